Context: an optimization exercise on an open-source flow, tuned for small area, a short achievable clock period and few clock cycles per item. The choices shown serve that exercise and are no tape-out recipe. Where RTL was checked, it was by simulation tests only, not by an equivalence proof against the original. Order is by start time. A run may have started before the one above it ended, and the first run may already hold edits. Some runs may be left out. An edit can pass the tests and still lose a function that they never use. For runs 1 to 7, 10, 11, 14, 15 and 21, only the layout was checked, not whether the RTL still works. Power figures rest on the tool's default switching activity, not on a simulated workload.

==> flow/design.v <==
module can_fd_tx (
    input  wire        clk,
    input  wire        rst,
    input  wire        wr_en,
    input  wire [5:0]  wr_addr,
    input  wire [7:0]  wr_data,
    input  wire        start,
    input  wire [28:0] ident,
    input  wire        ide,
    input  wire        rtr,
    input  wire        fdf,
    input  wire        brs,
    input  wire        esi,
    input  wire [3:0]  dlc,
    output reg         busy,
    output reg         tx_valid,
    input  wire        tx_ready,
    output reg         tx_bit,
    output reg  [4:0]  tx_field,
    output reg         tx_stuff,
    output reg         tx_fast,
    output reg         tx_last
);
    localparam [4:0] F_SOF         = 5'h00;
    localparam [4:0] F_BASE_ID     = 5'h01;
    localparam [4:0] F_RTR_SRR     = 5'h02;
    localparam [4:0] F_IDE         = 5'h03;
    localparam [4:0] F_EXT_ID      = 5'h04;
    localparam [4:0] F_RTR2        = 5'h05;
    localparam [4:0] F_FDF         = 5'h06;
    localparam [4:0] F_RES         = 5'h07;
    localparam [4:0] F_BRS         = 5'h08;
    localparam [4:0] F_ESI         = 5'h09;
    localparam [4:0] F_DLC         = 5'h0A;
    localparam [4:0] F_DATA        = 5'h0B;
    localparam [4:0] F_STUFF_COUNT = 5'h0C;
    localparam [4:0] F_CRC         = 5'h0D;
    localparam [4:0] F_CRC_DELIM   = 5'h0E;
    localparam [4:0] F_ACK         = 5'h0F;
    localparam [4:0] F_ACK_DELIM   = 5'h10;
    localparam [4:0] F_EOF         = 5'h11;
    localparam [4:0] S_IDLE  = 5'd0;
    localparam [4:0] S_SOF   = 5'd1;
    localparam [4:0] S_BASE  = 5'd2;
    localparam [4:0] S_RTR1  = 5'd3;
    localparam [4:0] S_IDE   = 5'd4;
    localparam [4:0] S_EXT   = 5'd5;
    localparam [4:0] S_RTR2  = 5'd6;
    localparam [4:0] S_FDF   = 5'd7;
    localparam [4:0] S_RES   = 5'd8;
    localparam [4:0] S_BRS   = 5'd9;
    localparam [4:0] S_ESI   = 5'd10;
    localparam [4:0] S_DLC   = 5'd11;
    localparam [4:0] S_DATA  = 5'd12;
    localparam [4:0] S_CRC15 = 5'd13;
    localparam [4:0] S_FSB0  = 5'd14;
    localparam [4:0] S_FDCRC = 5'd15;
    localparam [4:0] S_CDEL  = 5'd16;
    localparam [4:0] S_ACK   = 5'd17;
    localparam [4:0] S_ADEL  = 5'd18;
    localparam [4:0] S_EOF   = 5'd19;
    localparam [4:0] S_DONE  = 5'd20;
    localparam [14:0] POLY15 = 15'h4599;
    localparam [16:0] POLY17 = 17'h1685B;
    localparam [20:0] POLY21 = 21'h102899;
    function [6:0] data_len;
        input [3:0] d;
        input       fd;
        input       remote;
        begin
            if (fd) begin
                case (d)
                    4'd9:    data_len = 7'd12;
                    4'd10:   data_len = 7'd16;
                    4'd11:   data_len = 7'd20;
                    4'd12:   data_len = 7'd24;
                    4'd13:   data_len = 7'd32;
                    4'd14:   data_len = 7'd48;
                    4'd15:   data_len = 7'd64;
                    default: data_len = {3'd0, d};
                endcase
            end else if (remote) begin
                data_len = 7'd0;
            end else if (d > 4'd8) begin
                data_len = 7'd8;
            end else begin
                data_len = {3'd0, d};
            end
        end
    endfunction
    reg [7:0] buffer [0:63];
    always @(posedge clk) begin
        if (wr_en && !busy)
            buffer[wr_addr] <= wr_data;
    end
    reg [10:0] h_base;
    reg [17:0] h_ext;
    reg        h_ide;
    reg        h_rtr;      
    reg        h_fdf;
    reg        h_brs;
    reg        h_esi;
    reg [3:0]  h_dlc;
    reg [6:0]  h_len;
    wire accept = start && !busy;
    reg [4:0]  state;
    reg [9:0]  cnt;         
    reg [2:0]  run;         
    reg        stuff_due;   
    reg        fsb_due;     
    reg [2:0]  stuff_cnt;   
    reg [14:0] crc15;
    reg [16:0] crc17;
    reg [20:0] crc21;
    wire        fast_phase = h_fdf && h_brs;
    wire [9:0]  data_bits  = {h_len, 3'b000};
    wire [7:0]  cur_byte   = buffer[cnt[8:3]];
    wire [2:0]  sc_gray    = stuff_cnt ^ (stuff_cnt >> 1);
    wire [3:0]  sc_bits    = {sc_gray, ^sc_gray};
    wire        fd_wide    = (h_len > 7'd16);
    wire [5:0]  fdcrc_bits = fd_wide ? 6'd25 : 6'd21;    
    wire [9:0]  crc_idx    = cnt - 10'd4;
    reg        g_lvl;
    reg [4:0]  g_fld;
    reg        g_fast;
    reg        g_dyn;        
    reg        g_dyn_end;    
    reg        g_crc15;      
    reg        g_fdcrc;      
    reg        g_last;
    reg [4:0]  g_state;
    reg [9:0]  g_cnt;
    always @* begin
        g_lvl     = 1'b1;
        g_fld     = F_EOF;
        g_fast    = 1'b0;
        g_dyn     = 1'b0;
        g_dyn_end = 1'b0;
        g_crc15   = 1'b0;
        g_fdcrc   = 1'b0;
        g_last    = 1'b0;
        g_state   = state;
        g_cnt     = cnt + 10'd1;
        case (state)
            S_SOF: begin
                g_lvl = 1'b0; g_fld = F_SOF; g_dyn = 1'b1; g_crc15 = 1'b1;
                g_state = S_BASE; g_cnt = 10'd0;
            end
            S_BASE: begin
                g_lvl = h_base[10 - cnt[3:0]]; g_fld = F_BASE_ID;
                g_dyn = 1'b1; g_crc15 = 1'b1;
                if (cnt == 10'd10) begin g_state = S_RTR1; g_cnt = 10'd0; end
            end
            S_RTR1: begin
                g_lvl = h_ide ? 1'b1 : h_rtr; g_fld = F_RTR_SRR;
                g_dyn = 1'b1; g_crc15 = 1'b1;
                g_state = S_IDE; g_cnt = 10'd0;
            end
            S_IDE: begin
                g_lvl = h_ide; g_fld = F_IDE; g_dyn = 1'b1; g_crc15 = 1'b1;
                g_state = h_ide ? S_EXT : S_FDF; g_cnt = 10'd0;
            end
            S_EXT: begin
                g_lvl = h_ext[17 - cnt[4:0]]; g_fld = F_EXT_ID;
                g_dyn = 1'b1; g_crc15 = 1'b1;
                if (cnt == 10'd17) begin g_state = S_RTR2; g_cnt = 10'd0; end
            end
            S_RTR2: begin
                g_lvl = h_rtr; g_fld = F_RTR2; g_dyn = 1'b1; g_crc15 = 1'b1;
                g_state = S_FDF; g_cnt = 10'd0;
            end
            S_FDF: begin
                g_lvl = h_fdf; g_fld = F_FDF; g_dyn = 1'b1; g_crc15 = 1'b1;
                g_state = (h_fdf || h_ide) ? S_RES : S_DLC; g_cnt = 10'd0;
            end
            S_RES: begin
                g_lvl = 1'b0; g_fld = F_RES; g_dyn = 1'b1; g_crc15 = 1'b1;
                g_state = h_fdf ? S_BRS : S_DLC; g_cnt = 10'd0;
            end
            S_BRS: begin
                g_lvl = h_brs; g_fld = F_BRS; g_dyn = 1'b1; g_crc15 = 1'b1;
                g_state = S_ESI; g_cnt = 10'd0;
            end
            S_ESI: begin
                g_lvl = h_esi; g_fld = F_ESI; g_fast = fast_phase;
                g_dyn = 1'b1; g_crc15 = 1'b1;
                g_state = S_DLC; g_cnt = 10'd0;
            end
            S_DLC: begin
                g_lvl = h_dlc[3 - cnt[1:0]]; g_fld = F_DLC; g_fast = fast_phase;
                g_dyn = 1'b1; g_crc15 = 1'b1;
                if (cnt == 10'd3) begin
                    g_cnt = 10'd0;
                    if (h_len != 7'd0)
                        g_state = S_DATA;
                    else if (h_fdf) begin
                        g_state = S_FSB0; g_dyn_end = 1'b1;
                    end else
                        g_state = S_CRC15;
                end
            end
            S_DATA: begin
                g_lvl = cur_byte[3'd7 - cnt[2:0]]; g_fld = F_DATA; g_fast = fast_phase;
                g_dyn = 1'b1; g_crc15 = 1'b1;
                if (cnt == data_bits - 10'd1) begin
                    g_cnt = 10'd0;
                    if (h_fdf) begin
                        g_state = S_FSB0; g_dyn_end = 1'b1;
                    end else
                        g_state = S_CRC15;
                end
            end
            S_CRC15: begin
                g_lvl = crc15[14 - cnt[3:0]]; g_fld = F_CRC; g_dyn = 1'b1;
                if (cnt == 10'd14) begin g_state = S_CDEL; g_cnt = 10'd0; end
            end
            S_FSB0: begin
                g_fld = F_STUFF_COUNT; g_fast = fast_phase;
                g_state = S_FDCRC; g_cnt = 10'd0;
            end
            S_FDCRC: begin
                g_fast = fast_phase;
                if (cnt < 10'd4) begin
                    g_lvl = sc_bits[3 - cnt[1:0]]; g_fld = F_STUFF_COUNT; g_fdcrc = 1'b1;
                end else begin
                    g_lvl = fd_wide ? crc21[20 - crc_idx[4:0]] : crc17[16 - crc_idx[4:0]];
                    g_fld = F_CRC;
                end
                if (cnt == {4'd0, fdcrc_bits} - 10'd1) begin
                    g_state = S_CDEL; g_cnt = 10'd0;
                end
            end
            S_CDEL: begin
                g_fld = F_CRC_DELIM; g_state = S_ACK; g_cnt = 10'd0;
            end
            S_ACK: begin
                g_fld = F_ACK; g_state = S_ADEL; g_cnt = 10'd0;
            end
            S_ADEL: begin
                g_fld = F_ACK_DELIM; g_state = S_EOF; g_cnt = 10'd0;
            end
            S_EOF: begin
                g_fld = F_EOF;
                if (cnt == 10'd6) begin g_last = 1'b1; g_state = S_DONE; end
            end
            default: begin
                g_state = state; g_cnt = cnt;
            end
        endcase
    end
    function [14:0] crc15_step;
        input [14:0] c;
        input        b;
        begin
            crc15_step = {c[13:0], 1'b0} ^ ((b ^ c[14]) ? POLY15 : 15'd0);
        end
    endfunction
    function [16:0] crc17_step;
        input [16:0] c;
        input        b;
        begin
            crc17_step = {c[15:0], 1'b0} ^ ((b ^ c[16]) ? POLY17 : 17'd0);
        end
    endfunction
    function [20:0] crc21_step;
        input [20:0] c;
        input        b;
        begin
            crc21_step = {c[19:0], 1'b0} ^ ((b ^ c[20]) ? POLY21 : 21'd0);
        end
    endfunction
    wire load = busy && (!tx_valid || tx_ready) && (state != S_DONE);
    wire [2:0] g_run = (state == S_SOF || g_lvl != tx_bit) ? 3'd1 : run + 3'd1;
    always @(posedge clk) begin
        if (rst) begin
            busy     <= 1'b0;
            tx_valid <= 1'b0;
            state    <= S_IDLE;
        end else if (accept) begin
            h_base    <= ide ? ident[28:18] : ident[10:0];
            h_ext     <= ident[17:0];
            h_ide     <= ide;
            h_rtr     <= fdf ? 1'b0 : rtr;
            h_fdf     <= fdf;
            h_brs     <= fdf ? brs : 1'b0;
            h_esi     <= esi;
            h_dlc     <= dlc;
            h_len     <= data_len(dlc, fdf, rtr);
            busy      <= 1'b1;
            tx_valid  <= 1'b0;
            state     <= S_SOF;
            cnt       <= 10'd0;
            run       <= 3'd0;
            stuff_due <= 1'b0;
            fsb_due   <= 1'b0;
            stuff_cnt <= 3'd0;
            crc15     <= 15'd0;
            crc17     <= 17'h10000;
            crc21     <= 21'h100000;
        end else if (busy) begin
            if (tx_valid && tx_ready && tx_last) begin
                busy     <= 1'b0;
                tx_valid <= 1'b0;
                state    <= S_IDLE;
            end else if (load) begin
                tx_valid <= 1'b1;
                if (stuff_due) begin
                    tx_bit    <= ~tx_bit;
                    tx_stuff  <= 1'b1;
                    tx_fast   <= g_fast;
                    tx_last   <= 1'b0;
                    run       <= 3'd1;
                    stuff_due <= 1'b0;
                    stuff_cnt <= stuff_cnt + 3'd1;
                    crc17     <= crc17_step(crc17, ~tx_bit);
                    crc21     <= crc21_step(crc21, ~tx_bit);
                end else if (fsb_due || state == S_FSB0) begin
                    tx_bit    <= ~tx_bit;
                    tx_stuff  <= 1'b1;
                    tx_fast   <= fast_phase;
                    tx_last   <= 1'b0;
                    fsb_due   <= 1'b0;
                    if (state == S_FSB0) begin
                        tx_field <= F_STUFF_COUNT;
                        state    <= g_state;
                        cnt      <= g_cnt;
                    end
                end else begin
                    tx_bit   <= g_lvl;
                    tx_field <= g_fld;
                    tx_stuff <= 1'b0;
                    tx_fast  <= g_fast;
                    tx_last  <= g_last;
                    state    <= g_state;
                    cnt      <= g_cnt;
                    run      <= g_run;
                    stuff_due <= g_dyn && !g_dyn_end && (g_run == 3'd5);
                    if (state == S_FDCRC && cnt[1:0] == 2'd3 &&
                        cnt != {4'd0, fdcrc_bits} - 10'd1)
                        fsb_due <= 1'b1;
                    if (g_crc15)
                        crc15 <= crc15_step(crc15, g_lvl);
                    if ((g_dyn && !(state == S_CRC15)) || g_fdcrc) begin
                        crc17 <= crc17_step(crc17, g_lvl);
                        crc21 <= crc21_step(crc21, g_lvl);
                    end
                end
            end
        end
    end
endmodule
==> flow/run.sh <==
#!/bin/bash
# synth_recipe.tcl (not shown) runs the flow's synth.tcl, then flattens the netlist and writes it again
# the make line also repeats each setting of config.mk as NAME=value (left out here)
make -C /OpenROAD-flow-scripts/flow DESIGN_CONFIG=/design/flow/config.mk WORK_HOME=/design/flow/orfs CLKGATE_MAP_FILE= SYNTH_SCRIPT=/design/flow/synth_recipe.tcl finish
==> flow/config.mk <==
export PLATFORM = sky130hd
export DESIGN_NAME = can_fd_tx
export DESIGN_NICKNAME = can_fd_tx
export VERILOG_FILES = /design/flow/design.v
export SDC_FILE = /design/flow/constraint.sdc
export NUM_CORES = 4
export LEC_CHECK = 0
export CAP_MARGIN = 20
export CORE_MARGIN = 2
export CORE_UTILIZATION = 40
export PLACE_DENSITY = 0.6
export SLEW_MARGIN = 20
==> flow/constraint.sdc <==
create_clock -name core_clock -period 5.0 [get_ports {clk}]
set_input_delay 1.0000 -clock core_clock [delete_from_list [all_inputs] [get_ports {clk}]]
set_output_delay 1.0000 -clock core_clock [all_outputs]
set_load 0.01 [all_outputs]
==> summary.txt, run 1 <==
RSZ-0062 raised after global routing=false; pre-CTS setup slack=0.574 ns; #FFs+latches synth=650; slew margin rel.=28.8%; hold buffers post-CTS=0; post-CTS setup repair buffer count=0; CP Capture Type=flop; register clock-pin slew on the reported worst setup and hold paths=0.06 ns; Syn Nets=1906; # fillers=6139; Netlist cell types=75; H-tree levels=3; setup TNS=0 ns; synthesized area=28200 µm²; global-route wire length before repair=107000 µm; DIE WIDTH=269 µm; Power Density=378 nW/µm²; largest net degree at the start of global routing=70; M1 GR Usage=27.9%; FMAX=225 MHz; Leakage=10.8 nW; core area=69900 µm²; Post-synth ARST share=0%; dominant combinational cell family by area after synthesis=multiplexers; clock sinks=650; GR Util met3=4.10%; adder-cell share of the synthesized area=0.799%; Die Y-Extent=269 µm; initial antenna violation count=2; post-DP HPWL=46500 µm; Main synth FF type=edfxtp_1; worst-path fanout max=21; share of cells above drive strength 1=13.6%; sequential area share after synthesis=68.8%; mean post-synth cell area=15.4 µm²; number of global-route vias before repair=16300; post-cts sizing count=0; WP data arrival=4.79 ns; Final period util=89.0%; grt ovf=0; path type of the worst setup path=flop to flop; CTS root buf=clkbuf_16; Final WS setup=0.550 ns; Final Max Tran Viols=0; Req. time, crit path=5.34 ns; worst-skew pair later-pin latency=0.62 ns; Initial Util=40.3%; actual slew at the worst max-slew pin=1.07 ns; Area Growth Syn to Fin=14.7%; simple-gate share of the synthesized area=7.09%; Hold Path Cell Cnt=1; post-synthesis mux area share=12.9%; Finished Cell Area=32300 µm²; Total Power=12.2 mW; Hold Path Class=flop to flop; crit path time final=4.45 ns; xor/xnor cell area share of the yosys netlist=1.08%; drt wl/cell=24.4 µm; Die ar.=72600 µm²; endpoints failing hold=0; multi-input logic area=8230 µm²; drt drc=0; Register Area=19400 µm²; Ys Warns=1; Critical Path Start Type=flop; Routed WL=71400 µm; post-layout util=46.2%; Placed Area=30100 µm²; Final ANT Viol Nets=0; Setup-failing EPs final=0; Worst IR Drop VDD=0.223 mV; I/O Buffers=67; TritonRoute pass-1 iters=5; TritonCTS buffer count=68; number of max-cap violations=0; routed vias=16600; CTS tree=done; compound-cell area share of the yosys netlist=7.31%; Hold WS=0.547 ns; final cell count without fillers=2929; Synth Instances=1831; Reg2Reg Depth=10; routability cong.=0.894; Top Usage Layer GRT=met2; row cnt=97; IO Count=68; # placed instances=2804; post-DR vias/cell=5.65; reg-to-reg slack, setup=0.55 ns; Post-synth EDFFs=637; synth top area cells=edfxtp_1 68%, mux2i_1 8.4%, mux4_2 3.9%, a22oi_1 2.7%, nor2_1 1.7%; initial drt markers=1782; outcome=complete, no violations; total global-route track usage=19.5%; Final Skew=0.0243 ns; met2 Resource Use GR=30.1%; Yosys top cell by area=edfxtp_1; Max clock buf depth=3; Nets=2010; post-synth top area share=67.9%
==> per-layer routing <==
metal  share of wire, %  routed length (µm)
met3                8.3                5950
met5              0.018                  13
met2                 46               32900
met1                 43               30900
met4                2.2                1580
==> Yosys cell counts, drive strengths merged (10+ instances only) <==
library cell    n
edfxtp        637
mux2i         237
nor2          131
a22oi         103
nand2          79
a21oi          77
clkbuf         62
mux4           49
buf            45
and2           41
nand3          32
nand2b         31
o21ai          25
nor2b          23
xnor2          22
inv            21
ha             18
nor3           15
o41ai          14
dfxtp          13
mux2           13
xor2           12
a31oi          10
nand4          10
==> logic make-up after synthesis <==
kind of cell | count (synthesis)
compound gates | 297
fa+ha+maj | 18
simple gates | 404
mux | 299
buf+inv | 129
flops | 650
xor+xnor | 34
==> placed cells by master, fill, tap and decap left out, types with 6 or more instances in the layout <==
cell and count:
nor3_1 14, mux2i_1 237, clkdlybuf4s50_1 59, ha_1 18, o22ai_1 6, nand2b_1 30, nor2_1 129, nand2_1 79
mux4_2 49, xor2_1 12, a31oi_1 10, nor2b_1 21, xnor2_1 21, dfxtp_1 10, nand4_1 10, o21ai_0 23
inv_1 21, nand3_1 32, bufinv_16 6, a22oi_1 103, o41ai_1 14, a211oi_1 6, clkinv_2 12, buf_2 8
and2_1 40, mux2_2 12, buf_4 70, a21oi_1 76, clkinv_1 13, or3_1 7, edfxtp_1 637, and3_1 9
nand3b_1 6, clkbuf_16 70, clkbuf_1 11
==> state kept, by name, summed over array words and instances, names as in the netlist, 3 cells and up, named ones only <==
register / flops
tx_field: 5
cnt: 10
h_dlc: 4
crc21: 21
crc15: 15
run: 3
crc17: 17
buffer: 512
h_ext: 18
h_len: 7
state: 5
h_base: 11
stuff_cnt: 3
==> power by group <==
| part | switching, mW | internal (mW) | leakage, nW |
|---|---|---|---|
| sequential | 0.0701 | 6.08 | 5.89 |
| clock | 2.10 | 2.93 | 1.07 |
| combinational | 0.642 | 0.409 | 3.80 |
==> final cells by class <==
| type | count | share of cell area [%] |
|---|---|---|
| Sequential cell | 650 | 60.0 |
| Multi-Input combinational cell | 1052 | 25.5 |
| Clock buffer | 84 | 5.67 |
| Timing Repair Buffer | 141 | 3.80 |
| Tap cell | 940 | 3.64 |
| Clock inverter | 39 | 1.16 |
| Inverter | 22 | 0.255 |
| Antenna cell | 1 | 0.00774 |
==> path summary, 6_finish.rpt <==
path / to / from
setup / recovery: crc15[10] / flop
hold / removal: crc17[12] / crc17[11]
setup reg to reg: crc15[10] / flop
hold reg to reg: crc17[12] / crc17[11]
==> critical path, stage by stage, from the launching register on <==
cell	delay (ns)
dfxtp_2	0.69
nor2b_2	0.33
buf_4	0.31
a22oi_1	0.23
a21oi_1	0.15
o41ai_1	0.68
a41oi_1	0.26
a311oi_2	0.69
a21oi_2	0.21
xnor2_2	0.45
mux2i_1	0.14
==> run 2, diff against run 1 <==
==> flow/design.v (replaced) <==
module can_fd_tx (
    input  wire        clk,
    input  wire        rst,
    input  wire        wr_en,
    input  wire [5:0]  wr_addr,
    input  wire [7:0]  wr_data,
    input  wire        start,
    input  wire [28:0] ident,
    input  wire        ide,
    input  wire        rtr,
    input  wire        fdf,
    input  wire        brs,
    input  wire        esi,
    input  wire [3:0]  dlc,
    output reg         busy,
    output wire        tx_valid,
    input  wire        tx_ready,
    output reg         tx_bit,
    output reg  [4:0]  tx_field,
    output reg         tx_stuff,
    output reg         tx_fast,
    output reg         tx_last
);
    localparam [4:0] F_SOF         = 5'h00;
    localparam [4:0] F_BASE_ID     = 5'h01;
    localparam [4:0] F_RTR_SRR     = 5'h02;
    localparam [4:0] F_IDE         = 5'h03;
    localparam [4:0] F_EXT_ID      = 5'h04;
    localparam [4:0] F_RTR2        = 5'h05;
    localparam [4:0] F_FDF         = 5'h06;
    localparam [4:0] F_RES         = 5'h07;
    localparam [4:0] F_BRS         = 5'h08;
    localparam [4:0] F_ESI         = 5'h09;
    localparam [4:0] F_DLC         = 5'h0A;
    localparam [4:0] F_DATA        = 5'h0B;
    localparam [4:0] F_STUFF_COUNT = 5'h0C;
    localparam [4:0] F_CRC         = 5'h0D;
    localparam [4:0] F_CRC_DELIM   = 5'h0E;
    localparam [4:0] F_ACK         = 5'h0F;
    localparam [4:0] F_ACK_DELIM   = 5'h10;
    localparam [4:0] F_EOF         = 5'h11;
    localparam [2:0] S_HDR  = 3'd0;    
    localparam [2:0] S_DATA = 3'd1;
    localparam [2:0] S_CRC  = 3'd2;    
    localparam [2:0] S_FDC  = 3'd3;    
    localparam [2:0] S_TAIL = 3'd4;    
    localparam [20:0] PM15 = 21'h4599 << 6;
    localparam [20:0] PM17 = 21'h1685B << 4;
    localparam [20:0] PM21 = 21'h102899;
    reg [7:0] buffer [0:63];
    always @(posedge clk) begin
        if (wr_en && !busy)
            buffer[wr_addr] <= wr_data;
    end
    assign tx_valid = busy;
    reg [10:0] h_base;
    reg [17:0] h_ext;
    reg        h_p12;      
    reg        h_ide;
    reg        h_rtr;      
    reg        h_fdf;
    reg        h_brs;      
    reg        h_esi;
    reg [3:0]  h_dlc;
    reg        h_wide;     
    wire accept = start && !busy;
    reg [5:0] lm1;
    reg       len0;
    always @* begin
        len0 = 1'b0;
        lm1  = {2'b00, h_dlc} - 6'd1;
        if (h_fdf) begin
            case (h_dlc)
                4'd0:  len0 = 1'b1;
                4'd9:  lm1 = 6'd11;
                4'd10: lm1 = 6'd15;
                4'd11: lm1 = 6'd19;
                4'd12: lm1 = 6'd23;
                4'd13: lm1 = 6'd31;
                4'd14: lm1 = 6'd47;
                4'd15: lm1 = 6'd63;
                default: ;
            endcase
        end else begin
            if (h_rtr || h_dlc == 4'd0) len0 = 1'b1;
            if (h_dlc[3]) lm1 = 6'd7;
        end
    end
    reg [2:0]  state;
    reg [5:0]  cnt;         
    reg        hbit;        
    reg [5:0]  addr;        
    reg [7:0]  sreg;        
    reg        lastbyte;    
    reg [2:0]  run;         
    reg        stuff_due;   
    reg [2:0]  stuff_cnt;   
    reg [20:0] crc;
    wire [7:0] rd_byte = buffer[addr];
    wire [2:0] sc_gray = stuff_cnt ^ (stuff_cnt >> 1);
    wire [3:0] sc_bits = {sc_gray, ^sc_gray};
    wire [20:0] pmask  = h_fdf ? (h_wide ? PM21 : PM17) : PM15;
    function hv;
        input [5:0] p;
        begin
            hv = 1'b0;
            if (p >= 6'd1 && p <= 6'd11)       hv = h_base[4'd11 - p[3:0]];
            else if (p == 6'd12)               hv = h_p12;
            else if (p == 6'd13)               hv = h_ide;
            else if (p >= 6'd14 && p <= 6'd31) hv = h_ext[5'd31 - p[4:0]];
            else if (p == 6'd32)               hv = h_rtr;
            else if (p == 6'd33)               hv = h_fdf;
            else if (p == 6'd35)               hv = h_brs;
            else if (p == 6'd36)               hv = h_esi;
            else if (p >= 6'd37 && p <= 6'd40) hv = h_dlc[2'd3 - 2'(p[2:0] - 3'd5)];
        end
    endfunction
    reg [5:0] pos_n;
    always @* begin
        case (cnt)
            6'd13:   pos_n = h_ide ? 6'd14 : 6'd33;
            6'd33:   pos_n = (h_fdf || h_ide) ? 6'd34 : 6'd37;
            6'd34:   pos_n = h_fdf ? 6'd35 : 6'd37;
            default: pos_n = cnt + 6'd1;
        endcase
    end
    reg        g_lvl;
    reg [4:0]  g_fld;
    reg        g_fast;
    reg        g_stuff;     
    reg        g_dyn;       
    reg        g_crc;       
    reg        g_shift;     
    reg        g_last;
    reg        g_ldbyte;    
    reg [2:0]  g_state;
    reg [5:0]  g_cnt;
    always @* begin
        g_lvl    = 1'b1;
        g_fld    = F_EOF;
        g_fast   = 1'b0;
        g_stuff  = 1'b0;
        g_dyn    = 1'b0;
        g_crc    = 1'b0;
        g_shift  = 1'b0;
        g_last   = 1'b0;
        g_ldbyte = 1'b0;
        g_state  = state;
        g_cnt    = cnt + 6'd1;
        case (state)
            S_HDR: begin
                g_lvl = hbit;
                g_dyn = 1'b1;
                g_crc = 1'b1;
                g_cnt = pos_n;
                if (cnt <= 6'd11)      g_fld = F_BASE_ID;
                else if (cnt == 6'd12) g_fld = F_RTR_SRR;
                else if (cnt == 6'd13) g_fld = F_IDE;
                else if (cnt <= 6'd31) g_fld = F_EXT_ID;
                else if (cnt == 6'd32) g_fld = F_RTR2;
                else if (cnt == 6'd33) g_fld = F_FDF;
                else if (cnt == 6'd34) g_fld = F_RES;
                else if (cnt == 6'd35) g_fld = F_BRS;
                else if (cnt == 6'd36) g_fld = F_ESI;
                else                   g_fld = F_DLC;
                g_fast = h_brs && cnt >= 6'd36;
                if (cnt == 6'd40) begin
                    g_cnt = 6'd0;
                    if (!len0) begin
                        g_state = S_DATA; g_ldbyte = 1'b1;
                    end else if (h_fdf) begin
                        g_state = S_FDC; g_dyn = 1'b0;
                    end else
                        g_state = S_CRC;
                end
            end
            S_DATA: begin
                g_lvl = sreg[7]; g_fld = F_DATA; g_fast = h_brs;
                g_dyn = 1'b1; g_crc = 1'b1;
                if (cnt[2:0] == 3'd7) begin
                    g_cnt = 6'd0;
                    if (!lastbyte)
                        g_ldbyte = 1'b1;
                    else if (h_fdf) begin
                        g_state = S_FDC; g_dyn = 1'b0;
                    end else
                        g_state = S_CRC;
                end
            end
            S_CRC: begin
                g_lvl = crc[20]; g_fld = F_CRC; g_dyn = 1'b1; g_shift = 1'b1;
                if (cnt[3:0] == 4'd14) begin g_state = S_TAIL; g_cnt = 6'd0; end
            end
            S_FDC: begin
                g_fast = h_brs;
                g_fld  = (cnt[5:3] == 3'd0) ? F_STUFF_COUNT : F_CRC;
                if (cnt[2:0] == 3'd0) begin
                    g_lvl = ~tx_bit; g_stuff = 1'b1;
                    if (cnt[5:3] == 3'd1) g_fld = F_STUFF_COUNT;
                    else if (cnt[5:3] != 3'd0) g_fld = F_CRC;
                end else if (cnt[5:3] == 3'd0) begin
                    g_lvl = sc_bits[3'd4 - cnt[2:0]]; g_crc = 1'b1;
                end else begin
                    g_lvl = crc[20]; g_shift = 1'b1;
                end
                if (cnt[2:0] == 3'd4)
                    g_cnt = {cnt[5:3] + 3'd1, 3'b000};
                if (cnt[2:0] == 3'd1 && cnt[5:3] == (h_wide ? 3'd6 : 3'd5)) begin
                    g_state = S_TAIL; g_cnt = 6'd0;
                end
            end
            default: begin    
                g_lvl = 1'b1;
                case (cnt[3:0])
                    4'd0:    g_fld = F_CRC_DELIM;
                    4'd1:    g_fld = F_ACK;
                    4'd2:    g_fld = F_ACK_DELIM;
                    default: g_fld = F_EOF;
                endcase
                g_last = (cnt[3:0] == 4'd9);
            end
        endcase
    end
    wire load = busy && tx_ready && !tx_last;
    wire        c_in   = stuff_due ? ~tx_bit : g_lvl;
    wire [20:0] crc_st = {crc[19:0], 1'b0} ^ ((c_in ^ crc[20]) ? pmask : 21'd0);
    wire [2:0] g_run = (g_lvl != tx_bit) ? 3'd1 : run + 3'd1;
    always @(posedge clk) begin
        if (rst) begin
            busy <= 1'b0;
        end else if (accept) begin
            busy <= 1'b1;
        end else if (busy && tx_ready && tx_last) begin
            busy <= 1'b0;
        end
    end
    always @(posedge clk) begin
        if (accept) begin
            h_base    <= ide ? ident[28:18] : ident[10:0];
            h_ext     <= ident[17:0];
            h_p12     <= ide | (rtr & ~fdf);
            h_ide     <= ide;
            h_rtr     <= rtr & ~fdf;
            h_fdf     <= fdf;
            h_brs     <= fdf & brs;
            h_esi     <= esi;
            h_dlc     <= dlc;
            h_wide    <= fdf & (dlc > 4'd10);
            tx_bit    <= 1'b0;
            tx_field  <= F_SOF;
            tx_stuff  <= 1'b0;
            tx_fast   <= 1'b0;
            tx_last   <= 1'b0;
            state     <= S_HDR;
            cnt       <= 6'd1;
            hbit      <= ide ? ident[28] : ident[10];
            addr      <= 6'd0;
            run       <= 3'd1;
            stuff_due <= 1'b0;
            stuff_cnt <= 3'd0;
            crc       <= fdf ? ((dlc > 4'd10) ? PM21 : PM17) : 21'd0;
        end else if (load) begin
            if (stuff_due) begin
                tx_bit    <= ~tx_bit;
                tx_stuff  <= 1'b1;
                tx_fast   <= g_fast;
                run       <= 3'd1;
                stuff_due <= 1'b0;
                stuff_cnt <= stuff_cnt + 3'd1;
                if (h_fdf)
                    crc <= crc_st;
            end else begin
                tx_bit    <= g_lvl;
                tx_field  <= g_fld;
                tx_stuff  <= g_stuff;
                tx_fast   <= g_fast;
                tx_last   <= g_last;
                state     <= g_state;
                cnt       <= g_cnt;
                run       <= g_run;
                stuff_due <= g_dyn && (g_run == 3'd5);
                if (state == S_HDR)
                    hbit <= hv(pos_n);
                if (g_ldbyte) begin
                    sreg     <= rd_byte;
                    addr     <= addr + 6'd1;
                    lastbyte <= (addr == lm1);
                end else if (state == S_DATA)
                    sreg <= {sreg[6:0], 1'b0};
                if (g_crc)
                    crc <= crc_st;
                else if (g_shift)
                    crc <= {crc[19:0], 1'b0};
            end
        end
    end
endmodule
--- a/flow/config.mk
+++ b/flow/config.mk
@@ -7,2 +7,3 @@
 export LEC_CHECK = 0
+export ABC_CLOCK_PERIOD_IN_PS = 2200
 export CAP_MARGIN = 20
@@ -11,2 +12,3 @@
 export PLACE_DENSITY = 0.6
+export SETUP_SLACK_MARGIN = 2.8
 export SLEW_MARGIN = 20
==> summary.txt, run 2 <==
multi-input logic area=8230 µm² (about the same); Hold Path Class=flop to flop; post-layout util=49.6% (+3.3 points); grt ovf=0 (unchanged); outcome=complete, no violations; Power Density=371 nW/µm² (-2.0%); actual slew at the worst max-slew pin=0.796 ns (-0.272 ns); Leakage=10.0 nW (-6.9%); drt drc=0 (unchanged); CP Capture Type=flop; Max clock buf depth=3 (unchanged); global-route wire length before repair=93300 µm (-13%); WHS Endpoint=tx_field[4]; Yosys top cell by area=edfxtp_1; reg-to-reg slack, setup=2.04 ns (+1.50 ns); Top Registers=buffer x512, crc x21, h_ext x18; IO Count=68 (unchanged); most common cell in the synthesized netlist=edfxtp_1; Final ANT Viol Nets=0 (unchanged); number of max-cap violations=0 (unchanged); routability cong.=0.796 (-11%); Ys Warns=1 (unchanged); Final period util=59.1% (-30 points); worst-path fanout max=4 (-81%); setup TNS=0 ns (unchanged); core area=64200 µm² (-8.1%); post-synth top area share=67.6% (-0.24 points); synth top area cells=edfxtp_1 68%, mux4_2 15%, dfxtp_1 2.9%, nor2_1 1.6%, a21oi_1 0.97%; synthesized area=25900 µm² (-8.1%); Top reg by flops=buffer; most frequent cells in the layout=583 x edfxtp_1, 168 x mux4_2, 77 x buf_4, 71 x clkbuf_16, 65 x nor2_4; FMAX=338 MHz (+51%); TritonCTS buffer count=68 (unchanged); #FFs+latches synth=621 (-4.5%); Final Skew=0.0385 ns (+0.0142 ns); Post-synth top cells=583 x edfxtp_1, 168 x mux4_2, 108 x nor2_1; CTS root buf=clkbuf_16; Register Area=18300 µm² (-5.6%); initial antenna violation count=1 (-1); row cnt=93 (-4.1%); Internal Power=9.09 mW (-3.5%); Clock Power Share=42.0% (+0.8 points); worst flop-to-flop path endpoint=hbit; switching share of power=23.0% (-0.041 points); most common cell after layout, fill and taps aside=edfxtp_1; routed vias=14000 (-15%); clock sinks=621 (-4.5%); Req. time, crit path=5.35 ns (about the same); Total Power=11.8 mW (-3.5%); Initial Util=40.3% (about the same); Die Y-Extent=258 µm (-4.1%); post-DP HPWL=36200 µm (-22%); sequential area share after synthesis=70.6% (+1.8 points); drt wl/cell=24.9 µm (+2.0%); TritonRoute pass-1 iters=7 (+2); number of global-route vias before repair=14300 (-12%); Final Max Tran Viols=0 (unchanged); Post-synth ARST share=0% (unchanged); initial drt markers=1323 (-26%); endpoints failing hold=0 (unchanged); largest net degree at the start of global routing=65 (-7.1%); mean post-synth cell area=18.2 µm² (+19%); Comb pwr share=8.5% (about the same); max reg flops=512 (unchanged); Netlist cell types=70 (-6.7%); worst-skew pair later-pin latency=0.61 ns (about the same); slew margin rel.=46.9% (+18 points); crit path time final=2.96 ns (-1.50 ns); Worst R2R Start=cnt[3]; Reg power frac=49.5% (-0.8 points); RSZ-0062 raised after global routing=true; register clock-pin slew on the reported worst setup and hold paths=0.06 ns (about the same); Routed WL=62100 µm (-13%); post-DR vias/cell=5.62 (-0.62%); Worst IR Drop VDD=0.310 mV (+39%); WP data arrival=3.30 ns (-1.49 ns); I/O Buffers=67 (unchanged); Die ar.=66800 µm² (-8.0%); path type of the worst setup path=flop to flop; share of cells above drive strength 1=37.1% (+24 points); Critical Path Start Type=flop; Setup-failing EPs final=0 (unchanged); Synth Instances=1419 (-23%); hold buffers post-CTS=0 (unchanged); Reg2Reg Depth=9 (-1); DIE WIDTH=258 µm (-4.1%); hold path startpoint=tx_field[4]; Syn Nets=1496 (-22%); # fillers=5311 (-13%); total global-route track usage=18.8% (-0.74 points); Nets=1668 (-17%); CTS tree=done; Post-synth EDFFs=583 (-8.5%); Final WS setup=2.04 ns (+1.50 ns); H-tree levels=3 (unchanged); Switch Pwr=2.71 mW (-3.7%); Hold Path Cell Cnt=2 (+1); Antenna diodes=0 (-1); pre-CTS setup slack=1.46 ns (+0.889 ns); Area Growth Syn to Fin=23.0%; Main synth FF type=edfxtp_1
run 2: cell count changes in the layout (fill, tap and decap cells not counted), moves of 20 or more:
cell / change
mux2i_1: -219
mux4_2: +119
a22oi_1: -101
nor2_1: -89
nor2_4: +64
edfxtp_1: -54
nand2_1: -40
and2_1: -34
a21oi_1: -32
nand2b_1: -21
nand3_1: -20
run 2: repair_timing:
| item | 4_1_cts | 5_1_grt |
|---|---|---|
| gates resized for setup | 102 | 70 |
| gates cloned | 7 | 1 |
| setup endpoints to repair | 636 | 350 |
| pin swaps | 40 | 30 |
| setup buffers | 63 | 25 |
run 2: per-layer routing:
metal	vias up	part of all wire, %	global-route usage, %
met4	2	2.0	4.27
met5	-	0.021	0
met2	378	51	31.7
li1	6127	-	-
met3	89	4.9	3.52
met1	7437	43	25.5
run 2: logic make-up after synthesis:
logic type	after synthesis	synth area share (%)
buf+inv	107	1.87
flops	621	70.6
mux	207	16.2
fa+ha+maj	20	0.967
compound gates	167	4.34
xor+xnor	32	1.08
simple gates	265	4.96
run 2: how the worst max path moves through the flow:
| stage | from | end | slack (ns) | cells past startpoint |
|---|---|---|---|---|
| 6_report | cnt[3] | hbit | 2.04 | 9 |
| 5_1_grt | cnt[3] | hbit | 1.95 | 9 |
| 4_1_cts | flop | sreg[3] | 2.07 | 7 |
| 3_5_place_dp | cnt[5] | hbit | 1.46 | 11 |
| 3_3_place_gp | cnt[5] | hbit | 1.52 | 11 |
| 2_1_floorplan | cnt[3] | hbit | 2.15 | 12 |
run 2: per-stage QoR:
stage | hold slack (ns) | cell area [µm²] | cells
after floorplan | 0.445 | 26900 | 1419
final | 0.453 | 31800 | 2499
after detailed placement | 0.451 | 28100 | 2280
after global placement | 0.439 | 28100 | 2280
after global routing | 0.498 | 31800 | 2499
after CTS | 0.457 | 31400 | 2473
run 2: cell type report:
cell class	instances	area share, %
clock buffer	81	5.66
clock inverter	42	1.33
inverter	24	0.338
multi-input combinational	692	25.8
sequential	621	57.5
tap	855	3.36
timing repair buffer	184	5.96
run 2: worst max-delay path, cell delays in order (launching register included):
cell and delay, ns:
dfxtp_4 0.34, or4b_4 0.55, o22ai_2 0.27, o211ai_1 0.25, buf_4 0.21, or2_1 0.23
a32oi_1 0.21, o21ai_0 0.14, a2111oi_2 0.36, a211oi_2 0.12
run 2: power by group through the flow:
stage / logic, mW / clock network [mW] / registers [mW]
final: 1.00 / 4.96 / 5.84
after global placement: 0.765 / 0 / 5.97
after global routing: 1.08 / 5.27 / 5.84
after detailed placement: 0.777 / 0 / 5.97
after CTS: 0.914 / 5.06 / 5.84
after floorplan: 0.559 / 0 / 5.93
==> run 3, diff against run 2 <==
--- a/flow/config.mk
+++ b/flow/config.mk
@@ -7,3 +7,2 @@
 export LEC_CHECK = 0
-export ABC_CLOCK_PERIOD_IN_PS = 2200
 export CAP_MARGIN = 20
@@ -12,3 +11,2 @@
 export PLACE_DENSITY = 0.6
-export SETUP_SLACK_MARGIN = 2.8
 export SLEW_MARGIN = 20
==> summary.txt, run 3 <==
CTS root buf=clkbuf_16; Netlist cell types=70 (unchanged); dominant combinational cell family by area after synthesis=multiplexers; crit-path cells=nor4b_1 > o211a_1 > a211o_1 > clkinv_4 > ha_1 > a221o_1 > a221oi_2 > o311ai_0 > a21oi_1 > a211oi_2; register clock-pin slew on the reported worst setup and hold paths=0.06 ns (about the same); Reg power frac=49.6% (about the same); slew margin rel.=36.8% (-10 points); DIE WIDTH=258 µm (unchanged); Max clock buf depth=3 (unchanged); TritonCTS buffer count=69 (+1.5%); crit path time final=3.72 ns (+0.764 ns); Hold Path Class=flop to flop; post-synthesis mux area share=16.2% (unchanged); Initial Util=40.3% (unchanged); most frequent cells in the layout=583 x edfxtp_1, 168 x mux4_2, 108 x nor2_1, 69 x clkbuf_16, 59 x clkdlybuf4s50_1; Top reg by flops=buffer; routability cong.=0.806 (+1.2%); CTS tree=done; global-route wire length before repair=86700 µm (-7.2%); max reg flops=512 (unchanged); Post-synth ARST share=0% (unchanged); post-synth top area share=67.6% (unchanged); Die Y-Extent=258 µm (unchanged); WHS Endpoint=tx_field[4]; Switch Pwr=2.62 mW (-3.3%); hold path startpoint=tx_field[4]; most common cell after layout, fill and taps aside=edfxtp_1; Syn Nets=1496 (unchanged); IO Count=68 (unchanged); total global-route track usage=17.4% (-1.4 points); #FFs+latches synth=621 (unchanged); endpoints failing hold=0 (unchanged); largest net degree at the start of global routing=65 (unchanged); Final Skew=0.0354 ns (-0.00316 ns); Worst Path Buf+Inv=1 (unchanged); Final period util=74.4% (+15 points); Worst IR Drop VDD=0.295 mV (-5.0%); post-DP HPWL=36300 µm (about the same); Req. time, crit path=5.36 ns (about the same); worst-skew pair later-pin latency=0.63 ns (+0.02 ns); WP data arrival=4.08 ns (+0.78 ns); worst flop-to-flop path endpoint=hbit; number of global-route vias before repair=13600 (-5.1%); setup TNS=0 ns (unchanged); reg-to-reg slack, setup=1.28 ns (-0.76 ns); Nets=1574 (-5.6%); CP Capture Type=flop; drt wl/cell=24.1 µm (-3.2%); Post-synth EDFFs=583 (unchanged); Final Max Tran Viols=0 (unchanged); share of cells above drive strength 1=22.2% (-15 points); FMAX=269 MHz (-21%); Top Registers=buffer x512, crc x21, h_ext x18; drt drc=0 (unchanged); synthesized area=25900 µm² (unchanged); actual slew at the worst max-slew pin=0.948 ns (+0.151 ns); H-tree levels=3 (unchanged); Antenna diodes=0 (unchanged); outcome=complete, no violations; RSZ-0062 raised after global routing=false; Routed WL=57900 µm (-6.8%); Final ANT Viol Nets=0 (unchanged); Placed Area=27400 µm² (-2.6%); path type of the worst setup path=flop to flop; mean post-synth cell area=18.2 µm² (unchanged); TritonRoute pass-1 iters=7 (unchanged); Finished Cell Area=29800 µm² (-6.3%); sequential area share after synthesis=70.6% (unchanged); Main synth FF type=edfxtp_1; routed vias=13400 (-4.2%); Reg2Reg Depth=10 (+1); Area Growth Syn to Fin=15.2%; most common cell in the synthesized netlist=edfxtp_1; Clock Power Share=44.4% (+2.4 points); clock sinks=621 (unchanged); number of max-cap violations=0 (unchanged); xor/xnor cell area share of the yosys netlist=1.08% (unchanged); simple-gate share of the synthesized area=4.96% (unchanged); Comb pwr share=6.0% (-2.5 points); Post-synth top cells=583 x edfxtp_1, 168 x mux4_2, 108 x nor2_1; post-cts sizing count=0 (-100%); CP max stage cell=dfxtp_1; Hold Path Cell Cnt=2 (unchanged); hold buffers post-CTS=0 (unchanged); initial drt markers=1003 (-24%); Synth Instances=1419 (unchanged); synth top area cells=edfxtp_1 68%, mux4_2 15%, dfxtp_1 2.9%, nor2_1 1.6%, a21oi_1 0.97%; Internal Power=9.19 mW (+1.1%); grt ovf=0 (unchanged); CP delay by family, top=compound AO/OA/AOI/OAI gates; worst-path fanout max=22 (+18); Final WS setup=1.28 ns (-0.764 ns); post-CTS setup repair buffer count=0 (-100%); Ys Warns=1 (unchanged); Setup-failing EPs final=0 (unchanged); Yosys top cell by area=edfxtp_1; pre-CTS setup slack=1.05 ns (-0.409 ns); adder-cell share of the synthesized area=0.967% (unchanged); row cnt=93 (unchanged); Worst path max stage delay=0.73 ns (+0.18 ns); I/O Buffers=67 (unchanged); Die ar.=66800 µm² (unchanged); Critical Path Start Type=flop; Leakage=9.25 nW (-7.6%); Power Density=396 nW/µm² (+6.9%); compound-cell area share of the yosys netlist=4.34% (unchanged); Worst R2R Start=cnt[5]; initial antenna violation count=2 (+1); core area=64200 µm² (unchanged); post-DR vias/cell=5.59 (-0.49%); switching share of power=22.2% (-0.79 points)
run 3: cell counts after synthesis:
Identical to the previous run, type by type.
run 3: worst max path at each step:
stage | startpoint | endpoint | slack [ns] | cells after the start
floorplan | cnt[0] | crc[0] | 1.69 | 7
global placement | wr_addr[5] | buffer[34][2] | 1.11 | 5
detailed placement | wr_addr[5] | buffer[34][1] | 1.05 | 5
CTS | cnt[5] | hbit | 1.30 | 11
global route | cnt[5] | hbit | 1.09 | 11
finish | cnt[5] | hbit | 1.28 | 10
run 3: cell families (layout without fill, tap and decap cells):
logic type,after synthesis,in the layout
and+or+nand+nor,265,265
DFF,621,621
muxes,207,207
buffers and inverters,107,239
AOI/OAI and AO/OA,167,167
xor gates and xnor gates,32,32
adders and majority gates,20,20
run 3: cell type report:
type | instances | area [µm²]
timing repair buffer | 90 | 853
clock buffer | 83 | 1790
clock inverter | 42 | 591
tap | 855 | 1070
sequential | 621 | 18300
inverter | 24 | 95.1
multi-input combinational | 691 | 7150
fill | 5462 | 34400
run 3: worst register-to-register path, delay by kind of cell (launching register included):
kind            cells  cell delay, ns
fa+ha+maj           1            0.23
flops               1            0.73
buf+inv             1            0.14
compound gates      7            1.69
simple gates        1            0.66
run 3: power by group through the flow:
stage	Sequential [mW]	Clock [mW]	Combinational (mW)
floorplan	5.93	0	0.486
global placement	5.96	0	0.698
detailed placement	5.96	0	0.708
CTS	5.86	5.37	0.712
global route	5.86	5.58	0.782
finish	5.86	5.25	0.708
run 3: routing by layer:
metal / share of wire [%] / wire, µm / vias up / track usage [%]
li1: - / - / 5904 / -
met1: 42 / 24400 / 6996 / 23.2
met2: 49 / 28300 / 446 / 28.4
met3: 6.4 / 3710 / 96 / 4.17
met4: 2.6 / 1510 / 2 / 5.65
met5: 0.016 / 9 / - / 0
run 3: metrics by stage:
stage	util, %	total power, mW	cells	hold slack (ns)
floorplan	-	6.42	1419	0.445
global placement	42.7	6.66	2279	0.443
detailed placement	42.7	6.67	2279	0.447
CTS	46.4	11.9	2404	0.455
global route	46.4	12.2	2406	0.486
finish	46.4	11.8	2406	0.450
==> run 4, diff against run 3 <==
--- a/flow/design.v
+++ b/flow/design.v
@@ -55,13 +55,17 @@
     assign tx_valid = busy;
-    reg [10:0] h_base;
-    reg [17:0] h_ext;
-    reg        h_p12;      
+    reg [39:0] hsr;        
     reg        h_ide;
-    reg        h_rtr;      
     reg        h_fdf;
+    reg        h_rtr;
     reg        h_brs;      
-    reg        h_esi;
-    reg [3:0]  h_dlc;
     reg        h_wide;     
+    reg [3:0]  h_dlc;
     wire accept = start && !busy;
+    wire        rtr_s = rtr & ~fdf;
+    wire [10:0] base  = ide ? ident[28:18] : ident[10:0];
+    wire [7:0]  tl_b  = fdf ? {1'b1, 1'b0, brs, esi, dlc} : {1'b0, dlc, 3'b000};
+    wire [7:0]  tl_e  = fdf ? {1'b1, 1'b0, brs, esi, dlc} : {2'b00, dlc, 2'b00};
+    wire [39:0] hload = {base, ide | rtr_s, ide,
+                         ide ? ident[17:10] : tl_b,
+                         ident[9:0], rtr_s, tl_e};
     reg [5:0] lm1;
@@ -88,8 +92,22 @@
     end
+    reg [3:0] a_lo, a_mid, a_hi;
+    reg [7:0] pre;          
+    reg [7:0] sreg;         
+    reg       lastbyte;     
+    reg [7:0] rd_byte;
+    integer i;
+    always @* begin
+        rd_byte = 8'd0;
+        for (i = 0; i < 64; i = i + 1)
+            if (a_hi[i / 16] && a_mid[(i / 4) % 4] && a_lo[i % 4])
+                rd_byte = rd_byte | buffer[i];
+    end
+    always @(posedge clk)
+        pre <= rd_byte;
+    wire [3:0] l_lo  = 4'b0001 << lm1[1:0];
+    wire [3:0] l_mid = 4'b0001 << lm1[3:2];
+    wire [3:0] l_hi  = 4'b0001 << lm1[5:4];
+    wire at_last = |(a_lo & l_lo) && |(a_mid & l_mid) && |(a_hi & l_hi);
     reg [2:0]  state;
     reg [5:0]  cnt;         
-    reg        hbit;        
-    reg [5:0]  addr;        
-    reg [7:0]  sreg;        
-    reg        lastbyte;    
     reg [2:0]  run;         
@@ -98,29 +116,29 @@
     reg [20:0] crc;
-    wire [7:0] rd_byte = buffer[addr];
-    wire [2:0] sc_gray = stuff_cnt ^ (stuff_cnt >> 1);
-    wire [3:0] sc_bits = {sc_gray, ^sc_gray};
-    wire [20:0] pmask  = h_fdf ? (h_wide ? PM21 : PM17) : PM15;
-    function hv;
-        input [5:0] p;
-        begin
-            hv = 1'b0;
-            if (p >= 6'd1 && p <= 6'd11)       hv = h_base[4'd11 - p[3:0]];
-            else if (p == 6'd12)               hv = h_p12;
-            else if (p == 6'd13)               hv = h_ide;
-            else if (p >= 6'd14 && p <= 6'd31) hv = h_ext[5'd31 - p[4:0]];
-            else if (p == 6'd32)               hv = h_rtr;
-            else if (p == 6'd33)               hv = h_fdf;
-            else if (p == 6'd35)               hv = h_brs;
-            else if (p == 6'd36)               hv = h_esi;
-            else if (p >= 6'd37 && p <= 6'd40) hv = h_dlc[2'd3 - 2'(p[2:0] - 3'd5)];
-        end
-    endfunction
-    reg [5:0] pos_n;
+    wire [2:0]  sc_gray = stuff_cnt ^ (stuff_cnt >> 1);
+    wire [3:0]  sc_bits = {sc_gray, ^sc_gray};
+    wire [20:0] pmask   = h_fdf ? (h_wide ? PM21 : PM17) : PM15;
+    reg [4:0] h_fld;
+    reg       h_end;
+    reg       h_fast;
     always @* begin
-        case (cnt)
-            6'd13:   pos_n = h_ide ? 6'd14 : 6'd33;
-            6'd33:   pos_n = (h_fdf || h_ide) ? 6'd34 : 6'd37;
-            6'd34:   pos_n = h_fdf ? 6'd35 : 6'd37;
-            default: pos_n = cnt + 6'd1;
-        endcase
+        if (cnt <= 6'd10)      h_fld = F_BASE_ID;
+        else if (cnt == 6'd11) h_fld = F_RTR_SRR;
+        else if (cnt == 6'd12) h_fld = F_IDE;
+        else if (h_ide) begin
+            if (cnt <= 6'd30)      h_fld = F_EXT_ID;
+            else if (cnt == 6'd31) h_fld = F_RTR2;
+            else if (cnt == 6'd32) h_fld = F_FDF;
+            else if (cnt == 6'd33) h_fld = F_RES;
+            else if (cnt == 6'd34) h_fld = h_fdf ? F_BRS : F_DLC;
+            else if (cnt == 6'd35) h_fld = h_fdf ? F_ESI : F_DLC;
+            else                   h_fld = F_DLC;
+        end else begin
+            if (cnt == 6'd13)      h_fld = F_FDF;
+            else if (cnt == 6'd14) h_fld = h_fdf ? F_RES : F_DLC;
+            else if (cnt == 6'd15) h_fld = h_fdf ? F_BRS : F_DLC;
+            else if (cnt == 6'd16) h_fld = h_fdf ? F_ESI : F_DLC;
+            else                   h_fld = F_DLC;
+        end
+        h_end  = (cnt == (h_ide ? (h_fdf ? 6'd39 : 6'd37) : (h_fdf ? 6'd20 : 6'd17)));
+        h_fast = h_brs && (cnt >= (h_ide ? 6'd35 : 6'd16));
     end
@@ -151,18 +169,8 @@
             S_HDR: begin
-                g_lvl = hbit;
-                g_dyn = 1'b1;
-                g_crc = 1'b1;
-                g_cnt = pos_n;
-                if (cnt <= 6'd11)      g_fld = F_BASE_ID;
-                else if (cnt == 6'd12) g_fld = F_RTR_SRR;
-                else if (cnt == 6'd13) g_fld = F_IDE;
-                else if (cnt <= 6'd31) g_fld = F_EXT_ID;
-                else if (cnt == 6'd32) g_fld = F_RTR2;
-                else if (cnt == 6'd33) g_fld = F_FDF;
-                else if (cnt == 6'd34) g_fld = F_RES;
-                else if (cnt == 6'd35) g_fld = F_BRS;
-                else if (cnt == 6'd36) g_fld = F_ESI;
-                else                   g_fld = F_DLC;
-                g_fast = h_brs && cnt >= 6'd36;
-                if (cnt == 6'd40) begin
+                g_lvl  = hsr[39];
+                g_fld  = h_fld;
+                g_fast = h_fast;
+                g_dyn  = 1'b1;
+                g_crc  = 1'b1;
+                if (h_end) begin
                     g_cnt = 6'd0;
@@ -199,3 +207,2 @@
                     if (cnt[5:3] == 3'd1) g_fld = F_STUFF_COUNT;
-                    else if (cnt[5:3] != 3'd0) g_fld = F_CRC;
                 end else if (cnt[5:3] == 3'd0) begin
@@ -238,12 +245,9 @@
         if (accept) begin
-            h_base    <= ide ? ident[28:18] : ident[10:0];
-            h_ext     <= ident[17:0];
-            h_p12     <= ide | (rtr & ~fdf);
+            hsr       <= hload;
             h_ide     <= ide;
-            h_rtr     <= rtr & ~fdf;
             h_fdf     <= fdf;
+            h_rtr     <= rtr;
             h_brs     <= fdf & brs;
-            h_esi     <= esi;
-            h_dlc     <= dlc;
             h_wide    <= fdf & (dlc > 4'd10);
+            h_dlc     <= dlc;
             tx_bit    <= 1'b0;
@@ -254,5 +258,6 @@
             state     <= S_HDR;
-            cnt       <= 6'd1;
-            hbit      <= ide ? ident[28] : ident[10];
-            addr      <= 6'd0;
+            cnt       <= 6'd0;
+            a_lo      <= 4'b0001;
+            a_mid     <= 4'b0001;
+            a_hi      <= 4'b0001;
             run       <= 3'd1;
@@ -282,7 +287,12 @@
                 if (state == S_HDR)
-                    hbit <= hv(pos_n);
+                    hsr <= {hsr[38:0], 1'b0};
                 if (g_ldbyte) begin
-                    sreg     <= rd_byte;
-                    addr     <= addr + 6'd1;
-                    lastbyte <= (addr == lm1);
+                    sreg     <= pre;
+                    lastbyte <= at_last;
+                    a_lo     <= {a_lo[2:0], a_lo[3]};
+                    if (a_lo[3]) begin
+                        a_mid <= {a_mid[2:0], a_mid[3]};
+                        if (a_mid[3])
+                            a_hi <= {a_hi[2:0], a_hi[3]};
+                    end
                 end else if (state == S_DATA)
--- a/flow/config.mk
+++ b/flow/config.mk
@@ -7,2 +7,3 @@
 export LEC_CHECK = 0
+export ABC_CLOCK_PERIOD_IN_PS = 2200
 export CAP_MARGIN = 20
@@ -11,2 +12,3 @@
 export PLACE_DENSITY = 0.6
+export SETUP_SLACK_MARGIN = 2.8
 export SLEW_MARGIN = 20
==> summary.txt, run 4 <==
path type of the worst setup path=flop to flop; initial drt markers=3447 (+240%); grt ovf=0 (unchanged); number of max-cap violations=0 (unchanged); Final Skew=0.0356 ns (+0.000259 ns); routed vias=19400 (+45%); Netlist cell types=77 (+10%); actual slew at the worst max-slew pin=1.07 ns (+0.126 ns); Ys Warns=1 (unchanged); Routed WL=98100 µm (+69%); I/O Buffers=67 (unchanged); post-DR vias/cell=6.46 (+16%); Yosys top cell by area=edfxtp_1; worst-skew pair later-pin latency=0.63 ns (about the same); setup TNS=0 ns (unchanged); Power Density=350 nW/µm² (-12%); FMAX=375 MHz (+39%); drt drc=0 (unchanged); crit path time final=2.67 ns (-1.05 ns); Top Registers=buffer x512, hsr x40, crc x21; Synth Instances=1893 (+33%); number of global-route vias before repair=18300 (+35%); post-DP HPWL=59400 µm (+64%); Main synth FF type=edfxtp_1; final cell count without fillers=3010 (+25%); total global-route track usage=28.5% (+11 points); routability cong.=1.05 (+30%); CP Capture Type=flop; RSZ-0062 raised after global routing=true; WP data arrival=3.08 ns (-1.00 ns); worst-path fanout max=10 (-55%); initial antenna violation count=1 (-1); TritonCTS buffer count=68 (-1.4%); Area Growth Syn to Fin=27.6%; global-route wire length before repair=136000 µm (+57%); Final Max Tran Viols=0 (unchanged); slew margin rel.=28.4% (-8.4 points); Initial Util=40.5% (+0.22 points); outcome=complete, no violations; most common cell after layout, fill and taps aside=edfxtp_1; sequential area share after synthesis=71.4% (+0.89 points); Register Area=18800 µm² (+2.6%); H-tree levels=3 (unchanged); drt wl/cell=32.6 µm (+35%); clock sinks=637 (+2.6%); most common cell in the synthesized netlist=edfxtp_1; DIE WIDTH=260 µm (+0.45%); Max clock buf depth=3 (unchanged); # placed instances=2726 (+20%); largest net degree at the start of global routing=89 (+37%); Die ar.=67400 µm² (+0.90%); multi-input logic area=8280 µm² (+16%); Post-synth top cells=591 x edfxtp_1, 194 x nand2_1, 136 x nor2_1; Syn Nets=1969 (+32%); CTS root buf=clkbuf_16; Post-synth ARST share=0% (unchanged); mean post-synth cell area=13.8 µm² (-24%); Leakage=10.9 nW (+18%); max reg flops=512 (unchanged); Top reg by flops=buffer; synthesized area=26100 µm² (+0.92%); endpoints failing hold=0 (unchanged); Req. time, crit path=5.41 ns (+0.05 ns); Nets=2182 (+39%); register clock-pin slew on the reported worst setup and hold paths=0.06 ns (about the same); post-synth top area share=67.9% (+0.30 points); #FFs+latches synth=637 (+2.6%); IO Count=68 (unchanged); row cnt=93 (unchanged); Final period util=53.4% (-21 points); most frequent cells in the layout=591 x edfxtp_1, 174 x nand2_1, 132 x buf_4, 115 x a22oi_1, 72 x nor2_4; Final ANT Viol Nets=0 (unchanged); Critical Path Start Type=flop; Worst IR Drop VDD=0.349 mV (+18%); Die Y-Extent=260 µm (+0.45%); hold buffers post-CTS=0 (unchanged); synth top area cells=edfxtp_1 68%, a22oi_1 3.8%, dfxtp_1 3.5%, nand2_1 2.8%, nor2_1 2.0%; CTS tree=done; share of cells above drive strength 1=26.9% (+4.6 points); Post-synth EDFFs=591 (+1.4%); # fillers=5356 (-1.9%); core area=64500 µm² (+0.36%); Antenna diodes=0 (unchanged); Setup-failing EPs final=0 (unchanged); TritonRoute pass-1 iters=8 (+1); Hold Path Class=flop to flop
run 4: critical path, stage by stage, from the launching register on:
cell      delay, ns
dfxtp_4        0.41
buf_12         0.17
a222oi_1       0.90
o221ai_1       0.24
nor4_2         0.45
nand4_1        0.27
run 4: timing repair:
| action | in CTS | in global routing |
|---|---|---|
| setup buffers | 112 | 47 |
| pin swaps | 84 | 53 |
| gates cloned | 5 | 1 |
| resized for setup | 276 | 62 |
| endpoints found under the setup margin | 669 | 514 |
run 4: kinds of logic (layout without fill, tap and decap cells):
family	count (synthesis)	in the layout	synth area share (%)
multiplexers	33	33	1.36
AO/OA/AOI/OAI	515	516	14.1
flip-flops	637	637	71.4
adder cells (fa/ha/maj)	19	19	0.910
buffers and inverters	154	414	2.30
AND/OR/NAND/NOR	511	512	9.07
XOR/XNOR	24	24	0.805
run 4: worst paths after layout:
check                            startpoint  slack (ns)  cells past startpoint     endpoint
worst max-delay path               a_mid[0]        2.33                      5       pre[5]
worst min-delay path            tx_field[4]        0.46                      2  tx_field[4]
worst max register to register     a_mid[0]        2.33                      5       pre[5]
worst min register to register  tx_field[4]        0.46                      2  tx_field[4]
run 4: layout make-up:
cell class	instances	share of cell area, %
multi-input cells	1104	24.8
well taps	855	3.21
inverters	26	0.342
flip-flops and latches	637	56.2
clock buffers	78	5.22
repair buffers	269	8.82
clock inverters	41	1.34
run 4: per-stage QoR:
step | setup WS [ns] | util [%] | total power, mW | area (µm²) | hold slack (ns)
finish | 2.33 | 51.7 | 11.7 | 33300 | 0.459
global route | 2.43 | 51.7 | 11.9 | 33300 | 0.487
CTS | 2.50 | 50.6 | 11.6 | 32600 | 0.469
detailed placement | 1.37 | 43.8 | 6.63 | 28200 | 0.463
global placement | 1.43 | 43.8 | 6.61 | 28200 | 0.450
floorplan | 2.16 | - | 6.38 | 26800 | 0.451
run 4: where the power goes:
group	leakage [nW]	internal, mW	switching, mW
logic	4.05	0.230	0.410
clock network	1.07	2.88	2.16
registers	5.77	5.93	0.0444
run 4: routing by layer:
metal | GRT usage [%] | wire, µm
met2 | 42.5 | 42700
met5 | 0 | 13
met4 | 17.3 | 7160
met3 | 7.80 | 12200
met1 | 37.1 | 36000
==> run 5, diff against run 4 <==
--- a/flow/config.mk
+++ b/flow/config.mk
@@ -11,2 +11,4 @@
 export CORE_UTILIZATION = 40
+export CTS_BUF_LIST = sky130_fd_sc_hd__clkbuf_4 sky130_fd_sc_hd__clkbuf_8
+export CTS_CLUSTER_SIZE = 25
 export PLACE_DENSITY = 0.6
==> summary.txt, run 5 <==
hold buffers post-CTS=0 (unchanged); Yosys top cell by area=edfxtp_1; IO Count=68 (unchanged); crit-path cells=buf_6 > or3_4 > a221oi_4 > a31oi_2 > or3_4 > a31oi_4 > o21ai_1 > and2_1; Worst R2R Start=h_ide; Post-synth ARST share=0% (unchanged); Final Max Tran Viols=0 (unchanged); critical path depth=8 (+3); setup TNS=0 ns (unchanged); Top Registers=buffer x512, hsr x40, crc x21; routability cong.=1.05 (unchanged); Die Y-Extent=260 µm (unchanged); Ys Warns=1 (unchanged); grt ovf=0 (unchanged); Power Density=334 nW/µm² (-4.6%); Hold Path Class=flop to flop; Netlist cell types=77 (unchanged); most common cell in the synthesized netlist=edfxtp_1; most common cell after layout, fill and taps aside=edfxtp_1; Die ar.=67400 µm² (unchanged); Initial Util=40.5% (unchanged); TritonRoute pass-1 iters=6 (-2); initial antenna violation count=7 (+6); DIE WIDTH=260 µm (unchanged); CTS root buf=clkbuf_8; Top reg by flops=buffer; number of max-cap violations=0 (unchanged); Max clock buf depth=3 (unchanged); register clock-pin slew on the reported worst setup and hold paths=0.07 ns (about the same); CP max stage cell=edfxtp_1; post-DR vias/cell=6.42 (-0.67%); post-synth top area share=67.9% (unchanged); clock sinks=637 (unchanged); number of global-route vias before repair=18700 (+2.0%); drt wl/cell=32.5 µm (-0.18%); crit path to=cnt[4]; synth top area cells=edfxtp_1 68%, a22oi_1 3.8%, dfxtp_1 3.5%, nand2_1 2.8%, nor2_1 2.0%; WP data arrival=3.14 ns (+0.06 ns); CP startpoint=h_ide; Worst path max stage delay=0.52 ns (-0.38 ns); CP delay by family, top=simple AND/OR/NAND/NOR gates; Post-synth EDFFs=591 (unchanged); Nets=2216 (+1.6%); core area=64500 µm² (unchanged); Final Skew=0.0357 ns (+0.0000521 ns); Leakage=11.0 nW (+1.4%); RSZ-0062 raised after global routing=true; row cnt=93 (unchanged); CTS tree=done; Post-synth top cells=591 x edfxtp_1, 194 x nand2_1, 136 x nor2_1; outcome=complete, no violations; crit path time final=2.53 ns (-0.133 ns); sequential area share after synthesis=71.4% (unchanged); drt drc=0 (unchanged); Final ANT Viol Nets=0 (unchanged); reg-to-reg slack, setup=2.47 ns (+0.13 ns); Req. time, crit path=5.60 ns (+0.19 ns); FMAX=394 MHz (+5.2%); Final period util=50.7% (-2.7 points); CP Capture Type=flop; path type of the worst setup path=flop to flop; largest net degree at the start of global routing=89 (unchanged); synthesized area=26100 µm² (unchanged); max reg flops=512 (unchanged); worst-skew pair later-pin latency=0.72 ns (+0.09 ns); Area Growth Syn to Fin=28.5%; Setup-failing EPs final=0 (unchanged); routed vias=19800 (+1.6%); Worst IR Drop VDD=0.272 mV (-22%); slew margin rel.=31.4% (+3.0 points); worst-path fanout max=5 (-5); Reg2Reg Depth=8 (+3); share of cells above drive strength 1=31.8% (+4.9 points); post-DP HPWL=59400 µm (unchanged); mean post-synth cell area=13.8 µm² (unchanged); total global-route track usage=28.9% (+0.41 points); Main synth FF type=edfxtp_1; Critical Path Start Type=flop; global-route wire length before repair=137000 µm (+1.2%); most frequent cells in the layout=591 x edfxtp_1, 163 x nand2_1, 132 x buf_4, 109 x clkbuf_8, 99 x a22oi_1; Routed WL=100000 µm (+2.1%); Synth Instances=1893 (unchanged); TritonCTS buffer count=103 (+51%); endpoints failing hold=0 (unchanged); H-tree levels=3 (unchanged); Syn Nets=1969 (unchanged); post-layout util=52.1% (+0.37 points); actual slew at the worst max-slew pin=1.03 ns (-0.0456 ns); Worst Path Buf+Inv=1 (unchanged); #FFs+latches synth=637 (unchanged); Critical Path Most Common Cell=or3_4; I/O Buffers=67 (unchanged); initial drt markers=3472 (+0.73%); worst flop-to-flop path endpoint=cnt[4]
[run 5: cell count changes in the layout (fill, tap and decap cells not counted), moves of 9 or more]
cell / before / now
clkbuf_8: 1 / 109
clkbuf_16: 70 / 4
clkbuf_4: 0 / 30
a22oi_1: 115 / 99
a22oi_2: 17 / 33
nand2_1: 174 / 163
clkbuf_1: 10 / 0
clkinv_2: 9 / 18
[run 5: worst min path at each step]
stage,start,end,slack (ns),cells after the start
after detailed placement,tx_field[4],tx_field[4],0.46,2
after global placement,tx_field[4],tx_field[4],0.45,2
after CTS,tx_field[4],tx_field[4],0.47,2
after floorplan,buffer[22][3],pre[3],0.45,2
final,tx_field[4],tx_field[4],0.46,2
after global routing,tx_field[4],tx_field[4],0.49,2
[run 5: cells by family (layout without fill, tap and decap cells)]
kind of cell | Yosys count | in the layout | synth area share [%]
fa+ha+maj | 19 | 19 | 0.910
flops | 637 | 637 | 71.4
mux | 33 | 33 | 1.36
other cells | 0 | 3 | 0
simple gates | 511 | 511 | 9.07
compound gates | 515 | 516 | 14.1
xor+xnor | 24 | 24 | 0.805
buf+inv | 154 | 481 | 2.30
[run 5: cell type report]
type | instances | area (µm²)
Inverter | 26 | 116
Fill cell | 5329 | 30900
Multi-Input combinational cell | 1103 | 8610
Clock inverter | 48 | 343
Sequential cell | 637 | 18800
Timing Repair Buffer | 269 | 2970
Tap cell | 855 | 1070
Clock buffer | 138 | 1720
Antenna cell | 3 | 7.51
[run 5: layer usage]
metal	wire length, µm	GRT usage (%)
met5	100	0.783
met4	6570	17.2
met3	12500	8.41
met2	44800	43.4
met1	36200	37.1
[run 5: through the flow]
step / std cells / power, mW / instance area [µm²] / hold slack [ns] / worst slack, ns
after floorplan: 1893 / 6.38 / 26800 / 0.451 / 2.16
after global placement: 2726 / 6.61 / 28200 / 0.450 / 1.43
after detailed placement: 2726 / 6.63 / 28200 / 0.463 / 1.37
after CTS: 3014 / 11.2 / 32300 / 0.473 / 2.35
after global routing: 3077 / 11.5 / 33600 / 0.488 / 2.37
final: 3079 / 11.2 / 33600 / 0.465 / 2.47
[run 5: power breakdown]
| group | internal [mW] | switching, mW | leakage [nW] | total [mW] |
|---|---|---|---|---|
| registers | 5.93 | 0.0468 | 5.77 | 5.98 |
| logic | 0.232 | 0.411 | 4.17 | 0.643 |
| clock network | 2.41 | 2.18 | 1.09 | 4.59 |
| total | 8.57 | 2.64 | 11.0 | 11.2 |
[run 5: repair_timing]
item / 4_1_cts / 5_1_grt
gates cloned: 6 / 4
pin swaps: 66 / 85
endpoints found under the hold margin: 0 / 0
setup buffers: 96 / 58
resized for setup: 294 / 134
endpoints found under the setup margin: 623 / 509
[run 5: worst reg2reg max path, delay by kind of cell, from the launching register on]
family / cells / cell delay [ns]
AOI/OAI and AO/OA: 4 / 0.78
buffers and inverters: 1 / 0.18
DFF: 1 / 0.52
and+or+nand+nor: 3 / 0.94
==> run 6, diff against run 5 <==
--- a/flow/design.v
+++ b/flow/design.v
@@ -41,7 +41,7 @@
     localparam [4:0] F_EOF         = 5'h11;
-    localparam [2:0] S_HDR  = 3'd0;    
-    localparam [2:0] S_DATA = 3'd1;
-    localparam [2:0] S_CRC  = 3'd2;    
-    localparam [2:0] S_FDC  = 3'd3;    
-    localparam [2:0] S_TAIL = 3'd4;    
+    localparam HDR  = 0;    
+    localparam DATA = 1;
+    localparam CRC  = 2;    
+    localparam FDC  = 3;    
+    localparam TAIL = 4;    
     localparam [20:0] PM15 = 21'h4599 << 6;
@@ -50,8 +50,14 @@
     reg [7:0] buffer [0:63];
-    always @(posedge clk) begin
-        if (wr_en && !busy)
-            buffer[wr_addr] <= wr_data;
+    reg       w_en;
+    reg [5:0] w_addr;
+    reg [7:0] w_data;
+    always @(posedge clk) begin
+        w_en   <= wr_en && !busy;
+        w_addr <= wr_addr;
+        w_data <= wr_data;
+        if (w_en)
+            buffer[w_addr] <= w_data;
     end
     assign tx_valid = busy;
-    reg [39:0] hsr;        
+    reg [39:0] hsr;
     reg        h_ide;
@@ -93,15 +99,21 @@
     reg [3:0] a_lo, a_mid, a_hi;
-    reg [7:0] pre;          
-    reg [7:0] sreg;         
+    reg [7:0] p0, p1;
     reg       lastbyte;     
-    reg [7:0] rd_byte;
+    reg [7:0] rd0, rd1;
     integer i;
     always @* begin
-        rd_byte = 8'd0;
-        for (i = 0; i < 64; i = i + 1)
+        rd0 = 8'd0;
+        rd1 = 8'd0;
+        for (i = 0; i < 32; i = i + 1) begin
             if (a_hi[i / 16] && a_mid[(i / 4) % 4] && a_lo[i % 4])
-                rd_byte = rd_byte | buffer[i];
-    end
-    always @(posedge clk)
-        pre <= rd_byte;
+                rd0 = rd0 | buffer[i];
+            if (a_hi[2 + i / 16] && a_mid[(i / 4) % 4] && a_lo[i % 4])
+                rd1 = rd1 | buffer[32 + i];
+        end
+    end
+    always @(posedge clk) begin
+        p0 <= rd0;
+        p1 <= rd1;
+    end
+    wire [7:0] nbyte = p0 | p1;
     wire [3:0] l_lo  = 4'b0001 << lm1[1:0];
@@ -110,3 +122,3 @@
     wire at_last = |(a_lo & l_lo) && |(a_mid & l_mid) && |(a_hi & l_hi);
-    reg [2:0]  state;
+    reg [4:0]  st;          
     reg [5:0]  cnt;         
@@ -144,90 +156,35 @@
     end
-    reg        g_lvl;
-    reg [4:0]  g_fld;
-    reg        g_fast;
-    reg        g_stuff;     
-    reg        g_dyn;       
-    reg        g_crc;       
-    reg        g_shift;     
-    reg        g_last;
-    reg        g_ldbyte;    
-    reg [2:0]  g_state;
-    reg [5:0]  g_cnt;
-    always @* begin
-        g_lvl    = 1'b1;
-        g_fld    = F_EOF;
-        g_fast   = 1'b0;
-        g_stuff  = 1'b0;
-        g_dyn    = 1'b0;
-        g_crc    = 1'b0;
-        g_shift  = 1'b0;
-        g_last   = 1'b0;
-        g_ldbyte = 1'b0;
-        g_state  = state;
-        g_cnt    = cnt + 6'd1;
-        case (state)
-            S_HDR: begin
-                g_lvl  = hsr[39];
-                g_fld  = h_fld;
-                g_fast = h_fast;
-                g_dyn  = 1'b1;
-                g_crc  = 1'b1;
-                if (h_end) begin
-                    g_cnt = 6'd0;
-                    if (!len0) begin
-                        g_state = S_DATA; g_ldbyte = 1'b1;
-                    end else if (h_fdf) begin
-                        g_state = S_FDC; g_dyn = 1'b0;
-                    end else
-                        g_state = S_CRC;
-                end
-            end
-            S_DATA: begin
-                g_lvl = sreg[7]; g_fld = F_DATA; g_fast = h_brs;
-                g_dyn = 1'b1; g_crc = 1'b1;
-                if (cnt[2:0] == 3'd7) begin
-                    g_cnt = 6'd0;
-                    if (!lastbyte)
-                        g_ldbyte = 1'b1;
-                    else if (h_fdf) begin
-                        g_state = S_FDC; g_dyn = 1'b0;
-                    end else
-                        g_state = S_CRC;
-                end
-            end
-            S_CRC: begin
-                g_lvl = crc[20]; g_fld = F_CRC; g_dyn = 1'b1; g_shift = 1'b1;
-                if (cnt[3:0] == 4'd14) begin g_state = S_TAIL; g_cnt = 6'd0; end
-            end
-            S_FDC: begin
-                g_fast = h_brs;
-                g_fld  = (cnt[5:3] == 3'd0) ? F_STUFF_COUNT : F_CRC;
-                if (cnt[2:0] == 3'd0) begin
-                    g_lvl = ~tx_bit; g_stuff = 1'b1;
-                    if (cnt[5:3] == 3'd1) g_fld = F_STUFF_COUNT;
-                end else if (cnt[5:3] == 3'd0) begin
-                    g_lvl = sc_bits[3'd4 - cnt[2:0]]; g_crc = 1'b1;
-                end else begin
-                    g_lvl = crc[20]; g_shift = 1'b1;
-                end
-                if (cnt[2:0] == 3'd4)
-                    g_cnt = {cnt[5:3] + 3'd1, 3'b000};
-                if (cnt[2:0] == 3'd1 && cnt[5:3] == (h_wide ? 3'd6 : 3'd5)) begin
-                    g_state = S_TAIL; g_cnt = 6'd0;
-                end
-            end
-            default: begin    
-                g_lvl = 1'b1;
-                case (cnt[3:0])
-                    4'd0:    g_fld = F_CRC_DELIM;
-                    4'd1:    g_fld = F_ACK;
-                    4'd2:    g_fld = F_ACK_DELIM;
-                    default: g_fld = F_EOF;
-                endcase
-                g_last = (cnt[3:0] == 4'd9);
-            end
-        endcase
-    end
+    wire fd_fsb  = (cnt[2:0] == 3'd0);
+    wire fd_sc   = (cnt[5:3] == 3'd0);
+    wire fd_end  = (cnt[2:0] == 3'd1) && (cnt[5:3] == (h_wide ? 3'd6 : 3'd5));
+    wire d_end   = (cnt[2:0] == 3'd7);           
+    wire c_end   = (cnt[3:0] == 4'd14);          
+    wire t_last  = (cnt[3:0] == 4'd9);           
+    wire from_hsr = st[HDR] || st[DATA] || (st[FDC] && fd_sc && !fd_fsb);
+    wire from_crc = st[CRC] || (st[FDC] && !fd_sc && !fd_fsb);
+    wire is_fsb   = st[FDC] && fd_fsb;
+    wire g_lvl    = from_hsr ? hsr[39] : from_crc ? crc[20] : is_fsb ? ~tx_bit : 1'b1;
+    wire dyn_last = (st[HDR] && h_end && len0) || (st[DATA] && d_end && lastbyte);
+    wire g_dyn    = st[HDR] || st[DATA] || st[CRC];
+    wire g_crc    = st[HDR] || st[DATA] || (st[FDC] && fd_sc && !fd_fsb);
+    wire g_ld     = (st[HDR] && h_end && !len0) || (st[DATA] && d_end && !lastbyte);
+    reg [4:0] g_fld;
+    always @* begin
+        g_fld = F_EOF;
+        if (st[HDR])  g_fld = h_fld;
+        if (st[DATA]) g_fld = F_DATA;
+        if (st[CRC])  g_fld = F_CRC;
+        if (st[FDC])  g_fld = (fd_sc || (cnt[5:3] == 3'd1 && fd_fsb)) ? F_STUFF_COUNT : F_CRC;
+        if (st[TAIL])
+            case (cnt[3:0])
+                4'd0:    g_fld = F_CRC_DELIM;
+                4'd1:    g_fld = F_ACK;
+                4'd2:    g_fld = F_ACK_DELIM;
+                default: g_fld = F_EOF;
+            endcase
+    end
+    wire g_fast = (st[HDR] && h_fast) || ((st[DATA] || st[FDC]) && h_brs);
     wire load = busy && tx_ready && !tx_last;
-    wire        c_in   = stuff_due ? ~tx_bit : g_lvl;
+    wire gen  = load && !stuff_due;
+    wire        c_in   = stuff_due ? ~tx_bit : hsr[39];
     wire [20:0] crc_st = {crc[19:0], 1'b0} ^ ((c_in ^ crc[20]) ? pmask : 21'd0);
@@ -257,3 +214,3 @@
             tx_last   <= 1'b0;
-            state     <= S_HDR;
+            st        <= 5'b00001;
             cnt       <= 6'd0;
@@ -279,15 +236,31 @@
                 tx_field  <= g_fld;
-                tx_stuff  <= g_stuff;
+                tx_stuff  <= is_fsb;
                 tx_fast   <= g_fast;
-                tx_last   <= g_last;
-                state     <= g_state;
-                cnt       <= g_cnt;
+                tx_last   <= st[TAIL] && t_last;
                 run       <= g_run;
-                stuff_due <= g_dyn && (g_run == 3'd5);
-                if (state == S_HDR)
-                    hsr <= {hsr[38:0], 1'b0};
-                if (g_ldbyte) begin
-                    sreg     <= pre;
-                    lastbyte <= at_last;
-                    a_lo     <= {a_lo[2:0], a_lo[3]};
+                stuff_due <= g_dyn && !(dyn_last && h_fdf) && (g_run == 3'd5);
+                cnt <= cnt + 6'd1;
+                if (st[HDR] && h_end) begin
+                    cnt <= 6'd0;
+                    st  <= !len0 ? 5'b00010 : h_fdf ? 5'b01000 : 5'b00100;
+                end
+                if (st[DATA] && d_end)
+                    cnt <= 6'd0;
+                if (st[DATA] && d_end && lastbyte) begin
+                    st  <= h_fdf ? 5'b01000 : 5'b00100;
+                end
+                if (st[CRC] && c_end) begin
+                    cnt <= 6'd0;
+                    st  <= 5'b10000;
+                end
+                if (st[FDC] && cnt[2:0] == 3'd4)
+                    cnt <= {cnt[5:3] + 3'd1, 3'b000};
+                if (st[FDC] && fd_end) begin
+                    cnt <= 6'd0;
+                    st  <= 5'b10000;
+                end
+                if (g_ld) begin
+                    hsr[39:32] <= nbyte;
+                    lastbyte   <= at_last;
+                    a_lo       <= {a_lo[2:0], a_lo[3]};
                     if (a_lo[3]) begin
@@ -297,7 +270,9 @@
                     end
-                end else if (state == S_DATA)
-                    sreg <= {sreg[6:0], 1'b0};
+                end else if (dyn_last && h_fdf)
+                    hsr[39:36] <= sc_bits;
+                else if (from_hsr)
+                    hsr <= {hsr[38:0], 1'b0};
                 if (g_crc)
                     crc <= crc_st;
-                else if (g_shift)
+                else if (from_crc)
                     crc <= {crc[19:0], 1'b0};
==> summary.txt, run 6 <==
H-tree levels=3 (unchanged); Post-synth ARST share=0% (unchanged); TritonRoute pass-1 iters=5 (-1); Switch Pwr=2.67 mW (+1.2%); Post-synth EDFFs=583 (-1.4%); Worst R2R Start=h_ide; Top Registers=buffer x512, hsr x40, crc x21; total global-route track usage=24.6% (-4.3 points); worst-path fanout max=6 (+1); register clock-pin slew on the reported worst setup and hold paths=0.06 ns (about the same); Initial Util=40.4% (-0.15 points); worst-skew pair later-pin latency=0.76 ns (+0.04 ns); mean post-synth cell area=13.9 µm² (+0.77%); drt drc=0 (unchanged); worst flop-to-flop path endpoint=hsr[36]; post-DP HPWL=50300 µm (-15%); Syn Nets=1985 (+0.81%); Hold Path Cell Cnt=2 (unchanged); WHS Endpoint=tx_field[2]; TritonCTS buffer count=106 (+2.9%); Die Y-Extent=262 µm (+0.79%); number of max-cap violations=0 (unchanged); Power Density=359 nW/µm² (+7.4%); hold path startpoint=tx_field[2]; Final Skew=0.0528 ns (+0.0171 ns); post-DR vias/cell=6.18 (-3.7%); Hold WS=0.483 ns (+0.0179 ns); crit path time final=2.59 ns (+0.0515 ns); Reg power frac=52.7% (-0.7 points); CTS root buf=clkbuf_8; I/O Buffers=67 (unchanged); Clock Power Share=41.2% (+0.3 points); Max clock buf depth=3 (unchanged); grt ovf=0 (unchanged); reg-to-reg slack, setup=2.41 ns (-0.05 ns); WP data arrival=3.02 ns (-0.12 ns); Routed WL=85700 µm (-14%); Reg2Reg Depth=10 (+2); Top reg by flops=buffer; final cell count without fillers=3046 (-1.1%); Internal Power=8.96 mW (+4.6%); setup TNS=0 ns (unchanged); clock sinks=654 (+2.7%); RSZ-0062 raised after global routing=true; number of global-route vias before repair=18100 (-3.2%); row cnt=94 (+1.1%); routability cong.=0.899 (-14%); drt wl/cell=28.1 µm (-14%); most common cell in the synthesized netlist=edfxtp_1; Antenna diodes=0 (-3); CP Capture Type=flop; Nets=2168 (-2.2%); most common cell after layout, fill and taps aside=edfxtp_1; CTS tree=done; Setup-failing EPs final=0 (unchanged); slew margin rel.=35.7% (+4.3 points); #FFs+latches synth=654 (+2.7%); global-route wire length before repair=123000 µm (-11%); sequential area share after synthesis=71.3% (-0.16 points); Yosys top cell by area=edfxtp_1; share of cells above drive strength 1=24.9% (-6.9 points); actual slew at the worst max-slew pin=0.961 ns (-0.0679 ns); Synth Instances=1909 (+0.85%); DIE WIDTH=262 µm (+0.79%); Netlist cell types=78 (+1.3%); Die ar.=68500 µm² (+1.6%); Final period util=51.7% (+1.0 points); outcome=complete, no violations; post-synth top area share=65.9% (-2.0 points); largest net degree at the start of global routing=82 (-7.9%); Final ANT Viol Nets=0 (unchanged); Ys Warns=1 (unchanged); Post-synth top cells=583 x edfxtp_1, 160 x nand2_1, 120 x nor2_1; synthesized area=26600 µm² (+1.6%); initial antenna violation count=0 (-7); core area=65700 µm² (+2.0%); endpoints failing hold=0 (unchanged); Final Max Tran Viols=0 (unchanged); Worst IR Drop VDD=0.206 mV (-25%); initial drt markers=2606 (-25%); synth top area cells=edfxtp_1 66%, dfxtp_1 5.4%, a22oi_1 3.3%, nand2_1 2.3%, a22o_1 1.7%; Hold Path Class=flop to flop; path type of the worst setup path=flop to flop; FMAX=387 MHz (-2.0%); most frequent cells in the layout=583 x edfxtp_1, 158 x nand2_1, 114 x a22oi_1, 114 x clkbuf_8, 96 x buf_4; routed vias=18800 (-4.8%); Critical Path Start Type=flop; hold buffers post-CTS=0 (unchanged); Leakage=10.6 nW (-3.7%); switching share of power=22.9% (-0.58 points); Comb pwr share=6.1% (+0.4 points); # placed instances=2747 (+0.77%); Area Growth Syn to Fin=22.2%; max reg flops=512 (unchanged); IO Count=68 (unchanged); Main synth FF type=edfxtp_1; Req. time, crit path=5.43 ns (-0.17 ns); # fillers=5493 (+3.1%)
==> run 6: changes by cell type in the layout (fill, tap and decap cells not counted), sizes merged, moves of 21 or more <==
cell,before,now
buf,213,154
clkbuf,143,165
dfxtp,46,71
nand2,194,160
nand3,29,56
o22ai,49,28
==> run 6: final cells by class <==
| type | count | area (µm²) | area share (%) |
|---|---|---|---|
| flip-flops and latches | 654 | 19000 | 58.6 |
| multi-input cells | 1094 | 7890 | 24.3 |
| repair buffers | 212 | 2170 | 6.68 |
| clock buffers | 164 | 1940 | 5.99 |
| well taps | 864 | 1080 | 3.33 |
| clock inverters | 34 | 256 | 0.791 |
| inverters | 24 | 93.8 | 0.289 |
==> run 6: worst max-delay path by stage <==
stage | cells after the start | end | slack, ns | start
2_1_floorplan | 5 | hsr[0] | 2.01 | tx_ready
3_3_place_gp | 6 | hsr[25] | 1.42 | tx_ready
3_5_place_dp | 6 | hsr[24] | 1.41 | tx_ready
4_1_cts | 11 | hsr[31] | 2.48 | h_ide
5_1_grt | 11 | hsr[4] | 2.35 | h_ide
6_report | 10 | hsr[36] | 2.41 | h_ide
==> run 6: worst max-delay path, cell delays in order (launching register included) <==
cell      delay [ns]
edfxtp_1        0.48
buf_6           0.18
ha_4            0.26
nand4b_1        0.17
a221oi_4        0.28
buf_12          0.15
a32o_2          0.21
buf_12          0.13
buf_6           0.10
mux2i_2         0.24
a221oi_2        0.10
==> run 6: stage by stage <==
stage	util, %	area (µm²)	setup slack, ns	total power, mW
floorplan	-	26600	2.01	6.57
global placement	42.9	28200	1.42	6.78
detailed placement	42.9	28200	1.41	6.80
CTS	48.1	31700	2.48	11.6
global route	49.3	32400	2.35	12.0
finish	49.3	32400	2.41	11.6
==> run 6: per-layer routing <==
| metal | share of wire [%] | GRT usage [%] |
|---|---|---|
| met1 | 39 | 33.9 |
| met2 | 46 | 38.6 |
| met4 | 3.3 | 7.37 |
| met3 | 11 | 6.16 |
| met5 | 0 | 0 |
==> run 6: power groups by stage <==
stage          Clock (mW)  Combinational [mW]  Sequential (mW)
2_1_floorplan           0               0.318             6.26
3_3_place_gp            0               0.522             6.26
3_5_place_dp            0               0.535             6.26
4_1_cts              4.85               0.645             6.14
5_1_grt              5.06               0.764             6.14
6_report             4.79               0.707             6.13
==> run 6: repair_timing <==
action / CTS / global route
pin swaps: 24 / 34
setup endpoints to repair: 438 / 371
gates resized for setup: 243 / 94
setup buffers: 55 / 41
endpoints found under the hold margin: 0 / 0
gates cloned: 4 / 1
==> run 6: kinds of logic (layout without fill, tap and decap cells) <==
kind of cell | count (synthesis) | in the layout | share of synthesized area, %
xor+xnor | 16 | 16 | 0.528
mux | 25 | 25 | 1.05
simple gates | 507 | 507 | 9.19
fa+ha+maj | 19 | 19 | 0.895
compound gates | 526 | 527 | 14.7
buf+inv | 162 | 434 | 2.38
flops | 654 | 654 | 71.3
==> run 7, diff against run 6 <==
--- a/flow/config.mk
+++ b/flow/config.mk
@@ -10,6 +10,6 @@
 export CORE_MARGIN = 2
-export CORE_UTILIZATION = 40
+export CORE_UTILIZATION = 55
 export CTS_BUF_LIST = sky130_fd_sc_hd__clkbuf_4 sky130_fd_sc_hd__clkbuf_8
 export CTS_CLUSTER_SIZE = 25
-export PLACE_DENSITY = 0.6
+export PLACE_DENSITY = 0.7
 export SETUP_SLACK_MARGIN = 2.8
==> summary.txt, run 7 <==
WP data arrival=2.98 ns (-0.04 ns); Routed WL=82700 µm (-3.4%); share of cells above drive strength 1=24.7% (-0.24 points); Synth Instances=1909 (unchanged); final cell count without fillers=2802 (-8.0%); Hold Path Cell Cnt=2 (unchanged); row cnt=80 (-15%); Power Density=361 nW/µm² (+0.75%); drt wl/cell=29.5 µm (+5.0%); # placed instances=2500 (-9.0%); compound-cell area share of the yosys netlist=14.7% (unchanged); Finished Cell Area=32100 µm² (-0.98%); FMAX=390 MHz (+0.97%); Top reg by flops=buffer; clock sinks=654 (unchanged); DR WL met3=10500 µm (+6.7%); initial drt markers=2941 (+13%); Post-synth ARST share=0% (unchanged); Die Y-Extent=224 µm (-14%); IO Count=68 (unchanged); CP Capture Type=flop; global-route wire length before repair=118000 µm (-3.8%); most common cell after layout, fill and taps aside=edfxtp_1; Area Growth Syn to Fin=21.0%; Syn Nets=1985 (unchanged); Critical Path Start Type=flop; synthesized area=26600 µm² (unchanged); Yosys top cell by area=edfxtp_1; register clock-pin slew on the reported worst setup and hold paths=0.06 ns (about the same); setup TNS=0 ns (unchanged); path type of the worst setup path=flop to flop; Placed Area=27900 µm² (-1.0%); simple-gate share of the synthesized area=9.19% (unchanged); Setup-failing EPs final=0 (unchanged); largest net degree at the start of global routing=82 (unchanged); endpoints failing hold=0 (unchanged); M1 WL=30300 µm (-10%); Leakage=10.7 nW (+0.35%); post-synthesis mux area share=1.05% (unchanged); slew margin rel.=34.0% (-1.8 points); Max clock buf depth=3 (unchanged); most frequent cells in the layout=583 x edfxtp_1, 153 x nand2_1, 119 x clkbuf_8, 114 x a22oi_1, 100 x buf_4; grt ovf=0 (unchanged); Hold Path Class=flop to flop; H-tree levels=3 (unchanged); number of global-route vias before repair=18100 (+0.017%); crit-path cells=buf_6 > ha_4 > nand4b_1 > a221oi_4 > buf_6 > buf_4 > buf_6 > a31oi_4 > nor4_1 > a221oi_1; I/O Buffers=67 (unchanged); post-DR vias/cell=6.85 (+11%); max reg flops=512 (unchanged); Ys Warns=1 (unchanged); mean post-synth cell area=13.9 µm² (unchanged); Antenna diodes=0 (unchanged); Post-synth EDFFs=583 (unchanged); adder-cell share of the synthesized area=0.895% (unchanged); Reg2Reg Depth=10 (unchanged); CTS tree=done; Initial Util=55.7% (+15 points); Post-synth top cells=583 x edfxtp_1, 160 x nand2_1, 120 x nor2_1; Critical Path Most Common Cell=buf_6; sequential area share after synthesis=71.3% (unchanged); TritonRoute pass-1 iters=8 (+3); Die ar.=50000 µm² (-27%); number of max-cap violations=0 (unchanged); post-DP HPWL=48100 µm (-4.5%); CTS root buf=clkbuf_8; synth top area cells=edfxtp_1 66%, dfxtp_1 5.4%, a22oi_1 3.3%, nand2_1 2.3%, a22o_1 1.7%; routed vias=19200 (+2.0%); Netlist cell types=78 (unchanged); Final WS setup=2.44 ns (+0.0248 ns); RSZ-0062 raised after global routing=true; outcome=complete, no violations; Top Metal Used=met5; crit path time final=2.56 ns (-0.0248 ns); Final Skew=0.0296 ns (-0.0232 ns); most common cell in the synthesized netlist=edfxtp_1; Final period util=51.2% (-0.50 points); actual slew at the worst max-slew pin=0.987 ns (+0.0264 ns); Req. time, crit path=5.42 ns (about the same); pre-CTS setup slack=1.80 ns (+0.397 ns); Final Max Tran Viols=0 (unchanged); initial antenna violation count=1 (+1); post-synth top area share=65.9% (unchanged); Worst path max stage delay=0.46 ns (-0.02 ns); TritonCTS buffer count=104 (-1.9%); Top Registers=buffer x512, hsr x40, crc x21; routability cong.=0.911 (+1.3%); xor/xnor cell area share of the yosys netlist=0.528% (unchanged); Final ANT Viol Nets=0 (unchanged); worst-path fanout max=5 (-1); drt drc=0 (unchanged); Nets=2176 (+0.37%); worst-skew pair later-pin latency=0.72 ns (-0.04 ns); met2 wire length=38500 µm (-2.0%); total global-route track usage=32.3% (+7.7 points); core area=47600 µm² (-28%); Worst IR Drop VDD=0.222 mV (+7.9%); dominant combinational cell family by area after synthesis=compound AO/OA/AOI/OAI gates; #FFs+latches synth=654 (unchanged); CP max stage cell=edfxtp_1; Main synth FF type=edfxtp_1; DIE WIDTH=224 µm (-14%)
==> run 7: cell types whose count changed in the layout (fill, tap and decap cells not counted), moves of 4 or more <==
cell and change:
clkbuf_4 -16, clkinv_2 +8, nor2_4 -8, a221oi_1 +5, a221oi_2 -5, buf_2 +5, clkbuf_8 +5, nand2_1 -5
nor2_2 +5, o21ai_0 -5, o21ai_1 +5, buf_4 +4, nand2_2 +4
==> run 7: per-stage QoR <==
stage	hold WS [ns]	utilization (%)	power, mW
after detailed placement	0.467	58.6	6.79
after global routing	0.490	67.4	11.9
after global placement	0.465	58.5	6.77
final	0.469	67.4	11.6
after CTS	0.472	65.4	11.5
after floorplan	0.448	-	6.57
==> run 7: timing repair <==
item,4_1_cts,5_1_grt
pin swaps,22,39
gates resized for setup,214,127
setup buffers,53,49
hold buffers,0,0
setup endpoints to repair,439,374
gates cloned,5,2
==> run 7: worst paths after layout <==
path	slack (ns)	from	to
setup / recovery	2.44	h_ide	hsr[38]
hold / removal	0.47	tx_fast	tx_fast
setup reg to reg	2.44	h_ide	hsr[38]
hold reg to reg	0.47	tx_fast	tx_fast
==> run 7: cells by family (layout without fill, tap and decap cells) <==
| logic type | count (synthesis) | after routing |
|---|---|---|
| flops | 654 | 654 |
| compound gates | 526 | 529 |
| simple gates | 507 | 507 |
| buf+inv | 162 | 437 |
| mux | 25 | 25 |
| fa+ha+maj | 19 | 19 |
| xor+xnor | 16 | 16 |
==> run 7: cell type report <==
class	count	area [µm²]
fill	3256	15500
timing repair buffer	220	2190
tap	615	769
sequential	654	19000
multi-input combinational	1096	7870
inverter	24	103
clock inverter	40	283
clock buffer	153	1890
==> run 7: critical path, delay by kind of cell, from the launching register on <==
kind | cells | cell delay [ns]
adder cells (fa/ha/maj) | 1 | 0.26
AND/OR/NAND/NOR | 2 | 0.56
AO/OA/AOI/OAI | 3 | 0.50
flip-flops | 1 | 0.46
buffers and inverters | 4 | 0.52
==> run 7: report_power, final <==
| group | internal, mW | total [mW] | switching (mW) |
|---|---|---|---|
| registers | 6.07 | 6.14 | 0.0666 |
| clock network | 2.63 | 4.75 | 2.12 |
| logic | 0.291 | 0.715 | 0.424 |
==> run 7: metal layers <==
| metal | vias up | track usage, % |
|---|---|---|
| met1 | 9426 | 44.0 |
| met3 | 262 | 7.63 |
| li1 | 8019 | - |
| met2 | 1474 | 50.9 |
| met5 | - | 0 |
| met4 | 2 | 12.5 |
==> run 8, diff against run 7 <==
--- a/flow/design.v
+++ b/flow/design.v
@@ -64,3 +64,2 @@
     reg        h_fdf;
-    reg        h_rtr;
     reg        h_brs;      
@@ -77,5 +76,4 @@
     reg [5:0] lm1;
-    reg       len0;
-    always @* begin
-        len0 = 1'b0;
+    reg       len0;        
+    always @* begin
         lm1  = {2'b00, h_dlc} - 6'd1;
@@ -83,3 +81,2 @@
             case (h_dlc)
-                4'd0:  len0 = 1'b1;
                 4'd9:  lm1 = 6'd11;
@@ -94,3 +91,2 @@
         end else begin
-            if (h_rtr || h_dlc == 4'd0) len0 = 1'b1;
             if (h_dlc[3]) lm1 = 6'd7;
@@ -123,2 +119,3 @@
     reg [4:0]  st;          
+    reg        h_last;      
     reg [5:0]  cnt;         
@@ -153,3 +150,3 @@
         end
-        h_end  = (cnt == (h_ide ? (h_fdf ? 6'd39 : 6'd37) : (h_fdf ? 6'd20 : 6'd17)));
+        h_end  = (cnt == (h_ide ? (h_fdf ? 6'd38 : 6'd36) : (h_fdf ? 6'd19 : 6'd16)));
         h_fast = h_brs && (cnt >= (h_ide ? 6'd35 : 6'd16));
@@ -166,6 +163,6 @@
     wire g_lvl    = from_hsr ? hsr[39] : from_crc ? crc[20] : is_fsb ? ~tx_bit : 1'b1;
-    wire dyn_last = (st[HDR] && h_end && len0) || (st[DATA] && d_end && lastbyte);
+    wire dyn_last = (st[HDR] && h_last && len0) || (st[DATA] && d_end && lastbyte);
     wire g_dyn    = st[HDR] || st[DATA] || st[CRC];
     wire g_crc    = st[HDR] || st[DATA] || (st[FDC] && fd_sc && !fd_fsb);
-    wire g_ld     = (st[HDR] && h_end && !len0) || (st[DATA] && d_end && !lastbyte);
+    wire g_ld     = (st[HDR] && h_last && !len0) || (st[DATA] && d_end && !lastbyte);
     reg [4:0] g_fld;
@@ -205,3 +202,4 @@
             h_fdf     <= fdf;
-            h_rtr     <= rtr;
+            len0      <= fdf ? (dlc == 4'd0) : (rtr || dlc == 4'd0);
+            h_last    <= 1'b0;
             h_brs     <= fdf & brs;
@@ -242,3 +240,3 @@
                 cnt <= cnt + 6'd1;
-                if (st[HDR] && h_end) begin
+                if (st[HDR] && h_last) begin
                     cnt <= 6'd0;
@@ -261,2 +259,4 @@
                 end
+                h_last <= h_end;
+                hsr <= {hsr[38:0], 1'b0};
                 if (g_ld) begin
@@ -270,9 +270,8 @@
                     end
-                end else if (dyn_last && h_fdf)
-                    hsr[39:36] <= sc_bits;
-                else if (from_hsr)
-                    hsr <= {hsr[38:0], 1'b0};
+                end
+                if (dyn_last && h_fdf)
+                    hsr[38:35] <= sc_bits;
                 if (g_crc)
                     crc <= crc_st;
-                else if (from_crc)
+                else if (!is_fsb)
                     crc <= {crc[19:0], 1'b0};
--- a/flow/config.mk
+++ b/flow/config.mk
@@ -10,7 +10,6 @@
 export CORE_MARGIN = 2
-export CORE_UTILIZATION = 55
-export CTS_BUF_LIST = sky130_fd_sc_hd__clkbuf_4 sky130_fd_sc_hd__clkbuf_8
-export CTS_CLUSTER_SIZE = 25
-export PLACE_DENSITY = 0.7
+export CORE_UTILIZATION = 40
+export PLACE_DENSITY = 0.6
 export SETUP_SLACK_MARGIN = 2.8
 export SLEW_MARGIN = 20
+export TNS_END_PERCENT = 5
==> summary.txt, run 8 <==
Area Growth Syn to Fin=16.7%; largest net degree at the start of global routing=95 (+16%); hold buffers post-CTS=0 (unchanged); clock sinks=655 (+0.15%); total global-route track usage=23.5% (-8.8 points); RSZ-0062 raised after global routing=true; Top reg by flops=buffer; outcome=complete, no violations; synth top area cells=edfxtp_1 66%, dfxtp_1 5.5%, a22oi_1 3.5%, nand2_1 2.1%, nor2_1 1.8%; CP Capture Type=flop; core area=65600 µm² (+38%); Final ANT Viol Nets=0 (unchanged); WP data arrival=2.79 ns (-0.19 ns); Power Density=377 nW/µm² (+4.3%); share of cells above drive strength 1=13.2% (-12 points); Max clock buf depth=3 (unchanged); row cnt=94 (+18%); I/O Buffers=67 (unchanged); initial antenna violation count=0 (-1); Routed WL=82600 µm (about the same); most frequent cells in the layout=583 x edfxtp_1, 143 x nand2_1, 120 x a22oi_1, 110 x nor2_1, 72 x clkbuf_16; drt wl/cell=28.6 µm (-3.1%); Post-synth EDFFs=583 (unchanged); drt drc=0 (unchanged); IO Count=68 (unchanged); post-DP HPWL=50100 µm (+4.2%); H-tree levels=3 (unchanged); post-synth top area share=66.2% (+0.29 points); Netlist cell types=82 (+5.1%); Critical Path Start Type=flop; TritonRoute pass-1 iters=8 (unchanged); DIE WIDTH=261 µm (+17%); crit path time final=2.57 ns (+0.00471 ns); Top Registers=buffer x512, hsr x40, crc x21; number of global-route vias before repair=17200 (-5.1%); Worst IR Drop VDD=0.219 mV (-1.5%); most common cell after layout, fill and taps aside=edfxtp_1; CTS root buf=clkbuf_16; synthesized area=26400 µm² (-0.44%); CTS tree=done; Die ar.=68200 µm² (+36%); actual slew at the worst max-slew pin=1.25 ns (+0.267 ns); Req. time, crit path=5.22 ns (-0.20 ns); grt ovf=0 (unchanged); pre-CTS setup slack=1.48 ns (-0.325 ns); register clock-pin slew on the reported worst setup and hold paths=0.06 ns (about the same); #FFs+latches synth=655 (+0.15%); FMAX=390 MHz (-0.18%); endpoints failing hold=0 (unchanged); mean post-synth cell area=14.0 µm² (+0.99%); Synth Instances=1882 (-1.4%); slew margin rel.=16.1% (-18 points); Nets=2049 (-5.8%); Final Max Tran Viols=0 (unchanged); post-DR vias/cell=6.29 (-8.1%); Initial Util=40.3% (-15 points); Post-synth ARST share=0% (unchanged); setup TNS=0 ns (unchanged); post-layout util=47.0% (-20 points); Post-synth top cells=583 x edfxtp_1, 147 x nand2_1, 130 x nor2_1; routed vias=18200 (-5.3%); initial drt markers=2794 (-5.0%); Ys Warns=1 (unchanged); routability cong.=0.926 (+1.7%); Final Skew=0.0243 ns (-0.00523 ns); Hold Path Class=flop to flop; TritonCTS buffer count=69 (-34%); global-route wire length before repair=117000 µm (-0.92%); number of max-cap violations=0 (unchanged); Main synth FF type=edfxtp_1; Final WS setup=2.43 ns (-0.00471 ns); Die Y-Extent=261 µm (+17%); Leakage=10.1 nW (-5.6%); worst-path fanout max=10 (+5); Setup-failing EPs final=0 (unchanged); worst-skew pair later-pin latency=0.63 ns (-0.09 ns); Yosys top cell by area=edfxtp_1; Syn Nets=1959 (-1.3%); Final period util=51.3% (+0.094 points); Hold WS=0.488 ns (+0.0191 ns); path type of the worst setup path=flop to flop; Finished Cell Area=30900 µm² (-3.9%); most common cell in the synthesized netlist=edfxtp_1; sequential area share after synthesis=71.7% (+0.39 points); max reg flops=512 (unchanged); Placed Area=28000 µm² (+0.50%)
run 8: cell types whose count changed after synthesis, sizes merged, moves of 12 or more:
cell / change
a22o: -22
a31oi: +13
buf: +33
clkbuf: -48
nand2: -13
nor2: +12
o21ai: -19
run 8: per-layer routing:
| layer | wire length, µm | global-route usage (%) | up-vias |
|---|---|---|---|
| li1 | - | - | 7702 |
| met1 | 33500 | 33.4 | 9160 |
| met2 | 37600 | 36.4 | 1148 |
| met3 | 8900 | 4.41 | 164 |
| met4 | 2650 | 8.24 | 0 |
| met5 | 0 | 0 | - |
run 8: stage by stage:
stage	std cells	total power, mW
after floorplan	1882	6.57
after global placement	2731	6.77
after detailed placement	2732	6.79
after CTS	2873	11.7
after global routing	2889	11.9
final	2890	11.6
run 8: area by class of cell:
class	instances	area, µm²
diodes	1	2.50
clock buffers	94	1870
flip-flops and latches	655	19000
multi-input cells	1077	7130
repair inverters	3	22.5
fillers	5715	34800
well taps	864	1080
clock inverters	30	259
inverters	29	120
repair buffers	137	1380
run 8: what timing repair did:
item | in CTS | in global routing
gates resized for setup | 54 | 54
setup endpoints to repair | 407 | 465
pin swaps | 8 | 9
setup buffers | 11 | 14
gates cloned | 6 | 1
run 8: kinds of logic (layout without fill, tap and decap cells):
| logic type | Yosys count | count (layout) | synth area share, % |
|---|---|---|---|
| flip-flops | 655 | 655 | 71.7 |
| XOR/XNOR | 10 | 10 | 0.331 |
| buffers and inverters | 152 | 293 | 2.50 |
| AO/OA/AOI/OAI | 511 | 513 | 14.3 |
| other | 0 | 1 | 0 |
| AND/OR/NAND/NOR | 509 | 509 | 9.32 |
| multiplexers | 25 | 25 | 0.966 |
| adder cells (fa/ha/maj) | 20 | 20 | 0.947 |
run 8: final timing paths:
kind / cells past startpoint / start / endpoint / slack, ns
min reg2reg: 2 / tx_fast / tx_fast / 0.49
max reg2reg: 3 / w_addr[0] / buffer[3][7] / 2.43
max: 3 / w_addr[0] / buffer[3][7] / 2.43
min: 2 / tx_fast / tx_fast / 0.49
run 8: where the power goes:
| group | leakage, nW | switching [mW] | internal (mW) |
|---|---|---|---|
| Sequential | 5.90 | 0.0658 | 6.08 |
| Clock | 1.03 | 2.15 | 2.76 |
| Combinational | 3.14 | 0.365 | 0.208 |
| Total | 10.1 | 2.58 | 9.05 |
run 8: critical path, stage by stage, from the launching register on:
cell     delay [ns]
dfxtp_1        0.57
nor2b_1        0.24
nand3_1        0.31
nor2_1         1.06
Testbench counts for the RTL of run 8, summed over its fixed seeds: cycles 52,801, bits 49,405.
==> run 9, diff against run 8 <==
--- a/flow/config.mk
+++ b/flow/config.mk
@@ -14,2 +14 @@
 export SLEW_MARGIN = 20
-export TNS_END_PERCENT = 5
==> summary.txt, run 9 <==
adder-cell share of the synthesized area=0.947% (unchanged); pre-CTS setup slack=1.51 ns (+0.0282 ns); routed vias=18300 (+0.83%); CP Capture Type=flop; I/O Buffers=67 (unchanged); Netlist cell types=82 (unchanged); routability cong.=0.922 (-0.50%); Final Max Tran Viols=0 (unchanged); share of cells above drive strength 1=19.0% (+5.8 points); worst-path fanout max=10 (unchanged); Ys Warns=1 (unchanged); synthesized area=26400 µm² (unchanged); dominant combinational cell family by area after synthesis=compound AO/OA/AOI/OAI gates; H-tree levels=3 (unchanged); Leakage=10.2 nW (+1.7%); endpoints failing hold=0 (unchanged); global-route wire length before repair=119000 µm (+1.6%); post-synthesis mux area share=0.966% (unchanged); slew margin rel.=19.9% (+3.8 points); number of global-route vias before repair=17100 (-0.20%); IO Count=68 (unchanged); synth top area cells=edfxtp_1 66%, dfxtp_1 5.5%, a22oi_1 3.5%, nand2_1 2.1%, nor2_1 1.8%; multi-input logic area=7460 µm² (+4.7%); TritonCTS buffer count=67 (-2.9%); path type of the worst setup path=flop to flop; Top Registers=buffer x512, hsr x40, crc x21; Initial Util=40.3% (unchanged); initial drt markers=2810 (+0.57%); critical path depth=3 (unchanged); crit path time final=2.42 ns (-0.146 ns); most common cell in the synthesized netlist=edfxtp_1; Post-synth top cells=583 x edfxtp_1, 147 x nand2_1, 130 x nor2_1; largest net degree at the start of global routing=95 (unchanged); FMAX=413 MHz (+6.0%); most common cell after layout, fill and taps aside=edfxtp_1; Nets=2078 (+1.4%); DIE WIDTH=261 µm (unchanged); Yosys top cell by area=edfxtp_1; Main synth FF type=edfxtp_1; crit-path cells=nor2b_1 > nand3_1 > nor2_2; Worst path max stage delay=0.77 ns (-0.29 ns); post-DP HPWL=50900 µm (+1.7%); simple-gate share of the synthesized area=9.32% (unchanged); CTS root buf=clkbuf_16; post-DR vias/cell=6.28 (-0.11%); setup TNS=0 ns (unchanged); Routed WL=84100 µm (+1.8%); Register Area=19000 µm² (+0.12%); Final Skew=0.0234 ns (-0.000953 ns); Syn Nets=1959 (unchanged); number of max-cap violations=0 (unchanged); Die Y-Extent=261 µm (unchanged); CP max stage cell=nor2_2; core area=65600 µm² (unchanged); RSZ-0062 raised after global routing=true; Synth Instances=1882 (unchanged); total global-route track usage=24.0% (+0.51 points); Power Density=375 nW/µm² (-0.55%); Max clock buf depth=3 (unchanged); Critical Path Start Type=flop; compound-cell area share of the yosys netlist=14.3% (unchanged); post-synth top area share=66.2% (unchanged); worst-skew pair later-pin latency=0.62 ns (about the same); mean post-synth cell area=14.0 µm² (unchanged); Top reg by flops=buffer; hold buffers post-CTS=0 (unchanged); drt wl/cell=28.8 µm (+0.83%); Final WS setup=2.58 ns (+0.146 ns); Post-synth ARST share=0% (unchanged); Final period util=48.4% (-2.9 points); CTS tree=done; Post-synth EDFFs=583 (unchanged); Final ANT Viol Nets=0 (unchanged); Hold Path Class=flop to flop; grt ovf=0 (unchanged); # fillers=5596 (-2.1%); drt drc=0 (unchanged); Setup-failing EPs final=0 (unchanged); Die ar.=68200 µm² (unchanged); CP delay by family, top=simple AND/OR/NAND/NOR gates; Worst IR Drop VDD=0.277 mV (+27%); most frequent cells in the layout=583 x edfxtp_1, 143 x nand2_1, 122 x a22oi_1, 76 x buf_4, 71 x nor2_1; Total Power=11.8 mW (+1.8%); Worst Path Buf+Inv=0 (unchanged); register clock-pin slew on the reported worst setup and hold paths=0.06 ns (about the same); clock sinks=655 (unchanged); #FFs+latches synth=655 (unchanged); xor/xnor cell area share of the yosys netlist=0.331% (unchanged); Req. time, crit path=5.24 ns (+0.02 ns); TritonRoute pass-1 iters=7 (-1); sequential area share after synthesis=71.7% (unchanged); Hold Path Cell Cnt=2 (unchanged); actual slew at the worst max-slew pin=1.20 ns (-0.0586 ns); Area Growth Syn to Fin=19.5%; row cnt=94 (unchanged); initial antenna violation count=0 (unchanged); WP data arrival=2.66 ns (-0.13 ns); Reg2Reg Depth=3 (unchanged); outcome=complete, no violations; max reg flops=512 (unchanged)
==> run 9: layer usage <==
| layer | GRT usage (%) | wire, µm | share of wire, % | up-vias |
|---|---|---|---|---|
| met5 | 0 | 0 | 0 | - |
| met4 | 8.51 | 2950 | 3.5 | 0 |
| met3 | 6.08 | 10300 | 12 | 199 |
| met2 | 36.9 | 38300 | 46 | 1227 |
| met1 | 33.3 | 32500 | 39 | 9120 |
| li1 | - | - | - | 7778 |
==> run 9: worst paths after layout <==
check                                from             to  slack, ns
worst max-delay path            w_addr[0]  buffer[27][6]       2.58
worst min-delay path              tx_fast        tx_fast       0.47
worst max register to register  w_addr[0]  buffer[27][6]       2.58
worst min register to register    tx_fast        tx_fast       0.47
==> run 9: cells by family (layout without fill, tap and decap cells) <==
family,Yosys count,in the layout
AOI/OAI and AO/OA,511,513
xor gates and xnor gates,10,10
adders and majority gates,20,20
buffers and inverters,152,320
DFF,655,655
muxes,25,25
other,0,1
and+or+nand+nor,509,509
==> run 9: through the flow <==
stage | hold WS (ns) | utilization [%] | area [µm²] | std cells
2_1_floorplan | 0.429 | - | 26500 | 1882
3_3_place_gp | 0.471 | 42.7 | 28000 | 2733
3_5_place_dp | 0.484 | 42.7 | 28100 | 2734
4_1_cts | 0.481 | 47.2 | 31000 | 2891
5_1_grt | 0.511 | 48.1 | 31600 | 2916
6_report | 0.473 | 48.1 | 31600 | 2917
==> run 9: worst min-delay path: stages (launching register included) <==
cell and delay [ns]:
dfxtp_2 0.32, nand3_1 0.06, o31ai_1 0.06
==> run 9: area by class of cell <==
cell class	count	share of cell area [%]
multi-input combinational	1077	23.6
clock inverter	30	1.18
antenna	1	0.00792
timing repair buffer	168	5.27
inverter	29	0.428
sequential	655	60.2
timing repair inverter	3	0.0713
tap	864	3.42
clock buffer	90	5.81
==> run 9: report_power, final <==
part,switching [mW],internal [mW],leakage [nW]
clock network,2.13,2.96,1.07
logic,0.384,0.224,3.26
registers,0.0629,6.08,5.91
==> run 9: what timing repair did <==
item	4_1_cts	5_1_grt
pin swaps	14	21
setup endpoints to repair	430	404
resized for setup	152	86
setup buffers	32	25
gates cloned	5	0
==> run 10, diff against run 9 <==
--- a/flow/design.v
+++ b/flow/design.v
@@ -49,12 +49,14 @@
     localparam [20:0] PM21 = 21'h102899;
-    reg [7:0] buffer [0:63];
-    reg       w_en;
-    reg [5:0] w_addr;
-    reg [7:0] w_data;
-    always @(posedge clk) begin
-        w_en   <= wr_en && !busy;
-        w_addr <= wr_addr;
+    reg [511:0] buffer;     
+    reg [7:0]   w_row;
+    reg [7:0]   w_col;
+    reg [7:0]   w_data;
+    integer     k;
+    always @(posedge clk) begin
+        w_row  <= (wr_en && !busy) ? (8'd1 << wr_addr[5:3]) : 8'd0;
+        w_col  <= 8'd1 << wr_addr[2:0];
         w_data <= wr_data;
-        if (w_en)
-            buffer[w_addr] <= w_data;
+        for (k = 0; k < 64; k = k + 1)
+            if (w_row[k / 8] && w_col[k % 8])
+                buffer[8 * k +: 8] <= w_data;
     end
@@ -104,5 +106,5 @@
             if (a_hi[i / 16] && a_mid[(i / 4) % 4] && a_lo[i % 4])
-                rd0 = rd0 | buffer[i];
+                rd0 = rd0 | buffer[8 * i +: 8];
             if (a_hi[2 + i / 16] && a_mid[(i / 4) % 4] && a_lo[i % 4])
-                rd1 = rd1 | buffer[32 + i];
+                rd1 = rd1 | buffer[8 * (32 + i) +: 8];
         end
==> summary.txt, run 10 <==
most common cell in the synthesized netlist=edfxtp_1; IO Count=68 (unchanged); row cnt=94 (unchanged); Die ar.=68800 µm² (+0.94%); Final ANT Viol Nets=0 (unchanged); routability cong.=0.848 (-7.9%); DIE WIDTH=262 µm (+0.47%); Nets=2039 (-1.9%); number of max-cap violations=0 (unchanged); TritonCTS buffer count=71 (+6.0%); Hold Path Class=flop to flop; Final WS setup=2.76 ns (+0.180 ns); Routed WL=81600 µm (-3.0%); Top reg by flops=buffer; RSZ-0062 raised after global routing=true; Final period util=44.8% (-3.6 points); Max clock buf depth=3 (unchanged); Netlist cell types=84 (+2.4%); Yosys top cell by area=edfxtp_1; Req. time, crit path=5.47 ns (+0.23 ns); Finished Cell Area=31400 µm² (-0.53%); Final Skew=0.0226 ns (-0.000806 ns); initial drt markers=2684 (-4.5%); outcome=complete, no violations; CTS tree=done; Ys Warns=1 (unchanged); Placed Area=28200 µm² (+0.58%); register clock-pin slew on the reported worst setup and hold paths=0.05 ns (about the same); Leakage=10.4 nW (+1.4%); Setup-failing EPs final=0 (unchanged); Post-synth EDFFs=583 (unchanged); CP Capture Type=flop; share of cells above drive strength 1=15.0% (-3.9 points); Main synth FF type=edfxtp_1; max reg flops=512 (unchanged); WP data arrival=2.71 ns (+0.05 ns); routed vias=18000 (-1.8%); Post-synth ARST share=0% (unchanged); I/O Buffers=67 (unchanged); path type of the worst setup path=flop to flop; number of global-route vias before repair=17300 (+1.0%); Power Density=383 nW/µm² (+2.3%); Synth Instances=1870 (-0.64%); drt drc=0 (unchanged); Hold WS=0.478 ns (+0.00522 ns); Total Power=12.0 mW (+1.8%); post-DP HPWL=48300 µm (-5.2%); grt ovf=0 (unchanged); synth top area cells=edfxtp_1 66%, dfxtp_1 6.1%, a22oi_1 2.8%, nand2_1 2.1%, and2_1 2.0%; slew margin rel.=45.7% (+26 points); actual slew at the worst max-slew pin=0.815 ns (-0.380 ns); Post-synth top cells=583 x edfxtp_1, 152 x nand2_1, 101 x a22oi_1; worst-path fanout max=22 (+12); H-tree levels=3 (unchanged); Syn Nets=1947 (-0.61%); endpoints failing hold=0 (unchanged); crit path time final=2.24 ns (-0.180 ns); most common cell after layout, fill and taps aside=edfxtp_1; post-DR vias/cell=6.24 (-0.67%); post-synth top area share=65.6% (-0.63 points); setup TNS=0 ns (unchanged); drt wl/cell=28.3 µm (-2.0%); #FFs+latches synth=664 (+1.4%); core area=65900 µm² (+0.36%); CTS root buf=clkbuf_16; TritonRoute pass-1 iters=8 (+1); Die Y-Extent=262 µm (+0.47%); pre-CTS setup slack=1.65 ns (+0.141 ns); global-route wire length before repair=118000 µm (-0.94%); Top Registers=buffer x512, hsr x40, crc x21; worst-skew pair later-pin latency=0.62 ns (about the same); mean post-synth cell area=14.3 µm² (+1.6%); total global-route track usage=23.0% (-1.0 points); FMAX=446 MHz (+8.0%); initial antenna violation count=2 (+2); Critical Path Start Type=flop; # fillers=5638 (+0.75%); most frequent cells in the layout=583 x edfxtp_1, 150 x nand2_1, 99 x a22oi_1, 78 x and2_1, 77 x clkbuf_16; synthesized area=26700 µm² (+0.96%); Area Growth Syn to Fin=17.8%; Reg2Reg Depth=6 (+3); Initial Util=40.5% (+0.24 points); largest net degree at the start of global routing=89 (-6.3%); Worst IR Drop VDD=0.240 mV (-13%); sequential area share after synthesis=71.7% (about the same); Hold Path Cell Cnt=1 (-1); Final Max Tran Viols=0 (unchanged); clock sinks=664 (+1.4%)
-- run 10: final timing paths --
path / from / to / slack, ns
setup / recovery: a_mid[0] / p1[7] / 2.76
hold / removal: run[1] / run[1] / 0.48
setup reg to reg: a_mid[0] / p1[7] / 2.76
hold reg to reg: run[1] / run[1] / 0.48
-- run 10: cells by family after synthesis --
| family | share of synthesized area [%] |
|---|---|
| buffers and inverters | 2.38 |
| muxes | 0.642 |
| DFF | 71.7 |
| adders and majority gates | 0.938 |
| and+or+nand+nor | 9.59 |
| AOI/OAI and AO/OA | 14.2 |
| xor gates and xnor gates | 0.525 |
-- run 10: cell type report --
type	count	area, µm²	share of cell area [%]
sequential	664	19200	61.1
multi-input combinational	1058	7340	23.4
clock buffer	98	2040	6.48
timing repair buffer	138	1330	4.24
tap	864	1080	3.44
clock inverter	33	299	0.952
inverter	29	136	0.434
antenna	1	2.50	0.00796
-- run 10: power by group --
group | internal [mW] | switching (mW)
Combinational | 0.214 | 0.350
Sequential | 6.15 | 0.0648
Clock | 3.04 | 2.22
-- run 10: per-stage QoR --
step,utilization (%),cells
after detailed placement,42.8,2711
after floorplan,-,1870
final,47.7,2885
after global routing,47.7,2884
after global placement,42.8,2711
after CTS,47.3,2870
-- run 10: worst max-delay path, stage by stage (launching register included) --
cell      delay (ns)
dfxtp_2         0.42
buf_6           0.24
and3_2          0.30
a22o_1          0.26
a221oi_2        0.21
nand4_1         0.28
a211o_1         0.37
-- run 10: timing repair --
| action | 4_1_cts | 5_1_grt |
|---|---|---|
| gates resized for setup | 135 | 44 |
| setup endpoints to repair | 148 | 70 |
| pin swaps | 15 | 16 |
| cloned | 2 | 1 |
| setup buffers | 26 | 13 |
| hold buffers | 0 | 0 |
-- run 10: layer usage --
metal / share of wire (%) / global-route usage, % / up-vias
met5: 0.039 / 0 / -
met4: 3.2 / 7.75 / 4
met3: 9.7 / 4.93 / 176
met2: 46 / 36.0 / 1065
met1: 41 / 32.0 / 9096
li1: - / - / 7661
==> run 11, diff against run 10 <==
--- a/flow/design.v
+++ b/flow/design.v
@@ -68,3 +68,2 @@
     reg        h_wide;     
-    reg [3:0]  h_dlc;
     wire accept = start && !busy;
@@ -79,18 +78,18 @@
     reg       len0;        
-    always @* begin
-        lm1  = {2'b00, h_dlc} - 6'd1;
-        if (h_fdf) begin
-            case (h_dlc)
-                4'd9:  lm1 = 6'd11;
-                4'd10: lm1 = 6'd15;
-                4'd11: lm1 = 6'd19;
-                4'd12: lm1 = 6'd23;
-                4'd13: lm1 = 6'd31;
-                4'd14: lm1 = 6'd47;
-                4'd15: lm1 = 6'd63;
+    reg [5:0] lm1_in;
+    always @* begin
+        lm1_in = {2'b00, dlc} - 6'd1;
+        if (fdf) begin
+            case (dlc)
+                4'd9:  lm1_in = 6'd11;
+                4'd10: lm1_in = 6'd15;
+                4'd11: lm1_in = 6'd19;
+                4'd12: lm1_in = 6'd23;
+                4'd13: lm1_in = 6'd31;
+                4'd14: lm1_in = 6'd47;
+                4'd15: lm1_in = 6'd63;
                 default: ;
             endcase
-        end else begin
-            if (h_dlc[3]) lm1 = 6'd7;
-        end
+        end else if (dlc[3])
+            lm1_in = 6'd7;
     end
@@ -208,3 +207,3 @@
             h_wide    <= fdf & (dlc > 4'd10);
-            h_dlc     <= dlc;
+            lm1       <= lm1_in;
             tx_bit    <= 1'b0;
==> summary.txt, run 11 <==
synth top area cells=edfxtp_1 66%, dfxtp_1 6.1%, a22oi_1 3.1%, nand2_1 2.2%, and2_1 1.9%; routability cong.=0.860 (+1.3%); global-route wire length before repair=121000 µm (+2.9%); Leakage=10.4 nW (+0.54%); most common cell in the synthesized netlist=edfxtp_1; Syn Nets=1952 (+0.26%); multi-input logic area=7210 µm² (-1.7%); actual slew at the worst max-slew pin=0.823 ns (+0.00743 ns); setup TNS=0 ns (unchanged); Setup-failing EPs final=0 (unchanged); row cnt=94 (unchanged); Antenna diodes=0 (-1); routed vias=18200 (+0.86%); drt wl/cell=29.1 µm (+3.0%); core area=65900 µm² (unchanged); Synth Instances=1875 (+0.27%); crit path time final=2.32 ns (+0.0839 ns); Power Density=383 nW/µm² (-0.18%); post-DP HPWL=49200 µm (+1.9%); Max clock buf depth=3 (unchanged); Main synth FF type=edfxtp_1; synthesized area=26600 µm² (-0.15%); Nets=2049 (+0.49%); mean post-synth cell area=14.2 µm² (-0.41%); TritonRoute pass-1 iters=6 (-2); most frequent cells in the layout=585 x edfxtp_1, 157 x nand2_1, 105 x a22oi_1, 74 x clkbuf_16, 73 x and2_1; #FFs+latches synth=666 (+0.30%); TritonCTS buffer count=71 (unchanged); post-DR vias/cell=6.28 (+0.58%); Top Metal Used=met5; Post-synth EDFFs=585 (+0.34%); Top Registers=buffer x512, hsr x40, crc x21; I/O Buffers=67 (unchanged); max reg flops=512 (unchanged); endpoints failing hold=0 (unchanged); RSZ-0062 raised after global routing=true; worst-skew pair later-pin latency=0.63 ns (about the same); IO Count=68 (unchanged); register clock-pin slew on the reported worst setup and hold paths=0.06 ns (about the same); Register Area=19300 µm² (+0.35%); Initial Util=40.5% (-0.059 points); Final Skew=0.0176 ns (-0.00500 ns); DR WL met3=9540 µm (+21%); Area Growth Syn to Fin=18.1%; Final period util=46.5% (+1.7 points); post-synth top area share=65.9% (+0.32 points); Final Max Tran Viols=0 (unchanged); Total Power=12.0 mW (about the same); most common cell after layout, fill and taps aside=edfxtp_1; Yosys top cell by area=edfxtp_1; initial antenna violation count=2 (unchanged); Post-synth ARST share=0% (unchanged); path type of the worst setup path=flop to flop; Die Y-Extent=262 µm (about the same); largest net degree at the start of global routing=83 (-6.7%); Req. time, crit path=5.44 ns (-0.03 ns); Post-synth top cells=585 x edfxtp_1, 159 x nand2_1, 110 x a22oi_1; # fillers=5624 (-0.25%); Ys Warns=1 (unchanged); CTS root buf=clkbuf_16; sequential area share after synthesis=72.0% (+0.33 points); FMAX=430 MHz (-3.6%); initial drt markers=2835 (+5.6%); Netlist cell types=77 (-8.3%); Die ar.=68700 µm² (-0.14%); H-tree levels=3 (unchanged); worst-path fanout max=28 (+27%); WP data arrival=2.77 ns (+0.06 ns); Routed WL=84200 µm (+3.3%); clock sinks=666 (+0.30%); Critical Path Start Type=flop; Final ANT Viol Nets=0 (unchanged); DIE WIDTH=262 µm (about the same); CP Capture Type=flop; Worst IR Drop VDD=0.248 mV (+3.4%); slew margin rel.=45.2% (-0.50 points); share of cells above drive strength 1=15.2% (+0.18 points); hold buffers post-CTS=0 (unchanged); total global-route track usage=24.3% (+1.3 points); M1 WL=33200 µm (-1.0%); Hold Path Class=flop to flop; number of global-route vias before repair=17500 (+0.88%); drt drc=0 (unchanged); CTS tree=done; outcome=complete, no violations; met2 wire length=39000 µm (+4.1%); number of max-cap violations=0 (unchanged); grt ovf=0 (unchanged); Top reg by flops=buffer
run 11: worst paths after layout:
path / cells after the start / startpoint / endpoint / slack (ns)
min reg2reg: 2 / tx_field[2] / tx_field[2] / 0.45
max reg2reg: 5 / a_lo[2] / p1[0] / 2.68
min: 2 / tx_field[2] / tx_field[2] / 0.45
max: 5 / a_lo[2] / p1[0] / 2.68
run 11: stage by stage:
stage               cell area [µm²]  util [%]  setup slack [ns]  cells  hold WS [ns]
finish                        31500      47.8              2.68   2893         0.451
global route                  31500      47.8              2.66   2893         0.468
CTS                           31300      47.5              2.74   2885         0.461
detailed placement            28300      42.9              1.32   2712         0.453
global placement              28300      42.9              1.42   2712         0.452
floorplan                     26700         -              2.49   1875         0.446
run 11: metal layers:
| layer | vias up | track usage, % |
|---|---|---|
| li1 | 7652 | - |
| met1 | 9206 | 33.6 |
| met2 | 1124 | 38.3 |
| met3 | 172 | 5.60 |
| met4 | 2 | 7.12 |
| met5 | - | 0 |
run 11: where the power goes:
part / total [mW] / switching, mW / internal (mW)
Combinational: 0.580 / 0.353 / 0.227
Clock: 5.23 / 2.24 / 2.99
Sequential: 6.24 / 0.0637 / 6.17
Total: 12.0 / 2.66 / 9.38
run 11: layout make-up:
cell class / count / area share [%]
timing repair inverter: 3 / 0.0716
clock inverter: 32 / 0.914
clock buffer: 98 / 6.36
inverter: 27 / 0.366
tap: 864 / 3.43
sequential: 666 / 61.2
timing repair buffer: 144 / 4.73
multi-input combinational: 1059 / 22.9
run 11: repair_timing:
action	in CTS	in global routing
setup buffers	36	7
endpoints found under the hold margin	0	0
setup endpoints to repair	146	131
resized for setup	123	50
pin swaps	19	17
gates cloned	7	1
run 11: worst max-delay path, cell delays in order (launching register included):
cell and delay (ns):
dfxtp_4 0.47, buf_16 0.24, a222oi_1 0.49, o221ai_1 0.30
a2111oi_2 0.37, nand4_1 0.22
run 11: cells by family (layout without fill, tap and decap cells):
| family | count (synthesis) | count (layout) | synth area share (%) |
|---|---|---|---|
| AOI/OAI and AO/OA | 489 | 491 | 13.7 |
| xor gates and xnor gates | 18 | 18 | 0.592 |
| adders and majority gates | 20 | 20 | 0.939 |
| buffers and inverters | 152 | 304 | 2.25 |
| DFF | 666 | 666 | 72.0 |
| muxes | 21 | 21 | 0.948 |
| and+or+nand+nor | 509 | 509 | 9.58 |
==> run 12, diff against run 11 <==
--- a/flow/design.v
+++ b/flow/design.v
@@ -95,3 +95,4 @@
     end
-    reg [3:0] a_lo, a_mid, a_hi;
+    reg [15:0] a_lm;        
+    reg [3:0]  a_hi;        
     reg [7:0] p0, p1;
@@ -104,5 +105,5 @@
         for (i = 0; i < 32; i = i + 1) begin
-            if (a_hi[i / 16] && a_mid[(i / 4) % 4] && a_lo[i % 4])
+            if (a_hi[i / 16] && a_lm[i % 16])
                 rd0 = rd0 | buffer[8 * i +: 8];
-            if (a_hi[2 + i / 16] && a_mid[(i / 4) % 4] && a_lo[i % 4])
+            if (a_hi[2 + i / 16] && a_lm[i % 16])
                 rd1 = rd1 | buffer[8 * (32 + i) +: 8];
@@ -115,6 +116,5 @@
     wire [7:0] nbyte = p0 | p1;
-    wire [3:0] l_lo  = 4'b0001 << lm1[1:0];
-    wire [3:0] l_mid = 4'b0001 << lm1[3:2];
-    wire [3:0] l_hi  = 4'b0001 << lm1[5:4];
-    wire at_last = |(a_lo & l_lo) && |(a_mid & l_mid) && |(a_hi & l_hi);
+    wire [15:0] l_lm = 16'd1 << lm1[3:0];
+    wire [3:0]  l_hi = 4'b0001 << lm1[5:4];
+    wire at_last = |(a_lm & l_lm) && |(a_hi & l_hi);
     reg [4:0]  st;          
@@ -215,4 +215,3 @@
             cnt       <= 6'd0;
-            a_lo      <= 4'b0001;
-            a_mid     <= 4'b0001;
+            a_lm      <= 16'd1;
             a_hi      <= 4'b0001;
@@ -265,8 +264,5 @@
                     lastbyte   <= at_last;
-                    a_lo       <= {a_lo[2:0], a_lo[3]};
-                    if (a_lo[3]) begin
-                        a_mid <= {a_mid[2:0], a_mid[3]};
-                        if (a_mid[3])
-                            a_hi <= {a_hi[2:0], a_hi[3]};
-                    end
+                    a_lm       <= {a_lm[14:0], a_lm[15]};
+                    if (a_lm[15])
+                        a_hi <= {a_hi[2:0], a_hi[3]};
                 end
--- a/flow/config.mk
+++ b/flow/config.mk
@@ -11,2 +11,4 @@
 export CORE_UTILIZATION = 40
+export CTS_CLUSTER_DIAMETER = 150
+export CTS_CLUSTER_SIZE = 22
 export PLACE_DENSITY = 0.6
==> summary.txt, run 12 <==
outcome=complete, no violations; number of global-route vias before repair=15600 (-11%); Req. time, crit path=5.34 ns (-0.10 ns); drt wl/cell=26.4 µm (-9.4%); I/O Buffers=67 (unchanged); Yosys top cell by area=edfxtp_1; critical path depth=9 (+4); Post-synth top cells=585 x edfxtp_1, 120 x nand2_1, 118 x a22oi_1; worst-path fanout max=7 (-75%); initial drt markers=1971 (-30%); initial antenna violation count=0 (-2); actual slew at the worst max-slew pin=0.857 ns (+0.0341 ns); Area Growth Syn to Fin=13.8%; reg-to-reg slack, setup=2.77 ns (+0.10 ns); CP Capture Type=flop; DIE WIDTH=260 µm (-0.88%); Final Max Tran Viols=0 (unchanged); Worst path max stage delay=0.40 ns (-0.09 ns); Setup-failing EPs final=0 (unchanged); endpoints failing hold=0 (unchanged); number of max-cap violations=0 (unchanged); WP data arrival=2.57 ns (-0.20 ns); post-layout util=46.1% (-1.6 points); CTS root buf=clkbuf_16; Register Area=19400 µm² (+0.89%); Final period util=44.5% (-2.0 points); FMAX=449 MHz (+4.4%); grt ovf=0 (unchanged); Reg2Reg Depth=9 (+4); share of cells above drive strength 1=13.0% (-2.2 points); H-tree levels=2 (-1); Synth Instances=1768 (-5.7%); CTS tree=done; Initial Util=40.5% (+0.069 points); mean post-synth cell area=14.8 µm² (+4.2%); core area=64600 µm² (-1.9%); most common cell in the synthesized netlist=edfxtp_1; #FFs+latches synth=674 (+1.2%); routed vias=16200 (-11%); Top Registers=buffer x512, hsr x40, crc x21; Ys Warns=1 (unchanged); Die ar.=67500 µm² (-1.8%); Top reg by flops=buffer; Worst IR Drop VDD=0.262 mV (+5.6%); slew margin rel.=42.9% (-2.3 points); most common cell after layout, fill and taps aside=edfxtp_1; Worst R2R Start=cnt[0]; Total Power=10.1 mW (-16%); Max clock buf depth=3 (unchanged); RSZ-0062 raised after global routing=true; row cnt=93 (-1.1%); crit-path cells=clkinvlp_4 > ha_4 > nor2b_4 > o21ba_4 > o31a_4 > nor3b_4 > buf_6 > xnor2_2 > o21ai_1; IO Count=68 (unchanged); Worst Path Buf+Inv=2 (+1); crit path time final=2.23 ns (-0.0989 ns); Hold Path Class=flop to flop; synth top area cells=edfxtp_1 67%, dfxtp_1 6.8%, a22oi_1 3.4%, a22o_1 2.6%, a221oi_1 2.0%; max reg flops=512 (unchanged); Critical Path Start Type=flop; drt drc=0 (unchanged); path type of the worst setup path=flop to flop; CP max stage cell=dfxtp_4; routability cong.=0.815 (-5.2%); Syn Nets=1845 (-5.5%); Nets=1940 (-5.3%); post-DP HPWL=43000 µm (-13%); Post-synth EDFFs=585 (unchanged); Post-synth ARST share=0% (unchanged); hold buffers post-CTS=0 (unchanged); most frequent cells in the layout=585 x edfxtp_1, 120 x nand2_1, 117 x a22oi_1, 84 x buf_4, 80 x nor2_1; sequential area share after synthesis=73.9% (+1.9 points); hold path startpoint=tx_fast; post-DR vias/cell=5.92 (-5.7%); Final Skew=0.0256 ns (+0.00808 ns); TritonCTS buffer count=36 (-49%); setup TNS=0 ns (unchanged); worst-skew pair later-pin latency=0.60 ns (-0.03 ns); worst flop-to-flop path endpoint=crc[15]; total global-route track usage=21.0% (-3.3 points); Leakage=9.75 nW (-6.5%); largest net degree at the start of global routing=82 (-1.2%); Final ANT Viol Nets=0 (unchanged); Main synth FF type=edfxtp_1; Routed WL=72500 µm (-14%); # fillers=5692 (+1.2%); CP delay by family, top=compound AO/OA/AOI/OAI gates; clock sinks=674 (+1.2%); Hold Path Cell Cnt=2 (unchanged); Die Y-Extent=260 µm (-0.88%); multi-input logic area=6560 µm² (-9.0%); post-synth top area share=67.1% (+1.2 points); WHS Endpoint=tx_fast; Power Density=340 nW/µm² (-11%); register clock-pin slew on the reported worst setup and hold paths=0.11 ns (+0.05 ns); Netlist cell types=66 (-14%); TritonRoute pass-1 iters=5 (-1); Antenna diodes=0 (unchanged); global-route wire length before repair=104000 µm (-14%); synthesized area=26200 µm² (-1.8%)
## run 12: changes by cell type in the layout (fill, tap and decap cells not counted), moves of 16 or more
cell	before	now
a221oi_1	11	60
a222oi_1	29	11
a22o_1	45	78
a32oi_1	19	3
and3_1	32	6
buf_4	51	84
clkbuf_16	74	39
nand2_1	157	120
o21ai_1	26	9
o22ai_1	24	5
## run 12: through the flow
| stage | area (µm²) | hold slack (ns) | instances | setup slack (ns) |
|---|---|---|---|---|
| after floorplan | 26300 | 0.448 | 1768 | 2.53 |
| after global placement | 27900 | 0.460 | 2619 | 1.47 |
| after detailed placement | 27900 | 0.465 | 2619 | 1.38 |
| after CTS | 29400 | 0.480 | 2722 | 2.75 |
| after global routing | 29800 | 0.516 | 2746 | 2.67 |
| final | 29800 | 0.477 | 2746 | 2.77 |
## run 12: metal layers
metal  share of wire (%)  vias up  track usage, %
met1                  43     8362            29.9
met4                 1.9        0            4.95
met5                   0        -               0
met2                  48      670            34.3
li1                    -     7122               -
met3                 7.4       91            2.76
## run 12: cell families after synthesis
family	after synthesis	share of synthesized area, %
AOI/OAI and AO/OA	445	12.6
muxes	33	1.32
xor gates and xnor gates	25	0.837
DFF	674	73.9
and+or+nand+nor	435	8.31
buffers and inverters	136	2.03
adders and majority gates	20	0.956
## run 12: cell type report
type / instances / share of cell area (%)
timing repair inverter: 3 / 0.0756
multi-input combinational: 959 / 22.0
timing repair buffer: 171 / 5.22
sequential: 674 / 65.2
clock inverter: 3 / 0.164
inverter: 18 / 0.260
clock buffer: 63 / 3.44
tap: 855 / 3.59
## run 12: how the worst max path moves through the flow
stage	startpoint	endpoint	slack, ns
2_1_floorplan	tx_ready	hsr[0]	2.53
3_3_place_gp	tx_ready	a_lm[5]	1.47
3_5_place_dp	tx_ready	a_lm[12]	1.38
4_1_cts	cnt[0]	crc[15]	2.75
5_1_grt	cnt[0]	crc[15]	2.67
6_report	cnt[0]	crc[15]	2.77
## run 12: tightest hold or removal path: cells and delay by family, from the launching register on
kind	cells	cell delay, ns
AND/OR/NAND/NOR	1	0.06
AO/OA/AOI/OAI	1	0.06
flip-flops	1	0.33
## run 12: power by group
part	switching, mW	total (mW)	internal [mW]
Sequential	0.0843	6.31	6.23
Clock	1.82	3.25	1.43
Combinational	0.334	0.582	0.248
Total	2.24	10.1	7.91
## run 12: repair_timing
item / in CTS / in global routing
endpoints found under the hold margin: 0 / 0
gates resized for setup: 111 / 52
setup buffers: 33 / 22
gates cloned: 4 / 2
setup endpoints to repair: 154 / 119
pin swaps: 16 / 20
Testbench counts for the RTL of run 12, summed over its fixed seeds: cycles 52,801, bits 49,405.
==> run 13, diff against run 12 <==
--- a/flow/config.mk
+++ b/flow/config.mk
@@ -7,3 +7,3 @@
 export LEC_CHECK = 0
-export ABC_CLOCK_PERIOD_IN_PS = 2200
+export ABC_CLOCK_PERIOD_IN_PS = 2000
 export CAP_MARGIN = 20
@@ -14,3 +14,3 @@
 export PLACE_DENSITY = 0.6
-export SETUP_SLACK_MARGIN = 2.8
+export SETUP_SLACK_MARGIN = 3.0
 export SLEW_MARGIN = 20
==> summary.txt, run 13 <==
outcome=complete, no violations; most common cell in the synthesized netlist=edfxtp_1; hold buffers post-CTS=0 (unchanged); global-route wire length before repair=106000 µm (+1.6%); Initial Util=40.5% (unchanged); Hold Path Class=flop to flop; post-synth top area share=67.1% (unchanged); crit path time final=2.25 ns (+0.0260 ns); Netlist cell types=66 (unchanged); actual slew at the worst max-slew pin=0.742 ns (-0.115 ns); Power Density=336 nW/µm² (-1.4%); Synth Instances=1768 (unchanged); most common cell after layout, fill and taps aside=edfxtp_1; Total Power=10.2 mW (+0.53%); setup TNS=0 ns (unchanged); # fillers=5565 (-2.2%); CTS root buf=clkbuf_16; FMAX=444 MHz (-1.2%); max reg flops=512 (unchanged); Final Skew=0.0292 ns (+0.00357 ns); DIE WIDTH=260 µm (unchanged); Main synth FF type=edfxtp_1; WP data arrival=2.67 ns (+0.10 ns); Worst IR Drop VDD=0.274 mV (+4.5%); Top Registers=buffer x512, hsr x40, crc x21; Top reg by flops=buffer; Post-synth top cells=585 x edfxtp_1, 120 x nand2_1, 118 x a22oi_1; Die ar.=67500 µm² (unchanged); routed vias=16500 (+1.4%); drt wl/cell=26.5 µm (+0.47%); clock sinks=674 (unchanged); Yosys top cell by area=edfxtp_1; number of max-cap violations=0 (unchanged); CTS tree=done; H-tree levels=2 (unchanged); worst-path fanout max=3 (-4); RSZ-0062 raised after global routing=true; endpoints failing hold=0 (unchanged); Syn Nets=1845 (unchanged); Ys Warns=1 (unchanged); reg-to-reg slack, setup=2.75 ns (-0.03 ns); number of global-route vias before repair=15900 (+1.8%); grt ovf=0 (unchanged); core area=64600 µm² (unchanged); #FFs+latches synth=674 (unchanged); synth top area cells=edfxtp_1 67%, dfxtp_1 6.8%, a22oi_1 3.4%, a22o_1 2.6%, a221oi_1 2.0%; post-DR vias/cell=5.95 (+0.63%); row cnt=93 (unchanged); Max clock buf depth=3 (unchanged); Post-synth EDFFs=585 (unchanged); Req. time, crit path=5.42 ns (+0.08 ns); Leakage=9.94 nW (+1.9%); path type of the worst setup path=flop to flop; share of cells above drive strength 1=15.9% (+2.9 points); worst-skew pair later-pin latency=0.61 ns (about the same); sequential area share after synthesis=73.9% (unchanged); Final period util=45.0% (+0.52 points); register clock-pin slew on the reported worst setup and hold paths=0.09 ns (-0.02 ns); most frequent cells in the layout=585 x edfxtp_1, 117 x a22oi_1, 116 x nand2_1, 92 x buf_4, 79 x nor2_1; Nets=1958 (+0.93%); largest net degree at the start of global routing=82 (unchanged); mean post-synth cell area=14.8 µm² (unchanged); Setup-failing EPs final=0 (unchanged); synthesized area=26200 µm² (unchanged); Final Max Tran Viols=0 (unchanged); total global-route track usage=21.4% (+0.35 points); post-DP HPWL=41800 µm (-2.7%); I/O Buffers=67 (unchanged); Final ANT Viol Nets=0 (unchanged); Die Y-Extent=260 µm (unchanged); initial drt markers=2099 (+6.5%); drt drc=0 (unchanged); CP Capture Type=flop; IO Count=68 (unchanged); Routed WL=73300 µm (+1.2%); Hold WS=0.499 ns (+0.0217 ns); Critical Path Start Type=flop; TritonCTS buffer count=36 (unchanged); initial antenna violation count=4 (+4); Area Growth Syn to Fin=16.0%; slew margin rel.=50.5% (+7.6 points); Post-synth ARST share=0% (unchanged); TritonRoute pass-1 iters=5 (unchanged); routability cong.=0.800 (-1.8%)
[run 13: cell counts after synthesis]
Identical to the previous run, type by type.
[run 13: final cells by class]
| type | instances | area [µm²] | share of cell area, % |
|---|---|---|---|
| clock inverters | 3 | 55.1 | 0.181 |
| well taps | 855 | 1070 | 3.52 |
| flip-flops and latches | 674 | 19400 | 64.0 |
| diodes | 2 | 5.00 | 0.0165 |
| clock buffers | 63 | 1020 | 3.37 |
| inverters | 18 | 86.3 | 0.284 |
| repair inverters | 3 | 22.5 | 0.0742 |
| repair buffers | 189 | 1880 | 6.19 |
| multi-input cells | 959 | 6790 | 22.4 |
[run 13: cells by family (layout without fill, tap and decap cells)]
kind of cell               Yosys count  after routing  synth area share [%]
other                                0              2                     0
and+or+nand+nor                    435            435                  8.31
DFF                                674            674                  73.9
buffers and inverters              136            276                  2.03
xor gates and xnor gates            25             25                 0.837
adders and majority gates           20             20                 0.956
AOI/OAI and AO/OA                  445            446                  12.6
muxes                               33             33                  1.32
[run 13: path summary, 6_finish.rpt]
path / start / to / depth (start not counted)
worst min-delay path: run[1] / run[1] / 2
worst min register to register: run[1] / run[1] / 2
worst max register to register: a_lm[7] / p1[6] / 6
worst max-delay path: a_lm[7] / p1[6] / 6
[run 13: power by group]
group          internal (mW)  switching [mW]
logic                  0.296           0.353
registers               6.23          0.0816
clock network           1.43            1.81
[run 13: critical path, stage by stage, from the launching register on]
cell and delay (ns):
dfxtp_2 0.35, buf_12 0.14, a222oi_1 0.29, and3_1 0.23
nand4_1 0.18, a222oi_1 0.62, nand2_1 0.27
[run 13: layer usage]
metal / global-route usage (%) / share of wire, % / wire length (µm)
met1: 30.3 / 42 / 30500
met5: 0 / 0.016 / 12
met2: 34.0 / 47 / 34600
met4: 5.03 / 2.1 / 1510
met3: 4.25 / 9.1 / 6690
[run 13: through the flow]
stage / setup slack (ns) / util, % / cell area [µm²] / cells
floorplan: 2.53 / - / 26500 / 1768
global placement: 1.28 / 43.3 / 28000 / 2615
detailed placement: 1.18 / 43.3 / 28000 / 2615
CTS: 2.76 / 46.3 / 29900 / 2737
global route: 2.74 / 47.0 / 30400 / 2764
finish: 2.75 / 47.0 / 30400 / 2766
[run 13: timing repair]
item                       in CTS  in global routing
setup endpoints to repair     210                125
pin swaps                      43                 40
cloned                          6                  1
setup buffers                  50                 26
hold endpoints to repair        0                  0
gates resized for setup       182                 56
==> run 14, diff against run 13 <==
--- a/flow/design.v
+++ b/flow/design.v
@@ -80,17 +80,24 @@
     always @* begin
-        lm1_in = {2'b00, dlc} - 6'd1;
-        if (fdf) begin
-            case (dlc)
-                4'd9:  lm1_in = 6'd11;
-                4'd10: lm1_in = 6'd15;
-                4'd11: lm1_in = 6'd19;
-                4'd12: lm1_in = 6'd23;
-                4'd13: lm1_in = 6'd31;
-                4'd14: lm1_in = 6'd47;
-                4'd15: lm1_in = 6'd63;
-                default: ;
-            endcase
-        end else if (dlc[3])
-            lm1_in = 6'd7;
-    end
+        case ({fdf, dlc})
+            5'h00, 5'h10: lm1_in = 6'd0;    
+            5'h09, 5'h0A, 5'h0B, 5'h0C,
+            5'h0D, 5'h0E, 5'h0F: lm1_in = 6'd7;
+            5'h19: lm1_in = 6'd11;
+            5'h1A: lm1_in = 6'd15;
+            5'h1B: lm1_in = 6'd19;
+            5'h1C: lm1_in = 6'd23;
+            5'h1D: lm1_in = 6'd31;
+            5'h1E: lm1_in = 6'd47;
+            5'h1F: lm1_in = 6'd63;
+            5'h01, 5'h11: lm1_in = 6'd0;
+            5'h02, 5'h12: lm1_in = 6'd1;
+            5'h03, 5'h13: lm1_in = 6'd2;
+            5'h04, 5'h14: lm1_in = 6'd3;
+            5'h05, 5'h15: lm1_in = 6'd4;
+            5'h06, 5'h16: lm1_in = 6'd5;
+            5'h07, 5'h17: lm1_in = 6'd6;
+            default: lm1_in = 6'd7;    
+        endcase
+    end
+    wire wide_in = fdf & dlc[3] & (dlc[2] | (dlc[1] & dlc[0]));    
     reg [15:0] a_lm;        
@@ -206,3 +213,3 @@
             h_brs     <= fdf & brs;
-            h_wide    <= fdf & (dlc > 4'd10);
+            h_wide    <= wide_in;
             lm1       <= lm1_in;
@@ -220,3 +227,3 @@
             stuff_cnt <= 3'd0;
-            crc       <= fdf ? ((dlc > 4'd10) ? PM21 : PM17) : 21'd0;
+            crc       <= fdf ? (wide_in ? PM21 : PM17) : 21'd0;
         end else if (load) begin
--- a/flow/config.mk
+++ b/flow/config.mk
@@ -7,3 +7,3 @@
 export LEC_CHECK = 0
-export ABC_CLOCK_PERIOD_IN_PS = 2000
+export ABC_CLOCK_PERIOD_IN_PS = 2200
 export CAP_MARGIN = 20
@@ -14,3 +14,3 @@
 export PLACE_DENSITY = 0.6
-export SETUP_SLACK_MARGIN = 3.0
+export SETUP_SLACK_MARGIN = 2.8
 export SLEW_MARGIN = 20
==> summary.txt, run 14 <==
setup TNS=0 ns (unchanged); Post-synth top cells=585 x edfxtp_1, 188 x a22oi_1, 121 x nand2_1; reg-to-reg slack, setup=2.82 ns (+0.07 ns); routed vias=16100 (-2.0%); Final Skew=0.0244 ns (-0.00485 ns); path type of the worst setup path=flop to flop; TritonRoute pass-1 iters=7 (+2); post-layout util=45.6% (-1.4 points); Top Metal Used=met5; crit path time final=2.18 ns (-0.0708 ns); Die ar.=67300 µm² (-0.28%); TritonCTS buffer count=36 (unchanged); Req. time, crit path=5.45 ns (+0.03 ns); post-synth top area share=67.3% (+0.20 points); H-tree levels=2 (unchanged); FMAX=459 MHz (+3.2%); Critical Path Start Type=flop; Total Power=10.1 mW (-0.80%); # placed instances=2609 (-0.23%); initial drt markers=1839 (-12%); drt drc=0 (unchanged); Routed WL=72300 µm (-1.5%); Top Registers=buffer x512, hsr x40, crc x21; global-route wire length before repair=106000 µm (-0.44%); drt wl/cell=26.6 µm (+0.32%); DR WL met3=5510 µm (-18%); sequential area share after synthesis=74.1% (+0.22 points); actual slew at the worst max-slew pin=0.756 ns (+0.0142 ns); CP delay by family, top=compound AO/OA/AOI/OAI gates; Power Density=344 nW/µm² (+2.4%); post-DR vias/cell=5.94 (-0.22%); Ys Warns=1 (unchanged); mean post-synth cell area=14.8 µm² (about the same); CTS tree=done; most common cell in the synthesized netlist=edfxtp_1; number of global-route vias before repair=15700 (-1.3%); Netlist cell types=75 (+14%); final cell count without fillers=2717 (-1.8%); M1 WL=31100 µm (+1.9%); Main synth FF type=edfxtp_1; most common cell after layout, fill and taps aside=edfxtp_1; # fillers=5704 (+2.5%); Worst path max stage delay=0.48 ns (-0.14 ns); Leakage=9.48 nW (-4.6%); Max clock buf depth=3 (unchanged); Yosys top cell by area=edfxtp_1; Post-synth ARST share=0% (unchanged); slew margin rel.=49.5% (-0.98 points); WP data arrival=2.63 ns (-0.04 ns); number of max-cap violations=0 (unchanged); max reg flops=512 (unchanged); total global-route track usage=21.2% (-0.14 points); IO Count=68 (unchanged); met2 wire length=34300 µm (-0.87%); initial antenna violation count=1 (-3); Final ANT Viol Nets=0 (unchanged); Hold Path Class=flop to flop; largest net degree at the start of global routing=94 (+15%); I/O Buffers=67 (unchanged); synthesized area=26100 µm² (-0.29%); Post-synth EDFFs=585 (unchanged); Nets=1908 (-2.6%); share of cells above drive strength 1=11.3% (-4.6 points); routability cong.=0.815 (+1.8%); Syn Nets=1836 (-0.49%); Worst Path Buf+Inv=1 (unchanged); CP Capture Type=flop; #FFs+latches synth=674 (unchanged); post-DP HPWL=42100 µm (+0.74%); RSZ-0062 raised after global routing=false; CTS root buf=clkbuf_16; Synth Instances=1762 (-0.34%); row cnt=93 (unchanged); outcome=complete, no violations; Area Growth Syn to Fin=12.7%; Top reg by flops=buffer; Final Max Tran Viols=0 (unchanged); endpoints failing hold=0 (unchanged); synth top area cells=edfxtp_1 67%, dfxtp_1 6.8%, a22oi_1 5.4%, nand2_1 1.7%, and2_1 1.7%; core area=64500 µm² (-0.18%); CP max stage cell=o21ai_0; crit-path cells=buf_4 > a22o_1 > a221oi_1 > nand3_1 > o21ai_0 > nand2_1; Final period util=43.6% (-1.4 points); worst-path fanout max=30 (+27); most frequent cells in the layout=585 x edfxtp_1, 188 x a22oi_1, 117 x nand2_1, 71 x and2_1, 68 x o21ai_0; DIE WIDTH=259 µm (-0.14%); Die Y-Extent=259 µm (-0.14%); worst-skew pair later-pin latency=0.61 ns (about the same); Antenna diodes=0 (-2); Setup-failing EPs final=0 (unchanged); Initial Util=40.5% (-0.045 points); clock sinks=674 (unchanged); Worst IR Drop VDD=0.281 mV (+2.6%); register clock-pin slew on the reported worst setup and hold paths=0.09 ns (about the same); grt ovf=0 (unchanged)
==> run 14: cell count changes in the layout (fill, tap and decap cells not counted), moves of 9 or more <==
cell | before | now
a22oi_1 | 117 | 188
a22o_1 | 78 | 37
buf_4 | 92 | 65
a221oi_1 | 54 | 29
buf_6 | 24 | 5
nor2_1 | 79 | 60
o21ai_0 | 55 | 68
nand3_1 | 55 | 66
xnor2_1 | 11 | 1
dfxtp_1 | 53 | 62
or3_1 | 2 | 11
==> run 14: cell type report <==
type                       count  area, µm²  area share [%]
clock buffer                  63       1020            3.48
clock inverter                 3       48.8           0.166
sequential                   674      19400            66.0
timing repair inverter         3       22.5          0.0765
timing repair buffer         143       1290            4.38
tap                          855       1070            3.64
inverter                      22        101           0.344
multi-input combinational    954       6460            22.0
==> run 14: where the power goes <==
group | switching (mW) | internal (mW)
registers | 0.0784 | 6.23
logic | 0.334 | 0.225
clock network | 1.82 | 1.43
==> run 14: path summary, 6_finish.rpt <==
check | start | to | cells after the start
max | a_lm[11] | p1[4] | 6
min | tx_fast | tx_fast | 2
max reg2reg | a_lm[11] | p1[4] | 6
min reg2reg | tx_fast | tx_fast | 2
==> run 14: layer usage <==
layer	GRT usage, %	vias to the layer above
met5	0	-
met4	5.16	2
met3	3.00	77
met2	34.5	719
met1	30.2	8259
li1	-	7082
==> run 14: kinds of logic (layout without fill, tap and decap cells) <==
| kind of cell | Yosys count | after routing | share of synthesized area, % |
|---|---|---|---|
| buffers and inverters | 137 | 234 | 2.05 |
| AO/OA/AOI/OAI | 451 | 454 | 12.5 |
| adder cells (fa/ha/maj) | 17 | 17 | 0.815 |
| flip-flops | 674 | 674 | 74.1 |
| XOR/XNOR | 9 | 9 | 0.302 |
| multiplexers | 38 | 38 | 1.63 |
| AND/OR/NAND/NOR | 436 | 436 | 8.55 |
==> run 14: what timing repair did <==
item | in CTS | in global routing
resized for setup | 106 | 34
gates cloned | 7 | 0
hold endpoints to repair | 0 | 0
setup buffers | 29 | 6
hold buffers | 0 | 0
pin swaps | 6 | 10
setup endpoints to repair | 163 | 103
==> run 14: stage by stage <==
stage	cell area [µm²]	hold WS [ns]	setup slack, ns
6_report	29400	0.468	2.82
5_1_grt	29400	0.507	2.80
4_1_cts	29300	0.483	2.79
3_5_place_dp	27700	0.469	1.42
3_3_place_gp	27700	0.457	1.51
2_1_floorplan	26100	0.446	2.61
==> run 14: worst reg2reg max path, cell delays in order, from the launching register on <==
cell and delay [ns]:
dfxtp_1 0.44, buf_4 0.35, a22o_1 0.31, a221oi_1 0.22, nand3_1 0.11, o21ai_0 0.48, nand2_1 0.14
==> run 15, diff against run 14 <==
--- a/flow/design.v
+++ b/flow/design.v
@@ -206,3 +206,3 @@
     always @(posedge clk) begin
-        if (accept) begin
+        if (!busy) begin
             hsr       <= hload;
==> summary.txt, run 15 <==
outcome=complete, no violations; Top Registers=buffer x512, hsr x40, crc x21; Clock Power Share=32.1% (about the same); Power Density=340 nW/µm² (-1.1%); Die ar.=67500 µm² (+0.30%); setup TNS=0 ns (unchanged); synthesized area=26200 µm² (+0.30%); TritonCTS buffer count=36 (unchanged); FMAX=449 MHz (-2.2%); routed vias=15800 (-2.2%); Post-synth top cells=585 x edfxtp_1, 146 x a22o_1, 132 x a221oi_1; post-DP HPWL=40000 µm (-5.0%); slew margin rel.=50.6% (+1.1 points); endpoints failing hold=0 (unchanged); DIE WIDTH=260 µm (+0.15%); crit path time final=2.23 ns (+0.0483 ns); Post-synth ARST share=0% (unchanged); worst-skew pair later-pin latency=0.59 ns (-0.02 ns); Reg power frac=63.0% (+0.7 points); met2 wire length=32900 µm (-4.2%); CP max stage cell=dfxtp_1; Final Skew=0.0256 ns (+0.00126 ns); grt ovf=0 (unchanged); H-tree levels=2 (unchanged); Final ANT Viol Nets=0 (unchanged); DR WL met3=5330 µm (-3.4%); M1 WL=30300 µm (-2.6%); TritonRoute pass-1 iters=5 (-2); number of max-cap violations=0 (unchanged); drt drc=0 (unchanged); most frequent cells in the layout=585 x edfxtp_1, 146 x a22o_1, 129 x a221oi_1, 109 x nand2_1, 71 x and2_1; max reg flops=512 (unchanged); Max clock buf depth=3 (unchanged); most common cell after layout, fill and taps aside=edfxtp_1; row cnt=93 (unchanged); Ys Warns=1 (unchanged); global-route wire length before repair=102000 µm (-3.9%); Initial Util=40.5% (+0.049 points); Top reg by flops=buffer; Hold Path Class=flop to flop; CTS root buf=clkbuf_16; Final period util=44.6% (+0.97 points); post-DR vias/cell=5.96 (+0.27%); Req. time, crit path=5.45 ns (about the same); most common cell in the synthesized netlist=edfxtp_1; I/O Buffers=67 (unchanged); Synth Instances=1713 (-2.8%); largest net degree at the start of global routing=65 (-31%); Critical Path Start Type=flop; Comb pwr share=4.9% (-0.6 points); Final Max Tran Viols=0 (unchanged); Main synth FF type=edfxtp_1; RSZ-0062 raised after global routing=true; initial antenna violation count=0 (-1); CTS tree=done; hold buffers post-CTS=0 (unchanged); Antenna diodes=0 (unchanged); Critical Path Most Common Cell=a22o_1; routability cong.=0.839 (+3.0%); Syn Nets=1787 (-2.7%); CP Capture Type=flop; Post-synth EDFFs=585 (unchanged); post-layout util=45.5% (-0.17 points); IO Count=68 (unchanged); actual slew at the worst max-slew pin=0.741 ns (-0.0149 ns); clock sinks=674 (unchanged); Yosys top cell by area=edfxtp_1; mean post-synth cell area=15.3 µm² (+3.2%); total global-route track usage=20.3% (-0.88 points); #FFs+latches synth=674 (unchanged); number of global-route vias before repair=15300 (-2.7%); path type of the worst setup path=flop to flop; Worst IR Drop VDD=0.237 mV (-16%); WP data arrival=2.68 ns (+0.05 ns); crit-path cells=buf_4 > a22o_1 > a221oi_1 > nand4_1 > a22o_1; sequential area share after synthesis=73.9% (-0.22 points); post-synth top area share=67.1% (-0.20 points); core area=64600 µm² (+0.18%); Top Metal Used=met4; initial drt markers=1531 (-17%); worst-path fanout max=16 (-47%); share of cells above drive strength 1=11.0% (-0.25 points); Setup-failing EPs final=0 (unchanged); # fillers=5631 (-1.3%); Switch Pwr=2.15 mW (-3.6%); Leakage=9.50 nW (+0.18%); register clock-pin slew on the reported worst setup and hold paths=0.10 ns (about the same); Die Y-Extent=260 µm (+0.15%); Routed WL=70000 µm (-3.2%); Netlist cell types=69 (-8.0%); Nets=1844 (-3.4%); drt wl/cell=26.4 µm (-0.75%); Area Growth Syn to Fin=12.2%; switching share of power=21.6% (-0.52 points); Internal Power=7.84 mW (-0.61%); Worst path max stage delay=0.47 ns (about the same); synth top area cells=edfxtp_1 67%, dfxtp_1 6.8%, a22o_1 4.9%, a221oi_1 4.4%, and2_1 1.7%
==> run 15: changes by cell type after synthesis, moves of 8 or more <==
cell / change
a22oi_1: -188
a22o_1: +109
a221oi_1: +102
o21ai_0: -36
nand3_1: -32
mux2i_1: -15
mux2_2: +13
nand2_1: -11
buf_1: -9
nor2b_1: +9
a21oi_1: +8
==> run 15: power groups by stage <==
| stage | clock, mW | sequential, mW | combinational (mW) |
|---|---|---|---|
| 2_1_floorplan | 0 | 6.41 | 0.238 |
| 6_report | 3.21 | 6.29 | 0.486 |
| 3_3_place_gp | 0 | 6.43 | 0.393 |
| 3_5_place_dp | 0 | 6.43 | 0.403 |
| 5_1_grt | 3.45 | 6.30 | 0.531 |
| 4_1_cts | 3.25 | 6.30 | 0.461 |
==> run 15: per-layer routing <==
metal  vias up  GRT usage (%)
li1       6937              -
met1      8065           29.3
met2       688           32.9
met3        99           2.65
met4         0           4.57
met5         -              0
==> run 15: worst paths after layout <==
check,startpoint,cells after the start,end,slack [ns]
worst max-delay path,a_lm[2],5,p1[3],2.77
worst min-delay path,tx_field[3],2,tx_field[3],0.47
worst max register to register,a_lm[2],5,p1[3],2.77
worst min register to register,tx_field[3],2,tx_field[3],0.47
==> run 15: cells by family after synthesis <==
logic type / share of synthesized area (%)
AOI/OAI and AO/OA: 13.6
xor gates and xnor gates: 0.430
adders and majority gates: 0.813
buffers and inverters: 2.23
DFF: 73.9
muxes: 1.39
and+or+nand+nor: 7.59
==> run 15: final cells by class <==
type / instances / area, µm² / area share [%]
repair inverters: 4 / 30.0 / 0.102
clock inverters: 3 / 55.1 / 0.187
multi-input cells: 895 / 6420 / 21.9
flip-flops and latches: 674 / 19400 / 66.0
well taps: 855 / 1070 / 3.64
repair buffers: 131 / 1260 / 4.30
inverters: 28 / 113 / 0.383
clock buffers: 61 / 1020 / 3.46
==> run 15: stage by stage <==
step           std cells  setup slack, ns  hold slack [ns]  power [mW]  instance area, µm²
2_1_floorplan       1713             2.41            0.449        6.65               26200
3_3_place_gp        2552             1.28            0.461        6.82               27700
5_1_grt             2651             2.76            0.497        10.3               29400
6_report            2651             2.77            0.471        9.99               29400
3_5_place_dp        2552             1.19            0.461        6.83               27700
4_1_cts             2635             2.59            0.476        10.0               29200
==> run 15: critical path, delay by kind of cell (launching register included) <==
family	cells	cell delay, ns
buffers and inverters	1	0.31
AND/OR/NAND/NOR	1	0.32
AO/OA/AOI/OAI	3	0.99
flip-flops	1	0.47
==> run 15: what timing repair did <==
action	4_1_cts	5_1_grt
endpoints found under the setup margin	159	128
cloned	5	3
pin swaps	3	6
hold endpoints to repair	0	0
setup buffers	14	13
gates resized for setup	82	35
==> run 16, diff against run 15 <==
--- a/flow/design.v
+++ b/flow/design.v
@@ -55,3 +55,3 @@
     always @(posedge clk) begin
-        w_row  <= (wr_en && !busy) ? (8'd1 << wr_addr[5:3]) : 8'd0;
+        w_row  <= (wr_en && idle) ? (8'd1 << wr_addr[5:3]) : 8'd0;
         w_col  <= 8'd1 << wr_addr[2:0];
@@ -68,3 +68,4 @@
     reg        h_wide;     
-    wire accept = start && !busy;
+    reg  idle;
+    wire accept = start && idle;
     wire        rtr_s = rtr & ~fdf;
@@ -191,3 +192,3 @@
     wire g_fast = (st[HDR] && h_fast) || ((st[DATA] || st[FDC]) && h_brs);
-    wire load = busy && tx_ready && !tx_last;
+    wire load = !idle && tx_ready && !tx_last;
     wire gen  = load && !stuff_due;
@@ -199,10 +200,13 @@
             busy <= 1'b0;
+            idle <= 1'b1;
         end else if (accept) begin
             busy <= 1'b1;
-        end else if (busy && tx_ready && tx_last) begin
+            idle <= 1'b0;
+        end else if (!idle && tx_ready && tx_last) begin
             busy <= 1'b0;
-        end
-    end
-    always @(posedge clk) begin
-        if (!busy) begin
+            idle <= 1'b1;
+        end
+    end
+    always @(posedge clk) begin
+        if (idle) begin
             hsr       <= hload;
--- a/flow/config.mk
+++ b/flow/config.mk
@@ -7,3 +7,3 @@
 export LEC_CHECK = 0
-export ABC_CLOCK_PERIOD_IN_PS = 2200
+export ABC_CLOCK_PERIOD_IN_PS = 2300
 export CAP_MARGIN = 20
@@ -14,3 +14,3 @@
 export PLACE_DENSITY = 0.6
-export SETUP_SLACK_MARGIN = 2.8
+export SETUP_SLACK_MARGIN = 2.65
 export SLEW_MARGIN = 20
==> summary.txt, run 16 <==
Hold Path Cell Cnt=2 (unchanged); Critical Path Start Type=primary input; Reg power frac=63.1% (about the same); routed vias=16000 (+1.1%); Final Max Tran Viols=0 (unchanged); TritonRoute pass-1 iters=7 (+2); RSZ-0062 raised after global routing=true; Main synth FF type=edfxtp_1; IO Count=68 (unchanged); Initial Util=40.6% (+0.060 points); Leakage=9.46 nW (-0.38%); Netlist cell types=73 (+5.8%); outcome=complete, no violations; mean post-synth cell area=15.0 µm² (-1.6%); Nets=1877 (+1.8%); most common cell after layout, fill and taps aside=edfxtp_1; actual slew at the worst max-slew pin=0.902 ns (+0.161 ns); Max clock buf depth=3 (unchanged); initial antenna violation count=0 (unchanged); I/O Buffers=67 (unchanged); # placed instances=2589 (+1.4%); worst-skew pair later-pin latency=0.61 ns (+0.02 ns); Top Registers=buffer x512, hsr x40, crc x21; Synth Instances=1743 (+1.8%); Post-synth top cells=585 x edfxtp_1, 149 x a22oi_1, 90 x dfxtp_1; path type of the worst setup path=primary input to flop; Yosys top cell by area=edfxtp_1; CTS root buf=clkbuf_16; Top Metal Used=met4; DIE WIDTH=260 µm (about the same); Die ar.=67600 µm² (+0.15%); Reg2Reg Depth=6 (+1); H-tree levels=2 (unchanged); largest net degree at the start of global routing=65 (unchanged); switching share of power=21.5% (-0.027 points); post-synth top area share=67.0% (-0.099 points); Internal Power=7.83 mW (about the same); reg-to-reg slack, setup=2.71 ns (-0.06 ns); post-DP HPWL=41900 µm (+4.7%); Post-synth ARST share=0% (unchanged); final cell count without fillers=2686 (+1.3%); #FFs+latches synth=675 (+0.15%); FMAX=419 MHz (-6.6%); synthesized area=26200 µm² (+0.15%); routability cong.=0.841 (+0.26%); slew margin rel.=39.9% (-11 points); most common cell in the synthesized netlist=edfxtp_1; share of cells above drive strength 1=9.50% (-1.5 points); Ys Warns=1 (unchanged); clock sinks=675 (+0.15%); grt ovf=0 (unchanged); Routed WL=70900 µm (+1.3%); hold buffers post-CTS=0 (unchanged); Final WS setup=2.61 ns (-0.159 ns); endpoints failing hold=0 (unchanged); Switch Pwr=2.15 mW (-0.20%); number of global-route vias before repair=15300 (+0.31%); Die Y-Extent=260 µm (about the same); Final Skew=0.0288 ns (+0.00321 ns); register clock-pin slew on the reported worst setup and hold paths=0.09 ns (about the same); synth top area cells=edfxtp_1 67%, dfxtp_1 6.9%, a22oi_1 4.3%, a22o_1 1.8%, and2_1 1.6%; row cnt=93 (unchanged); Clock Power Share=32.5% (+0.4 points); DR WL met3=5950 µm (+12%); CP Capture Type=flop; drt wl/cell=26.4 µm (about the same); CTS tree=done; Final ANT Viol Nets=0 (unchanged); drt drc=0 (unchanged); met2 wire length=33400 µm (+1.7%); Worst R2R Start=a_lm[3]; Syn Nets=1817 (+1.7%); M1 WL=30200 µm (-0.34%); Area Growth Syn to Fin=11.8%; Setup-failing EPs final=0 (unchanged); Req. time, crit path=5.35 ns (-0.10 ns); Post-synth EDFFs=585 (unchanged); core area=64600 µm² (unchanged); global-route wire length before repair=103000 µm (+1.9%); post-DR vias/cell=5.94 (-0.22%); setup TNS=0 ns (unchanged); Worst IR Drop VDD=0.288 mV (+22%); number of max-cap violations=0 (unchanged); pre-CTS setup slack=1.44 ns (+0.250 ns); Top reg by flops=buffer; WHS Endpoint=tx_fast; worst flop-to-flop path endpoint=p0[1]; Power Density=341 nW/µm² (+0.15%); total global-route track usage=20.8% (+0.43 points); Antenna diodes=0 (unchanged); Comb pwr share=4.4% (-0.5 points); worst-path fanout max=6 (-10); Hold Path Class=flop to flop; WP data arrival=2.73 ns (+0.05 ns); hold path startpoint=tx_fast; crit path time final=2.39 ns (+0.159 ns); max reg flops=512 (unchanged); TritonCTS buffer count=36 (unchanged); sequential area share after synthesis=73.9% (about the same); most frequent cells in the layout=585 x edfxtp_1, 149 x a22oi_1, 81 x nor2_1, 72 x dfxtp_1, 65 x and2_1; Final period util=47.8% (+3.2 points); post-layout util=45.4% (-0.10 points); initial drt markers=2050 (+34%)
==> run 16: changes by cell type in the layout (fill, tap and decap cells not counted), moves of 11 or more <==
cell and change:
a22oi_1 +149, a22o_1 -91, a221oi_1 -84, nand2_1 -50, nor2_1 +26, nand3_1 +23, o21ai_0 +22, mux2i_1 +15
a222oi_1 +11, dlygate4sd2_1 +11
==> run 16: worst max-delay path, cell delays in order <==
cell	delay, ns
clkdlybuf4s50_1	0.61
ha_1	0.20
nor2_1	0.05
or2_2	0.33
nand3_1	0.18
nand2_1	0.09
a211o_1	0.28
==> run 16: kinds of logic (layout without fill, tap and decap cells) <==
logic type / count (synthesis) / count (layout) / synth area share (%)
flops: 675 / 675 / 73.9
fa+ha+maj: 17 / 17 / 0.811
mux: 51 / 51 / 2.09
buf+inv: 141 / 227 / 2.12
simple gates: 382 / 382 / 7.64
xor+xnor: 16 / 16 / 0.535
compound gates: 461 / 463 / 12.9
==> run 16: what timing repair did <==
| item | in CTS | in global routing |
|---|---|---|
| cloned | 4 | 2 |
| endpoints found under the setup margin | 122 | 80 |
| resized for setup | 38 | 18 |
| pin swaps | 3 | 6 |
| setup buffers | 17 | 8 |
==> run 16: per-stage QoR <==
stage / total power [mW] / hold slack [ns] / cell area [µm²]
after floorplan: 6.64 / 0.446 / 26300
after global placement: 6.81 / 0.454 / 27800
after detailed placement: 6.82 / 0.453 / 27800
after CTS: 10.0 / 0.465 / 29100
after global routing: 10.3 / 0.477 / 29300
final: 9.98 / 0.465 / 29300
==> run 16: worst max path at each step <==
| stage | endpoint | from |
|---|---|---|
| after floorplan | hsr[0] | tx_ready |
| after global placement | hsr[12] | tx_ready |
| after detailed placement | hsr[12] | tx_ready |
| after CTS | st[2] | tx_ready |
| after global routing | crc[10] | fdf |
| final | crc[10] | dlc[1] |
==> run 16: area by class of cell <==
class                           instances  area [µm²]
Fill cell                            5662       35300
Sequential cell                       675       19400
Multi-Input combinational cell        929        6450
Timing Repair Buffer                  129        1160
Tap cell                              855        1070
Clock buffer                           63        1020
Inverter                               29         113
Clock inverter                          3        48.8
Timing Repair inverter                  3        22.5
==> run 16: power groups by stage <==
stage,Combinational [mW],Sequential [mW],Clock (mW)
detailed placement,0.386,6.44,0
global route,0.475,6.31,3.47
floorplan,0.228,6.42,0
CTS,0.426,6.30,3.28
global placement,0.376,6.43,0
finish,0.437,6.30,3.24
==> run 16: layer usage <==
metal	global-route usage, %	up-vias
li1	-	7014
met1	29.6	8124
met2	33.7	739
met3	3.05	85
met4	4.81	0
met5	0	-
Testbench counts for the RTL of run 16, summed over its fixed seeds: cycles 52,801, bits 49,405.
==> run 17, diff against run 16 <==
--- a/flow/config.mk
+++ b/flow/config.mk
@@ -7,3 +7,3 @@
 export LEC_CHECK = 0
-export ABC_CLOCK_PERIOD_IN_PS = 2300
+export ABC_CLOCK_PERIOD_IN_PS = 2200
 export CAP_MARGIN = 20
@@ -14,3 +14,3 @@
 export PLACE_DENSITY = 0.6
-export SETUP_SLACK_MARGIN = 2.65
+export SETUP_SLACK_MARGIN = 2.8
 export SLEW_MARGIN = 20
==> summary.txt, run 17 <==
total global-route track usage=21.0% (+0.21 points); actual slew at the worst max-slew pin=0.883 ns (-0.0196 ns); FMAX=462 MHz (+10%); Post-synth top cells=585 x edfxtp_1, 149 x a22oi_1, 90 x dfxtp_1; Post-synth EDFFs=585 (unchanged); H-tree levels=2 (unchanged); worst flop-to-flop path endpoint=crc[10]; clock sinks=675 (unchanged); Syn Nets=1817 (unchanged); Main synth FF type=edfxtp_1; Req. time, crit path=5.35 ns (about the same); routed vias=16000 (-0.013%); Initial Util=40.6% (unchanged); CP startpoint=cnt[0]; I/O Buffers=67 (unchanged); Worst R2R Start=cnt[0]; synthesized area=26200 µm² (unchanged); row cnt=93 (unchanged); synth top area cells=edfxtp_1 67%, dfxtp_1 6.9%, a22oi_1 4.3%, a22o_1 1.8%, and2_1 1.6%; WP data arrival=2.51 ns (-0.22 ns); number of global-route vias before repair=15500 (+1.0%); crit-path cells=inv_4 > ha_4 > nor2b_4 > o41a_4 > o31a_4 > buf_4 > a211o_1; Max clock buf depth=3 (unchanged); Leakage=9.51 nW (+0.51%); post-layout util=45.6% (+0.22 points); Die Y-Extent=260 µm (unchanged); global-route wire length before repair=104000 µm (+0.94%); grt ovf=0 (unchanged); Synth Instances=1743 (unchanged); register clock-pin slew on the reported worst setup and hold paths=0.09 ns (about the same); path type of the worst setup path=flop to flop; number of max-cap violations=0 (unchanged); post-DP HPWL=41600 µm (-0.64%); #FFs+latches synth=675 (unchanged); Die ar.=67600 µm² (unchanged); Register Area=19400 µm² (about the same); crit path time final=2.16 ns (-0.225 ns); Top Registers=buffer x512, hsr x40, crc x21; Reg2Reg Depth=7 (+1); TritonRoute pass-1 iters=5 (-2); Setup-failing EPs final=0 (unchanged); Routed WL=71600 µm (+1.1%); worst-path fanout max=6 (unchanged); Worst path max stage delay=0.43 ns (-0.18 ns); mean post-synth cell area=15.0 µm² (unchanged); initial antenna violation count=1 (+1); Area Growth Syn to Fin=12.3%; RSZ-0062 raised after global routing=true; most common cell after layout, fill and taps aside=edfxtp_1; Final ANT Viol Nets=0 (unchanged); Critical Path Start Type=flop; Worst IR Drop VDD=0.333 mV (+15%); setup TNS=0 ns (unchanged); Netlist cell types=73 (unchanged); # fillers=5643 (-0.34%); drt drc=0 (unchanged); Power Density=339 nW/µm² (-0.42%); initial drt markers=1943 (-5.2%); CP max stage cell=o41a_4; worst-skew pair later-pin latency=0.61 ns (about the same); Yosys top cell by area=edfxtp_1; most frequent cells in the layout=585 x edfxtp_1, 149 x a22oi_1, 81 x nor2_1, 66 x buf_4, 65 x and2_1; hold buffers post-CTS=0 (unchanged); most common cell in the synthesized netlist=edfxtp_1; post-DR vias/cell=5.92 (-0.38%); Ys Warns=1 (unchanged); post-synth top area share=67.0% (unchanged); Post-synth ARST share=0% (unchanged); Hold Path Class=flop to flop; IO Count=68 (unchanged); core area=64600 µm² (unchanged); TritonCTS buffer count=36 (unchanged); max reg flops=512 (unchanged); sequential area share after synthesis=73.9% (unchanged); CTS root buf=clkbuf_16; reg-to-reg slack, setup=2.84 ns (+0.13 ns); Hold Path Cell Cnt=1 (-1); drt wl/cell=26.6 µm (+0.69%); Final Max Tran Viols=0 (unchanged); Final period util=43.2% (-4.5 points); outcome=complete, no violations; CTS tree=done; CP Capture Type=flop; WHS Endpoint=tx_field[4]; largest net degree at the start of global routing=65 (unchanged); hold path startpoint=tx_field[4]; Final Skew=0.0226 ns (-0.00626 ns); routability cong.=0.858 (+1.9%); multi-input logic area=6510 µm² (+0.87%); DIE WIDTH=260 µm (unchanged); Top reg by flops=buffer; Antenna diodes=0 (unchanged); Nets=1887 (+0.53%); share of cells above drive strength 1=11.8% (+2.3 points); slew margin rel.=41.1% (+1.2 points); endpoints failing hold=0 (unchanged)
==> run 17: cell types whose count changed in the layout (fill, tap and decap cells not counted), sizes merged <==
cell           change
a21oi              +1
buf               +18
clkbuf             +1
clkdlybuf4s15      +2
clkdlybuf4s50      -4
dlygate4sd2        -8
dlymetal6s2s       +1
o21ai              -1
==> run 17: power breakdown <==
group	internal, mW	switching [mW]	total [mW]
registers	6.22	0.0913	6.31
logic	0.183	0.253	0.435
clock network	1.43	1.81	3.24
==> run 17: cell type report <==
cell class / instances / area share [%]
clock buffer: 63 / 3.48
clock inverter: 3 / 0.166
inverter: 29 / 0.391
multi-input combinational: 929 / 22.1
sequential: 675 / 66.0
tap: 855 / 3.63
timing repair buffer: 139 / 4.17
timing repair inverter: 3 / 0.0765
==> run 17: what timing repair did <==
action / in CTS / in global routing
cloned: 5 / 0
setup endpoints to repair: 143 / 55
setup buffers: 24 / 10
pin swaps: 4 / 5
resized for setup: 84 / 35
==> run 17: kinds of logic (layout without fill, tap and decap cells) <==
kind of cell / after synthesis / count (layout) / share of synthesized area, %
adders and majority gates: 17 / 17 / 0.811
DFF: 675 / 675 / 73.9
muxes: 51 / 51 / 2.09
and+or+nand+nor: 382 / 382 / 7.64
AOI/OAI and AO/OA: 461 / 463 / 12.9
buffers and inverters: 141 / 237 / 2.12
xor gates and xnor gates: 16 / 16 / 0.535
==> run 17: stage by stage <==
stage / total power, mW / instances / setup slack [ns] / hold slack [ns] / cell area, µm²
after floorplan: 6.64 / 1743 / 2.45 / 0.446 / 26300
after global placement: 6.81 / 2591 / 1.46 / 0.454 / 27900
after detailed placement: 6.83 / 2591 / 1.40 / 0.468 / 27900
after CTS: 10.0 / 2686 / 2.80 / 0.482 / 29300
after global routing: 10.3 / 2696 / 2.80 / 0.519 / 29400
final: 9.99 / 2696 / 2.84 / 0.493 / 29400
==> run 17: critical path: cells and delay by family, from the launching register on <==
| kind | cells | cell delay, ns |
|---|---|---|
| adder cells (fa/ha/maj) | 1 | 0.16 |
| buffers and inverters | 2 | 0.22 |
| flip-flops | 1 | 0.39 |
| AO/OA/AOI/OAI | 3 | 1.02 |
| AND/OR/NAND/NOR | 1 | 0.13 |
==> run 17: metal layers <==
| metal | global-route usage (%) | wire [µm] | part of all wire, % |
|---|---|---|---|
| met1 | 29.7 | 30300 | 42 |
| met3 | 3.83 | 6130 | 8.6 |
| met2 | 34.1 | 34000 | 47 |
| met4 | 3.90 | 1250 | 1.7 |
| met5 | 0 | 8 | 0.011 |
==> run 17: worst max-delay path by stage <==
stage,endpoint,slack [ns],cells past startpoint
floorplan,hsr[0],2.45,5
global placement,hsr[8],1.46,5
detailed placement,hsr[7],1.40,5
CTS,tx_field[4],2.80,1
global route,crc[15],2.80,5
finish,crc[10],2.84,7
==> run 18, diff against run 17 <==
--- a/flow/config.mk
+++ b/flow/config.mk
@@ -8,3 +8,3 @@
 export ABC_CLOCK_PERIOD_IN_PS = 2200
-export CAP_MARGIN = 20
+export CAP_MARGIN = 5
 export CORE_MARGIN = 2
@@ -15,2 +15,2 @@
 export SETUP_SLACK_MARGIN = 2.8
-export SLEW_MARGIN = 20
+export SLEW_MARGIN = 5
==> summary.txt, run 18 <==
routability cong.=0.858 (unchanged); actual slew at the worst max-slew pin=1.29 ns (+0.408 ns); TritonCTS buffer count=36 (unchanged); post-synth top area share=67.0% (unchanged); H-tree levels=2 (unchanged); Max clock buf depth=3 (unchanged); Netlist cell types=73 (unchanged); outcome=complete, no violations; initial antenna violation count=1 (unchanged); CTS tree=done; Placed Area=27900 µm² (unchanged); most frequent cells in the layout=585 x edfxtp_1, 149 x a22oi_1, 81 x nor2_1, 66 x buf_4, 65 x and2_1; CTS root buf=clkbuf_16; grt ovf=0 (unchanged); Die ar.=67600 µm² (unchanged); Finished Cell Area=29400 µm² (about the same); path type of the worst setup path=flop to flop; synthesized area=26200 µm² (unchanged); max reg flops=512 (unchanged); Final ANT Viol Nets=0 (unchanged); routed vias=16000 (+0.038%); Post-synth top cells=585 x edfxtp_1, 149 x a22oi_1, 90 x dfxtp_1; Clock Power Share=32.5% (about the same); post-layout util=45.6% (about the same); Yosys top cell by area=edfxtp_1; post-DR vias/cell=5.92 (about the same); Nets=1887 (unchanged); setup TNS=0 ns (unchanged); largest net degree at the start of global routing=65 (unchanged); clock sinks=675 (unchanged); TritonRoute pass-1 iters=5 (unchanged); Switch Pwr=2.16 mW (+0.41%); Top Registers=buffer x512, hsr x40, crc x21; Comb pwr share=4.4% (about the same); hold buffers post-CTS=0 (unchanged); Reg2Reg Depth=7 (unchanged); global-route wire length before repair=104000 µm (unchanged); Final Skew=0.0207 ns (-0.00191 ns); Worst R2R Start=cnt[0]; post-DP HPWL=41600 µm (unchanged); Leakage=9.51 nW (about the same); Area Growth Syn to Fin=12.3% (about the same); Total Power=10.0 mW (+0.11%); Power Density=340 nW/µm² (+0.13%); slew margin rel.=13.9% (-27 points); Synth Instances=1743 (unchanged); Post-synth EDFFs=585 (unchanged); Routed WL=71600 µm (about the same); drt wl/cell=26.6 µm (about the same); CP max stage cell=o41a_4; Final Max Tran Viols=0 (unchanged); # fillers=5643 (unchanged); crit path to=crc[10]; CP Capture Type=flop; Hold Path Class=flop to flop; most common cell in the synthesized netlist=edfxtp_1; Final period util=43.2% (-0.046 points); reg-to-reg slack, setup=2.84 ns (about the same); share of cells above drive strength 1=11.8% (unchanged); switching share of power=21.6% (+0.065 points); Top reg by flops=buffer; Main synth FF type=edfxtp_1; #FFs+latches synth=675 (unchanged); drt drc=0 (unchanged); RSZ-0062 raised after global routing=true; Initial Util=40.6% (unchanged); Setup-failing EPs final=0 (unchanged); total global-route track usage=21.0% (unchanged); IO Count=68 (unchanged); synth top area cells=edfxtp_1 67%, dfxtp_1 6.9%, a22oi_1 4.3%, a22o_1 1.8%, and2_1 1.6%; Req. time, crit path=5.35 ns (about the same); crit-path cells=inv_4 > ha_4 > nor2b_4 > o41a_4 > o31a_4 > buf_4 > a211o_1; initial drt markers=1987 (+2.3%); Post-synth ARST share=0% (unchanged); DIE WIDTH=260 µm (unchanged); Reg power frac=63.2% (about the same); WP data arrival=2.51 ns (about the same); worst-path fanout max=6 (unchanged); CP startpoint=cnt[0]; most common cell after layout, fill and taps aside=edfxtp_1; crit path time final=2.16 ns (-0.00232 ns); register clock-pin slew on the reported worst setup and hold paths=0.09 ns (about the same); Worst path max stage delay=0.43 ns (about the same); sequential area share after synthesis=73.9% (unchanged); FMAX=463 MHz (+0.11%); worst-skew pair later-pin latency=0.61 ns (about the same); Syn Nets=1817 (unchanged); Internal Power=7.84 mW (about the same); number of global-route vias before repair=15500 (unchanged); Ys Warns=1 (unchanged); mean post-synth cell area=15.0 µm² (unchanged); Antenna diodes=0 (unchanged); endpoints failing hold=0 (unchanged); I/O Buffers=67 (unchanged); worst flop-to-flop path endpoint=crc[10]; core area=64600 µm² (unchanged); Die Y-Extent=260 µm (unchanged); number of max-cap violations=0 (unchanged); Worst IR Drop VDD=0.334 mV (+0.22%); row cnt=93 (unchanged); Critical Path Start Type=flop
[run 18: cell counts after synthesis]
No cell type changed its count.
[run 18: cell families (layout without fill, tap and decap cells)]
group / count (synthesis) / in the layout / share of synthesized area (%)
and+or+nand+nor: 382 / 382 / 7.64
DFF: 675 / 675 / 73.9
buffers and inverters: 141 / 237 / 2.12
adders and majority gates: 17 / 17 / 0.811
AOI/OAI and AO/OA: 461 / 463 / 12.9
xor gates and xnor gates: 16 / 16 / 0.535
muxes: 51 / 51 / 2.09
[run 18: metal layers]
| layer | vias to the layer above | routed length, µm | track usage (%) |
|---|---|---|---|
| li1 | 7020 | - | - |
| met1 | 8123 | 30400 | 29.7 |
| met2 | 738 | 33900 | 34.1 |
| met3 | 83 | 5950 | 3.83 |
| met4 | 2 | 1300 | 3.90 |
| met5 | - | 8 | 0 |
[run 18: layout make-up]
type	instances	area (µm²)	area share, %
multi-input combinational	929	6510	22.1
timing repair inverter	3	22.5	0.0765
inverter	29	115	0.391
clock buffer	63	1020	3.48
tap	855	1070	3.63
sequential	675	19400	66.0
timing repair buffer	139	1230	4.17
clock inverter	3	48.8	0.166
[run 18: critical path, delay by kind of cell, from the launching register on]
family,cells,cell delay (ns)
adder cells (fa/ha/maj),1,0.16
buffers and inverters,2,0.22
AND/OR/NAND/NOR,1,0.13
AO/OA/AOI/OAI,3,1.02
flip-flops,1,0.39
[run 18: stage by stage]
stage / std cells / worst slack, ns / hold slack, ns
after floorplan: 1743 / 2.45 / 0.446
after global placement: 2591 / 1.46 / 0.454
after detailed placement: 2591 / 1.40 / 0.468
after CTS: 2686 / 2.80 / 0.482
after global routing: 2696 / 2.80 / 0.519
final: 2696 / 2.84 / 0.491
[run 18: how the worst min path moves through the flow]
| stage | from | end | slack (ns) | cells past startpoint |
|---|---|---|---|---|
| floorplan | run[1] | run[1] | 0.45 | 1 |
| global placement | run[1] | run[1] | 0.45 | 1 |
| detailed placement | tx_fast | tx_fast | 0.47 | 2 |
| CTS | tx_fast | tx_fast | 0.48 | 2 |
| global route | tx_field[4] | tx_field[4] | 0.52 | 1 |
| finish | tx_field[4] | tx_field[4] | 0.49 | 1 |
[run 18: power groups by stage]
stage                     combinational, mW  clock, mW  sequential (mW)
after floorplan                       0.229          0             6.42
after global placement                0.368          0             6.44
after detailed placement              0.378          0             6.45
after CTS                             0.426       3.28             6.31
after global routing                  0.474       3.50             6.33
final                                 0.436       3.25             6.31
[run 18: timing repair]
item,in CTS,in global routing
pin swaps,4,5
cloned,5,0
endpoints found under the setup margin,143,55
gates resized for setup,84,35
setup buffers,24,10
==> run 19, diff against run 18 <==
--- a/flow/config.mk
+++ b/flow/config.mk
@@ -8,3 +8,3 @@
 export ABC_CLOCK_PERIOD_IN_PS = 2200
-export CAP_MARGIN = 5
+export CAP_MARGIN = 20
 export CORE_MARGIN = 2
@@ -13,4 +13,5 @@
 export CTS_CLUSTER_SIZE = 22
+export GPL_TIMING_DRIVEN = 0
 export PLACE_DENSITY = 0.6
 export SETUP_SLACK_MARGIN = 2.8
-export SLEW_MARGIN = 5
+export SLEW_MARGIN = 20
==> summary.txt, run 19 <==
outcome=complete, no violations; number of max-cap violations=0 (unchanged); post-DR vias/cell=6.02 (+1.6%); register clock-pin slew on the reported worst setup and hold paths=0.11 ns (+0.02 ns); sequential area share after synthesis=73.9% (unchanged); synthesized area=26200 µm² (unchanged); CTS tree=done; WHS Endpoint=tx_fast; Worst R2R Start=cnt[1]; clock sinks=675 (unchanged); drt drc=0 (unchanged); Syn Nets=1817 (unchanged); Netlist cell types=73 (unchanged); hold path startpoint=tx_fast; DIE WIDTH=260 µm (unchanged); Hold Path Class=flop to flop; Final period util=46.4% (+3.2 points); largest net degree at the start of global routing=65 (unchanged); crit path time final=2.32 ns (+0.158 ns); Post-synth ARST share=0% (unchanged); path type of the worst setup path=flop to flop; total global-route track usage=24.2% (+3.2 points); Final ANT Viol Nets=0 (unchanged); Yosys top cell by area=edfxtp_1; RSZ-0062 raised after global routing=true; Req. time, crit path=5.36 ns (about the same); Hold WS=0.479 ns (-0.0122 ns); row cnt=93 (unchanged); CP startpoint=cnt[1]; hold buffers post-CTS=0 (unchanged); Setup-failing EPs final=0 (unchanged); Final Skew=0.0340 ns (+0.0133 ns); Initial Util=40.6% (unchanged); Die Y-Extent=260 µm (unchanged); CP Capture Type=flop; Main synth FF type=edfxtp_1; H-tree levels=2 (unchanged); setup TNS=0 ns (unchanged); worst flop-to-flop path endpoint=crc[13]; TritonRoute pass-1 iters=6 (+1); Reg2Reg Depth=9 (+2); drt wl/cell=29.7 µm (+12%); slew margin rel.=32.8% (+19 points); worst-skew pair later-pin latency=0.60 ns (about the same); final cell count without fillers=2776 (+3.0%); Hold Path Cell Cnt=2 (+1); grt ovf=0 (unchanged); Ys Warns=1 (unchanged); #FFs+latches synth=675 (unchanged); M1 WL=33100 µm (+9.0%); # fillers=5639 (-0.071%); I/O Buffers=66 (-1.5%); core area=64600 µm² (unchanged); most common cell in the synthesized netlist=edfxtp_1; CTS root buf=clkbuf_16; endpoints failing hold=0 (unchanged); initial antenna violation count=2 (+1); FMAX=431 MHz (-6.8%); Leakage=9.83 nW (+3.4%); post-DP HPWL=52200 µm (+26%); global-route wire length before repair=116000 µm (+11%); Placed Area=28200 µm² (+1.1%); mean post-synth cell area=15.0 µm² (unchanged); worst-path fanout max=4 (-2); most frequent cells in the layout=585 x edfxtp_1, 149 x a22oi_1, 81 x nor2_1, 72 x dfxtp_1, 65 x and2_1; Top reg by flops=buffer; met2 wire length=38500 µm (+14%); Die ar.=67600 µm² (unchanged); Final Max Tran Viols=0 (unchanged); Post-synth EDFFs=585 (unchanged); Finished Cell Area=30000 µm² (+2.1%); Routed WL=82400 µm (+15%); Post-synth top cells=585 x edfxtp_1, 149 x a22oi_1, 90 x dfxtp_1; post-synth top area share=67.0% (unchanged); most common cell after layout, fill and taps aside=edfxtp_1; TritonCTS buffer count=36 (unchanged); Nets=1966 (+4.2%); Area Growth Syn to Fin=14.6%; pre-CTS setup slack=1.29 ns (-0.112 ns); routability cong.=0.859 (+0.15%); Power Density=336 nW/µm² (-1.1%); number of global-route vias before repair=15900 (+2.9%); synth top area cells=edfxtp_1 67%, dfxtp_1 6.9%, a22oi_1 4.3%, a22o_1 1.8%, and2_1 1.6%; Max clock buf depth=3 (unchanged); WP data arrival=2.67 ns (+0.16 ns); reg-to-reg slack, setup=2.68 ns (-0.16 ns); Top Metal Used=met4; IO Count=68 (unchanged); routed vias=16700 (+4.6%); Final WS setup=2.68 ns (-0.158 ns); DR WL met3=7890 µm (+33%); Critical Path Start Type=flop; share of cells above drive strength 1=14.8% (+3.0 points); # placed instances=2669 (+3.0%); Top Registers=buffer x512, hsr x40, crc x21; Synth Instances=1743 (unchanged); actual slew at the worst max-slew pin=1.01 ns (-0.283 ns); max reg flops=512 (unchanged); Worst IR Drop VDD=0.320 mV (-4.0%); initial drt markers=2431 (+22%)
==> run 19: through the flow <==
step	utilization (%)	power (mW)
3_5_place_dp	43.6	6.86
4_1_cts	46.3	10.1
6_report	46.5	10.1
5_1_grt	46.5	10.3
2_1_floorplan	-	6.64
3_3_place_gp	43.4	6.84
==> run 19: worst max-delay path by stage <==
stage	end
final	crc[13]
after global routing	crc[16]
after CTS	crc[13]
after detailed placement	hsr[10]
after global placement	p1[1]
after floorplan	hsr[0]
==> run 19: repair_timing <==
| action | 4_1_cts | 5_1_grt |
|---|---|---|
| setup buffers | 26 | 9 |
| setup endpoints to repair | 200 | 126 |
| gates resized for setup | 218 | 64 |
| cloned | 5 | 0 |
| pin swaps | 21 | 16 |
==> run 19: worst max-delay path, stage by stage (launching register included) <==
cell and delay [ns]:
dfxtp_4 0.39, inv_4 0.04, ha_4 0.15, buf_6 0.11, nor2b_4 0.12, o41a_4 0.39, o31a_1 0.35, buf_6 0.14
o21a_1 0.16, o31a_1 0.25
==> run 19: per-layer routing <==
metal | up-vias | global-route usage, %
li1 | 7190 | -
met1 | 8430 | 33.4
met2 | 938 | 39.1
met3 | 144 | 3.76
met4 | 0 | 8.14
met5 | - | 0
==> run 19: power breakdown <==
group          switching, mW  leakage (nW)  total [mW]  internal [mW]
sequential            0.0993          6.10        6.32           6.22
combinational          0.271          3.21       0.485          0.213
clock                   1.81         0.522        3.29           1.47
total                   2.18          9.83        10.1           7.91
==> run 19: logic make-up (layout without fill, tap and decap cells) <==
| logic type | after synthesis | after routing | synth area share (%) |
|---|---|---|---|
| flops | 675 | 675 | 73.9 |
| compound gates | 461 | 462 | 12.9 |
| simple gates | 382 | 382 | 7.64 |
| buf+inv | 141 | 317 | 2.12 |
| mux | 51 | 51 | 2.09 |
| fa+ha+maj | 17 | 17 | 0.811 |
| xor+xnor | 16 | 16 | 0.535 |
| other cells | 0 | 1 | 0 |
==> run 19: cell type report <==
class	count	area, µm²	area share (%)
diodes	1	2.50	0.00833
plain buffers	112	709	2.36
clock buffers	62	1020	3.39
clock inverters	4	81.3	0.271
inverters	29	125	0.416
multi-input cells	928	6560	21.8
flip-flops and latches	675	19400	64.6
well taps	855	1070	3.56
repair buffers	107	1040	3.47
repair inverters	3	22.5	0.0750
==> run 20, diff against run 19 <==
==> flow/flow/run.sh (new file) <==
#!/bin/bash
# The standard layout (standard.sh, unchanged synthesis and steps)
# with two changes made through ORFS's own variables:
#  - the port buffers are buf_2 cells instead of the default delay buffers;
#  - clock tree synthesis gets the same clustering as config.mk but no
#    dummy loads.
# standard.sh's full output goes to standard.log in this folder; ORFS keeps
# each step's log under orfs/logs/.
set -e
export BUFFER_PORTS_ARGS="-buffer_cell sky130_fd_sc_hd__buf_2"
export CTS_ARGS="-sink_clustering_enable -repair_clock_nets -sink_clustering_size 22 -sink_clustering_max_diameter 150 -dont_use_dummy_load"
bash standard.sh > standard.log 2>&1
==> flow/standard.sh (new file) <==
#!/bin/bash
# synth_recipe.tcl (not shown) runs the flow's synth.tcl, then flattens the netlist and writes it again
# the make line also repeats each setting of config.mk as NAME=value (left out here)
make -C /OpenROAD-flow-scripts/flow DESIGN_CONFIG=/design/flow/config.mk WORK_HOME=/design/flow/orfs CLKGATE_MAP_FILE= SYNTH_SCRIPT=/design/flow/synth_recipe.tcl "${@:-finish}"
--- a/flow/config.mk
+++ b/flow/config.mk
@@ -13,3 +13,2 @@
 export CTS_CLUSTER_SIZE = 22
-export GPL_TIMING_DRIVEN = 0
 export PLACE_DENSITY = 0.6
removed: flow/run.sh
==> summary.txt, run 20 <==
outcome=complete, no violations; RSZ-0062 raised after global routing=true; most common cell after layout, fill and taps aside=edfxtp_1; CTS tree=done; Routed WL=70700 µm (-14%); number of global-route vias before repair=15100 (-5.1%); DIE WIDTH=260 µm (unchanged); Final ANT Viol Nets=0 (unchanged); Post-synth ARST share=0% (unchanged); # fillers=5677 (+0.67%); post-synth top area share=67.0% (unchanged); multi-input logic area=6530 µm² (-0.55%); initial antenna violation count=2 (unchanged); Syn Nets=1817 (unchanged); Worst path max stage delay=0.43 ns (+0.04 ns); register clock-pin slew on the reported worst setup and hold paths=0.10 ns (about the same); Finished Cell Area=28900 µm² (-3.9%); global-route wire length before repair=102000 µm (-12%); drt drc=0 (unchanged); Post-synth EDFFs=585 (unchanged); Final period util=43.9% (-2.4 points); Hold Path Class=flop to flop; path type of the worst setup path=flop to flop; Worst Path Buf+Inv=1 (-2); Ys Warns=1 (unchanged); Yosys top cell by area=edfxtp_1; Final Skew=0.0705 ns (+0.0366 ns); Final WS setup=2.80 ns (+0.122 ns); total global-route track usage=20.6% (-3.6 points); max reg flops=512 (unchanged); # placed instances=2584 (-3.2%); share of cells above drive strength 1=14.1% (-0.76 points); Final Max Tran Viols=0 (unchanged); synthesized area=26200 µm² (unchanged); Synth Instances=1743 (unchanged); Worst IR Drop VDD=0.254 mV (-21%); slew margin rel.=46.2% (+13 points); routed vias=15900 (-4.8%); met2 wire length=33500 µm (-13%); pre-CTS setup slack=1.82 ns (+0.525 ns); Die ar.=67600 µm² (unchanged); Reg power frac=64.9% (+2.3 points); number of max-cap violations=0 (unchanged); actual slew at the worst max-slew pin=0.799 ns (-0.208 ns); CP max stage cell=o41a_4; Placed Area=27500 µm² (-2.5%); final cell count without fillers=2660 (-4.2%); post-DR vias/cell=5.98 (-0.68%); Total Power=9.73 mW (-3.6%); Comb pwr share=4.5% (-0.3 points); Netlist cell types=73 (unchanged); switching share of power=21.0% (-0.63 points); Power Density=337 nW/µm² (+0.29%); CP Capture Type=flop; Setup-failing EPs final=0 (unchanged); core area=64600 µm² (unchanged); Post-synth top cells=585 x edfxtp_1, 149 x a22oi_1, 90 x dfxtp_1; Req. time, crit path=5.31 ns (-0.05 ns); Switch Pwr=2.04 mW (-6.4%); endpoints failing hold=0 (unchanged); Max clock buf depth=3 (unchanged); Register Area=19400 µm² (about the same); Hold WS=0.478 ns (-0.000559 ns); crit path time final=2.20 ns (-0.122 ns); Top reg by flops=buffer; worst-skew pair later-pin latency=0.61 ns (about the same); mean post-synth cell area=15.0 µm² (unchanged); post-DP HPWL=40200 µm (-23%); drt wl/cell=26.6 µm (-11%); CTS root buf=clkbuf_16; sequential area share after synthesis=73.9% (unchanged); Area Growth Syn to Fin=10.2%; M1 WL=30700 µm (-7.5%); setup TNS=0 ns (unchanged); Internal Power=7.68 mW (-2.8%); initial drt markers=1982 (-18%); CP delay by family, top=compound AO/OA/AOI/OAI gates; Clock Power Share=30.7% (-1.9 points); Initial Util=40.6% (unchanged); largest net degree at the start of global routing=89 (+37%); Leakage=9.35 nW (-4.9%); post-layout util=44.7% (-1.8 points); TritonCTS buffer count=36 (unchanged); #FFs+latches synth=675 (unchanged); Main synth FF type=edfxtp_1; I/O Buffers=67 (+1.5%); routability cong.=0.847 (-1.4%); grt ovf=0 (unchanged); hold buffers post-CTS=0 (unchanged); H-tree levels=2 (unchanged); IO Count=68 (unchanged); Top Registers=buffer x512, hsr x40, crc x21; Nets=1880 (-4.4%); clock sinks=675 (unchanged); most common cell in the synthesized netlist=edfxtp_1; Top Metal Used=met5; Critical Path Start Type=flop; reg-to-reg slack, setup=2.80 ns (+0.12 ns); synth top area cells=edfxtp_1 67%, dfxtp_1 6.9%, a22oi_1 4.3%, a22o_1 1.8%, and2_1 1.6%; crit-path cells=inv_4 > ha_4 > nor2b_4 > o41a_4 > o31a_4 > o21a_1 > o31a_1; most frequent cells in the layout=585 x edfxtp_1, 149 x a22oi_1, 81 x nor2_1, 68 x dfxtp_1, 67 x buf_2; row cnt=93 (unchanged); FMAX=456 MHz (+5.6%); WP data arrival=2.51 ns (-0.16 ns); TritonRoute pass-1 iters=6 (unchanged); DR WL met3=5340 µm (-32%); worst-path fanout max=7 (+3); Die Y-Extent=260 µm (unchanged)
run 20: logic make-up (layout without fill, tap and decap cells):
kind of cell    count (synthesis)  after routing  synth area share [%]
other cells                     0              1                     0
simple gates                  382            383                  7.64
buf+inv                       141            198                  2.12
fa+ha+maj                      17             17                 0.811
flops                         675            675                  73.9
compound gates                461            464                  12.9
xor+xnor                       16             16                 0.535
mux                            51             51                  2.09
run 20: tightest hold or removal path, cell delays in order, from the launching register on:
cell and delay, ns:
dfxtp_1 0.33, nand2_1 0.06, a21oi_1 0.05
run 20: final timing paths:
| path | startpoint | end | cells after the start |
|---|---|---|---|
| setup / recovery | cnt[0] | crc[13] | 7 |
| hold / removal | tx_fast | tx_fast | 2 |
| setup reg to reg | cnt[0] | crc[13] | 7 |
| hold reg to reg | tx_fast | tx_fast | 2 |
run 20: power by group through the flow:
stage,registers [mW],clock network (mW),logic [mW]
final,6.31,2.98,0.434
after global routing,6.32,3.22,0.473
after CTS,6.31,3.04,0.396
after detailed placement,6.44,0,0.354
after global placement,6.44,0,0.343
after floorplan,6.42,0,0.229
run 20: layout make-up:
class | count | share of cell area, %
Antenna cell | 1 | 0.00866
Clock buffer | 36 | 3.12
Inverter | 29 | 0.412
Multi-Input combinational cell | 931 | 22.6
Sequential cell | 675 | 67.2
Tap cell | 855 | 3.70
Timing Repair Buffer | 129 | 2.82
Timing Repair inverter | 4 | 0.0953
run 20: repair_timing:
| item | in CTS | in global routing |
|---|---|---|
| setup buffers | 17 | 14 |
| gates cloned | 7 | 1 |
| gates resized for setup | 35 | 22 |
| pin swaps | 6 | 12 |
| endpoints found under the setup margin | 122 | 108 |
run 20: routing by layer:
layer	global-route usage [%]	vias up
met5	0	-
met4	4.37	2
met3	2.65	71
met2	33.4	657
met1	29.6	8162
li1	-	7004
==> run 21, diff against run 20 <==
--- a/flow/design.v
+++ b/flow/design.v
@@ -129,2 +129,5 @@
     reg        h_last;      
+    reg        f_fsb;       
+    reg        f_sc;        
+    reg        f_crc;       
     reg [5:0]  cnt;         
@@ -168,5 +171,5 @@
     wire t_last  = (cnt[3:0] == 4'd9);           
-    wire from_hsr = st[HDR] || st[DATA] || (st[FDC] && fd_sc && !fd_fsb);
-    wire from_crc = st[CRC] || (st[FDC] && !fd_sc && !fd_fsb);
-    wire is_fsb   = st[FDC] && fd_fsb;
+    wire from_hsr = st[HDR] || st[DATA] || f_sc;
+    wire from_crc = st[CRC] || f_crc;
+    wire is_fsb   = f_fsb;
     wire g_lvl    = from_hsr ? hsr[39] : from_crc ? crc[20] : is_fsb ? ~tx_bit : 1'b1;
@@ -174,3 +177,3 @@
     wire g_dyn    = st[HDR] || st[DATA] || st[CRC];
-    wire g_crc    = st[HDR] || st[DATA] || (st[FDC] && fd_sc && !fd_fsb);
+    wire g_crc    = st[HDR] || st[DATA] || f_sc;
     wire g_ld     = (st[HDR] && h_last && !len0) || (st[DATA] && d_end && !lastbyte);
@@ -216,2 +219,5 @@
             h_last    <= 1'b0;
+            f_fsb     <= 1'b0;
+            f_sc      <= 1'b0;
+            f_crc     <= 1'b0;
             h_brs     <= fdf & brs;
@@ -271,2 +277,15 @@
                 h_last <= h_end;
+                f_fsb <= 1'b0;
+                f_sc  <= 1'b0;
+                f_crc <= 1'b0;
+                if (dyn_last && h_fdf)
+                    f_fsb <= 1'b1;
+                if (st[FDC] && !fd_end) begin
+                    if (cnt[2:0] == 3'd4)
+                        f_fsb <= 1'b1;
+                    else if (fd_sc)
+                        f_sc  <= 1'b1;
+                    else
+                        f_crc <= 1'b1;
+                end
                 hsr <= {hsr[38:0], 1'b0};
==> summary.txt, run 21 <==
global-route wire length before repair=103000 µm (+0.26%); endpoints failing hold=0 (unchanged); H-tree levels=2 (unchanged); DIE WIDTH=260 µm (about the same); largest net degree at the start of global routing=77 (-13%); number of global-route vias before repair=15000 (-0.77%); Final Max Tran Viols=0 (unchanged); register clock-pin slew on the reported worst setup and hold paths=0.09 ns (about the same); Finished Cell Area=28600 µm² (-0.95%); hold buffers post-CTS=0 (unchanged); actual slew at the worst max-slew pin=0.834 ns (+0.0344 ns); Post-synth ARST share=0% (unchanged); Yosys top cell by area=edfxtp_1; Routed WL=70200 µm (-0.58%); Final ANT Viol Nets=0 (unchanged); crit path time final=2.18 ns (-0.0195 ns); Comb pwr share=4.1% (-0.4 points); Power Density=340 nW/µm² (+0.81%); total global-route track usage=20.7% (+0.084 points); Final period util=43.5% (-0.39 points); number of max-cap violations=0 (unchanged); mean post-synth cell area=15.2 µm² (+1.1%); Reg power frac=65.3% (+0.4 points); slew margin rel.=44.3% (-1.8 points); Max clock buf depth=3 (unchanged); row cnt=93 (unchanged); Worst IR Drop VDD=0.219 mV (-14%); post-synth top area share=67.1% (+0.070 points); reg-to-reg slack, setup=2.82 ns (+0.02 ns); initial antenna violation count=1 (-1); share of cells above drive strength 1=12.2% (-1.9 points); max reg flops=512 (unchanged); Setup-failing EPs final=0 (unchanged); TritonCTS buffer count=36 (unchanged); WHS Endpoint=tx_stuff; sequential area share after synthesis=74.2% (+0.31 points); # fillers=5674 (-0.053%); setup TNS=0 ns (unchanged); Hold Path Class=flop to flop; Main synth FF type=edfxtp_1; most common cell in the synthesized netlist=edfxtp_1; Leakage=9.26 nW (-0.98%); worst flop-to-flop path endpoint=p1[3]; Placed Area=27500 µm² (about the same); Ys Warns=1 (unchanged); Critical Path Start Type=flop; RSZ-0062 raised after global routing=false; WP data arrival=2.59 ns (+0.08 ns); worst-path fanout max=14 (+7); synth top area cells=edfxtp_1 67%, dfxtp_1 7.1%, a22oi_1 3.2%, a22o_1 2.5%, a221oi_1 2.0%; Worst R2R Start=a_lm[4]; CTS root buf=clkbuf_16; Clock Power Share=30.7% (about the same); post-DR vias/cell=5.98 (+0.13%); CP Capture Type=flop; routability cong.=0.807 (-4.7%); Post-synth top cells=585 x edfxtp_1, 111 x a22oi_1, 93 x dfxtp_1; Switch Pwr=2.02 mW (-1.0%); most common cell after layout, fill and taps aside=edfxtp_1; I/O Buffers=67 (unchanged); post-DP HPWL=41200 µm (+2.5%); multi-input logic area=6340 µm² (-2.8%); CTS tree=done; Register Area=19500 µm² (+0.22%); core area=64600 µm² (unchanged); Reg2Reg Depth=5 (-2); Die ar.=67500 µm² (-0.10%); Post-synth EDFFs=585 (unchanged); synthesized area=26200 µm² (-0.11%); drt drc=0 (unchanged); Area Growth Syn to Fin=9.24%; path type of the worst setup path=flop to flop; initial drt markers=1902 (-4.0%); Final Skew=0.0638 ns (-0.00673 ns); Hold Path Cell Cnt=2 (unchanged); Die Y-Extent=260 µm (about the same); hold path startpoint=tx_stuff; Synth Instances=1722 (-1.2%); Top Registers=buffer x512, hsr x40, crc x21; Req. time, crit path=5.42 ns (+0.11 ns); FMAX=460 MHz (+0.89%); worst-skew pair later-pin latency=0.60 ns (about the same); Internal Power=7.69 mW (about the same); Nets=1843 (-2.0%); clock sinks=678 (+0.44%); Top reg by flops=buffer; Initial Util=40.6% (-0.043 points); #FFs+latches synth=678 (+0.44%); grt ovf=0 (unchanged); Syn Nets=1796 (-1.2%); IO Count=68 (unchanged); Netlist cell types=69 (-5.5%); routed vias=15700 (-1.3%); most frequent cells in the layout=585 x edfxtp_1, 111 x a22oi_1, 78 x nor2_1, 76 x a22o_1, 73 x dfxtp_1; switching share of power=20.8% (-0.19 points); drt wl/cell=26.8 µm (+0.83%); outcome=complete, no violations; TritonRoute pass-1 iters=6 (unchanged)
-- run 21: cell types whose count changed after synthesis, moves of 5 or more --
cell	change
o21ai_1	+6
nor2b_1	-7
o21ai_0	-6
xnor2_1	+5
a22o_1	+21
a22oi_1	-38
a221oi_1	+16
a21oi_1	-6
-- run 21: stage by stage --
| step | power, mW | cells | setup slack, ns | hold slack, ns | utilization [%] |
|---|---|---|---|---|---|
| after CTS | 9.76 | 2612 | 2.66 | 0.457 | 44.1 |
| after detailed placement | 6.84 | 2570 | 1.88 | 0.444 | 42.5 |
| after global placement | 6.83 | 2570 | 1.94 | 0.446 | 42.5 |
| final | 9.71 | 2623 | 2.82 | 0.454 | 44.3 |
| after global routing | 10.0 | 2622 | 2.80 | 0.467 | 44.3 |
| after floorplan | 6.69 | 1722 | 2.65 | 0.448 | - |
-- run 21: kinds of logic (layout without fill, tap and decap cells) --
group / Yosys count / after routing / synth area share, %
muxes: 51 / 51 / 2.08
DFF: 678 / 678 / 74.2
xor gates and xnor gates: 25 / 25 / 0.836
adders and majority gates: 17 / 17 / 0.812
other: 0 / 1 / 0
AOI/OAI and AO/OA: 446 / 447 / 12.6
buffers and inverters: 135 / 179 / 2.02
and+or+nand+nor: 370 / 370 / 7.42
-- run 21: area by class of cell --
class | instances | share of cell area, %
sequential | 678 | 68.0
multi-input combinational | 910 | 22.2
tap | 855 | 3.74
clock buffer | 36 | 3.15
timing repair buffer | 113 | 2.45
inverter | 27 | 0.367
timing repair inverter | 3 | 0.0787
antenna | 1 | 0.00875
-- run 21: routing by layer --
metal / track usage (%) / share of wire (%) / up-vias / wire, µm
met1: 30.4 / 43 / 7988 / 30500
met2: 32.7 / 46 / 723 / 32600
li1: - / - / 6888 / -
met4: 4.20 / 1.8 / 2 / 1270
met3: 2.97 / 8.4 / 94 / 5870
met5: 0 / 0.019 / - / 13
-- run 21: worst max path at each step --
stage	startpoint	cells past startpoint	endpoint
after floorplan	tx_ready	5	cnt[3]
after global placement	tx_ready	5	hsr[12]
after detailed placement	tx_ready	5	hsr[13]
after CTS	stuff_due	4	hsr[9]
after global routing	idle	4	hsr[9]
final	a_lm[4]	5	p1[3]
-- run 21: what timing repair did --
item                                    CTS  global route
endpoints found under the setup margin   93           115
pin swaps                                 1             4
gates cloned                              4             0
resized for setup                        17            20
setup buffers                             2            10
-- run 21: critical path, stage by stage, from the launching register on --
cell and delay [ns]:
dfxtp_2 0.47, buf_4 0.27, a22o_1 0.24, a221oi_1 0.38, nand4_1 0.35, a22o_1 0.33
-- run 21: power groups by stage --
stage / sequential [mW] / clock, mW / combinational (mW)
after global routing: 6.36 / 3.22 / 0.439
after detailed placement: 6.47 / 0 / 0.374
after CTS: 6.34 / 3.03 / 0.383
final: 6.34 / 2.98 / 0.396
after floorplan: 6.45 / 0 / 0.246
after global placement: 6.47 / 0 / 0.366
==> run 22, diff against run 21 <==
--- a/flow/design.v
+++ b/flow/design.v
@@ -105,21 +105,22 @@
     reg [3:0]  a_hi;        
-    reg [7:0] p0, p1;
-    reg       lastbyte;     
-    reg [7:0] rd0, rd1;
-    integer i;
+    reg [31:0] pq;          
+    reg        lastbyte;    
+    reg [31:0] rq;
+    integer i, q, n;
     always @* begin
-        rd0 = 8'd0;
-        rd1 = 8'd0;
-        for (i = 0; i < 32; i = i + 1) begin
-            if (a_hi[i / 16] && a_lm[i % 16])
-                rd0 = rd0 | buffer[8 * i +: 8];
-            if (a_hi[2 + i / 16] && a_lm[i % 16])
-                rd1 = rd1 | buffer[8 * (32 + i) +: 8];
-        end
+        rq = 32'd0;
+        for (q = 0; q < 4; q = q + 1)
+            for (i = 0; i < 16; i = i + 1)
+                if (a_lm[i])
+                    rq[8 * q +: 8] = rq[8 * q +: 8] | buffer[8 * (16 * q + i) +: 8];
     end
-    always @(posedge clk) begin
-        p0 <= rd0;
-        p1 <= rd1;
+    always @(posedge clk)
+        pq <= rq;
+    reg [7:0] nbyte;
+    always @* begin
+        nbyte = 8'd0;
+        for (n = 0; n < 4; n = n + 1)
+            if (a_hi[n])
+                nbyte = nbyte | pq[8 * n +: 8];
     end
-    wire [7:0] nbyte = p0 | p1;
     wire [15:0] l_lm = 16'd1 << lm1[3:0];
==> summary.txt, run 22 <==
Routed WL=68000 µm (-3.2%); Area Growth Syn to Fin=9.37%; Power Density=343 nW/µm² (+0.91%); Final Max Tran Viols=0 (unchanged); Top reg by flops=buffer; share of cells above drive strength 1=13.4% (+1.3 points); max reg flops=512 (unchanged); TritonRoute pass-1 iters=5 (-1); Critical Path Start Type=flop; IO Count=68 (unchanged); drt wl/cell=26.0 µm (-2.9%); core area=65600 µm² (+1.6%); Hold WS=0.465 ns (+0.0112 ns); crit-path cells=nor3_4 > nor2_4 > clkinvlp_4; CP delay by family, top=flip-flops; H-tree levels=2 (unchanged); Post-synth top cells=585 x edfxtp_1, 130 x a221oi_1, 130 x a22o_1; grt ovf=0 (unchanged); Max clock buf depth=3 (unchanged); FMAX=470 MHz (+2.4%); Syn Nets=1784 (-0.67%); number of global-route vias before repair=14900 (-0.65%); routability cong.=0.839 (+3.9%); initial antenna violation count=0 (-1); CTS tree=done; Register Area=19800 µm² (+1.7%); routed vias=15500 (-1.2%); register clock-pin slew on the reported worst setup and hold paths=0.09 ns (about the same); final cell count without fillers=2615 (-0.30%); I/O Buffers=67 (unchanged); DIE WIDTH=261 µm (+0.50%); Antenna diodes=0 (-1); WP data arrival=2.33 ns (-0.26 ns); CP Capture Type=flop; post-synth top area share=66.4% (-0.68 points); # placed instances=2554 (-0.62%); Hold Path Class=flop to flop; actual slew at the worst max-slew pin=0.930 ns (+0.0960 ns); Internal Power=7.85 mW (+2.1%); setup TNS=0 ns (unchanged); #FFs+latches synth=694 (+2.4%); endpoints failing hold=0 (unchanged); Die Y-Extent=261 µm (+0.50%); post-DP HPWL=40300 µm (-2.2%); Final Skew=0.0627 ns (-0.00112 ns); total global-route track usage=19.7% (-0.94 points); Clock Power Share=30.8% (about the same); mean post-synth cell area=15.5 µm² (+1.7%); Ys Warns=1 (unchanged); Req. time, crit path=5.21 ns (-0.21 ns); Final period util=42.5% (-1.0 points); outcome=complete, no violations; CTS root buf=clkbuf_16; post-DR vias/cell=5.93 (-0.88%); sequential area share after synthesis=74.7% (+0.46 points); Switch Pwr=2.06 mW (+1.8%); Worst IR Drop VDD=0.263 mV (+20%); hold buffers post-CTS=0 (unchanged); TritonCTS buffer count=37 (+2.8%); initial drt markers=1685 (-11%); most common cell after layout, fill and taps aside=edfxtp_1; global-route wire length before repair=99500 µm (-3.2%); synthesized area=26500 µm² (+1.0%); slew margin rel.=37.9% (-6.4 points); CP max stage cell=dfxtp_4; Post-synth ARST share=0% (unchanged); RSZ-0062 raised after global routing=true; Worst Path Buf+Inv=1 (unchanged); Main synth FF type=edfxtp_1; synth top area cells=edfxtp_1 66%, dfxtp_1 8.2%, a221oi_1 4.3%, a22o_1 4.3%, and2_1 1.5%; Post-synth EDFFs=585 (unchanged); Initial Util=40.3% (-0.24 points); multi-input logic area=6290 µm² (-0.77%); most common cell in the synthesized netlist=edfxtp_1; number of max-cap violations=0 (unchanged); Setup-failing EPs final=0 (unchanged); Leakage=9.29 nW (+0.37%); clock sinks=694 (+2.4%); drt drc=0 (unchanged); Reg power frac=65.1% (-0.2 points); row cnt=94 (+1.1%); Synth Instances=1710 (-0.70%); Yosys top cell by area=edfxtp_1; Top Registers=buffer x512, hsr x40, pq x32; Worst path max stage delay=0.68 ns (+0.21 ns); largest net degree at the start of global routing=75 (-2.6%); switching share of power=20.8% (-0.045 points); Final ANT Viol Nets=0 (unchanged); worst-path fanout max=42 (+28); Comb pwr share=4.1% (about the same); Die ar.=68200 µm² (+1.0%); # fillers=5819 (+2.6%); crit path time final=2.13 ns (-0.0501 ns); path type of the worst setup path=flop to flop; worst-skew pair later-pin latency=0.60 ns (about the same); Nets=1827 (-0.87%); most frequent cells in the layout=585 x edfxtp_1, 130 x a22o_1, 130 x a221oi_1, 90 x nand2_1, 84 x dfxtp_1; Netlist cell types=71 (+2.9%)
==> run 22: cell families after synthesis <==
logic type | synth area share, %
fa+ha+maj | 0.804
compound gates | 13.0
xor+xnor | 0.828
flops | 74.7
mux | 1.71
simple gates | 6.99
buf+inv | 2.04
==> run 22: layer usage <==
layer,global-route usage (%),routed length [µm],up-vias
met5,0,0,-
met4,4.26,1450,0
met3,3.36,5140,86
met2,31.8,31800,616
met1,28.2,29700,7959
li1,-,-,6849
==> run 22: stage by stage <==
step / worst slack (ns) / area [µm²] / util [%] / total power [mW]
after floorplan: 2.66 / 26500 / - / 6.81
after global placement: 1.68 / 27700 / 42.2 / 6.96
after detailed placement: 1.62 / 27700 / 42.2 / 6.97
after CTS: 2.68 / 28700 / 43.8 / 9.96
after global routing: 2.75 / 28900 / 44.1 / 10.2
final: 2.87 / 28900 / 44.1 / 9.91
==> run 22: area by class of cell <==
class / instances / share of cell area [%]
repair inverters: 5 / 0.121
clock buffers: 37 / 3.20
inverters: 25 / 0.355
repair buffers: 112 / 2.43
flip-flops and latches: 694 / 68.4
multi-input cells: 878 / 21.7
well taps: 864 / 3.74
==> run 22: power groups by stage <==
stage / clock, mW / sequential [mW] / combinational, mW
6_report: 3.05 / 6.45 / 0.411
5_1_grt: 3.29 / 6.47 / 0.454
4_1_cts: 3.11 / 6.46 / 0.395
3_5_place_dp: 0 / 6.59 / 0.382
3_3_place_gp: 0 / 6.59 / 0.374
2_1_floorplan: 0 / 6.58 / 0.232
==> run 22: worst register-to-register path: cells and delay by family (launching register included) <==
kind	cells	cell delay [ns]
flip-flops	1	0.68
AND/OR/NAND/NOR	2	0.61
buffers and inverters	1	0.46
==> run 22: timing repair <==
item,in CTS,in global routing
setup buffers,4,15
endpoints found under the setup margin,135,113
gates cloned,3,2
gates resized for setup,29,22
pin swaps,1,4
==> run 22: final timing paths <==
kind	from	endpoint	slack, ns	depth (start not counted)
max reg2reg	idle	hsr[28]	2.87	3
min	tx_stuff	tx_stuff	0.47	2
max	idle	hsr[28]	2.87	3
min reg2reg	tx_stuff	tx_stuff	0.47	2
Testbench counts for the RTL of run 22, summed over its fixed seeds: cycles 52,801, bits 49,405.

separate check: timing with driven ports:
The flow's constraints put no driver on any port. The routed layouts listed below were extracted and timed again, unchanged, in two steps. Step 1, drivers: a clkbuf_16 drives clk and a buf_2 each remaining input, both assumed. Step 2 also shifts input and output timing later by t, the mid clock arrival at the registers, as if the neighbouring blocks saw the same clock. Three values: ideal, step 1, step 2; two values: the first two.
run | t, ns | slack for setup (ns) | slew at the worst register clock pin (ns)
run 1 | 0.671 | 0.550 / 0.550 / 0.550 | 0.06 / 0.06
run 2 | 0.651 | 2.045 / 2.045 / 2.045 | 0.06 / 0.06
run 3 | 0.667 | 1.281 / 1.281 / 1.063 | 0.07 / 0.07
run 4 | 0.680 | 2.332 / 2.332 / 2.147 | 0.07 / 0.07
run 5 | 0.774 | 2.465 / 2.465 / 2.036 | 0.07 / 0.07
run 6 | 0.792 | 2.414 / 2.414 / 1.925 | 0.07 / 0.07
run 7 | 0.756 | 2.438 / 2.438 / 2.033 | 0.07 / 0.07
run 8 | 0.678 | 2.434 / 2.434 / 1.934 | 0.06 / 0.06
run 9 | 0.669 | 2.580 / 2.580 / 2.244 | 0.06 / 0.06
run 10 | 0.680 | 2.759 / 2.710 / 2.222 | 0.07 / 0.07
run 11 | 0.680 | 2.676 / 2.676 / 2.194 | 0.07 / 0.07
run 12 | 0.647 | 2.774 / 2.764 / 2.201 | 0.11 / 0.11
run 13 | 0.657 | 2.748 / 2.748 / 2.395 | 0.10 / 0.10
run 14 | 0.652 | 2.819 / 2.782 / 2.228 | 0.10 / 0.10
run 15 | 0.639 | 2.771 / 2.748 / 2.368 | 0.10 / 0.10
run 16 | 0.657 | 2.612 / 2.648 / 1.990 | 0.10 / 0.10
run 17 | 0.655 | 2.838 / 2.789 / 2.239 | 0.10 / 0.10
run 18 | 0.658 | 2.840 / 2.787 / 2.237 | 0.10 / 0.10
run 19 | 0.646 | 2.682 / 2.682 / 2.107 | 0.11 / 0.11
run 20 | 0.635 | 2.805 / 2.805 / 2.252 | 0.10 / 0.10
run 21 | 0.630 | 2.824 / 2.808 / 2.365 | 0.09 / 0.09
run 22 | 0.632 | 2.874 / 2.824 / 2.352 | 0.09 / 0.09
After both steps setup and hold are still met in every run listed. For run 16, which loses most, drivers alone change the setup slack by +0.036 ns; drivers and shift together by -0.622 ns.
